Source: an optimization exercise on an open RTL-to-GDS flow (aim: small area, a short achievable clock period and few clock cycles per item). Production flows keep margins and buffers that such runs may drop. Function was checked by simulation only, so behaviour that the tests miss may differ from the original. Runs are listed by start time; runs that overlapped did not see each other's results, and the first one shown may already differ from the original design. Not every run is shown, and edits may drop behaviour that the tests do not exercise.

==> design.v <==
module ldg_chain (
    input  wire         clk,
    input  wire         rst,         
    input  wire         in_valid,
    output wire         in_ready,
    input  wire [1:0]   in_op,       
    input  wire [143:0] in_data,     
    output wire         out_valid,
    input  wire         out_ready,
    output wire [255:0] out_entry    
);
    localparam [1:0] OP_APPEND  = 2'd0;
    localparam [1:0] OP_WORN    = 2'd1;
    localparam [1:0] OP_GENESIS = 2'd2;
    localparam [1:0] S_IDLE  = 2'd0;
    localparam [1:0] S_HASH  = 2'd1;
    localparam [1:0] S_FINAL = 2'd2;
    localparam [1:0] S_OUT   = 2'd3;
    localparam [255:0] IV = {32'h6a09e667, 32'hbb67ae85, 32'h3c6ef372, 32'ha54ff53a,
                             32'h510e527f, 32'h9b05688c, 32'h1f83d9ab, 32'h5be0cd19};
    localparam [2047:0] K_TABLE = {
        32'h428a2f98, 32'h71374491, 32'hb5c0fbcf, 32'he9b5dba5,
        32'h3956c25b, 32'h59f111f1, 32'h923f82a4, 32'hab1c5ed5,
        32'hd807aa98, 32'h12835b01, 32'h243185be, 32'h550c7dc3,
        32'h72be5d74, 32'h80deb1fe, 32'h9bdc06a7, 32'hc19bf174,
        32'he49b69c1, 32'hefbe4786, 32'h0fc19dc6, 32'h240ca1cc,
        32'h2de92c6f, 32'h4a7484aa, 32'h5cb0a9dc, 32'h76f988da,
        32'h983e5152, 32'ha831c66d, 32'hb00327c8, 32'hbf597fc7,
        32'hc6e00bf3, 32'hd5a79147, 32'h06ca6351, 32'h14292967,
        32'h27b70a85, 32'h2e1b2138, 32'h4d2c6dfc, 32'h53380d13,
        32'h650a7354, 32'h766a0abb, 32'h81c2c92e, 32'h92722c85,
        32'ha2bfe8a1, 32'ha81a664b, 32'hc24b8b70, 32'hc76c51a3,
        32'hd192e819, 32'hd6990624, 32'hf40e3585, 32'h106aa070,
        32'h19a4c116, 32'h1e376c08, 32'h2748774c, 32'h34b0bcb5,
        32'h391c0cb3, 32'h4ed8aa4a, 32'h5b9cca4f, 32'h682e6ff3,
        32'h748f82ee, 32'h78a5636f, 32'h84c87814, 32'h8cc70208,
        32'h90befffa, 32'ha4506ceb, 32'hbef9a3f7, 32'hc67178f2
    };
    function [31:0] rotr(input [31:0] x, input integer n);
        rotr = (x >> n) | (x << (32 - n));
    endfunction
    reg [1:0]   state;
    reg [11:0]  seq;         
    reg [255:0] prev;        
    reg [159:0] head;        
    reg [255:0] entry;       
    reg [5:0]   round;
    reg [31:0]  a, b, c, d, e, f, g, h;
    reg [31:0]  w [0:15];    
    wire [31:0] kt  = K_TABLE[2047 - 32*round -: 32];
    wire [31:0] s1  = rotr(e, 6) ^ rotr(e, 11) ^ rotr(e, 25);
    wire [31:0] ch  = (e & f) ^ (~e & g);
    wire [31:0] t1  = h + s1 + ch + kt + w[0];
    wire [31:0] s0  = rotr(a, 2) ^ rotr(a, 13) ^ rotr(a, 22);
    wire [31:0] maj = (a & b) ^ (a & c) ^ (b & c);
    wire [31:0] t2  = s0 + maj;
    wire [31:0] ws0   = rotr(w[1], 7) ^ rotr(w[1], 18) ^ (w[1] >> 3);
    wire [31:0] ws1   = rotr(w[14], 17) ^ rotr(w[14], 19) ^ (w[14] >> 10);
    wire [31:0] wnext = ws1 + w[9] + ws0 + w[0];
    wire [31:0] h0 = IV[255:224] + a;
    wire [31:0] h1 = IV[223:192] + b;
    wire [31:0] h2 = IV[191:160] + c;
    wire [159:0] new_head = {4'd0, seq, in_data};
    wire [511:0] block = {prev, new_head, 32'h80000000, 32'h00000000, 32'd416};
    assign in_ready  = (state == S_IDLE);
    assign out_valid = (state == S_OUT);
    assign out_entry = entry;
    integer i;
    always @(posedge clk) begin
        if (rst) begin
            state <= S_IDLE;
            seq   <= 12'd0;
            prev  <= 256'd0;
            round <= 6'd0;
        end else begin
            case (state)
                S_IDLE: if (in_valid) begin
                    case (in_op)
                        OP_APPEND: begin
                            head  <= new_head;
                            seq   <= seq + 12'd1;
                            for (i = 0; i < 16; i = i + 1)
                                w[i] <= block[511 - 32*i -: 32];
                            {a, b, c, d, e, f, g, h} <= IV;
                            round <= 6'd0;
                            state <= S_HASH;
                        end
                        OP_WORN: begin
                            entry <= {4'd0, seq, {240{1'b1}}};
                            seq   <= seq + 12'd1;
                            state <= S_OUT;
                        end
                        OP_GENESIS: begin
                            prev <= {in_data[127:0], 128'd0};
                            seq  <= 12'd0;
                        end
                        default: ;
                    endcase
                end
                S_HASH: begin
                    h <= g;
                    g <= f;
                    f <= e;
                    e <= d + t1;
                    d <= c;
                    c <= b;
                    b <= a;
                    a <= t1 + t2;
                    for (i = 0; i < 15; i = i + 1)
                        w[i] <= w[i+1];
                    w[15] <= wnext;
                    round <= round + 6'd1;
                    if (round == 6'd63)
                        state <= S_FINAL;
                end
                S_FINAL: begin
                    entry <= {head, h0, h1, h2};
                    prev  <= {head, h0, h1, h2};
                    state <= S_OUT;
                end
                S_OUT: if (out_ready)
                    state <= S_IDLE;
            endcase
        end
    end
endmodule
==> run.sh <==
#!/bin/bash
# synth_recipe.tcl (not shown) runs the flow's synth.tcl, then flattens the netlist and writes it again
# the make line also repeats each setting of config.mk as NAME=value (left out here)
make -C /OpenROAD-flow-scripts/flow DESIGN_CONFIG=/design/flow/config.mk WORK_HOME=/design/flow/orfs CLKGATE_MAP_FILE= SYNTH_SCRIPT=/design/flow/synth_recipe.tcl finish
==> config.mk <==
export PLATFORM = sky130hd
export DESIGN_NAME = ldg_chain
export DESIGN_NICKNAME = ldg_chain
export VERILOG_FILES = /design/flow/design.v
export SDC_FILE = /design/flow/constraint.sdc
export NUM_CORES = 4
export LEC_CHECK = 0
export CAP_MARGIN = 20
export CORE_MARGIN = 2
export CORE_UTILIZATION = 40
export PLACE_DENSITY = 0.6
export SLEW_MARGIN = 20
==> constraint.sdc <==
create_clock -name core_clock -period 10.0 [get_ports {clk}]
set_input_delay 2.0000 -clock core_clock [delete_from_list [all_inputs] [get_ports {clk}]]
set_output_delay 2.0000 -clock core_clock [all_outputs]
set_load 0.01 [all_outputs]
==> run notes, run 1 <==
status finished clean; most used cell, CP fa_1; hold_buf cts 0; Synth area leaders edfxtp_1 48%, dfxtp_1 7.5%, mux2_2 6.9%; first-pass GRT wire length 361000 um; post-synthesis cell count 6004; Post-synth EDFFs 1176; Detailed Route Iter0 Violations 5535; Die Y 433 um; Die Area 187000 um^2; hold-critical path depth 2; crit path max-delay cell type fa_1; final core occ 48.2%; worst endpoint required time 10.51 ns; Num CTS Buffers 156; row count 157; syn avg cell area 12.2 um^2; post-route cell area 88100 um^2; Final Skew 0.0545 ns; count of final hold-check violations 0; commonest non-fill, non-tap cell in the layout edfxtp_1; die width 433 um; Routed Antenna Nets 0; Cell variety after synth 78; main flop type after synthesis edfxtp_1; Max-cap violations 0; TritonCTS clock tree built; Placed Cells 8828; FILL cells 16300; sequential area share after synthesis 55.6%; share of layout cells above drive strength 1 17.7%; core area 183000 um^2; initial core utilization 40.2%; Synth top area share 48.1%; worst r2r path cells 40; Sink Count 1452; # nets final 7090; Final Slew Violations 0; routed wire length 254000 um; drt wl/cell 27.8 um; Clock transition at path regs 0.06 ns; Place WS 0.366 ns; worst-path maximum fanout 25; final worst path period need 9.58 ns; Placed Area 82600 um^2; first-pass detailed-route iteration total 6; worst slew pin tran 1.28 ns; CP peak stage delay 0.54 ns; Worst Hold Class flop to flop; Final setup viols 0; RSZ-0062 raised after global routing false; Final Non-Filler Cells 9130; commonest cells after routing, fill and taps aside 1176 x edfxtp_1, 453 x mux2_2, 402 x clkdlybuf4s50_1, 399 x nor2_1, 398 x buf_4; cell taking the most area after synthesis edfxtp_1; final period utilization 95.8%; setup ws final 0.425 ns; asr flop ratio synth 0%; DP Wirelength 188000 um; clk latency of the worst-skew pair 0.83 ns; fmax 104 MHz; Yosys reg bits 1452; Syn-to-layout area delta 19.9%; Root Buffer Master clkbuf_16; vias in the first global route 49400; CTS Buffer Depth 3; WP data arrival 10.09 ns; initial antenna violation count 30; largest net degree at the start of global routing 190; CP endpoint kind flop; IO Pins 408; Setup crit start kind flop; via count 50400; H-tree Lvls 4; Synth Warn # 2; RePlAce Congestion 0.968; Post-route DRC 0; synthesized cell area 73500 um^2; Setup CP Type flop to flop; grt ovf 0; Port Buffers 403; vias per cell 5.52; Max transition margin 14.8%; Global Route Usage Sum 26.8%
-- cells in the mapped netlist, drive strengths merged, types with 167 or more instances --
master / n
xnor2: 301
and2: 171
a211oi: 167
o21ai: 217
nor2: 401
mux2: 453
fa: 187
nand2b: 301
clkbuf: 348
dfxtp: 276
nand2: 322
edfxtp: 1176
inv: 275
a21oi: 240
-- metrics by stage --
step	TNS, ns	hold WS [ns]
floorplan	-3442.68	0.421
global placement	0	0.430
detailed placement	0	0.439
CTS	0	0.452
global route	0	0.471
finish	0	0.449
-- registers in the layout, summed over array words and instances (netlist names) --
signal	count
state	2
seq	12
prev	256
f	32
head	156
d	32
c	32
entry	252
a	32
e	32
round	6
h	32
b	32
w	512
g	32
-- worst max-delay path: cells and delay by family, from the launching register on --
kind,cells,cell delay (ns)
xor+xnor,2,0.39
mux,1,0.17
simple gates,6,0.95
flops,1,0.45
fa+ha+maj,9,3.49
buf+inv,9,1.22
compound gates,13,2.61
-- worst paths after layout --
path	from	to	slack [ns]
setup / recovery	round[0]	a[31]	0.42
hold / removal	prev[62]	prev[62]	0.45
setup reg to reg	round[0]	a[31]	0.42
hold reg to reg	prev[62]	prev[62]	0.45
-- area by class of cell --
type                    count  area [um^2]  area share [%]
diodes                      5         12.5          0.0142
clock buffers             218         4390            4.98
clock inverters            76         1020            1.16
inverters                 278         1040            1.18
multi-input cells        3892        30300            34.4
flip-flops and latches   1452        40800            46.4
well taps                2385         2980            3.39
repair buffers            824         7490            8.51
-- timing repair --
item	CTS	global route
gates resized for setup	0	13
setup buffers	0	3
setup endpoints to repair	0	10
-- cells by family after synthesis --
logic type               Yosys count  share of synthesized area (%)
AO/OA/AOI/OAI                   1014                           9.00
XOR/XNOR                         450                           5.36
adder cells (fa/ha/maj)          341                           7.70
buffers and inverters            663                           3.42
flip-flops                      1452                           55.6
multiplexers                     590                           8.86
other                              1                        0.00510
AND/OR/NAND/NOR                 1493                           10.1
-- metal layers --
| metal | routed length (um) | global-route usage (%) |
|---|---|---|
| met5 | 34 | 0 |
| met4 | 9580 | 9.97 |
| met1 | 109000 | 37.0 |
| met3 | 16400 | 4.07 |
| met2 | 119000 | 42.7 |
Testbench counts, summed over its fixed seeds: cycles 25,736, items 384.
Power of run 1 is left out: the tool's default activity adds up to more than one toggle a clock period on the data nets, which glitch-free logic cannot reach.
==> run 2: changes to the inputs <==
==> design.v (replaced) <==
module ldg_chain (
    input  wire         clk,
    input  wire         rst,         
    input  wire         in_valid,
    output wire         in_ready,
    input  wire [1:0]   in_op,       
    input  wire [143:0] in_data,     
    output wire         out_valid,
    input  wire         out_ready,
    output wire [255:0] out_entry    
);
    localparam [1:0] OP_APPEND  = 2'd0;
    localparam [1:0] OP_WORN    = 2'd1;
    localparam [1:0] OP_GENESIS = 2'd2;
    localparam [31:0] IV0 = 32'h6a09e667, IV1 = 32'hbb67ae85, IV2 = 32'h3c6ef372,
                      IV3 = 32'ha54ff53a, IV4 = 32'h510e527f, IV5 = 32'h9b05688c,
                      IV6 = 32'h1f83d9ab, IV7 = 32'h5be0cd19;
    function [31:0] rotr(input [31:0] x, input integer n);
        rotr = (x >> n) | (x << (32 - n));
    endfunction
    function [31:0] add_bk(input [31:0] x, input [31:0] y);
        reg [31:0] gg, pp;
        integer k, s;
        begin
            gg = x & y;
            pp = x ^ y;
            for (s = 1; s < 32; s = s * 2)
                for (k = 2*s - 1; k < 32; k = k + 2*s) begin
                    gg[k] = gg[k] | (pp[k] & gg[k-s]);
                    pp[k] = pp[k] & pp[k-s];
                end
            for (s = 8; s >= 1; s = s / 2)
                for (k = 3*s - 1; k < 32; k = k + 2*s) begin
                    gg[k] = gg[k] | (pp[k] & gg[k-s]);
                    pp[k] = pp[k] & pp[k-s];
                end
            add_bk = (x ^ y) ^ {gg[30:0], 1'b0};
        end
    endfunction
    function [63:0] csa(input [31:0] x, input [31:0] y, input [31:0] z);
        csa = {x ^ y ^ z, ((x & y) | (x & z) | (y & z)) << 1};
    endfunction
    reg         busy;        
    reg         gmode;       
    reg         pz;          
    reg         acc;         
    reg         ovalid;      
    reg         worn;        
    reg  [5:0]  rc;          
    reg  [11:0] seq;         
    reg  [31:0] a, b, c, d, e, f, g;
    reg  [31:0] hkw;         
    reg  [31:0] p [0:7];     
    reg  [31:0] q [8:15];    
    wire fin   = busy & (gmode ? (rc == 6'd23) : (rc == 6'd0));
    wire last  = fin & ~rst;
    wire ofree = ~ovalid | out_ready;
    wire idle  = ~rst & ~busy & ~acc & in_valid & ofree;
    wire start = idle & ((in_op == OP_APPEND) | (in_op == OP_GENESIS));
    wire run   = ~rst & (busy | start);
    wire take_acc = acc & in_valid;
    wire rot   = run & ~gmode & (rc >= 6'd1) & (rc <= 6'd8);    
    wire shift = run & (gmode ? (rc >= 6'd16) : (rc >= 6'd15));  
    assign in_ready  = fin | acc;
    assign out_valid = ovalid;
    assign out_entry = {4'd0, seq, {p[0][15:0], p[1], p[2], p[3], p[4], p[5], p[6], p[7]}
                                   | {240{worn}}};
    wire [31:0] S1  = rotr(e, 6) ^ rotr(e, 11) ^ rotr(e, 25);
    wire [31:0] S0  = rotr(a, 2) ^ rotr(a, 13) ^ rotr(a, 22);
    wire [31:0] ch  = (e & f) ^ (~e & g);
    wire [31:0] mj  = (a & b) ^ (a & c) ^ (b & c);
    wire [31:0] x1 = hkw ^ ch ^ mj;
    wire [31:0] y1 = {(hkw[30:0] & ch[30:0]) | (hkw[30:0] & mj[30:0]) | (ch[30:0] & mj[30:0]), 1'b0};
    wire [31:0] x2 = x1 ^ y1 ^ S1;
    wire [31:0] y2 = {(x1[30:0] & y1[30:0]) | (x1[30:0] & S1[30:0]) | (y1[30:0] & S1[30:0]), 1'b0};
    wire [31:0] x3 = x2 ^ y2 ^ S0;
    wire [31:0] y3 = {(x2[30:0] & y2[30:0]) | (x2[30:0] & S0[30:0]) | (y2[30:0] & S0[30:0]), 1'b0};
    wire [31:0] a_n = x3 + y3;
    wire [31:0] u1 = d ^ hkw ^ ch;
    wire [31:0] v1 = {(d[30:0] & hkw[30:0]) | (d[30:0] & ch[30:0]) | (hkw[30:0] & ch[30:0]), 1'b0};
    wire [31:0] u2 = u1 ^ v1 ^ S1;
    wire [31:0] v2 = {(u1[30:0] & v1[30:0]) | (u1[30:0] & S1[30:0]) | (v1[30:0] & S1[30:0]), 1'b0};
    wire [31:0] e_n = u2 + v2;
    wire [31:0] kz;
    wire kn39, kn40, kn41, kn42, kn43, kn44, kn45, kn46, kn47, kn48;
    wire kn49, kn50, kn51, kn52, kn53, kn54, kn55, kn56, kn57, kn58;
    wire kn59, kn60, kn61, kn62, kn63, kn64, kn65, kn66, kn67, kn68;
    wire kn69, kn70, kn71, kn72, kn74, kn75, kn76, kn77, kn78, kn79;
    wire kn80, kn81, kn82, kn83, kn84, kn85, kn86, kn87, kn88, kn89;
    wire kn90, kn91, kn92, kn93, kn94, kn95, kn96, kn97, kn98, kn99;
    wire kn100, kn101, kn102, kn103, kn104, kn105, kn106, kn107, kn108, kn109;
    wire kn110, kn111, kn112, kn113, kn114, kn116, kn117, kn118, kn119, kn120;
    wire kn121, kn122, kn123, kn124, kn125, kn126, kn127, kn128, kn129, kn130;
    wire kn131, kn132, kn133, kn134, kn135, kn136, kn137, kn138, kn140, kn141;
    wire kn142, kn143, kn144, kn145, kn146, kn147, kn148, kn149, kn150, kn151;
    wire kn152, kn153, kn154, kn155, kn156, kn157, kn158, kn159, kn160, kn161;
    wire kn162, kn163, kn164, kn165, kn166, kn167, kn168, kn169, kn170, kn171;
    wire kn173, kn174, kn175, kn176, kn177, kn178, kn179, kn180, kn181, kn182;
    wire kn183, kn184, kn185, kn186, kn187, kn188, kn189, kn190, kn191, kn192;
    wire kn193, kn194, kn196, kn197, kn198, kn199, kn200, kn201, kn202, kn203;
    wire kn204, kn205, kn206, kn207, kn208, kn209, kn210, kn211, kn212, kn214;
    wire kn215, kn216, kn217, kn218, kn219, kn220, kn221, kn222, kn223, kn224;
    wire kn225, kn226, kn227, kn228, kn229, kn230, kn231, kn232, kn233, kn234;
    wire kn235, kn236, kn237, kn238, kn239, kn241, kn242, kn243, kn244, kn245;
    wire kn246, kn247, kn248, kn249, kn250, kn251, kn252, kn253, kn254, kn255;
    wire kn256, kn257, kn259, kn260, kn261, kn262, kn263, kn264, kn265, kn266;
    wire kn267, kn268, kn269, kn270, kn271, kn272, kn273, kn274, kn275, kn276;
    wire kn277, kn278, kn279, kn280, kn281, kn282, kn283, kn284, kn286, kn287;
    wire kn288, kn289, kn290, kn291, kn292, kn293, kn294, kn295, kn296, kn297;
    wire kn298, kn299, kn300, kn301, kn302, kn303, kn304, kn305, kn306, kn308;
    wire kn309, kn310, kn311, kn312, kn313, kn314, kn315, kn316, kn317, kn318;
    wire kn319, kn320, kn321, kn322, kn323, kn324, kn325, kn326, kn327, kn328;
    wire kn329, kn330, kn331, kn333, kn334, kn335, kn336, kn337, kn338, kn339;
    wire kn340, kn341, kn342, kn343, kn344, kn345, kn346, kn347, kn348, kn349;
    wire kn350, kn351, kn353, kn354, kn355, kn356, kn357, kn358, kn359, kn360;
    wire kn361, kn362, kn363, kn364, kn365, kn366, kn367, kn368, kn369, kn371;
    wire kn372, kn373, kn374, kn375, kn376, kn377, kn378, kn379, kn380, kn381;
    wire kn382, kn383, kn384, kn385, kn386, kn387, kn389, kn390, kn391, kn392;
    wire kn393, kn394, kn395, kn396, kn397, kn398, kn399, kn400, kn401, kn402;
    wire kn403, kn404, kn406, kn407, kn408, kn409, kn410, kn411, kn412, kn413;
    wire kn414, kn415, kn416, kn417, kn418, kn419, kn420, kn421, kn422, kn424;
    wire kn425, kn426, kn427, kn428, kn429, kn430, kn431, kn432, kn433, kn434;
    wire kn436, kn437, kn438, kn439, kn440, kn441, kn442, kn443, kn444, kn445;
    wire kn447, kn448, kn449, kn450, kn451, kn452, kn453, kn454, kn455, kn456;
    wire kn457, kn458, kn459, kn460, kn461, kn462, kn463, kn464, kn465, kn467;
    wire kn468, kn469, kn470, kn471, kn472, kn473, kn474, kn475, kn476, kn477;
    wire kn478, kn479, kn480, kn481, kn482, kn483, kn485, kn486, kn487, kn488;
    wire kn489, kn490, kn491, kn492, kn493, kn494, kn495, kn496, kn497, kn498;
    wire kn499, kn501, kn502, kn503, kn504, kn505, kn506, kn507, kn508, kn509;
    wire kn510, kn511, kn512, kn513, kn515, kn516, kn517, kn518, kn519, kn520;
    wire kn521, kn522, kn523, kn524, kn525, kn526, kn527, kn528, kn529, kn530;
    wire kn532, kn533, kn534, kn535, kn536, kn537, kn538, kn539, kn540, kn541;
    wire kn542, kn543, kn545, kn546, kn547, kn548, kn549, kn550, kn551, kn552;
    wire kn553, kn554, kn555, kn556, kn557, kn558, kn560, kn561, kn562, kn563;
    wire kn564, kn565, kn566, kn567, kn569, kn570, kn571, kn572, kn573, kn574;
    wire kn575, kn576, kn577, kn578, kn579, kn580, kn581, kn583, kn584, kn585;
    wire kn586, kn587, kn588, kn589, kn590, kn591, kn592, kn593, kn594, kn596;
    wire kn597, kn598, kn599, kn600, kn601, kn602, kn603, kn604, kn605, kn606;
    wire kn607, kn608, kn610, kn611, kn612, kn613, kn614, kn615, kn616, kn617;
    wire kn618, kn619, kn621, kn622, kn623, kn624, kn625, kn626, kn627, kn628;
    wire kn629, kn630, kn631, kn633, kn634, kn635, kn636, kn637, kn638, kn639;
    wire kn640, kn641, kn642;
    assign kn39 = rc[4] & ~rc[2];
    assign kn40 = ~rc[5] & rc[1];
    assign kn41 = ~rc[3] & kn40;
    assign kn42 = ~rc[5] & ~rc[2];
    assign kn43 = ~kn41 & kn42;
    assign kn44 = ~rc[5] & ~rc[1];
    assign kn45 = ~rc[2] & ~rc[0];
    assign kn46 = kn44 & kn45;
    assign kn47 = kn43 & ~kn46;
    assign kn48 = ~rc[3] & ~rc[1];
    assign kn49 = rc[4] & rc[1];
    assign kn50 = ~rc[5] & kn49;
    assign kn51 = ~kn48 & ~kn50;
    assign kn52 = ~kn47 & kn51;
    assign kn53 = ~kn39 & ~kn52;
    assign kn54 = rc[5] & kn39;
    assign kn55 = ~rc[1] & kn54;
    assign kn56 = rc[4] & ~rc[3];
    assign kn57 = rc[1] & kn56;
    assign kn58 = ~rc[4] & ~rc[2];
    assign kn59 = rc[5] & ~rc[3];
    assign kn60 = kn58 & kn59;
    assign kn61 = ~kn57 & ~kn60;
    assign kn62 = ~kn55 & kn61;
    assign kn63 = rc[5] & rc[0];
    assign kn64 = rc[1] & kn63;
    assign kn65 = rc[3] & rc[2];
    assign kn66 = kn64 & kn65;
    assign kn67 = rc[2] & ~rc[0];
    assign kn68 = ~rc[4] & ~rc[1];
    assign kn69 = kn67 & kn68;
    assign kn70 = ~rc[5] & kn69;
    assign kn71 = ~kn66 & ~kn70;
    assign kn72 = kn62 & kn71;
    assign kz[31] = ~kn53 & kn72;
    assign kn74 = ~kn39 & ~kn45;
    assign kn75 = ~rc[2] & rc[1];
    assign kn76 = kn74 & kn75;
    assign kn77 = rc[2] & rc[1];
    assign kn78 = kn56 & kn77;
    assign kn79 = ~rc[4] & rc[2];
    assign kn80 = rc[5] & ~rc[1];
    assign kn81 = kn79 & kn80;
    assign kn82 = ~kn78 & ~kn81;
    assign kn83 = ~kn76 & kn82;
    assign kn84 = rc[3] & ~rc[0];
    assign kn85 = ~kn39 & kn44;
    assign kn86 = kn84 & kn85;
    assign kn87 = ~rc[0] & ~kn39;
    assign kn88 = ~rc[3] & kn44;
    assign kn89 = ~kn87 & kn88;
    assign kn90 = rc[5] & rc[2];
    assign kn91 = ~kn84 & kn90;
    assign kn92 = rc[5] & rc[1];
    assign kn93 = ~rc[4] & kn92;
    assign kn94 = ~kn91 & kn93;
    assign kn95 = ~kn89 & ~kn94;
    assign kn96 = ~kn86 & kn95;
    assign kn97 = kn83 & kn96;
    assign kn98 = rc[5] & rc[3];
    assign kn99 = kn39 & ~kn98;
    assign kn100 = rc[2] & rc[0];
    assign kn101 = ~rc[5] & rc[4];
    assign kn102 = ~rc[1] & kn101;
    assign kn103 = kn100 & kn102;
    assign kn104 = ~kn55 & ~kn103;
    assign kn105 = ~kn99 & ~kn104;
    assign kn106 = rc[3] & rc[0];
    assign kn107 = kn79 & kn106;
    assign kn108 = ~rc[1] & rc[0];
    assign kn109 = kn56 & kn108;
    assign kn110 = ~kn107 & ~kn109;
    assign kn111 = rc[2] & ~kn68;
    assign kn112 = ~kn110 & kn111;
    assign kn113 = ~kn92 & kn112;
    assign kn114 = ~kn105 & ~kn113;
    assign kz[30] = ~kn97 | ~kn114;
    assign kn116 = ~rc[0] & kn101;
    assign kn117 = ~kn80 & kn99;
    assign kn118 = ~kn116 & kn117;
    assign kn119 = ~rc[2] & kn89;
    assign kn120 = rc[4] & ~kn48;
    assign kn121 = ~kn75 & kn120;
    assign kn122 = kn63 & kn121;
    assign kn123 = ~kn119 & ~kn122;
    assign kn124 = ~kn118 & kn123;
    assign kn125 = rc[4] & ~rc[0];
    assign kn126 = ~rc[3] & kn125;
    assign kn127 = ~kn106 & ~kn126;
    assign kn128 = ~kn67 & kn127;
    assign kn129 = kn40 & kn128;
    assign kn130 = kn48 & kn67;
    assign kn131 = ~kn70 & ~kn130;
    assign kn132 = ~kn56 & ~kn65;
    assign kn133 = kn80 & kn132;
    assign kn134 = rc[3] & kn92;
    assign kn135 = kn67 & kn134;
    assign kn136 = ~kn133 & ~kn135;
    assign kn137 = kn131 & kn136;
    assign kn138 = ~kn129 & kn137;
    assign kz[29] = ~kn124 | ~kn138;
    assign kn140 = rc[5] & kn68;
    assign kn141 = ~rc[3] & ~rc[0];
    assign kn142 = kn44 & kn141;
    assign kn143 = ~kn140 & ~kn142;
    assign kn144 = ~rc[2] & ~kn143;
    assign kn145 = ~rc[5] & ~rc[4];
    assign kn146 = rc[2] & kn145;
    assign kn147 = kn106 & kn146;
    assign kn148 = ~kn45 & ~kn100;
    assign kn149 = kn102 & kn148;
    assign kn150 = ~kn147 & ~kn149;
    assign kn151 = ~kn144 & kn150;
    assign kn152 = rc[4] & rc[2];
    assign kn153 = ~kn40 & ~kn152;
    assign kn154 = rc[2] & kn40;
    assign kn155 = ~rc[3] & rc[0];
    assign kn156 = ~kn154 & kn155;
    assign kn157 = ~kn153 & kn156;
    assign kn158 = kn63 & kn152;
    assign kn159 = kn100 & kn145;
    assign kn160 = ~kn158 & ~kn159;
    assign kn161 = ~kn44 & ~kn92;
    assign kn162 = ~kn160 & kn161;
    assign kn163 = ~kn157 & ~kn162;
    assign kn164 = kn151 & kn163;
    assign kn165 = ~rc[4] & kn84;
    assign kn166 = ~kn98 & ~kn165;
    assign kn167 = ~kn126 & kn166;
    assign kn168 = kn87 & ~kn145;
    assign kn169 = kn167 & kn168;
    assign kn170 = kn75 & ~kn167;
    assign kn171 = ~kn169 & ~kn170;
    assign kz[28] = kn164 & kn171;
    assign kn173 = kn45 & kn92;
    assign kn174 = ~rc[4] & kn173;
    assign kn175 = ~rc[1] & ~kn42;
    assign kn176 = ~kn140 & kn175;
    assign kn177 = ~kn174 & ~kn176;
    assign kn178 = ~rc[3] & ~kn177;
    assign kn179 = ~rc[4] & kn155;
    assign kn180 = ~kn126 & ~kn179;
    assign kn181 = kn79 & kn84;
    assign kn182 = kn180 & ~kn181;
    assign kn183 = kn40 & ~kn182;
    assign kn184 = rc[3] & kn44;
    assign kn185 = ~kn106 & ~kn184;
    assign kn186 = ~kn74 & ~kn185;
    assign kn187 = ~rc[2] & ~rc[1];
    assign kn188 = rc[0] & ~kn145;
    assign kn189 = kn187 & kn188;
    assign kn190 = kn49 & kn90;
    assign kn191 = ~kn106 & kn190;
    assign kn192 = ~kn189 & ~kn191;
    assign kn193 = ~kn186 & kn192;
    assign kn194 = ~kn183 & kn193;
    assign kz[27] = kn178 | ~kn194;
    assign kn196 = ~rc[0] & kn80;
    assign kn197 = ~kn132 & kn196;
    assign kn198 = kn106 & kn187;
    assign kn199 = kn42 & kn84;
    assign kn200 = rc[4] & kn199;
    assign kn201 = ~kn198 & ~kn200;
    assign kn202 = ~kn197 & kn201;
    assign kn203 = rc[2] & kn155;
    assign kn204 = rc[4] & ~kn203;
    assign kn205 = kn44 & ~kn204;
    assign kn206 = kn58 & kn84;
    assign kn207 = ~kn145 & ~kn206;
    assign kn208 = ~kn42 & ~kn207;
    assign kn209 = ~kn91 & ~kn179;
    assign kn210 = rc[1] & ~kn209;
    assign kn211 = ~kn208 & ~kn210;
    assign kn212 = ~kn205 & kn211;
    assign kz[26] = kn202 & kn212;
    assign kn214 = ~rc[4] & kn67;
    assign kn215 = ~kn203 & ~kn214;
    assign kn216 = kn40 & ~kn215;
    assign kn217 = rc[5] & ~kn141;
    assign kn218 = ~kn108 & kn217;
    assign kn219 = rc[0] & kn184;
    assign kn220 = ~kn218 & ~kn219;
    assign kn221 = kn58 & ~kn220;
    assign kn222 = ~kn216 & ~kn221;
    assign kn223 = kn40 & kn186;
    assign kn224 = ~rc[0] & kn152;
    assign kn225 = kn92 & kn224;
    assign kn226 = rc[2] & kn84;
    assign kn227 = ~rc[5] & kn226;
    assign kn228 = ~kn109 & ~kn227;
    assign kn229 = ~kn225 & kn228;
    assign kn230 = ~rc[0] & ~kn58;
    assign kn231 = ~kn79 & kn106;
    assign kn232 = kn80 & ~kn231;
    assign kn233 = ~kn230 & kn232;
    assign kn234 = ~kn39 & ~kn100;
    assign kn235 = rc[1] & ~kn234;
    assign kn236 = ~kn180 & kn235;
    assign kn237 = ~kn233 & ~kn236;
    assign kn238 = kn229 & kn237;
    assign kn239 = ~kn223 & kn238;
    assign kz[25] = ~kn222 | ~kn239;
    assign kn241 = rc[0] & kn43;
    assign kn242 = ~rc[3] & kn92;
    assign kn243 = kn67 & kn242;
    assign kn244 = ~kn198 & ~kn243;
    assign kn245 = kn241 & kn244;
    assign kn246 = ~kn76 & ~kn130;
    assign kn247 = ~rc[5] & ~kn75;
    assign kn248 = kn141 & ~kn247;
    assign kn249 = ~rc[5] & kn179;
    assign kn250 = ~kn248 & ~kn249;
    assign kn251 = kn246 & kn250;
    assign kn252 = rc[3] & kn103;
    assign kn253 = ~rc[4] & ~kn108;
    assign kn254 = kn161 & kn253;
    assign kn255 = kn65 & kn254;
    assign kn256 = ~kn252 & ~kn255;
    assign kn257 = kn251 & kn256;
    assign kz[24] = kn245 | ~kn257;
    assign kn259 = kn65 & kn101;
    assign kn260 = ~rc[2] & kn106;
    assign kn261 = ~kn203 & ~kn260;
    assign kn262 = ~kn259 & kn261;
    assign kn263 = kn44 & ~kn262;
    assign kn264 = rc[3] & ~kn92;
    assign kn265 = rc[2] & kn264;
    assign kn266 = ~kn263 & ~kn265;
    assign kn267 = ~rc[4] & ~kn266;
    assign kn268 = ~kn64 & ~kn98;
    assign kn269 = ~kn88 & kn268;
    assign kn270 = kn39 & ~kn269;
    assign kn271 = ~kn80 & ~kn224;
    assign kn272 = ~kn45 & kn80;
    assign kn273 = ~kn271 & ~kn272;
    assign kn274 = ~kn243 & ~kn273;
    assign kn275 = ~kn270 & kn274;
    assign kn276 = kn41 & ~kn79;
    assign kn277 = ~kn118 & kn276;
    assign kn278 = rc[5] & kn109;
    assign kn279 = kn80 & kn84;
    assign kn280 = ~kn184 & ~kn279;
    assign kn281 = ~kn278 & kn280;
    assign kn282 = rc[2] & ~kn281;
    assign kn283 = ~kn277 & ~kn282;
    assign kn284 = kn275 & kn283;
    assign kz[23] = kn267 | ~kn284;
    assign kn286 = rc[0] & kn40;
    assign kn287 = ~rc[4] & kn286;
    assign kn288 = ~kn60 & ~kn287;
    assign kn289 = kn41 & kn67;
    assign kn290 = kn68 & kn84;
    assign kn291 = ~kn289 & ~kn290;
    assign kn292 = ~rc[2] & kn155;
    assign kn293 = kn68 & kn98;
    assign kn294 = ~kn196 & ~kn293;
    assign kn295 = ~kn292 & kn294;
    assign kn296 = kn291 & kn295;
    assign kn297 = kn288 & kn296;
    assign kn298 = kn90 & kn165;
    assign kn299 = ~kn252 & ~kn298;
    assign kn300 = kn152 & kn242;
    assign kn301 = kn77 & kn106;
    assign kn302 = ~rc[5] & kn301;
    assign kn303 = ~kn187 & ~kn199;
    assign kn304 = ~kn302 & kn303;
    assign kn305 = ~kn300 & kn304;
    assign kn306 = kn299 & kn305;
    assign kz[22] = kn297 & kn306;
    assign kn308 = kn84 & kn154;
    assign kn309 = ~rc[4] & kn130;
    assign kn310 = ~kn308 & ~kn309;
    assign kn311 = rc[3] & ~kn54;
    assign kn312 = ~kn49 & kn59;
    assign kn313 = kn45 & ~kn312;
    assign kn314 = ~kn311 & kn313;
    assign kn315 = ~rc[2] & kn44;
    assign kn316 = ~kn90 & ~kn315;
    assign kn317 = rc[4] & rc[3];
    assign kn318 = ~rc[0] & ~kn317;
    assign kn319 = ~kn316 & kn318;
    assign kn320 = ~kn314 & ~kn319;
    assign kn321 = kn310 & kn320;
    assign kn322 = kn80 & kn292;
    assign kn323 = ~kn106 & ~kn322;
    assign kn324 = kn68 & ~kn323;
    assign kn325 = rc[3] & kn286;
    assign kn326 = ~kn50 & ~kn325;
    assign kn327 = ~rc[2] & ~kn326;
    assign kn328 = ~kn74 & kn134;
    assign kn329 = ~kn162 & ~kn328;
    assign kn330 = ~kn327 & kn329;
    assign kn331 = ~kn324 & kn330;
    assign kz[21] = kn321 & kn331;
    assign kn333 = ~kn260 & ~kn279;
    assign kn334 = ~kn39 & ~kn333;
    assign kn335 = ~kn81 & ~kn334;
    assign kn336 = ~kn98 & ~kn335;
    assign kn337 = ~kn44 & ~kn152;
    assign kn338 = kn125 & kn337;
    assign kn339 = ~rc[4] & kn46;
    assign kn340 = ~kn338 & ~kn339;
    assign kn341 = kn44 & kn224;
    assign kn342 = kn75 & kn141;
    assign kn343 = ~kn259 & ~kn342;
    assign kn344 = ~kn341 & kn343;
    assign kn345 = kn340 & kn344;
    assign kn346 = ~kn41 & ~kn98;
    assign kn347 = kn39 & ~kn346;
    assign kn348 = kn92 & ~kn179;
    assign kn349 = ~kn204 & kn348;
    assign kn350 = ~kn347 & ~kn349;
    assign kn351 = kn345 & kn350;
    assign kz[20] = ~kn336 & kn351;
    assign kn353 = ~rc[1] & ~kn45;
    assign kn354 = ~kn45 & ~kn126;
    assign kn355 = kn40 & ~kn354;
    assign kn356 = ~kn75 & kn312;
    assign kn357 = ~kn355 & ~kn356;
    assign kn358 = ~kn353 & ~kn357;
    assign kn359 = ~kn81 & ~kn108;
    assign kn360 = ~kn84 & ~kn317;
    assign kn361 = ~kn359 & ~kn360;
    assign kn362 = ~rc[2] & ~kn106;
    assign kn363 = kn145 & kn362;
    assign kn364 = kn39 & kn63;
    assign kn365 = kn48 & kn145;
    assign kn366 = ~kn364 & ~kn365;
    assign kn367 = ~kn363 & kn366;
    assign kn368 = ~kn361 & kn367;
    assign kn369 = ~kn263 & kn368;
    assign kz[19] = ~kn358 & kn369;
    assign kn371 = ~kn214 & ~kn292;
    assign kn372 = ~rc[5] & ~kn371;
    assign kn373 = ~kn181 & ~kn272;
    assign kn374 = kn359 & ~kn373;
    assign kn375 = kn104 & ~kn374;
    assign kn376 = ~kn372 & kn375;
    assign kn377 = ~kn106 & ~kn217;
    assign kn378 = ~kn288 & kn377;
    assign kn379 = kn44 & kn100;
    assign kn380 = ~kn76 & ~kn379;
    assign kn381 = rc[3] & ~kn380;
    assign kn382 = kn92 & kn260;
    assign kn383 = kn84 & kn187;
    assign kn384 = ~kn300 & ~kn383;
    assign kn385 = ~kn382 & kn384;
    assign kn386 = ~kn381 & kn385;
    assign kn387 = ~kn378 & kn386;
    assign kz[18] = ~kn376 | ~kn387;
    assign kn389 = kn125 & ~kn187;
    assign kn390 = ~kn161 & kn389;
    assign kn391 = kn48 & kn152;
    assign kn392 = ~rc[5] & kn203;
    assign kn393 = ~kn391 & ~kn392;
    assign kn394 = ~kn390 & kn393;
    assign kn395 = ~kn198 & ~kn286;
    assign kn396 = rc[4] & ~kn395;
    assign kn397 = kn63 & kn265;
    assign kn398 = ~kn396 & ~kn397;
    assign kn399 = kn394 & kn398;
    assign kn400 = ~kn75 & ~kn339;
    assign kn401 = kn360 & ~kn400;
    assign kn402 = ~kn44 & ~kn98;
    assign kn403 = ~kn167 & kn402;
    assign kn404 = ~kn401 & ~kn403;
    assign kz[17] = kn399 & kn404;
    assign kn406 = kn140 & ~kn155;
    assign kn407 = kn326 & ~kn406;
    assign kn408 = ~kn148 & ~kn407;
    assign kn409 = rc[5] & kn198;
    assign kn410 = kn187 & ~kn377;
    assign kn411 = ~kn409 & kn410;
    assign kn412 = kn41 & kn214;
    assign kn413 = ~kn292 & ~kn317;
    assign kn414 = ~kn145 & ~kn190;
    assign kn415 = ~kn413 & ~kn414;
    assign kn416 = ~kn412 & ~kn415;
    assign kn417 = kn44 & ~kn180;
    assign kn418 = ~kn158 & ~kn230;
    assign kn419 = ~kn360 & kn418;
    assign kn420 = ~kn417 & ~kn419;
    assign kn421 = kn416 & kn420;
    assign kn422 = ~kn411 & kn421;
    assign kz[16] = kn408 | ~kn422;
    assign kn424 = ~kn196 & ~kn219;
    assign kn425 = ~kn234 & ~kn424;
    assign kn426 = ~kn243 & ~kn276;
    assign kn427 = kn49 & kn292;
    assign kn428 = kn141 & kn146;
    assign kn429 = ~kn427 & ~kn428;
    assign kn430 = kn426 & kn429;
    assign kn431 = ~kn206 & ~kn279;
    assign kn432 = ~kn225 & kn431;
    assign kn433 = ~kn112 & kn432;
    assign kn434 = kn430 & kn433;
    assign kz[15] = kn425 | ~kn434;
    assign kn436 = ~kn122 & ~kn241;
    assign kn437 = kn51 & kn248;
    assign kn438 = ~kn334 & ~kn437;
    assign kn439 = kn436 & kn438;
    assign kn440 = ~kn99 & ~kn214;
    assign kn441 = ~rc[1] & ~kn440;
    assign kn442 = ~kn287 & ~kn441;
    assign kn443 = ~kn173 & ~kn308;
    assign kn444 = rc[4] & ~kn443;
    assign kn445 = kn442 & ~kn444;
    assign kz[14] = ~kn439 | ~kn445;
    assign kn447 = ~kn84 & ~kn155;
    assign kn448 = kn49 & ~kn100;
    assign kn449 = ~kn447 & kn448;
    assign kn450 = kn40 & kn224;
    assign kn451 = ~kn148 & kn242;
    assign kn452 = ~kn450 & ~kn451;
    assign kn453 = ~kn449 & kn452;
    assign kn454 = ~kn342 & ~kn383;
    assign kn455 = ~rc[4] & ~kn454;
    assign kn456 = kn88 & kn125;
    assign kn457 = ~kn325 & ~kn456;
    assign kn458 = ~kn455 & kn457;
    assign kn459 = ~kn98 & ~kn140;
    assign kn460 = kn67 & ~kn459;
    assign kn461 = ~kn80 & ~kn107;
    assign kn462 = ~kn81 & ~kn196;
    assign kn463 = ~kn461 & kn462;
    assign kn464 = ~kn460 & ~kn463;
    assign kn465 = kn458 & kn464;
    assign kz[13] = ~kn453 | ~kn465;
    assign kn467 = kn42 & kn447;
    assign kn468 = rc[1] & kn467;
    assign kn469 = kn106 & ~kn414;
    assign kn470 = ~kn159 & ~kn287;
    assign kn471 = ~kn469 & kn470;
    assign kn472 = ~kn468 & kn471;
    assign kn473 = kn39 & kn184;
    assign kn474 = rc[5] & kn49;
    assign kn475 = ~kn473 & ~kn474;
    assign kn476 = kn362 & ~kn475;
    assign kn477 = kn152 & kn279;
    assign kn478 = ~kn161 & kn181;
    assign kn479 = kn81 & kn141;
    assign kn480 = ~kn478 & ~kn479;
    assign kn481 = ~kn477 & kn480;
    assign kn482 = ~kn381 & kn481;
    assign kn483 = ~kn476 & kn482;
    assign kz[12] = ~kn472 | ~kn483;
    assign kn485 = ~kn179 & ~kn317;
    assign kn486 = ~rc[1] & ~kn485;
    assign kn487 = kn101 & kn155;
    assign kn488 = rc[5] & ~kn127;
    assign kn489 = ~kn487 & ~kn488;
    assign kn490 = ~kn486 & kn489;
    assign kn491 = ~rc[2] & ~kn490;
    assign kn492 = ~kn84 & ~kn214;
    assign kn493 = kn40 & ~kn492;
    assign kn494 = ~kn107 & ~kn365;
    assign kn495 = ~kn379 & kn494;
    assign kn496 = rc[1] & kn226;
    assign kn497 = ~kn479 & ~kn496;
    assign kn498 = kn495 & kn497;
    assign kn499 = ~kn493 & kn498;
    assign kz[11] = ~kn491 & kn499;
    assign kn501 = kn75 & kn346;
    assign kn502 = ~kn64 & ~kn130;
    assign kn503 = kn152 & ~kn502;
    assign kn504 = ~kn397 & ~kn503;
    assign kn505 = ~kn501 & kn504;
    assign kn506 = rc[0] & kn293;
    assign kn507 = kn99 & kn108;
    assign kn508 = rc[0] & ~kn79;
    assign kn509 = kn88 & kn508;
    assign kn510 = ~kn507 & ~kn509;
    assign kn511 = ~kn506 & kn510;
    assign kn512 = ~kn236 & ~kn374;
    assign kn513 = kn511 & kn512;
    assign kz[10] = ~kn505 | ~kn513;
    assign kn515 = ~kn126 & ~kn152;
    assign kn516 = ~kn206 & kn515;
    assign kn517 = kn92 & ~kn516;
    assign kn518 = ~kn49 & ~kn68;
    assign kn519 = kn186 & ~kn518;
    assign kn520 = ~kn198 & kn310;
    assign kn521 = ~kn519 & kn520;
    assign kn522 = ~kn517 & kn521;
    assign kn523 = kn230 & kn264;
    assign kn524 = kn442 & kn523;
    assign kn525 = kn487 & kn507;
    assign kn526 = kn100 & kn232;
    assign kn527 = ~rc[3] & kn254;
    assign kn528 = ~kn526 & ~kn527;
    assign kn529 = ~kn525 & kn528;
    assign kn530 = ~kn524 & kn529;
    assign kz[9] = ~kn522 | ~kn530;
    assign kn532 = kn39 & ~kn220;
    assign kn533 = kn45 & kn68;
    assign kn534 = ~kn293 & ~kn391;
    assign kn535 = ~kn533 & kn534;
    assign kn536 = ~kn100 & kn365;
    assign kn537 = ~kn278 & ~kn536;
    assign kn538 = kn535 & kn537;
    assign kn539 = rc[0] & ~kn49;
    assign kn540 = ~kn126 & ~kn539;
    assign kn541 = kn90 & ~kn540;
    assign kn542 = ~kn216 & ~kn541;
    assign kn543 = kn538 & kn542;
    assign kz[8] = ~kn532 & kn543;
    assign kn545 = kn64 & kn317;
    assign kn546 = ~kn278 & ~kn545;
    assign kn547 = ~kn60 & ~kn154;
    assign kn548 = ~kn413 & ~kn547;
    assign kn549 = ~kn54 & ~kn85;
    assign kn550 = kn141 & ~kn549;
    assign kn551 = ~kn548 & ~kn550;
    assign kn552 = kn546 & kn551;
    assign kn553 = ~kn69 & ~kn301;
    assign kn554 = ~kn328 & kn553;
    assign kn555 = ~kn473 & ~kn506;
    assign kn556 = kn554 & kn555;
    assign kn557 = kn244 & ~kn252;
    assign kn558 = kn556 & kn557;
    assign kz[7] = kn552 & kn558;
    assign kn560 = kn69 & ~kn98;
    assign kn561 = ~kn174 & ~kn409;
    assign kn562 = ~kn560 & kn561;
    assign kn563 = ~kn116 & ~kn301;
    assign kn564 = ~kn342 & kn563;
    assign kn565 = ~kn121 & kn160;
    assign kn566 = kn564 & kn565;
    assign kn567 = kn326 & kn566;
    assign kz[6] = ~kn562 | ~kn567;
    assign kn569 = kn44 & kn362;
    assign kn570 = kn546 & ~kn569;
    assign kn571 = ~rc[2] & kn141;
    assign kn572 = ~kn92 & ~kn571;
    assign kn573 = ~kn348 & ~kn572;
    assign kn574 = ~kn141 & ~kn198;
    assign kn575 = ~kn518 & ~kn574;
    assign kn576 = ~kn573 & ~kn575;
    assign kn577 = kn570 & kn576;
    assign kn578 = ~kn39 & kn261;
    assign kn579 = kn40 & ~kn578;
    assign kn580 = kn299 & ~kn444;
    assign kn581 = ~kn579 & kn580;
    assign kz[5] = kn577 & kn581;
    assign kn583 = ~kn42 & ~kn79;
    assign kn584 = kn128 & kn583;
    assign kn585 = ~kn206 & ~kn584;
    assign kn586 = rc[1] & ~kn585;
    assign kn587 = ~kn66 & ~kn450;
    assign kn588 = ~kn159 & ~kn197;
    assign kn589 = kn84 & ~kn337;
    assign kn590 = ~kn67 & ~kn155;
    assign kn591 = kn68 & ~kn590;
    assign kn592 = ~kn589 & ~kn591;
    assign kn593 = kn588 & kn592;
    assign kn594 = kn587 & kn593;
    assign kz[4] = kn586 | ~kn594;
    assign kn596 = ~rc[4] & ~kn222;
    assign kn597 = kn79 & kn98;
    assign kn598 = ~kn196 & ~kn597;
    assign kn599 = ~kn569 & kn598;
    assign kn600 = ~kn165 & ~kn279;
    assign kn601 = ~kn599 & kn600;
    assign kn602 = ~kn101 & kn447;
    assign kn603 = ~kn572 & ~kn602;
    assign kn604 = ~kn227 & ~kn259;
    assign kn605 = ~kn249 & ~kn325;
    assign kn606 = kn604 & kn605;
    assign kn607 = ~kn603 & kn606;
    assign kn608 = ~kn601 & kn607;
    assign kz[3] = ~kn596 & kn608;
    assign kn610 = ~kn64 & ~kn116;
    assign kn611 = rc[3] & ~kn610;
    assign kn612 = rc[4] & kn203;
    assign kn613 = ~kn46 & ~kn365;
    assign kn614 = ~kn612 & kn613;
    assign kn615 = ~kn611 & kn614;
    assign kn616 = kn58 & ~kn377;
    assign kn617 = ~kn152 & kn447;
    assign kn618 = kn272 & ~kn617;
    assign kn619 = ~kn616 & ~kn618;
    assign kz[2] = kn615 & kn619;
    assign kn621 = ~kn249 & ~kn597;
    assign kn622 = kn291 & kn621;
    assign kn623 = ~kn173 & ~kn322;
    assign kn624 = kn587 & kn623;
    assign kn625 = kn622 & kn624;
    assign kn626 = ~kn196 & ~kn235;
    assign kn627 = ~rc[4] & ~kn626;
    assign kn628 = rc[1] & kn39;
    assign kn629 = ~kn467 & ~kn628;
    assign kn630 = ~kn468 & ~kn629;
    assign kn631 = ~kn627 & ~kn630;
    assign kz[1] = kn625 & kn631;
    assign kn633 = kn59 & kn214;
    assign kn634 = ~kn289 & ~kn477;
    assign kn635 = ~kn633 & kn634;
    assign kn636 = ~kn199 & ~kn487;
    assign kn637 = kn110 & kn636;
    assign kn638 = kn340 & kn637;
    assign kn639 = ~kn184 & ~kn628;
    assign kn640 = ~kn166 & ~kn639;
    assign kn641 = kn623 & ~kn640;
    assign kn642 = kn638 & kn641;
    assign kz[0] = kn635 & kn642;
    wire [31:0] p0m = p[0] & {32{~(pz | rst)}};
    wire [31:0] p1m = p[1] & {32{~pz}};
    wire [31:0] wn  = (rc <= 6'd7) ? p1m : q[15];
    wire [63:0] hc  = csa(g, kz, wn);
    wire [31:0] hkw_n = hc[63:32] + hc[31:0];
    wire [31:0] ws0 = rotr(p[1], 7) ^ rotr(p[1], 18) ^ (p[1] >> 3);
    wire [31:0] ws1 = rotr(q[14], 17) ^ rotr(q[14], 19) ^ (q[14] >> 10);
    wire [63:0] wc1 = csa(ws1, q[9], ws0);
    wire [63:0] wc2 = csa(wc1[63:32], wc1[31:0], p[0]);
    wire [31:0] wnext = wc2[63:32] + wc2[31:0];
    reg [31:0] tail;
    always @(*) begin
        case (rc)
            6'd7:  tail = {4'd0, seq, in_data[143:128]};
            6'd8:  tail = in_data[127:96];
            6'd9:  tail = in_data[95:64];
            6'd10: tail = in_data[63:32];
            6'd11: tail = in_data[31:0];
            6'd12: tail = {~gmode, 31'd0};
            6'd13: tail = 32'd0;
            6'd14: tail = {23'd0, ~gmode, ~gmode, 1'b0, ~gmode, 5'd0};    
            default: tail = wnext & {32{~gmode}};
        endcase
    end
    wire [255:0] new_entry = {4'd0, seq, in_data, a_n, add_bk(IV1, a), add_bk(IV2, b)};
    wire [255:0] p_cur = {p[0], p[1], p[2], p[3], p[4], p[5], p[6], p[7]};
    wire [255:0] p_shl = {p[1], p[2], p[3], p[4], p[5], p[6], p[7], rot ? p0m : q[8]};
    wire [255:0] p_nxt = (last & ~gmode) ? new_entry :
                         (rot | shift) ? p_shl : p_cur;
    wire [31:0] p0_nxt = (last & ~gmode) ? new_entry[255:224] :
                         shift ? p[1] : p0m;
    integer i;
    always @(posedge clk) begin
        for (i = 0; i < 8; i = i + 1)
            p[i] <= p_nxt[255 - 32*i -: 32];
        for (i = 8; i < 15; i = i + 1)
            q[i] <= q[i+1];
        q[15] <= tail;
        if (run & ~last) begin
            a   <= a_n;
            b   <= a;
            c   <= b;
            d   <= c;
            e   <= e_n;
            f   <= e;
            g   <= f;
            hkw <= hkw_n;
        end else begin
            a   <= IV0;
            b   <= IV1;
            c   <= IV2;
            d   <= IV3;
            e   <= IV4;
            f   <= IV5;
            g   <= IV6;
            hkw <= add_bk(IV7 + 32'h428a2f98, p0_nxt);
        end
        if (rst) begin
            busy   <= 1'b0;
            gmode  <= 1'b0;
            pz     <= 1'b1;
            acc    <= 1'b0;
            ovalid <= 1'b0;
            worn   <= 1'b0;
            rc     <= 6'd1;
            seq    <= 12'd0;
        end else begin
            rc   <= (run & ~last) ? rc + 6'd1 : 6'd1;
            busy <= start | (busy & ~last);
            if (start)
                gmode <= in_op[1];
            else if (last)
                gmode <= 1'b0;
            if (last)
                pz <= 1'b0;
            acc  <= idle & in_op[0];
            if (last & ~gmode) begin
                ovalid <= 1'b1;
                worn   <= 1'b0;
            end else if (take_acc & (in_op == OP_WORN)) begin
                ovalid <= 1'b1;
                worn   <= 1'b1;
            end else if (out_ready)
                ovalid <= 1'b0;
            if (last & gmode)
                seq <= 12'd0;
            else if (ovalid & out_ready)
                seq <= seq + 12'd1;
        end
    end
endmodule
--- a/config.mk
+++ b/config.mk
@@ -7,6 +7,7 @@
 export LEC_CHECK = 0
 export CAP_MARGIN = 20
 export CORE_MARGIN = 2
-export CORE_UTILIZATION = 40
-export PLACE_DENSITY = 0.6
+export CORE_UTILIZATION = 55
+export PLACE_DENSITY = 0.65
+export SETUP_SLACK_MARGIN = 5
 export SLEW_MARGIN = 20
==> run 2 against run 1 <==
Effect of this change:
- global-route usage is 20 points higher
- count of clock-buffer cells in the layout is 107 lower
- worst hold slack worse by 0.16 ns
- synthesized cell count shrank 15%
- flip-flop and latch count shrank 660
- synthesized area shrank 36%
- still clean
- critical path depth decreased by 18
- via count is 16% lower
- sequential share of layout area decreased by 14 points
- critical endpoint is now hkw[29]
- register-to-register slack gained 4.5 ns
- critical path type unchanged
- routed wire length shrank 17%
- core utilization grew 20 points
==> run notes, run 2 <==
FILL cells 6765 (-59%); Post-synth EDFFs 252 (-79%); worst slew pin tran 1.20 ns (-0.0776 ns); Routed Antenna Nets 0 (unchanged); Sink Count 792 (-45%); row count 107 (-32%); Worst Hold Class flop to flop; Root Buffer Master clkbuf_16; Top Usage Layer GRT met2; Setup CP Type flop to flop; post-synthesis cell count 5080 (-15%); Syn-to-layout area delta 22.7%; routed wire length 211000 um (-17%); setup TNS 0 ns (unchanged); commonest non-fill, non-tap cell in the layout nand2_1; grt ovf 0 (unchanged); met1 usage 60.2% (+23 points); H-tree Lvls 3 (-1); Largest regs p (256), q (256); leading cell type by number of instances after synthesis nand2_1; global-route track usage on met3 19.1% (+15 points); worst-path maximum fanout 31 (+24%); CP endpoint kind flop; die width 296 um (-32%); Final Skew 0.0905 ns (+0.0360 ns); RSZ-0062 raised after global routing true; Max-cap violations 0 (unchanged); CTS Buffer Depth 3 (unchanged); Synth top area share 23.1% (-25 points); Synth Warn # 3 (+1); hold_buf cts 0 (unchanged); Final setup viols 0 (unchanged); IO Pins 408 (unchanged); core area 84700 um^2 (-54%); status finished clean; vias per cell 6.38 (+15%); synthesized cell area 46800 um^2 (-36%); Setup crit start kind flop; first-pass GRT wire length 286000 um (-21%); initial core utilization 55.2% (+15 points); first-pass detailed-route iteration total 9 (+3); drt wl/cell 31.6 um (+14%); Num CTS Buffers 85 (-46%); Detailed Route Iter0 Violations 6658 (+20%); Clock transition at path regs 0.07 ns (about the same); clk latency of the worst-skew pair 0.71 ns (-0.12 ns); Final Slew Violations 0 (unchanged); top post-synthesis cells by count 842 x nand2_1, 540 x dfxtp_1, 365 x inv_1; final worst path period need 5.07 ns (-4.50 ns); met2 GRT Util 65.9% (+23 points); asr flop ratio synth 0% (unchanged); worst endpoint required time 10.51 ns (about the same); initial antenna violation count 30 (unchanged); commonest cells after routing, fill and taps aside 833 x nand2_1, 488 x dfxtp_1, 398 x clkdlybuf4s50_1, 357 x inv_1, 281 x xnor2_1; Die Y 296 um (-32%); Global Route Usage Sum 46.6% (+20 points); Synth area leaders dfxtp_1 23%, edfxtp_1 16%, fa_1 11%; WP data arrival 5.58 ns (-4.51 ns); largest net degree at the start of global routing 146 (-23%); sequential area share after synthesis 39.3% (-16 points); Port Buffers 403 (unchanged); Multi-input gate area 26800 um^2 (-11%); Cell variety after synth 98 (+26%); share of layout cells above drive strength 1 15.8% (-1.9 points); via count 42500 (-16%); Max transition margin 19.5% (+4.7 points); syn avg cell area 9.22 um^2 (-25%); main flop type after synthesis dfxtp_1; DP Wirelength 155000 um (-18%); Die Area 87500 um^2 (-53%); count of final hold-check violations 0 (unchanged); fmax 197 MHz (+89%); cell taking the most area after synthesis dfxtp_1; TritonCTS clock tree built; # nets final 6023 (-15%); vias in the first global route 38900 (-21%); Yosys reg bits 792 (-45%); Post-route DRC 0 (unchanged); RePlAce Congestion 1.13 (+17%); Reg area 18500 um^2 (-55%); final period utilization 50.7% (-45 points); final hold slack 0.289 ns (-0.160 ns)
[run 2: cell count changes in the layout (fill, tap and decap cells not counted), moves of 202 or more]
cell      delta
or2_2      +214
nor2_1     -202
dfxtp_1    +212
nand2_1    +513
buf_4      -246
edfxtp_1   -924
mux2_2     -443
[run 2: final cells by class]
type	instances	share of cell area (%)
antenna	22	0.0958
clock buffer	111	4.35
clock inverter	47	0.928
inverter	369	2.58
multi-input combinational	3588	46.7
sequential	792	32.2
tap	1144	2.49
timing repair buffer	599	10.7
[run 2: critical path, cell delays in order (launching register included)]
cell       delay [ns]
dfxtp_4          0.42
buf_12           0.22
ha_4             0.18
buf_12           0.17
inv_1            0.11
nor2_2           0.34
a21oi_1          0.11
o21ai_1          0.26
a2111oi_4        0.14
fa_1             0.50
inv_1            0.04
ha_1             0.33
o21a_1           0.20
o31a_1           0.14
o31ai_4          0.25
a31oi_4          0.14
a211oi_2         0.28
buf_4            0.18
o21ai_4          0.06
a221o_1          0.36
a21oi_2          0.18
xor2_1           0.19
a21oi_1          0.09
[run 2: routing by layer]
metal | share of wire (%) | vias up | wire length, um
met1 | 36 | 20300 | 75600
li1 | - | 17700 | -
met2 | 41 | 3605 | 86300
met3 | 16 | 893 | 33700
met4 | 7.2 | 30 | 15200
met5 | 0.13 | - | 280
[run 2: through the flow]
step                util [%]  cell area (um^2)  std cells  setup WS, ns
global placement        60.8             51500       6346          3.43
global route            67.8             57400       6654          4.87
floorplan                  -             47000       5083          4.82
finish                  67.8             57500       6672          4.93
detailed placement      60.8             51500       6346          3.31
CTS                     66.3             56200       6568          4.79
[run 2: cell families (layout without fill, tap and decap cells)]
family / after synthesis / in the layout / synth area share, %
XOR/XNOR: 419 / 419 / 7.84
adder cells (fa/ha/maj): 467 / 467 / 16.3
buffers and inverters: 707 / 1126 / 5.82
multiplexers: 22 / 22 / 0.505
AO/OA/AOI/OAI: 901 / 901 / 12.4
flip-flops: 792 / 792 / 39.3
AND/OR/NAND/NOR: 1771 / 1775 / 17.9
other: 1 / 26 / 0.00801
[run 2: final timing paths]
kind,start,to,slack [ns],cells past startpoint
worst min-delay path,q[12][10],q[11][10],0.29,0
worst max register to register,rc[3],hkw[29],4.93,22
worst max-delay path,rc[3],hkw[29],4.93,22
worst min register to register,q[12][10],q[11][10],0.29,0
[run 2: timing repair]
item	4_1_cts	5_1_grt
resized for setup	237	147
setup buffers	50	75
cloned	14	4
pin swaps	27	60
setup endpoints to repair	448	338
Testbench counts for the RTL of run 2, summed over its fixed seeds: cycles 24,768, items 384.
Power of run 2 is not shown: the default activity estimate is doubtful for this run.
==> run 3: changes to the inputs <==
--- a/design.v
+++ b/design.v
@@ -69,18 +69,12 @@
     wire [31:0] S0  = rotr(a, 2) ^ rotr(a, 13) ^ rotr(a, 22);
     wire [31:0] ch  = (e & f) ^ (~e & g);
     wire [31:0] mj  = (a & b) ^ (a & c) ^ (b & c);
-    wire [31:0] x1 = hkw ^ ch ^ mj;
-    wire [31:0] y1 = {(hkw[30:0] & ch[30:0]) | (hkw[30:0] & mj[30:0]) | (ch[30:0] & mj[30:0]), 1'b0};
-    wire [31:0] x2 = x1 ^ y1 ^ S1;
-    wire [31:0] y2 = {(x1[30:0] & y1[30:0]) | (x1[30:0] & S1[30:0]) | (y1[30:0] & S1[30:0]), 1'b0};
-    wire [31:0] x3 = x2 ^ y2 ^ S0;
-    wire [31:0] y3 = {(x2[30:0] & y2[30:0]) | (x2[30:0] & S0[30:0]) | (y2[30:0] & S0[30:0]), 1'b0};
-    wire [31:0] a_n = x3 + y3;
-    wire [31:0] u1 = d ^ hkw ^ ch;
-    wire [31:0] v1 = {(d[30:0] & hkw[30:0]) | (d[30:0] & ch[30:0]) | (hkw[30:0] & ch[30:0]), 1'b0};
-    wire [31:0] u2 = u1 ^ v1 ^ S1;
-    wire [31:0] v2 = {(u1[30:0] & v1[30:0]) | (u1[30:0] & S1[30:0]) | (v1[30:0] & S1[30:0]), 1'b0};
-    wire [31:0] e_n = u2 + v2;
+    wire [63:0] t1c = csa(hkw, ch, S1);
+    wire [63:0] ec  = csa(t1c[63:32], t1c[31:0], d);
+    wire [31:0] e_n = ec[63:32] + ec[31:0];
+    wire [63:0] ac1 = csa(t1c[63:32], t1c[31:0], mj);
+    wire [63:0] ac2 = csa(ac1[63:32], ac1[31:0], S0);
+    wire [31:0] a_n = ac2[63:32] + ac2[31:0];
     wire [31:0] kz;
     wire kn39, kn40, kn41, kn42, kn43, kn44, kn45, kn46, kn47, kn48;
     wire kn49, kn50, kn51, kn52, kn53, kn54, kn55, kn56, kn57, kn58;
==> flow/run.sh (new file) <==
#!/bin/bash
# Own layout flow: the standard flow (standard.sh, unchanged synthesis and
# steps), except that the port buffers that global placement inserts on every
# input and output are the smallest plain buffer (buf_1) instead of the
# buffer that buffer_ports picks by itself (clkdlybuf4s50_1, 2.7x the area).
# make's full output goes to flow_make.log in the work folder; each ORFS step
# also writes its own log under orfs/logs/.
set -euo pipefail
export BUFFER_PORTS_ARGS="-buffer_cell sky130_fd_sc_hd__buf_1"
bash standard.sh finish > flow_make.log 2>&1
test -f out/final.def
==> standard.sh (new file) <==
#!/bin/bash
# synth_recipe.tcl (not shown) runs the flow's synth.tcl, then flattens the netlist and writes it again
# the make line also repeats each setting of config.mk as NAME=value (left out here)
make -C /OpenROAD-flow-scripts/flow DESIGN_CONFIG=/design/flow/config.mk WORK_HOME=/design/flow/orfs CLKGATE_MAP_FILE= SYNTH_SCRIPT=/design/flow/synth_recipe.tcl "${@:-finish}"
removed: run.sh
==> run 3 against run 2 <==
Effect of this change:
- still clean on timing, DRC and antenna
- global-route usage is 0.50 points lower
- worst hold slack improved by 0.022 ns
- non-clock buffer count is 5 lower
- register-to-register slack got worse by 0.05 ns
- final cell count shrank 2.8%
- count of clock-buffer cells in the layout shrank 1
- core utilization is 2.1 points lower
- sequential share of layout area is 2.0 points higher
==> run notes, run 3 <==
status finished clean; RSZ-0062 raised after global routing true; Post-route DRC 0 (unchanged); CTS Buffer Depth 3 (unchanged); final period utilization 51.2% (+0.50 points); Sink Count 792 (unchanged); row count 105 (-1.9%); Clock transition at path regs 0.06 ns (about the same); Routed Antenna Nets 0 (unchanged); drt wl/cell 31.5 um (-0.35%); commonest non-fill, non-tap cell in the layout nand2_1; TritonCTS clock tree built; largest net degree at the start of global routing 121 (-17%); Setup CP Type flop to flop; cell taking the most area after synthesis dfxtp_1; commonest cells after routing, fill and taps aside 829 x nand2_1, 501 x dfxtp_1, 401 x buf_1, 278 x xnor2_1, 253 x inv_1; hold_buf cts 0 (unchanged); origin of the critical flop-to-flop path e[4]; Multi-input gate area 26700 um^2 (-0.60%); worst endpoint required time 10.36 ns (-0.15 ns); post-synthesis cell count 4974 (-2.1%); initial core utilization 55.7% (+0.43 points); H-tree Lvls 3 (unchanged); Final Slew Violations 0 (unchanged); Yosys reg bits 792 (unchanged); die width 293 um (-1.0%); IO Pins 408 (unchanged); Die Area 85700 um^2 (-2.0%); leading cell type by number of instances after synthesis nand2_1; core area 82400 um^2 (-2.8%); clk latency of the worst-skew pair 0.67 ns (-0.04 ns); Reg area 18500 um^2 (about the same); vias in the first global route 38600 (-0.78%); Root Buffer Master clkbuf_16; CP peak stage delay 0.65 ns (+0.15 ns); first-pass GRT wire length 280000 um (-1.9%); setup TNS 0 ns (unchanged); Post-synth EDFFs 252 (unchanged); crit path max-delay cell type fa_2; main flop type after synthesis dfxtp_1; vias per cell 6.38 (+0.12%); worst-path maximum fanout 3 (-90%); Synth Warn # 3 (unchanged); initial antenna violation count 17 (-43%); fmax 195 MHz (-0.98%); count of final hold-check violations 0 (unchanged); Detailed Route Iter0 Violations 6548 (-1.7%); CP endpoint kind flop; FILL cells 6787 (+0.33%); Synth area leaders dfxtp_1 24%, edfxtp_1 16%, fa_1 9.5%; syn avg cell area 9.22 um^2 (about the same); Num CTS Buffers 85 (unchanged); Global Route Usage Sum 46.1% (-0.50 points); Max-cap violations 0 (unchanged); # nets final 5886 (-2.3%); Syn-to-layout area delta 18.1%; Die Y 293 um (-1.0%); Final Skew 0.0275 ns (-0.0630 ns); grt ovf 0 (unchanged); asr flop ratio synth 0% (unchanged); Worst Hold Class flop to flop; DP Wirelength 148000 um (-4.3%); Cell variety after synth 90 (-8.2%); Largest regs p (256), q (256); Setup crit start kind flop; routed wire length 204000 um (-3.2%); WP data arrival 5.48 ns (-0.10 ns); via count 41400 (-2.7%); top post-synthesis cells by count 844 x nand2_1, 540 x dfxtp_1, 296 x xnor2_1; Port Buffers 403 (unchanged); final worst path period need 5.12 ns (+0.0504 ns); worst slew pin tran 1.31 ns (+0.107 ns); crit path cell chain xnor2_4 -> xnor2_2 -> fa_2 -> inv_2 -> fa_1 -> inv_2 -> fa_2 -> ha_4 -> and2_4 -> a221o_1 -> a221oi_2 -> a21boi_2 -> a21oi_4 -> buf_4 -> o21ai_0 -> o21ai_1 -> nand2b_1 -> xnor2_2 -> o21ai_0; Synth top area share 23.6% (+0.48 points); RePlAce Congestion 1.08 (-4.8%); first-pass detailed-route iteration total 7 (-2); Final setup viols 0 (unchanged); share of layout cells above drive strength 1 16.8% (+1.1 points); synthesized cell area 45900 um^2 (-2.0%); sequential area share after synthesis 40.1% (+0.82 points); crit path from e[4]; Max transition margin 12.6% (-6.9 points); Hold Startpoint q[13][15]
==> run 3: critical path: cells and delay by family (launching register included) <==
kind / cells / cell delay [ns]
buffers and inverters: 3 / 0.27
AO/OA/AOI/OAI: 7 / 1.43
AND/OR/NAND/NOR: 2 / 0.25
flip-flops: 1 / 0.37
XOR/XNOR: 3 / 0.57
adder cells (fa/ha/maj): 4 / 1.90
==> run 3: layout make-up <==
type / instances / share of cell area [%]
diodes: 14 / 0.0647
clock buffers: 110 / 4.50
clock inverters: 47 / 0.987
inverters: 285 / 2.08
multi-input cells: 3570 / 49.3
flip-flops and latches: 792 / 34.1
well taps: 1070 / 2.47
repair buffers: 594 / 6.47
repair inverters: 1 / 0.0300
==> run 3: final timing paths <==
| path | end | slack (ns) | depth (start not counted) |
|---|---|---|---|
| setup / recovery | p[5][26] | 4.88 | 19 |
| hold reg to reg | q[12][15] | 0.31 | 0 |
| setup reg to reg | p[5][26] | 4.88 | 19 |
| hold / removal | q[12][15] | 0.31 | 0 |
==> run 3: logic make-up (layout without fill, tap and decap cells) <==
family / Yosys count / after routing / synth area share [%]
flip-flops: 792 / 792 / 40.1
AND/OR/NAND/NOR: 1800 / 1804 / 18.5
other: 1 / 18 / 0.00818
buffers and inverters: 619 / 1037 / 5.17
XOR/XNOR: 416 / 416 / 7.94
AO/OA/AOI/OAI: 886 / 886 / 12.5
adder cells (fa/ha/maj): 426 / 426 / 15.1
multiplexers: 34 / 34 / 0.764
==> run 3: metal layers <==
metal	part of all wire, %	wire length [um]	GRT usage [%]	vias to the layer above
met2	41	83400	65.6	3303
met3	14	28300	14.3	822
met4	8.0	16400	28.6	18
met5	0.13	273	0	-
li1	-	-	-	17500
met1	37	75900	61.1	19800
==> run 3: timing repair <==
item | CTS | global route
gates resized for setup | 280 | 188
pin swaps | 74 | 99
setup buffers | 81 | 39
gates cloned | 14 | 3
setup endpoints to repair | 295 | 141
==> run 3: stage by stage <==
stage	std cells	instance area (um^2)	hold WS, ns	setup slack [ns]	utilization, %
after global routing	6475	54100	0.327	4.73	65.7
after global placement	6175	48000	0.310	3.40	58.3
after detailed placement	6175	48000	0.312	3.34	58.3
after floorplan	4977	46000	0.310	4.80	-
after CTS	6427	53000	0.302	4.74	64.4
final	6483	54200	0.311	4.88	65.7
Testbench counts for the RTL of run 3, summed over its fixed seeds: cycles 24,768, items 384.
Power of run 3 is not shown: default switching activity piles up to over one toggle a cycle in this logic, so the estimate is an artifact.
==> run 4: changes to the inputs <==
--- a/design.v
+++ b/design.v
@@ -50,6 +50,7 @@
     reg  [11:0] seq;         
     reg  [31:0] a, b, c, d, e, f, g;
     reg  [31:0] hkw;         
+    reg  [31:0] kreg;        
     reg  [31:0] p [0:7];     
     reg  [31:0] q [8:15];    
     wire fin   = busy & (gmode ? (rc == 6'd23) : (rc == 6'd0));
@@ -75,6 +76,7 @@
     wire [63:0] ac1 = csa(t1c[63:32], t1c[31:0], mj);
     wire [63:0] ac2 = csa(ac1[63:32], ac1[31:0], S0);
     wire [31:0] a_n = ac2[63:32] + ac2[31:0];
+    wire [5:0]  rk = rc + 6'd1;
     wire [31:0] kz;
     wire kn39, kn40, kn41, kn42, kn43, kn44, kn45, kn46, kn47, kn48;
     wire kn49, kn50, kn51, kn52, kn53, kn54, kn55, kn56, kn57, kn58;
@@ -134,94 +136,94 @@
     wire kn618, kn619, kn621, kn622, kn623, kn624, kn625, kn626, kn627, kn628;
     wire kn629, kn630, kn631, kn633, kn634, kn635, kn636, kn637, kn638, kn639;
     wire kn640, kn641, kn642;
-    assign kn39 = rc[4] & ~rc[2];
-    assign kn40 = ~rc[5] & rc[1];
-    assign kn41 = ~rc[3] & kn40;
-    assign kn42 = ~rc[5] & ~rc[2];
+    assign kn39 = rk[4] & ~rk[2];
+    assign kn40 = ~rk[5] & rk[1];
+    assign kn41 = ~rk[3] & kn40;
+    assign kn42 = ~rk[5] & ~rk[2];
     assign kn43 = ~kn41 & kn42;
-    assign kn44 = ~rc[5] & ~rc[1];
-    assign kn45 = ~rc[2] & ~rc[0];
+    assign kn44 = ~rk[5] & ~rk[1];
+    assign kn45 = ~rk[2] & ~rk[0];
     assign kn46 = kn44 & kn45;
     assign kn47 = kn43 & ~kn46;
-    assign kn48 = ~rc[3] & ~rc[1];
-    assign kn49 = rc[4] & rc[1];
-    assign kn50 = ~rc[5] & kn49;
+    assign kn48 = ~rk[3] & ~rk[1];
+    assign kn49 = rk[4] & rk[1];
+    assign kn50 = ~rk[5] & kn49;
     assign kn51 = ~kn48 & ~kn50;
     assign kn52 = ~kn47 & kn51;
     assign kn53 = ~kn39 & ~kn52;
-    assign kn54 = rc[5] & kn39;
-    assign kn55 = ~rc[1] & kn54;
-    assign kn56 = rc[4] & ~rc[3];
-    assign kn57 = rc[1] & kn56;
-    assign kn58 = ~rc[4] & ~rc[2];
-    assign kn59 = rc[5] & ~rc[3];
+    assign kn54 = rk[5] & kn39;
+    assign kn55 = ~rk[1] & kn54;
+    assign kn56 = rk[4] & ~rk[3];
+    assign kn57 = rk[1] & kn56;
+    assign kn58 = ~rk[4] & ~rk[2];
+    assign kn59 = rk[5] & ~rk[3];
     assign kn60 = kn58 & kn59;
     assign kn61 = ~kn57 & ~kn60;
     assign kn62 = ~kn55 & kn61;
-    assign kn63 = rc[5] & rc[0];
-    assign kn64 = rc[1] & kn63;
-    assign kn65 = rc[3] & rc[2];
+    assign kn63 = rk[5] & rk[0];
+    assign kn64 = rk[1] & kn63;
+    assign kn65 = rk[3] & rk[2];
     assign kn66 = kn64 & kn65;
-    assign kn67 = rc[2] & ~rc[0];
-    assign kn68 = ~rc[4] & ~rc[1];
+    assign kn67 = rk[2] & ~rk[0];
+    assign kn68 = ~rk[4] & ~rk[1];
     assign kn69 = kn67 & kn68;
-    assign kn70 = ~rc[5] & kn69;
+    assign kn70 = ~rk[5] & kn69;
     assign kn71 = ~kn66 & ~kn70;
     assign kn72 = kn62 & kn71;
     assign kz[31] = ~kn53 & kn72;
     assign kn74 = ~kn39 & ~kn45;
-    assign kn75 = ~rc[2] & rc[1];
+    assign kn75 = ~rk[2] & rk[1];
     assign kn76 = kn74 & kn75;
-    assign kn77 = rc[2] & rc[1];
+    assign kn77 = rk[2] & rk[1];
     assign kn78 = kn56 & kn77;
-    assign kn79 = ~rc[4] & rc[2];
-    assign kn80 = rc[5] & ~rc[1];
+    assign kn79 = ~rk[4] & rk[2];
+    assign kn80 = rk[5] & ~rk[1];
     assign kn81 = kn79 & kn80;
     assign kn82 = ~kn78 & ~kn81;
     assign kn83 = ~kn76 & kn82;
-    assign kn84 = rc[3] & ~rc[0];
+    assign kn84 = rk[3] & ~rk[0];
     assign kn85 = ~kn39 & kn44;
     assign kn86 = kn84 & kn85;
-    assign kn87 = ~rc[0] & ~kn39;
-    assign kn88 = ~rc[3] & kn44;
+    assign kn87 = ~rk[0] & ~kn39;
+    assign kn88 = ~rk[3] & kn44;
     assign kn89 = ~kn87 & kn88;
-    assign kn90 = rc[5] & rc[2];
+    assign kn90 = rk[5] & rk[2];
     assign kn91 = ~kn84 & kn90;
-    assign kn92 = rc[5] & rc[1];
-    assign kn93 = ~rc[4] & kn92;
+    assign kn92 = rk[5] & rk[1];
+    assign kn93 = ~rk[4] & kn92;
     assign kn94 = ~kn91 & kn93;
     assign kn95 = ~kn89 & ~kn94;
     assign kn96 = ~kn86 & kn95;
     assign kn97 = kn83 & kn96;
-    assign kn98 = rc[5] & rc[3];
+    assign kn98 = rk[5] & rk[3];
     assign kn99 = kn39 & ~kn98;
-    assign kn100 = rc[2] & rc[0];
-    assign kn101 = ~rc[5] & rc[4];
-    assign kn102 = ~rc[1] & kn101;
+    assign kn100 = rk[2] & rk[0];
+    assign kn101 = ~rk[5] & rk[4];
+    assign kn102 = ~rk[1] & kn101;
     assign kn103 = kn100 & kn102;
     assign kn104 = ~kn55 & ~kn103;
     assign kn105 = ~kn99 & ~kn104;
-    assign kn106 = rc[3] & rc[0];
+    assign kn106 = rk[3] & rk[0];
     assign kn107 = kn79 & kn106;
-    assign kn108 = ~rc[1] & rc[0];
+    assign kn108 = ~rk[1] & rk[0];
     assign kn109 = kn56 & kn108;
     assign kn110 = ~kn107 & ~kn109;
-    assign kn111 = rc[2] & ~kn68;
+    assign kn111 = rk[2] & ~kn68;
     assign kn112 = ~kn110 & kn111;
     assign kn113 = ~kn92 & kn112;
     assign kn114 = ~kn105 & ~kn113;
     assign kz[30] = ~kn97 | ~kn114;
-    assign kn116 = ~rc[0] & kn101;
+    assign kn116 = ~rk[0] & kn101;
     assign kn117 = ~kn80 & kn99;
     assign kn118 = ~kn116 & kn117;
-    assign kn119 = ~rc[2] & kn89;
-    assign kn120 = rc[4] & ~kn48;
+    assign kn119 = ~rk[2] & kn89;
+    assign kn120 = rk[4] & ~kn48;
     assign kn121 = ~kn75 & kn120;
     assign kn122 = kn63 & kn121;
     assign kn123 = ~kn119 & ~kn122;
     assign kn124 = ~kn118 & kn123;
-    assign kn125 = rc[4] & ~rc[0];
-    assign kn126 = ~rc[3] & kn125;
+    assign kn125 = rk[4] & ~rk[0];
+    assign kn126 = ~rk[3] & kn125;
     assign kn127 = ~kn106 & ~kn126;
     assign kn128 = ~kn67 & kn127;
     assign kn129 = kn40 & kn128;
@@ -229,28 +231,28 @@
     assign kn131 = ~kn70 & ~kn130;
     assign kn132 = ~kn56 & ~kn65;
     assign kn133 = kn80 & kn132;
-    assign kn134 = rc[3] & kn92;
+    assign kn134 = rk[3] & kn92;
     assign kn135 = kn67 & kn134;
     assign kn136 = ~kn133 & ~kn135;
     assign kn137 = kn131 & kn136;
     assign kn138 = ~kn129 & kn137;
     assign kz[29] = ~kn124 | ~kn138;
-    assign kn140 = rc[5] & kn68;
-    assign kn141 = ~rc[3] & ~rc[0];
+    assign kn140 = rk[5] & kn68;
+    assign kn141 = ~rk[3] & ~rk[0];
     assign kn142 = kn44 & kn141;
     assign kn143 = ~kn140 & ~kn142;
-    assign kn144 = ~rc[2] & ~kn143;
-    assign kn145 = ~rc[5] & ~rc[4];
-    assign kn146 = rc[2] & kn145;
+    assign kn144 = ~rk[2] & ~kn143;
+    assign kn145 = ~rk[5] & ~rk[4];
+    assign kn146 = rk[2] & kn145;
     assign kn147 = kn106 & kn146;
     assign kn148 = ~kn45 & ~kn100;
     assign kn149 = kn102 & kn148;
     assign kn150 = ~kn147 & ~kn149;
     assign kn151 = ~kn144 & kn150;
-    assign kn152 = rc[4] & rc[2];
+    assign kn152 = rk[4] & rk[2];
     assign kn153 = ~kn40 & ~kn152;
-    assign kn154 = rc[2] & kn40;
-    assign kn155 = ~rc[3] & rc[0];
+    assign kn154 = rk[2] & kn40;
+    assign kn155 = ~rk[3] & rk[0];
     assign kn156 = ~kn154 & kn155;
     assign kn157 = ~kn153 & kn156;
     assign kn158 = kn63 & kn152;
@@ -260,7 +262,7 @@
     assign kn162 = ~kn160 & kn161;
     assign kn163 = ~kn157 & ~kn162;
     assign kn164 = kn151 & kn163;
-    assign kn165 = ~rc[4] & kn84;
+    assign kn165 = ~rk[4] & kn84;
     assign kn166 = ~kn98 & ~kn165;
     assign kn167 = ~kn126 & kn166;
     assign kn168 = kn87 & ~kn145;
@@ -269,21 +271,21 @@
     assign kn171 = ~kn169 & ~kn170;
     assign kz[28] = kn164 & kn171;
     assign kn173 = kn45 & kn92;
-    assign kn174 = ~rc[4] & kn173;
-    assign kn175 = ~rc[1] & ~kn42;
+    assign kn174 = ~rk[4] & kn173;
+    assign kn175 = ~rk[1] & ~kn42;
     assign kn176 = ~kn140 & kn175;
     assign kn177 = ~kn174 & ~kn176;
-    assign kn178 = ~rc[3] & ~kn177;
-    assign kn179 = ~rc[4] & kn155;
+    assign kn178 = ~rk[3] & ~kn177;
+    assign kn179 = ~rk[4] & kn155;
     assign kn180 = ~kn126 & ~kn179;
     assign kn181 = kn79 & kn84;
     assign kn182 = kn180 & ~kn181;
     assign kn183 = kn40 & ~kn182;
-    assign kn184 = rc[3] & kn44;
+    assign kn184 = rk[3] & kn44;
     assign kn185 = ~kn106 & ~kn184;
     assign kn186 = ~kn74 & ~kn185;
-    assign kn187 = ~rc[2] & ~rc[1];
-    assign kn188 = rc[0] & ~kn145;
+    assign kn187 = ~rk[2] & ~rk[1];
+    assign kn188 = rk[0] & ~kn145;
     assign kn189 = kn187 & kn188;
     assign kn190 = kn49 & kn90;
     assign kn191 = ~kn106 & kn190;
@@ -291,78 +293,78 @@
     assign kn193 = ~kn186 & kn192;
     assign kn194 = ~kn183 & kn193;
     assign kz[27] = kn178 | ~kn194;
-    assign kn196 = ~rc[0] & kn80;
+    assign kn196 = ~rk[0] & kn80;
     assign kn197 = ~kn132 & kn196;
     assign kn198 = kn106 & kn187;
     assign kn199 = kn42 & kn84;
-    assign kn200 = rc[4] & kn199;
+    assign kn200 = rk[4] & kn199;
     assign kn201 = ~kn198 & ~kn200;
     assign kn202 = ~kn197 & kn201;
-    assign kn203 = rc[2] & kn155;
-    assign kn204 = rc[4] & ~kn203;
+    assign kn203 = rk[2] & kn155;
+    assign kn204 = rk[4] & ~kn203;
     assign kn205 = kn44 & ~kn204;
     assign kn206 = kn58 & kn84;
     assign kn207 = ~kn145 & ~kn206;
     assign kn208 = ~kn42 & ~kn207;
     assign kn209 = ~kn91 & ~kn179;
-    assign kn210 = rc[1] & ~kn209;
+    assign kn210 = rk[1] & ~kn209;
     assign kn211 = ~kn208 & ~kn210;
     assign kn212 = ~kn205 & kn211;
     assign kz[26] = kn202 & kn212;
-    assign kn214 = ~rc[4] & kn67;
+    assign kn214 = ~rk[4] & kn67;
     assign kn215 = ~kn203 & ~kn214;
     assign kn216 = kn40 & ~kn215;
-    assign kn217 = rc[5] & ~kn141;
+    assign kn217 = rk[5] & ~kn141;
     assign kn218 = ~kn108 & kn217;
-    assign kn219 = rc[0] & kn184;
+    assign kn219 = rk[0] & kn184;
     assign kn220 = ~kn218 & ~kn219;
     assign kn221 = kn58 & ~kn220;
     assign kn222 = ~kn216 & ~kn221;
     assign kn223 = kn40 & kn186;
-    assign kn224 = ~rc[0] & kn152;
+    assign kn224 = ~rk[0] & kn152;
     assign kn225 = kn92 & kn224;
-    assign kn226 = rc[2] & kn84;
-    assign kn227 = ~rc[5] & kn226;
+    assign kn226 = rk[2] & kn84;
+    assign kn227 = ~rk[5] & kn226;
     assign kn228 = ~kn109 & ~kn227;
     assign kn229 = ~kn225 & kn228;
-    assign kn230 = ~rc[0] & ~kn58;
+    assign kn230 = ~rk[0] & ~kn58;
     assign kn231 = ~kn79 & kn106;
     assign kn232 = kn80 & ~kn231;
     assign kn233 = ~kn230 & kn232;
     assign kn234 = ~kn39 & ~kn100;
-    assign kn235 = rc[1] & ~kn234;
+    assign kn235 = rk[1] & ~kn234;
     assign kn236 = ~kn180 & kn235;
     assign kn237 = ~kn233 & ~kn236;
     assign kn238 = kn229 & kn237;
     assign kn239 = ~kn223 & kn238;
     assign kz[25] = ~kn222 | ~kn239;
-    assign kn241 = rc[0] & kn43;
-    assign kn242 = ~rc[3] & kn92;
+    assign kn241 = rk[0] & kn43;
+    assign kn242 = ~rk[3] & kn92;
     assign kn243 = kn67 & kn242;
     assign kn244 = ~kn198 & ~kn243;
     assign kn245 = kn241 & kn244;
     assign kn246 = ~kn76 & ~kn130;
-    assign kn247 = ~rc[5] & ~kn75;
+    assign kn247 = ~rk[5] & ~kn75;
     assign kn248 = kn141 & ~kn247;
-    assign kn249 = ~rc[5] & kn179;
+    assign kn249 = ~rk[5] & kn179;
     assign kn250 = ~kn248 & ~kn249;
     assign kn251 = kn246 & kn250;
-    assign kn252 = rc[3] & kn103;
-    assign kn253 = ~rc[4] & ~kn108;
+    assign kn252 = rk[3] & kn103;
+    assign kn253 = ~rk[4] & ~kn108;
     assign kn254 = kn161 & kn253;
     assign kn255 = kn65 & kn254;
     assign kn256 = ~kn252 & ~kn255;
     assign kn257 = kn251 & kn256;
     assign kz[24] = kn245 | ~kn257;
     assign kn259 = kn65 & kn101;
-    assign kn260 = ~rc[2] & kn106;
+    assign kn260 = ~rk[2] & kn106;
     assign kn261 = ~kn203 & ~kn260;
     assign kn262 = ~kn259 & kn261;
     assign kn263 = kn44 & ~kn262;
-    assign kn264 = rc[3] & ~kn92;
-    assign kn265 = rc[2] & kn264;
+    assign kn264 = rk[3] & ~kn92;
+    assign kn265 = rk[2] & kn264;
     assign kn266 = ~kn263 & ~kn265;
-    assign kn267 = ~rc[4] & ~kn266;
+    assign kn267 = ~rk[4] & ~kn266;
     assign kn268 = ~kn64 & ~kn98;
     assign kn269 = ~kn88 & kn268;
     assign kn270 = kn39 & ~kn269;
@@ -373,21 +375,21 @@
     assign kn275 = ~kn270 & kn274;
     assign kn276 = kn41 & ~kn79;
     assign kn277 = ~kn118 & kn276;
-    assign kn278 = rc[5] & kn109;
+    assign kn278 = rk[5] & kn109;
     assign kn279 = kn80 & kn84;
     assign kn280 = ~kn184 & ~kn279;
     assign kn281 = ~kn278 & kn280;
-    assign kn282 = rc[2] & ~kn281;
+    assign kn282 = rk[2] & ~kn281;
     assign kn283 = ~kn277 & ~kn282;
     assign kn284 = kn275 & kn283;
     assign kz[23] = kn267 | ~kn284;
-    assign kn286 = rc[0] & kn40;
-    assign kn287 = ~rc[4] & kn286;
+    assign kn286 = rk[0] & kn40;
+    assign kn287 = ~rk[4] & kn286;
     assign kn288 = ~kn60 & ~kn287;
     assign kn289 = kn41 & kn67;
     assign kn290 = kn68 & kn84;
     assign kn291 = ~kn289 & ~kn290;
-    assign kn292 = ~rc[2] & kn155;
+    assign kn292 = ~rk[2] & kn155;
     assign kn293 = kn68 & kn98;
     assign kn294 = ~kn196 & ~kn293;
     assign kn295 = ~kn292 & kn294;
@@ -397,32 +399,32 @@
     assign kn299 = ~kn252 & ~kn298;
     assign kn300 = kn152 & kn242;
     assign kn301 = kn77 & kn106;
-    assign kn302 = ~rc[5] & kn301;
+    assign kn302 = ~rk[5] & kn301;
     assign kn303 = ~kn187 & ~kn199;
     assign kn304 = ~kn302 & kn303;
     assign kn305 = ~kn300 & kn304;
     assign kn306 = kn299 & kn305;
     assign kz[22] = kn297 & kn306;
     assign kn308 = kn84 & kn154;
-    assign kn309 = ~rc[4] & kn130;
+    assign kn309 = ~rk[4] & kn130;
     assign kn310 = ~kn308 & ~kn309;
-    assign kn311 = rc[3] & ~kn54;
+    assign kn311 = rk[3] & ~kn54;
     assign kn312 = ~kn49 & kn59;
     assign kn313 = kn45 & ~kn312;
     assign kn314 = ~kn311 & kn313;
-    assign kn315 = ~rc[2] & kn44;
+    assign kn315 = ~rk[2] & kn44;
     assign kn316 = ~kn90 & ~kn315;
-    assign kn317 = rc[4] & rc[3];
-    assign kn318 = ~rc[0] & ~kn317;
+    assign kn317 = rk[4] & rk[3];
+    assign kn318 = ~rk[0] & ~kn317;
     assign kn319 = ~kn316 & kn318;
     assign kn320 = ~kn314 & ~kn319;
     assign kn321 = kn310 & kn320;
     assign kn322 = kn80 & kn292;
     assign kn323 = ~kn106 & ~kn322;
     assign kn324 = kn68 & ~kn323;
-    assign kn325 = rc[3] & kn286;
+    assign kn325 = rk[3] & kn286;
     assign kn326 = ~kn50 & ~kn325;
-    assign kn327 = ~rc[2] & ~kn326;
+    assign kn327 = ~rk[2] & ~kn326;
     assign kn328 = ~kn74 & kn134;
     assign kn329 = ~kn162 & ~kn328;
     assign kn330 = ~kn327 & kn329;
@@ -434,7 +436,7 @@
     assign kn336 = ~kn98 & ~kn335;
     assign kn337 = ~kn44 & ~kn152;
     assign kn338 = kn125 & kn337;
-    assign kn339 = ~rc[4] & kn46;
+    assign kn339 = ~rk[4] & kn46;
     assign kn340 = ~kn338 & ~kn339;
     assign kn341 = kn44 & kn224;
     assign kn342 = kn75 & kn141;
@@ -448,7 +450,7 @@
     assign kn350 = ~kn347 & ~kn349;
     assign kn351 = kn345 & kn350;
     assign kz[20] = ~kn336 & kn351;
-    assign kn353 = ~rc[1] & ~kn45;
+    assign kn353 = ~rk[1] & ~kn45;
     assign kn354 = ~kn45 & ~kn126;
     assign kn355 = kn40 & ~kn354;
     assign kn356 = ~kn75 & kn312;
@@ -457,7 +459,7 @@
     assign kn359 = ~kn81 & ~kn108;
     assign kn360 = ~kn84 & ~kn317;
     assign kn361 = ~kn359 & ~kn360;
-    assign kn362 = ~rc[2] & ~kn106;
+    assign kn362 = ~rk[2] & ~kn106;
     assign kn363 = kn145 & kn362;
     assign kn364 = kn39 & kn63;
     assign kn365 = kn48 & kn145;
@@ -467,7 +469,7 @@
     assign kn369 = ~kn263 & kn368;
     assign kz[19] = ~kn358 & kn369;
     assign kn371 = ~kn214 & ~kn292;
-    assign kn372 = ~rc[5] & ~kn371;
+    assign kn372 = ~rk[5] & ~kn371;
     assign kn373 = ~kn181 & ~kn272;
     assign kn374 = kn359 & ~kn373;
     assign kn375 = kn104 & ~kn374;
@@ -476,7 +478,7 @@
     assign kn378 = ~kn288 & kn377;
     assign kn379 = kn44 & kn100;
     assign kn380 = ~kn76 & ~kn379;
-    assign kn381 = rc[3] & ~kn380;
+    assign kn381 = rk[3] & ~kn380;
     assign kn382 = kn92 & kn260;
     assign kn383 = kn84 & kn187;
     assign kn384 = ~kn300 & ~kn383;
@@ -487,11 +489,11 @@
     assign kn389 = kn125 & ~kn187;
     assign kn390 = ~kn161 & kn389;
     assign kn391 = kn48 & kn152;
-    assign kn392 = ~rc[5] & kn203;
+    assign kn392 = ~rk[5] & kn203;
     assign kn393 = ~kn391 & ~kn392;
     assign kn394 = ~kn390 & kn393;
     assign kn395 = ~kn198 & ~kn286;
-    assign kn396 = rc[4] & ~kn395;
+    assign kn396 = rk[4] & ~kn395;
     assign kn397 = kn63 & kn265;
     assign kn398 = ~kn396 & ~kn397;
     assign kn399 = kn394 & kn398;
@@ -504,7 +506,7 @@
     assign kn406 = kn140 & ~kn155;
     assign kn407 = kn326 & ~kn406;
     assign kn408 = ~kn148 & ~kn407;
-    assign kn409 = rc[5] & kn198;
+    assign kn409 = rk[5] & kn198;
     assign kn410 = kn187 & ~kn377;
     assign kn411 = ~kn409 & kn410;
     assign kn412 = kn41 & kn214;
@@ -536,10 +538,10 @@
     assign kn438 = ~kn334 & ~kn437;
     assign kn439 = kn436 & kn438;
     assign kn440 = ~kn99 & ~kn214;
-    assign kn441 = ~rc[1] & ~kn440;
+    assign kn441 = ~rk[1] & ~kn440;
     assign kn442 = ~kn287 & ~kn441;
     assign kn443 = ~kn173 & ~kn308;
-    assign kn444 = rc[4] & ~kn443;
+    assign kn444 = rk[4] & ~kn443;
     assign kn445 = kn442 & ~kn444;
     assign kz[14] = ~kn439 | ~kn445;
     assign kn447 = ~kn84 & ~kn155;
@@ -550,7 +552,7 @@
     assign kn452 = ~kn450 & ~kn451;
     assign kn453 = ~kn449 & kn452;
     assign kn454 = ~kn342 & ~kn383;
-    assign kn455 = ~rc[4] & ~kn454;
+    assign kn455 = ~rk[4] & ~kn454;
     assign kn456 = kn88 & kn125;
     assign kn457 = ~kn325 & ~kn456;
     assign kn458 = ~kn455 & kn457;
@@ -563,13 +565,13 @@
     assign kn465 = kn458 & kn464;
     assign kz[13] = ~kn453 | ~kn465;
     assign kn467 = kn42 & kn447;
-    assign kn468 = rc[1] & kn467;
+    assign kn468 = rk[1] & kn467;
     assign kn469 = kn106 & ~kn414;
     assign kn470 = ~kn159 & ~kn287;
     assign kn471 = ~kn469 & kn470;
     assign kn472 = ~kn468 & kn471;
     assign kn473 = kn39 & kn184;
-    assign kn474 = rc[5] & kn49;
+    assign kn474 = rk[5] & kn49;
     assign kn475 = ~kn473 & ~kn474;
     assign kn476 = kn362 & ~kn475;
     assign kn477 = kn152 & kn279;
@@ -581,17 +583,17 @@
     assign kn483 = ~kn476 & kn482;
     assign kz[12] = ~kn472 | ~kn483;
     assign kn485 = ~kn179 & ~kn317;
-    assign kn486 = ~rc[1] & ~kn485;
+    assign kn486 = ~rk[1] & ~kn485;
     assign kn487 = kn101 & kn155;
-    assign kn488 = rc[5] & ~kn127;
+    assign kn488 = rk[5] & ~kn127;
     assign kn489 = ~kn487 & ~kn488;
     assign kn490 = ~kn486 & kn489;
-    assign kn491 = ~rc[2] & ~kn490;
+    assign kn491 = ~rk[2] & ~kn490;
     assign kn492 = ~kn84 & ~kn214;
     assign kn493 = kn40 & ~kn492;
     assign kn494 = ~kn107 & ~kn365;
     assign kn495 = ~kn379 & kn494;
-    assign kn496 = rc[1] & kn226;
+    assign kn496 = rk[1] & kn226;
     assign kn497 = ~kn479 & ~kn496;
     assign kn498 = kn495 & kn497;
     assign kn499 = ~kn493 & kn498;
@@ -601,9 +603,9 @@
     assign kn503 = kn152 & ~kn502;
     assign kn504 = ~kn397 & ~kn503;
     assign kn505 = ~kn501 & kn504;
-    assign kn506 = rc[0] & kn293;
+    assign kn506 = rk[0] & kn293;
     assign kn507 = kn99 & kn108;
-    assign kn508 = rc[0] & ~kn79;
+    assign kn508 = rk[0] & ~kn79;
     assign kn509 = kn88 & kn508;
     assign kn510 = ~kn507 & ~kn509;
     assign kn511 = ~kn506 & kn510;
@@ -622,7 +624,7 @@
     assign kn524 = kn442 & kn523;
     assign kn525 = kn487 & kn507;
     assign kn526 = kn100 & kn232;
-    assign kn527 = ~rc[3] & kn254;
+    assign kn527 = ~rk[3] & kn254;
     assign kn528 = ~kn526 & ~kn527;
     assign kn529 = ~kn525 & kn528;
     assign kn530 = ~kn524 & kn529;
@@ -634,7 +636,7 @@
     assign kn536 = ~kn100 & kn365;
     assign kn537 = ~kn278 & ~kn536;
     assign kn538 = kn535 & kn537;
-    assign kn539 = rc[0] & ~kn49;
+    assign kn539 = rk[0] & ~kn49;
     assign kn540 = ~kn126 & ~kn539;
     assign kn541 = kn90 & ~kn540;
     assign kn542 = ~kn216 & ~kn541;
@@ -666,7 +668,7 @@
     assign kz[6] = ~kn562 | ~kn567;
     assign kn569 = kn44 & kn362;
     assign kn570 = kn546 & ~kn569;
-    assign kn571 = ~rc[2] & kn141;
+    assign kn571 = ~rk[2] & kn141;
     assign kn572 = ~kn92 & ~kn571;
     assign kn573 = ~kn348 & ~kn572;
     assign kn574 = ~kn141 & ~kn198;
@@ -681,7 +683,7 @@
     assign kn583 = ~kn42 & ~kn79;
     assign kn584 = kn128 & kn583;
     assign kn585 = ~kn206 & ~kn584;
-    assign kn586 = rc[1] & ~kn585;
+    assign kn586 = rk[1] & ~kn585;
     assign kn587 = ~kn66 & ~kn450;
     assign kn588 = ~kn159 & ~kn197;
     assign kn589 = kn84 & ~kn337;
@@ -691,7 +693,7 @@
     assign kn593 = kn588 & kn592;
     assign kn594 = kn587 & kn593;
     assign kz[4] = kn586 | ~kn594;
-    assign kn596 = ~rc[4] & ~kn222;
+    assign kn596 = ~rk[4] & ~kn222;
     assign kn597 = kn79 & kn98;
     assign kn598 = ~kn196 & ~kn597;
     assign kn599 = ~kn569 & kn598;
@@ -706,8 +708,8 @@
     assign kn608 = ~kn601 & kn607;
     assign kz[3] = ~kn596 & kn608;
     assign kn610 = ~kn64 & ~kn116;
-    assign kn611 = rc[3] & ~kn610;
-    assign kn612 = rc[4] & kn203;
+    assign kn611 = rk[3] & ~kn610;
+    assign kn612 = rk[4] & kn203;
     assign kn613 = ~kn46 & ~kn365;
     assign kn614 = ~kn612 & kn613;
     assign kn615 = ~kn611 & kn614;
@@ -722,8 +724,8 @@
     assign kn624 = kn587 & kn623;
     assign kn625 = kn622 & kn624;
     assign kn626 = ~kn196 & ~kn235;
-    assign kn627 = ~rc[4] & ~kn626;
-    assign kn628 = rc[1] & kn39;
+    assign kn627 = ~rk[4] & ~kn626;
+    assign kn628 = rk[1] & kn39;
     assign kn629 = ~kn467 & ~kn628;
     assign kn630 = ~kn468 & ~kn629;
     assign kn631 = ~kn627 & ~kn630;
@@ -742,41 +744,54 @@
     wire [31:0] p0m = p[0] & {32{~(pz | rst)}};
     wire [31:0] p1m = p[1] & {32{~pz}};
     wire [31:0] wn  = (rc <= 6'd7) ? p1m : q[15];
-    wire [63:0] hc  = csa(g, kz, wn);
+    wire [63:0] hc  = csa(g, kreg, wn);
     wire [31:0] hkw_n = hc[63:32] + hc[31:0];
     wire [31:0] ws0 = rotr(p[1], 7) ^ rotr(p[1], 18) ^ (p[1] >> 3);
     wire [31:0] ws1 = rotr(q[14], 17) ^ rotr(q[14], 19) ^ (q[14] >> 10);
     wire [63:0] wc1 = csa(ws1, q[9], ws0);
     wire [63:0] wc2 = csa(wc1[63:32], wc1[31:0], p[0]);
     wire [31:0] wnext = wc2[63:32] + wc2[31:0];
+    reg [31:0] dword;
+    always @(*) begin
+        case (rc[2:0])
+            3'd7:    dword = {4'd0, seq, in_data[143:128]};
+            3'd0:    dword = in_data[127:96];
+            3'd1:    dword = rc[5] ? {4'd0, seq, in_data[143:128]} : in_data[95:64];
+            3'd2:    dword = rc[5] ? in_data[127:96] : in_data[63:32];
+            3'd3:    dword = rc[5] ? in_data[95:64]  : in_data[31:0];
+            3'd4:    dword = in_data[63:32];
+            default: dword = in_data[31:0];
+        endcase
+    end
+    wire dtail  = (rc >= 6'd7) & (rc <= 6'd11);
+    wire lateld = ~gmode & (rc >= 6'd57) & (rc <= 6'd61);
     reg [31:0] tail;
     always @(*) begin
         case (rc)
-            6'd7:  tail = {4'd0, seq, in_data[143:128]};
-            6'd8:  tail = in_data[127:96];
-            6'd9:  tail = in_data[95:64];
-            6'd10: tail = in_data[63:32];
-            6'd11: tail = in_data[31:0];
             6'd12: tail = {~gmode, 31'd0};
             6'd13: tail = 32'd0;
             6'd14: tail = {23'd0, ~gmode, ~gmode, 1'b0, ~gmode, 5'd0};    
-            default: tail = wnext & {32{~gmode}};
+            default: tail = dtail ? dword : wnext & {32{~gmode}};
         endcase
     end
-    wire [255:0] new_entry = {4'd0, seq, in_data, a_n, add_bk(IV1, a), add_bk(IV2, b)};
-    wire [255:0] p_cur = {p[0], p[1], p[2], p[3], p[4], p[5], p[6], p[7]};
-    wire [255:0] p_shl = {p[1], p[2], p[3], p[4], p[5], p[6], p[7], rot ? p0m : q[8]};
-    wire [255:0] p_nxt = (last & ~gmode) ? new_entry :
-                         (rot | shift) ? p_shl : p_cur;
-    wire [31:0] p0_nxt = (last & ~gmode) ? new_entry[255:224] :
-                         shift ? p[1] : p0m;
+    wire last_app = last & ~gmode;
+    wire pmove = rot | shift | last_app;
+    wire [31:0] p7_in = rot ? p0m : lateld ? dword : q[8];
+    wire [31:0] p0_nxt = pmove ? p[1] : p0m;
     integer i;
     always @(posedge clk) begin
-        for (i = 0; i < 8; i = i + 1)
-            p[i] <= p_nxt[255 - 32*i -: 32];
+        if (pmove) begin
+            for (i = 0; i < 4; i = i + 1)
+                p[i] <= p[i+1];
+            p[4] <= p[5];
+            p[5] <= last_app ? a_n : p[6];
+            p[6] <= last_app ? add_bk(IV1, a) : p[7];
+            p[7] <= last_app ? add_bk(IV2, b) : p7_in;
+        end
         for (i = 8; i < 15; i = i + 1)
             q[i] <= q[i+1];
         q[15] <= tail;
+        kreg <= (run & ~last) ? kz : 32'h71374491;    
         if (run & ~last) begin
             a   <= a_n;
             b   <= a;
@@ -806,7 +821,7 @@
             rc     <= 6'd1;
             seq    <= 12'd0;
         end else begin
-            rc   <= (run & ~last) ? rc + 6'd1 : 6'd1;
+            rc   <= (start & in_op[1]) ? 6'd8 : (run & ~last) ? rc + 6'd1 : 6'd1;
             busy <= start | (busy & ~last);
             if (start)
                 gmode <= in_op[1];
==> flow/run.sh (replaced) <==
#!/bin/bash
# Own layout flow: the standard flow (standard.sh: unchanged synthesis and
# steps, the design's clock and constraints), with two changes to how the
# layout is made:
#  - the port buffers that global placement inserts on every input and output
#    are the smallest plain buffer (buf_1) instead of the one buffer_ports
#    picks by itself (clkdlybuf4s50_1, 2.7 times the area);
#  - the timing repair aims for more setup slack than config.mk may ask for
#    (SETUP_SLACK_MARGIN), so that it sizes the round logic for a shorter
#    period. The clock period and the SDC are not changed.
# make's full output goes to flow_make.log in the work folder; each ORFS step
# also writes its own log under orfs/logs/.
set -euo pipefail
export BUFFER_PORTS_ARGS="-buffer_cell sky130_fd_sc_hd__buf_1"
margin=$(cat flow/margin.txt)
if grep -q '^export SETUP_SLACK_MARGIN' config.mk; then
  sed -i "s/^export SETUP_SLACK_MARGIN.*/export SETUP_SLACK_MARGIN = $margin/" config.mk
else
  echo "export SETUP_SLACK_MARGIN = $margin" >> config.mk
fi
cp config.mk config_used.mk
bash standard.sh finish > flow_make.log 2>&1
test -f out/final.def
==> flow/margin.txt (new file) <==
5
--- a/config.mk
+++ b/config.mk
@@ -8,6 +8,9 @@
 export CAP_MARGIN = 20
 export CORE_MARGIN = 2
 export CORE_UTILIZATION = 55
+export CTS_BUF_LIST = sky130_fd_sc_hd__clkbuf_16
+export CTS_CLUSTER_DIAMETER = 80
+export CTS_CLUSTER_SIZE = 20
 export PLACE_DENSITY = 0.65
 export SETUP_SLACK_MARGIN = 5
 export SLEW_MARGIN = 20
==> run 4 against run 3 <==
Effect of this change:
- still clean
- routed wire length fell by 18%
- flip-flop and latch count rose by 32
- setup slack got worse by 0.040 ns
==> run notes, run 4 <==
sequential area share after synthesis 42.3% (+2.2 points); TritonCTS clock tree built; vias in the first global route 34500 (-11%); top post-synthesis cells by count 568 x dfxtp_1, 432 x nand2_1, 292 x nor2_1; asr flop ratio synth 0% (unchanged); syn avg cell area 9.85 um^2 (+6.8%); status finished clean; Syn-to-layout area delta 11.8%; grt ovf 0 (unchanged); Detailed Route Iter0 Violations 4188 (-36%); drt wl/cell 28.2 um (-10%); Die Y 290 um (-0.88%); Global Route Usage Sum 38.9% (-7.1 points); commonest non-fill, non-tap cell in the layout dfxtp_1; Synth area leaders dfxtp_1 25%, edfxtp_1 17%, fa_1 9.6%; Yosys reg bits 824 (+4.0%); Placed Cells 5802 (-6.0%); synthesized cell area 45000 um^2 (-1.8%); Routed Antenna Nets 0 (unchanged); Final setup viols 0 (unchanged); Clock transition at path regs 0.08 ns (+0.02 ns); vias per cell 6.11 (-4.3%); Sink Count 824 (+4.0%); clk latency of the worst-skew pair 0.68 ns (about the same); final period utilization 51.6% (+0.40 points); H-tree Lvls 2 (-1); Placed Area 47300 um^2 (-1.5%); Post-route DRC 0 (unchanged); Num CTS Buffers 52 (-39%); worst-path maximum fanout 5 (+2); fmax 194 MHz (-0.78%); final hold slack 0.274 ns (-0.0367 ns); Port Buffers 403 (unchanged); # nets final 5404 (-8.2%); Worst Hold Class flop to flop; Synth top area share 25.2% (+1.7 points); FILL cells 6911 (+1.8%); cell taking the most area after synthesis dfxtp_1; leading cell type by number of instances after synthesis dfxtp_1; via count 36300 (-12%); DP Wirelength 129000 um (-13%); Max-cap violations 0 (unchanged); Final Skew 0.0704 ns (+0.0429 ns); core area 80800 um^2 (-1.9%); commonest cells after routing, fill and taps aside 533 x dfxtp_1, 429 x nand2_1, 401 x buf_1, 286 x nor2_1, 282 x a21oi_1; Largest regs p (256), q (256); post-synthesis cell count 4574 (-8.0%); share of layout cells above drive strength 1 12.9% (-3.9 points); CTS Buffer Depth 3 (unchanged); Setup CP Type input pin to flop; routed wire length 168000 um (-18%); RSZ-0062 raised after global routing true; post-route cell area 50300 um^2 (-7.0%); RePlAce Congestion 1.05 (-2.2%); Final Slew Violations 0 (unchanged); setup TNS 0 ns (unchanged); Die Area 84200 um^2 (-1.8%); worst slew pin tran 1.21 ns (-0.0956 ns); worst endpoint required time 10.48 ns (+0.12 ns); main flop type after synthesis dfxtp_1; CP endpoint kind flop; first-pass GRT wire length 239000 um (-15%); Setup crit start kind input pin; row count 104 (-0.95%); first-pass detailed-route iteration total 6 (-1); final worst path period need 5.16 ns (+0.0405 ns); initial antenna violation count 10 (-7); WP data arrival 5.64 ns (+0.16 ns); Root Buffer Master clkbuf_16; IO Pins 408 (unchanged); initial core utilization 55.7% (+0.067 points); Synth Warn # 3 (unchanged); die width 290 um (-0.88%); largest net degree at the start of global routing 170 (+40%); Cell variety after synth 88 (-2.2%); Final Non-Filler Cells 5948 (-8.3%); Max transition margin 18.7% (+6.0 points); count of final hold-check violations 0 (unchanged); Post-synth EDFFs 256 (+1.6%)
-- run 4: changes by cell type in the layout (fill, tap and decap cells not counted), sizes merged, moves of 33 or more --
cell	change
nand2	-412
a21oi	+62
and2	+62
nor2	+65
nand3	-52
buf	-67
nand3b	+33
clkbuf	-59
inv	-71
and3	-95
-- run 4: final cells by class --
class,count,area (um^2),area share (%)
Clock buffer,53,1330,2.63
Sequential cell,824,19100,38.0
Inverter,202,768,1.53
Tap cell,1060,1330,2.63
Timing Repair Buffer,515,2440,4.85
Antenna cell,5,12.5,0.0249
Clock inverter,35,324,0.644
Multi-Input combinational cell,3254,25000,49.7
-- run 4: what timing repair did --
item | CTS | global route
setup endpoints to repair | 270 | 44
pin swaps | 38 | 69
hold buffers | 0 | 0
cloned | 1 | 0
setup buffers | 23 | 29
gates resized for setup | 108 | 118
-- run 4: critical path, cell delays in order --
cell      delay, ns
buf_12         0.10
nand2b_4       0.13
or3_4          0.35
a311oi_4       0.30
buf_6          0.17
buf_6          0.12
buf_6          0.09
o21ai_2        0.05
ha_2           0.19
a311o_1        0.30
a21oi_2        0.18
nor2_2         0.07
and4b_2        0.34
buf_4          0.13
nor3_2         0.04
o21ai_2        0.22
a31oi_4        0.13
nor2_4         0.14
a21oi_2        0.08
ha_4           0.19
xnor2_2        0.12
nand2_1        0.09
o211ai_1       0.09
-- run 4: final timing paths --
kind | start | to | slack [ns] | cells after the start
hold reg to reg | q[11][0] | q[10][0] | 0.27 | 0
hold / removal | q[11][0] | q[10][0] | 0.27 | 0
setup reg to reg | e[12] | p[5][31] | 5.00 | 18
setup / recovery | rst | hkw[31] | 4.84 | 23
-- run 4: routing by layer --
metal	vias to the layer above	share of wire [%]	track usage [%]
li1	16100	-	-
met2	2051	45	62.0
met4	2	7.3	22.5
met1	17600	38	49.6
met3	557	9.3	7.75
met5	-	0.0071	0
-- run 4: cells by family (layout without fill, tap and decap cells) --
| kind of cell | Yosys count | after routing | synth area share (%) |
|---|---|---|---|
| and+or+nand+nor | 1385 | 1386 | 15.2 |
| DFF | 824 | 824 | 42.3 |
| xor gates and xnor gates | 412 | 412 | 8.01 |
| AOI/OAI and AO/OA | 992 | 992 | 14.1 |
| adders and majority gates | 417 | 417 | 15.1 |
| buffers and inverters | 500 | 805 | 4.30 |
| other | 1 | 9 | 0.00832 |
| muxes | 43 | 43 | 0.955 |
-- run 4: metrics by stage --
| step | setup slack, ns | utilization (%) |
|---|---|---|
| 2_1_floorplan | 4.42 | - |
| 3_3_place_gp | 3.58 | 58.5 |
| 3_5_place_dp | 3.53 | 58.5 |
| 4_1_cts | 4.92 | 61.3 |
| 5_1_grt | 4.66 | 62.3 |
| 6_report | 4.84 | 62.3 |
Testbench counts for the RTL of run 4, summed over its fixed seeds: cycles 24,720, items 384.
Power of run 4 is left out for the same reason.
==> run 5: changes to the inputs <==
--- a/design.v
+++ b/design.v
@@ -50,7 +50,6 @@
     reg  [11:0] seq;         
     reg  [31:0] a, b, c, d, e, f, g;
     reg  [31:0] hkw;         
-    reg  [31:0] kreg;        
     reg  [31:0] p [0:7];     
     reg  [31:0] q [8:15];    
     wire fin   = busy & (gmode ? (rc == 6'd23) : (rc == 6'd0));
@@ -76,7 +75,7 @@
     wire [63:0] ac1 = csa(t1c[63:32], t1c[31:0], mj);
     wire [63:0] ac2 = csa(ac1[63:32], ac1[31:0], S0);
     wire [31:0] a_n = ac2[63:32] + ac2[31:0];
-    wire [5:0]  rk = rc + 6'd1;
+    wire [5:0]  rk = rc;
     wire [31:0] kz;
     wire kn39, kn40, kn41, kn42, kn43, kn44, kn45, kn46, kn47, kn48;
     wire kn49, kn50, kn51, kn52, kn53, kn54, kn55, kn56, kn57, kn58;
@@ -744,7 +743,7 @@
     wire [31:0] p0m = p[0] & {32{~(pz | rst)}};
     wire [31:0] p1m = p[1] & {32{~pz}};
     wire [31:0] wn  = (rc <= 6'd7) ? p1m : q[15];
-    wire [63:0] hc  = csa(g, kreg, wn);
+    wire [63:0] hc  = csa(g, kz, wn);
     wire [31:0] hkw_n = hc[63:32] + hc[31:0];
     wire [31:0] ws0 = rotr(p[1], 7) ^ rotr(p[1], 18) ^ (p[1] >> 3);
     wire [31:0] ws1 = rotr(q[14], 17) ^ rotr(q[14], 19) ^ (q[14] >> 10);
@@ -791,7 +790,6 @@
         for (i = 8; i < 15; i = i + 1)
             q[i] <= q[i+1];
         q[15] <= tail;
-        kreg <= (run & ~last) ? kz : 32'h71374491;    
         if (run & ~last) begin
             a   <= a_n;
             b   <= a;
==> run 5 against run 4 <==
Effect of this change:
- still clean
- global-route usage rose by 1.8 points
- sequential share of layout area fell by 1.8 points
- critical path depth rose by 3
- setup slack got worse by 0.19 ns
- count of clock-buffer cells in the layout fell by 5
- die area fell by 1.5%
- core utilization rose by 1.5 points
- register-to-register slack got worse by 0.08 ns
- final cell count barely moved
- first-iteration DRC count rose by 5.0%
- critical path type unchanged
==> run notes, run 5 <==
commonest non-fill, non-tap cell in the layout dfxtp_1; Synth top area share 24.2% (-1.0 points); Global Route Usage Sum 40.7% (+1.8 points); Setup crit start kind input pin; hold endpoint q[9][17]; first-pass GRT wire length 241000 um (+0.83%); setup TNS 0 ns (unchanged); commonest cells after routing, fill and taps aside 500 x dfxtp_1, 401 x buf_1, 340 x nand2_1, 278 x a21oi_1, 271 x inv_1; crit path from rst; Max transition margin 11.8% (-6.8 points); Clock transition at path regs 0.09 ns (about the same); CP endpoint kind flop; Root Buffer Master clkbuf_16; syn avg cell area 9.80 um^2 (-0.53%); # nets final 5417 (+0.24%); final worst path period need 5.35 ns (+0.192 ns); R2R setup slack 4.92 ns (-0.08 ns); Setup CP Type input pin to flop; Final Slew Violations 0 (unchanged); vias per cell 6.20 (+1.5%); IO Pins 408 (unchanged); hold-critical path depth 0 (unchanged); TritonCTS clock tree built; Post-synth EDFFs 256 (unchanged); post-synthesis cell count 4527 (-1.0%); crit path max-delay cell type or3_4; Die Y 288 um (-0.77%); asr flop ratio synth 0% (unchanged); main flop type after synthesis dfxtp_1; DP Wirelength 129000 um (+0.18%); Final Skew 0.0730 ns (+0.00256 ns); worst endpoint required time 10.48 ns (about the same); leading cell type by number of instances after synthesis dfxtp_1; share of layout cells above drive strength 1 16.2% (+3.3 points); Routed Antenna Nets 0 (unchanged); Die Area 82900 um^2 (-1.5%); Largest regs p (256), q (256); H-tree Lvls 2 (unchanged); Post-route DRC 0 (unchanged); WP data arrival 5.83 ns (+0.19 ns); grt ovf 0 (unchanged); Final setup viols 0 (unchanged); core area 80200 um^2 (-0.81%); Hold Startpoint q[10][17]; sequential area share after synthesis 41.5% (-0.78 points); buffers and inverters on the worst path 9 (+4); clk latency of the worst-skew pair 0.66 ns (-0.02 ns); FILL cells 6655 (-3.7%); Worst path top cell family by delay compound AO/OA/AOI/OAI gates; Yosys reg bits 792 (-3.9%); first-pass detailed-route iteration total 7 (+1); CTS Buffer Depth 3 (unchanged); routed wire length 174000 um (+3.8%); hold_buf cts 0 (unchanged); Num CTS Buffers 48 (-7.7%); Worst Hold Class flop to flop; top post-synthesis cells by count 536 x dfxtp_1, 355 x nand2_1, 297 x a21oi_1; worst-path maximum fanout 5 (unchanged); CP peak stage delay 0.34 ns (about the same); via count 36900 (+1.5%); worst slew pin tran 1.31 ns (+0.102 ns); count of final hold-check violations 0 (unchanged); final core occ 63.8% (+1.5 points); RSZ-0062 raised after global routing true; worst r2r path cells 19 (+1); Cell variety after synth 79 (-10%); final period utilization 53.5% (+1.9 points); Synth Warn # 3 (unchanged); RePlAce Congestion 1.03 (-2.1%); Reg2Reg Capture Point p[5][31]; most used cell, CP buf_6; origin of the critical flop-to-flop path e[17]; initial core utilization 55.3% (-0.42 points); fmax 187 MHz (-3.6%); Port Buffers 403 (unchanged); Detailed Route Iter0 Violations 4396 (+5.0%); Syn-to-layout area delta 15.4%; Synth area leaders dfxtp_1 24%, edfxtp_1 17%, fa_1 9.8%; cell taking the most area after synthesis dfxtp_1; vias in the first global route 34400 (-0.081%); initial antenna violation count 6 (-4); synthesized cell area 44300 um^2 (-1.5%); row count 104 (unchanged); die width 288 um (-0.77%); drt wl/cell 29.3 um (+3.8%); Max-cap violations 0 (unchanged); largest net degree at the start of global routing 126 (-26%); status finished clean; Sink Count 792 (-3.9%)
-- run 5: changes by cell type in the layout (fill, tap and decap cells not counted), sizes merged, moves of 17 or more --
cell and delta:
and3 +85, nand3b -34, inv +70, and2 -68, or3 +75, buf +59, dfxtp -32, nand2b -57
nand2 -76, nor2 -48, a22oi +17
-- run 5: how the worst max path moves through the flow --
stage | endpoint | depth (start not counted)
after floorplan | hkw[31] | 25
after global placement | hkw[31] | 23
after detailed placement | hkw[31] | 23
after CTS | hkw[31] | 22
after global routing | hkw[24] | 26
final | hkw[25] | 26
-- run 5: cell type report --
class                   count  area, um^2  area share (%)
well taps                1060        1330            2.59
clock inverters            31         213           0.416
inverters                 269        1060            2.07
diodes                      3        7.51          0.0147
clock buffers              48        1200            2.35
repair inverters            3        26.3          0.0513
multi-input cells        3163       25500            49.9
repair buffers            581        3280            6.40
flip-flops and latches    792       18500            36.2
-- run 5: cell families (layout without fill, tap and decap cells) --
kind of cell	count (synthesis)	in the layout	share of synthesized area, %
simple gates	1271	1272	14.4
compound gates	1009	1009	14.5
flops	792	792	41.5
buf+inv	576	932	4.92
fa+ha+maj	412	412	15.3
xor+xnor	409	409	8.08
mux	57	57	1.29
other cells	1	7	0.00846
-- run 5: per-stage QoR --
step | hold slack, ns | cells | area (um^2) | setup slack (ns)
after floorplan | 0.310 | 4530 | 44500 | 3.77
after detailed placement | 0.312 | 5740 | 46600 | 2.57
after global placement | 0.310 | 5740 | 46600 | 2.63
final | 0.279 | 5950 | 51200 | 4.65
after global routing | 0.293 | 5948 | 51200 | 4.53
after CTS | 0.277 | 5892 | 49800 | 4.68
-- run 5: timing repair --
| action | CTS | global route |
|---|---|---|
| setup buffers | 66 | 51 |
| gates resized for setup | 254 | 191 |
| gates cloned | 7 | 3 |
| endpoints found under the setup margin | 265 | 133 |
| pin swaps | 76 | 103 |
-- run 5: per-layer routing --
layer	part of all wire [%]	up-vias	global-route usage, %
li1	-	16200	-
met1	38	17900	50.8
met4	7.5	2	24.2
met2	45	2190	64.8
met3	9.5	543	8.99
met5	0.0057	-	0
-- run 5: worst reg2reg max path: cells and delay by family, from the launching register on --
family / cells / cell delay, ns
xor+xnor: 3 / 0.60
compound gates: 7 / 1.09
buf+inv: 4 / 0.51
fa+ha+maj: 4 / 1.82
simple gates: 1 / 0.44
flops: 1 / 0.37
Testbench counts for the RTL of run 5, summed over its fixed seeds: cycles 24,720, items 384.
Power of run 5 is left out for the same reason.
==> run 6: changes to the inputs <==
--- a/design.v
+++ b/design.v
@@ -50,6 +50,7 @@
     reg  [11:0] seq;         
     reg  [31:0] a, b, c, d, e, f, g;
     reg  [31:0] hkw;         
+    reg  [31:0] kreg;        
     reg  [31:0] p [0:7];     
     reg  [31:0] q [8:15];    
     wire fin   = busy & (gmode ? (rc == 6'd23) : (rc == 6'd0));
@@ -75,7 +76,7 @@
     wire [63:0] ac1 = csa(t1c[63:32], t1c[31:0], mj);
     wire [63:0] ac2 = csa(ac1[63:32], ac1[31:0], S0);
     wire [31:0] a_n = ac2[63:32] + ac2[31:0];
-    wire [5:0]  rk = rc;
+    wire [5:0]  rk = rc + 6'd1;
     wire [31:0] kz;
     wire kn39, kn40, kn41, kn42, kn43, kn44, kn45, kn46, kn47, kn48;
     wire kn49, kn50, kn51, kn52, kn53, kn54, kn55, kn56, kn57, kn58;
@@ -743,7 +744,7 @@
     wire [31:0] p0m = p[0] & {32{~(pz | rst)}};
     wire [31:0] p1m = p[1] & {32{~pz}};
     wire [31:0] wn  = (rc <= 6'd7) ? p1m : q[15];
-    wire [63:0] hc  = csa(g, kz, wn);
+    wire [63:0] hc  = csa(g, kreg, wn);
     wire [31:0] hkw_n = hc[63:32] + hc[31:0];
     wire [31:0] ws0 = rotr(p[1], 7) ^ rotr(p[1], 18) ^ (p[1] >> 3);
     wire [31:0] ws1 = rotr(q[14], 17) ^ rotr(q[14], 19) ^ (q[14] >> 10);
@@ -790,6 +791,7 @@
         for (i = 8; i < 15; i = i + 1)
             q[i] <= q[i+1];
         q[15] <= tail;
+        kreg <= (run & ~last) ? kz : 32'h71374491;    
         if (run & ~last) begin
             a   <= a_n;
             b   <= a;
--- a/config.mk
+++ b/config.mk
@@ -7,10 +7,10 @@
 export LEC_CHECK = 0
 export CAP_MARGIN = 20
 export CORE_MARGIN = 2
-export CORE_UTILIZATION = 55
+export CORE_UTILIZATION = 68
 export CTS_BUF_LIST = sky130_fd_sc_hd__clkbuf_16
 export CTS_CLUSTER_DIAMETER = 80
 export CTS_CLUSTER_SIZE = 20
-export PLACE_DENSITY = 0.65
+export PLACE_DENSITY = 0.78
 export SETUP_SLACK_MARGIN = 5
 export SLEW_MARGIN = 20
==> run 6 against run 5 <==
Effect of this change:
- critical path type is now flop to flop
- first-iteration DRC count is 29% higher
- die area is 18% lower
- register-to-register slack worse by 0.34 ns
- still clean on timing, DRC and antenna
==> run notes, run 6 <==
status finished clean; Final Non-Filler Cells 5751 (-3.3%); CP Capture Point p[5][31]; hold_buf cts 0 (unchanged); TritonCTS clock tree built; Die Y 261 um (-9.2%); Num CTS Buffers 48 (unchanged); Worst Hold Class flop to flop; share of layout cells above drive strength 1 12.7% (-3.5 points); first-pass GRT wire length 238000 um (-1.4%); Detailed Route Iter0 Violations 5657 (+29%); fmax 185 MHz (-1.2%); top post-synthesis cells by count 568 x dfxtp_1, 432 x nand2_1, 292 x nor2_1; Cell variety after synth 88 (+11%); Root Buffer Master clkbuf_16; largest net degree at the start of global routing 144 (+14%); Final setup viols 0 (unchanged); Synth area leaders dfxtp_1 25%, edfxtp_1 17%, fa_1 9.6%; grt ovf 0 (unchanged); FILL cells 4204 (-37%); worst slew pin tran 1.19 ns (-0.119 ns); Yosys reg bits 824 (+4.0%); Worst path top cell family by delay adder cells; Place WS 3.20 ns (+0.632 ns); Placed Cells 5594 (-2.5%); worst-path maximum fanout 5 (unchanged); setup ws final 4.58 ns (-0.0628 ns); Reg area 19100 um^2 (+3.2%); core area 65600 um^2 (-18%); RSZ-0062 raised after global routing true; setup TNS 0 ns (unchanged); vias per cell 6.67 (+7.6%); sequential area share after synthesis 42.3% (+0.78 points); Die Area 68300 um^2 (-18%); Global Route Usage Sum 48.3% (+7.6 points); Synth top area share 25.2% (+1.0 points); H-tree Lvls 2 (unchanged); initial antenna violation count 5 (-1); final worst path period need 5.42 ns (+0.0628 ns); drt wl/cell 29.7 um (+1.4%); final period utilization 54.2% (+0.63 points); crit path max-delay cell type fa_1; Syn-to-layout area delta 11.2%; CP peak stage delay 0.64 ns (+0.30 ns); Post-synth EDFFs 256 (unchanged); Final Skew 0.0590 ns (-0.0140 ns); worst endpoint required time 10.39 ns (-0.09 ns); synthesized cell area 45000 um^2 (+1.6%); Max transition margin 20.3% (+8.5 points); final core occ 76.3% (+12 points); asr flop ratio synth 0% (unchanged); Setup crit start kind flop; Post-route DRC 0 (unchanged); # nets final 5410 (-0.13%); R2R setup slack 4.58 ns (-0.34 ns); DP Wirelength 121000 um (-6.8%); Multi-input gate area 25100 um^2 (-1.9%); row count 94 (-9.6%); commonest cells after routing, fill and taps aside 541 x dfxtp_1, 426 x nand2_1, 402 x buf_1, 282 x nor2_1, 277 x a21oi_1; commonest non-fill, non-tap cell in the layout dfxtp_1; cell taking the most area after synthesis dfxtp_1; WP data arrival 5.80 ns (-0.03 ns); Synth Warn # 3 (unchanged); count of final hold-check violations 0 (unchanged); Setup CP Type flop to flop; Largest regs p (256), q (256); Final Slew Violations 0 (unchanged); Max-cap violations 0 (unchanged); clk latency of the worst-skew pair 0.68 ns (+0.02 ns); main flop type after synthesis dfxtp_1; die width 261 um (-9.2%); RePlAce Congestion 1.06 (+2.8%); worst r2r path cells 19 (unchanged); leading cell type by number of instances after synthesis dfxtp_1; routed wire length 171000 um (-2.0%); vias in the first global route 35900 (+4.3%); Port Buffers 403 (unchanged); initial core utilization 68.6% (+13 points); Sink Count 824 (+4.0%); Reg2Reg Capture Point p[5][31]; buffers and inverters on the worst path 3 (-6); first-pass detailed-route iteration total 10 (+3); via count 38300 (+4.0%); post-synthesis cell count 4574 (+1.0%); IO Pins 408 (unchanged); Routed Antenna Nets 0 (unchanged); CP endpoint kind flop; syn avg cell area 9.85 um^2 (+0.53%); Hold Startpoint q[11][6]; Worst path depth 19 (-27%); most used cell, CP fa_1; origin of the critical flop-to-flop path e[25]; crit path cell chain xor2_2 -> xnor2_1 -> fa_1 -> fa_1 -> inv_2 -> fa_1 -> ha_2 -> inv_2 -> fa_2 -> nor2b_4 -> o2111ai_4 -> a21oi_2 -> buf_6 -> o211ai_1 -> a21boi_2 -> o2111ai_2 -> a32oi_2 -> xnor2_2 -> o21ai_1; crit path from e[25]; CTS Buffer Depth 3 (unchanged); Clock transition at path regs 0.09 ns (about the same)
-- run 6: final cells by class --
cell class,instances,area share [%]
antenna,3,0.0150
clock buffer,48,2.40
clock inverter,31,0.465
inverter,202,1.53
multi-input combinational,3253,50.0
sequential,824,38.2
tap,864,2.16
timing repair buffer,526,5.26
-- run 6: worst min path at each step --
stage / slack [ns] / to / cells after the start
after floorplan: 0.31 / q[10][0] / 0
after global placement: 0.31 / q[12][6] / 0
after detailed placement: 0.31 / q[11][18] / 0
after CTS: 0.32 / q[10][6] / 0
after global routing: 0.33 / q[10][6] / 0
final: 0.31 / q[10][6] / 0
-- run 6: timing repair --
item / CTS / global route
setup buffers: 38 / 34
gates cloned: 3 / 0
setup endpoints to repair: 432 / 275
gates resized for setup: 108 / 151
pin swaps: 44 / 81
-- run 6: cell families (layout without fill, tap and decap cells) --
group	after synthesis	count (layout)	share of synthesized area [%]
AOI/OAI and AO/OA	992	992	14.1
xor gates and xnor gates	412	412	8.01
adders and majority gates	417	417	15.1
buffers and inverters	500	807	4.30
DFF	824	824	42.3
muxes	43	43	0.955
other	1	7	0.00832
and+or+nand+nor	1385	1385	15.2
-- run 6: metal layers --
metal	share of wire, %	track usage [%]	up-vias
met5	0.0047	0	-
met4	10	37.1	2
met3	13	13.8	943
met2	43	73.6	3196
met1	34	58.2	18100
li1	-	-	16100
-- run 6: metrics by stage --
step | hold slack [ns] | instance area (um^2)
after floorplan | 0.310 | 45100
after global placement | 0.309 | 47000
after detailed placement | 0.312 | 47000
after CTS | 0.321 | 49200
after global routing | 0.329 | 50100
final | 0.311 | 50100
Testbench counts for the RTL of run 6, summed over its fixed seeds: cycles 24,720, items 384.
Power of run 6 is left out for the same reason.
==> run 7: changes to the inputs <==
--- a/design.v
+++ b/design.v
@@ -42,10 +42,14 @@
     endfunction
     reg         busy;        
     reg         gmode;       
+    reg         wmode;       
+    reg         rmode;       
+    reg         pq;          
+    reg  [2:0]  qph;         
     reg         pz;          
+    reg         rstd;        
     reg         acc;         
     reg         ovalid;      
-    reg         worn;        
     reg  [5:0]  rc;          
     reg  [11:0] seq;         
     reg  [31:0] a, b, c, d, e, f, g;
@@ -53,19 +57,27 @@
     reg  [31:0] kreg;        
     reg  [31:0] p [0:7];     
     reg  [31:0] q [8:15];    
-    wire fin   = busy & (gmode ? (rc == 6'd23) : (rc == 6'd0));
+    wire amode = ~gmode & ~wmode & ~rmode;
+    wire fin   = busy & (gmode ? (rc == 6'd23) : wmode ? (rc == 6'd17) :
+                         rmode ? (rc == 6'd9) : (rc == 6'd0));
     wire last  = fin & ~rst;
     wire ofree = ~ovalid | out_ready;
-    wire idle  = ~rst & ~busy & ~acc & in_valid & ofree;
-    wire start = idle & ((in_op == OP_APPEND) | (in_op == OP_GENESIS));
+    wire free  = ~rst & ~busy & ~acc;
+    wire idle  = free & in_valid & ofree;
+    wire start_app  = idle & (in_op == OP_APPEND) & ~rstd & ~pq;
+    wire start_gen  = idle & (in_op == OP_GENESIS);
+    wire start_worn = idle & (in_op == OP_WORN) & ~pq;
+    wire start_rest = free & pq & ofree & (qph == 3'd7) &
+                      ~(in_valid & (in_op != OP_APPEND));
+    wire start = start_app | start_gen | start_worn | start_rest;
     wire run   = ~rst & (busy | start);
     wire take_acc = acc & in_valid;
-    wire rot   = run & ~gmode & (rc >= 6'd1) & (rc <= 6'd8);    
-    wire shift = run & (gmode ? (rc >= 6'd16) : (rc >= 6'd15));  
-    assign in_ready  = fin | acc;
+    wire rot   = run & amode & (rc >= 6'd1) & (rc <= 6'd8);     
+    wire shift = run & (gmode ? (rc >= 6'd16) : amode ? (rc >= 6'd15) : busy);
+    wire fill  = busy & wmode & (rc >= 6'd10);
+    assign in_ready  = (fin & ~rmode) | acc;
     assign out_valid = ovalid;
-    assign out_entry = {4'd0, seq, {p[0][15:0], p[1], p[2], p[3], p[4], p[5], p[6], p[7]}
-                                   | {240{worn}}};
+    assign out_entry = {4'd0, seq, p[0][15:0], p[1], p[2], p[3], p[4], p[5], p[6], p[7]};
     wire [31:0] S1  = rotr(e, 6) ^ rotr(e, 11) ^ rotr(e, 25);
     wire [31:0] S0  = rotr(a, 2) ^ rotr(a, 13) ^ rotr(a, 22);
     wire [31:0] ch  = (e & f) ^ (~e & g);
@@ -741,7 +753,7 @@
     assign kn641 = kn623 & ~kn640;
     assign kn642 = kn638 & kn641;
     assign kz[0] = kn635 & kn642;
-    wire [31:0] p0m = p[0] & {32{~(pz | rst)}};
+    wire [31:0] p0m = p[0] & {32{~pz}};
     wire [31:0] p1m = p[1] & {32{~pz}};
     wire [31:0] wn  = (rc <= 6'd7) ? p1m : q[15];
     wire [63:0] hc  = csa(g, kreg, wn);
@@ -764,20 +776,28 @@
         endcase
     end
     wire dtail  = (rc >= 6'd7) & (rc <= 6'd11);
-    wire lateld = ~gmode & (rc >= 6'd57) & (rc <= 6'd61);
-    reg [31:0] tail;
+    wire lateld = amode & (rc >= 6'd57) & (rc <= 6'd61);
+    wire tp0 = busy & wmode & (rc <= 6'd9);                       
+    wire tq8 = (busy & ((wmode & (rc >= 6'd10)) | rmode)) | (~busy & pq);   
+    wire tk  = (rc >= 6'd7) & (rc <= 6'd14);
+    reg [31:0] tother;
     always @(*) begin
-        case (rc)
-            6'd12: tail = {~gmode, 31'd0};
-            6'd13: tail = 32'd0;
-            6'd14: tail = {23'd0, ~gmode, ~gmode, 1'b0, ~gmode, 5'd0};    
-            default: tail = dtail ? dword : wnext & {32{~gmode}};
+        if (tp0)
+            tother = p[0];
+        else if (tq8)
+            tother = q[8];
+        else case (rc)
+            6'd12: tother = {~gmode, 31'd0};
+            6'd13: tother = 32'd0;
+            6'd14: tother = {23'd0, ~gmode, ~gmode, 1'b0, ~gmode, 5'd0};    
+            default: tother = dtail ? dword : 32'd0;
         endcase
     end
-    wire last_app = last & ~gmode;
+    wire [31:0] tail = (~tp0 & ~tq8 & ~tk & ~gmode) ? wnext : tother;
+    wire last_app = last & amode;
     wire pmove = rot | shift | last_app;
-    wire [31:0] p7_in = rot ? p0m : lateld ? dword : q[8];
-    wire [31:0] p0_nxt = pmove ? p[1] : p0m;
+    wire [31:0] p7_in = rot ? p0m : lateld ? dword : fill ? 32'hffffffff : q[8];
+    wire [31:0] p0_nxt = busy ? p[1] : p0m;
     integer i;
     always @(posedge clk) begin
         if (pmove) begin
@@ -792,6 +812,7 @@
             q[i] <= q[i+1];
         q[15] <= tail;
         kreg <= (run & ~last) ? kz : 32'h71374491;    
+        rstd <= rst;
         if (run & ~last) begin
             a   <= a_n;
             b   <= a;
@@ -811,32 +832,42 @@
             g   <= IV6;
             hkw <= add_bk(IV7 + 32'h428a2f98, p0_nxt);
         end
+        qph <= (last & wmode) ? 3'd1 : qph + 3'd1;
         if (rst) begin
             busy   <= 1'b0;
             gmode  <= 1'b0;
+            wmode  <= 1'b0;
+            rmode  <= 1'b0;
+            pq     <= 1'b0;
             pz     <= 1'b1;
             acc    <= 1'b0;
             ovalid <= 1'b0;
-            worn   <= 1'b0;
             rc     <= 6'd1;
             seq    <= 12'd0;
         end else begin
-            rc   <= (start & in_op[1]) ? 6'd8 : (run & ~last) ? rc + 6'd1 : 6'd1;
+            rc   <= start_gen ? 6'd8 : (run & ~last) ? rc + 6'd1 : 6'd1;
             busy <= start | (busy & ~last);
-            if (start)
-                gmode <= in_op[1];
-            else if (last)
+            if (start) begin
+                gmode <= start_gen;
+                wmode <= start_worn;
+                rmode <= start_rest;
+            end else if (last) begin
                 gmode <= 1'b0;
-            if (last)
+                wmode <= 1'b0;
+                rmode <= 1'b0;
+            end
+            if (last & (amode | gmode))
                 pz <= 1'b0;
-            acc  <= idle & in_op[0];
-            if (last & ~gmode) begin
+            if (last & wmode)
+                pq <= 1'b1;
+            else if (last & (rmode | gmode))
+                pq <= 1'b0;
+            acc  <= idle & ((in_op == 2'd3) | ((in_op == OP_WORN) & pq));
+            if (last & (amode | wmode))
                 ovalid <= 1'b1;
-                worn   <= 1'b0;
-            end else if (take_acc & (in_op == OP_WORN)) begin
+            else if (take_acc & (in_op == OP_WORN))
                 ovalid <= 1'b1;
-                worn   <= 1'b1;
-            end else if (out_ready)
+            else if (out_ready)
                 ovalid <= 1'b0;
             if (last & gmode)
                 seq <= 12'd0;
--- a/config.mk
+++ b/config.mk
@@ -7,10 +7,10 @@
 export LEC_CHECK = 0
 export CAP_MARGIN = 20
 export CORE_MARGIN = 2
-export CORE_UTILIZATION = 68
+export CORE_UTILIZATION = 55
 export CTS_BUF_LIST = sky130_fd_sc_hd__clkbuf_16
 export CTS_CLUSTER_DIAMETER = 80
 export CTS_CLUSTER_SIZE = 20
-export PLACE_DENSITY = 0.78
+export PLACE_DENSITY = 0.65
 export SETUP_SLACK_MARGIN = 5
 export SLEW_MARGIN = 20
==> run 7 against run 6 <==
Effect of this change:
- critical path depth down 12
- flip-flop and latch count up 6
- synthesized cell count down 2.0%
- final cell count increased by 1.5%
==> run notes, run 7 <==
share of layout cells above drive strength 1 5.72% (-7.0 points); Post-synth EDFFs 256 (unchanged); CTS Buffer Depth 3 (unchanged); Num CTS Buffers 53 (+10%); drt wl/cell 31.6 um (+6.2%); Top Usage Layer GRT met2; Detailed Route Iter0 Violations 4292 (-24%); proportion of synthesized area in mux cells 0.881% (-0.074 points); initial antenna violation count 11 (+6); grt ovf 0 (unchanged); CP endpoint kind output pin; met2 GRT Util 67.6% (-5.9 points); worst slew pin tran 1.23 ns (+0.0323 ns); commonest cells after routing, fill and taps aside 547 x dfxtp_1, 410 x nand2_1, 403 x buf_1, 329 x inv_1, 288 x xnor2_1; Max transition margin 17.3% (-3.0 points); Global Route Usage Sum 43.7% (-4.6 points); Setup CP Type flop to output pin; Yosys reg bits 830 (+0.73%); Root Buffer Master clkbuf_16; H-tree Lvls 2 (unchanged); status finished clean; Die Area 83300 um^2 (+22%); Final Skew 0.0416 ns (-0.0174 ns); top post-synthesis cells by count 574 x dfxtp_1, 411 x nand2_1, 315 x inv_1; RSZ-0062 raised after global routing true; vias in the first global route 35000 (-2.7%); RePlAce Congestion 1.04 (-1.9%); Setup crit start kind flop; Sink Count 830 (+0.73%); Clock transition at path regs 0.09 ns (about the same); final core occ 60.8% (-16 points); setup TNS 0 ns (unchanged); first-pass GRT wire length 256000 um (+7.8%); main flop type after synthesis dfxtp_1; Final setup viols 0 (unchanged); row count 104 (+11%); DP Wirelength 144000 um (+19%); main combinational cell family by area after synthesis adder cells; Cell variety after synth 89 (+1.1%); global-route track usage on met3 9.08% (-4.7 points); Port Buffers 403 (unchanged); vias per cell 6.26 (-6.1%); Synth area leaders dfxtp_1 26%, edfxtp_1 17%, fa_1 9.7%; Worst Hold Class flop to flop; clk latency of the worst-skew pair 0.66 ns (-0.02 ns); worst-path maximum fanout 16 (+11); commonest non-fill, non-tap cell in the layout dfxtp_1; routed wire length 184000 um (+7.9%); core area 80400 um^2 (+23%); R2R setup slack 5.10 ns (+0.52 ns); setup ws final 5.08 ns (+0.499 ns); largest net degree at the start of global routing 92 (-36%); synthesized cell area 44600 um^2 (-1.1%); leading cell type by number of instances after synthesis dfxtp_1; Max-cap violations 0 (unchanged); worst endpoint required time 8.00 ns (-2.39 ns); hold_buf cts 0 (unchanged); met1 usage 53.8% (-4.4 points); Synth Warn # 3 (unchanged); TritonCTS clock tree built; Post-route DRC 0 (unchanged); final period utilization 49.2% (-5.0 points); count of final hold-check violations 0 (unchanged); # nets final 5294 (-2.1%); Place WS 4.36 ns (+1.16 ns); via count 36600 (-4.7%); sequential area share after synthesis 43.0% (+0.72 points); Die Y 289 um (+10%); Largest regs p (256), q (256); FILL cells 6948 (+65%); post-synthesis cell count 4482 (-2.0%); Synth top area share 25.8% (+0.54 points); die width 289 um (+10%); Syn-to-layout area delta 9.70%; simple-gate share of the synthesized area 12.4% (-2.8 points); xor and xnor area share after synthesis 8.30% (+0.28 points); Final Slew Violations 0 (unchanged); final worst path period need 4.92 ns (-0.499 ns); first-pass detailed-route iteration total 6 (-4); cell taking the most area after synthesis dfxtp_1; adder-cell share of the synthesized area 15.8% (+0.64 points); WP data arrival 2.92 ns (-2.88 ns); fmax 203 MHz (+10%); initial core utilization 55.4% (-13 points); Routed Antenna Nets 0 (unchanged); IO Pins 408 (unchanged); Compound-Gate Fraction of Synth Area 14.3% (+0.17 points); asr flop ratio synth 0% (unchanged); syn avg cell area 9.94 um^2 (+0.98%)
run 7: changes by cell type in the layout (fill, tap and decap cells not counted), sizes merged, moves of 23 or more:
| cell | change |
|---|---|
| nand3b | -33 |
| o221ai | +25 |
| a21o | -34 |
| inv | +119 |
| nor3b | +38 |
| nor2 | -23 |
| buf | -40 |
| or2 | -237 |
run 7: critical path: stages, from the launching register on:
cell      delay, ns
dfxtp_1        0.49
buf_4          0.31
or2_1          0.32
or4_1          0.41
a21oi_1        0.17
o21ai_2        0.17
o21bai_1       0.22
buf_1          0.17
run 7: cells by family (layout without fill, tap and decap cells):
kind of cell,after synthesis,after routing
and+or+nand+nor,1157,1159
adders and majority gates,438,438
other,1,12
DFF,830,830
AOI/OAI and AO/OA,992,992
muxes,39,39
buffers and inverters,605,889
xor gates and xnor gates,420,420
run 7: routing by layer:
layer  share of wire, %  up-vias  wire length (um)
met2                 44     2386             81300
met4                9.6        8             17600
met3                 10      659             18400
li1                   -    15800                 -
met1                 36    17700             67000
met5              0.029        -                53
run 7: what timing repair did:
item | 4_1_cts | 5_1_grt
setup buffers | 1 | 10
endpoints found under the setup margin | 42 | 193
gates cloned | 2 | 0
pin swaps | 3 | 8
gates resized for setup | 30 | 57
run 7: per-stage QoR:
stage | hold slack (ns) | cells | cell area [um^2]
global route | 0.327 | 5831 | 48900
CTS | 0.319 | 5821 | 48600
floorplan | 0.310 | 4485 | 44600
finish | 0.316 | 5839 | 48900
detailed placement | 0.312 | 5729 | 46800
global placement | 0.310 | 5728 | 46800
run 7: final cells by class:
class | count | area (um^2) | area share [%]
Antenna cell | 8 | 20.0 | 0.0409
Sequential cell | 830 | 19200 | 39.3
Multi-Input combinational cell | 3052 | 23300 | 47.7
Clock buffer | 55 | 1380 | 2.81
Timing Repair Buffer | 483 | 2150 | 4.40
Clock inverter | 34 | 284 | 0.581
Tap cell | 1060 | 1330 | 2.71
Inverter | 317 | 1190 | 2.44
run 7: path summary, 6_finish.rpt:
path             start   endpoint  depth (start not counted)
max              rc[5]   in_ready                          7
min          q[11][18]  q[10][18]                          0
max reg2reg       e[9]   p[5][24]                         16
min reg2reg  q[11][18]  q[10][18]                          0
Testbench counts for the RTL of run 7, summed over its fixed seeds: cycles 24,720, items 384.
Power of run 7 is left out for the same reason.
==> run 8: changes to the inputs <==
--- a/config.mk
+++ b/config.mk
@@ -7,10 +7,10 @@
 export LEC_CHECK = 0
 export CAP_MARGIN = 20
 export CORE_MARGIN = 2
-export CORE_UTILIZATION = 55
+export CORE_UTILIZATION = 45
 export CTS_BUF_LIST = sky130_fd_sc_hd__clkbuf_16
 export CTS_CLUSTER_DIAMETER = 80
 export CTS_CLUSTER_SIZE = 20
-export PLACE_DENSITY = 0.65
+export PLACE_DENSITY = 0.55
 export SETUP_SLACK_MARGIN = 5
 export SLEW_MARGIN = 20
==> run 8 against run 7 <==
Effect of this change:
- sequential share of layout area fell by 0.36 points
- clock skew down 0.012 ns
- still clean on timing, DRC and antenna
- critical path depth is 4 higher
- flip-flop and latch count did not move
- global-route usage decreased by 8.2 points
- core utilization is 11 points lower
- routed wire length decreased by 0.16%
- synthesized cell count unchanged
- non-clock buffer count increased by 12
==> run notes, run 8 <==
H-tree Lvls 2 (unchanged); buffers and inverters on the worst path 2 (unchanged); crit path from rc[2]; Die Area 102000 um^2 (+22%); largest net degree at the start of global routing 173 (+88%); first-pass detailed-route iteration total 8 (+2); fmax 199 MHz (-2.0%); synthesized cell area 44600 um^2 (unchanged); WP data arrival 5.54 ns (+2.62 ns); final worst path period need 5.02 ns (+0.102 ns); origin of the critical flop-to-flop path rc[2]; Compound-Gate Fraction of Synth Area 14.3% (unchanged); Setup crit start kind flop; proportion of synthesized area in mux cells 0.881% (unchanged); Worst Hold Class flop to flop; Final Skew 0.0297 ns (-0.0119 ns); crit path max-delay cell type ha_1; CTS Buffer Depth 3 (unchanged); Setup CP Type flop to flop; drt wl/cell 30.3 um (-4.1%); count of final hold-check violations 0 (unchanged); crit path cell chain nand3_1 -> nor2_1 -> xor2_1 -> buf_4 -> ha_1 -> inv_1 -> and3_1 -> nor2_1 -> o22ai_1 -> a221o_1 -> o21ai_0; Syn-to-layout area delta 10.8%; clk latency of the worst-skew pair 0.70 ns (+0.04 ns); Max transition margin 15.9% (-1.5 points); worst endpoint required time 10.52 ns (+2.52 ns); Detailed Route Iter0 Violations 4081 (-4.9%); Port Buffers 403 (unchanged); Final setup viols 0 (unchanged); Max-cap violations 0 (unchanged); CP peak stage delay 0.85 ns (+0.36 ns); grt ovf 0 (unchanged); hold_buf cts 0 (unchanged); top post-synthesis cells by count 574 x dfxtp_1, 411 x nand2_1, 315 x inv_1; TritonCTS clock tree built; syn avg cell area 9.94 um^2 (unchanged); Sink Count 830 (unchanged); initial core utilization 45.4% (-10 points); FILL cells 9315 (+34%); Worst path top cell family by delay compound AO/OA/AOI/OAI gates; worst slew pin tran 1.25 ns (+0.0235 ns); via count 35400 (-3.3%); routed wire length 184000 um (-0.16%); final period utilization 50.2% (+1.0 points); Global Route Usage Sum 35.5% (-8.2 points); CP endpoint kind flop; IO Pins 408 (unchanged); Synth area leaders dfxtp_1 26%, edfxtp_1 17%, fa_1 9.7%; Yosys reg bits 830 (unchanged); # nets final 5304 (+0.19%); asr flop ratio synth 0% (unchanged); commonest cells after routing, fill and taps aside 542 x dfxtp_1, 409 x nand2_1, 403 x buf_1, 332 x inv_1, 287 x xnor2_1; Synth Warn # 3 (unchanged); Routed Antenna Nets 0 (unchanged); main flop type after synthesis dfxtp_1; DP Wirelength 143000 um (-0.48%); share of layout cells above drive strength 1 6.33% (+0.61 points); main combinational cell family by area after synthesis adder cells; die width 319 um (+10%); initial antenna violation count 6 (-5); Worst path depth 11 (+4); Largest regs p (256), q (256); cell taking the most area after synthesis dfxtp_1; simple-gate share of the synthesized area 12.4% (unchanged); Synth top area share 25.8% (unchanged); commonest non-fill, non-tap cell in the layout dfxtp_1; first-pass GRT wire length 256000 um (about the same); Die Y 319 um (+10%); most used cell, CP nor2_1; post-synthesis cell count 4482 (unchanged); worst-path maximum fanout 23 (+7); row count 115 (+11%); CP Capture Point kreg[17]; R2R setup slack 4.98 ns (-0.12 ns); adder-cell share of the synthesized area 15.8% (unchanged); Root Buffer Master clkbuf_16; status finished clean; Cell variety after synth 89 (unchanged); worst r2r path cells 11 (-5); RePlAce Congestion 1.03 (-0.84%); Reg2Reg Capture Point kreg[17]; xor and xnor area share after synthesis 8.30% (unchanged); RSZ-0062 raised after global routing true; sequential area share after synthesis 43.0% (unchanged); Post-synth EDFFs 256 (unchanged); Post-route DRC 0 (unchanged); setup TNS 0 ns (unchanged); Num CTS Buffers 53 (unchanged); vias per cell 5.82 (-7.0%); leading cell type by number of instances after synthesis dfxtp_1; vias in the first global route 33700 (-3.6%); Final Slew Violations 0 (unchanged); core area 98300 um^2 (+22%); Clock transition at path regs 0.09 ns (about the same)
[run 8: cell types whose count changed in the layout (fill, tap and decap cells not counted), moves of 4 or more]
cell | previous run | this run
buf_4 | 75 | 89
a311oi_1 | 27 | 22
a311oi_2 | 0 | 5
dfxtp_1 | 547 | 542
diode_2 | 8 | 3
dfxtp_4 | 4 | 8
[run 8: final cells by class]
class,instances,area (um^2),share of cell area (%)
Multi-Input combinational cell,3050,23400,47.4
Clock inverter,38,284,0.575
Antenna cell,3,7.51,0.0152
Inverter,317,1190,2.42
Tap cell,1287,1610,3.26
Timing Repair Buffer,495,2240,4.54
Sequential cell,830,19200,39.0
Clock buffer,57,1430,2.89
[run 8: layer usage]
layer / up-vias / track usage (%) / wire length, um
met4: 2 / 22.9 / 13900
li1: 15800 / - / -
met5: - / 0 / 11
met2: 1671 / 55.9 / 83300
met1: 17500 / 45.5 / 73700
met3: 418 / 5.67 / 13200
[run 8: stage by stage]
step,std cells,area (um^2),hold slack (ns),util (%),worst slack [ns]
after floorplan,4485,44600,0.310,-,4.46
after global placement,5968,47200,0.310,48.1,4.48
after detailed placement,5969,47200,0.312,48.1,4.46
after CTS,6065,49000,0.321,49.9,4.97
after global routing,6074,49400,0.333,50.2,4.98
final,6077,49400,0.328,50.3,4.98
[run 8: how the worst min path moves through the flow]
stage,end,startpoint,cells past startpoint
6_report,q[11][2],q[12][2],0
5_1_grt,q[12][14],q[13][14],0
2_1_floorplan,q[10][0],q[11][0],0
3_3_place_gp,q[10][1],q[11][1],0
4_1_cts,q[10][30],q[11][30],0
3_5_place_dp,q[10][4],q[11][4],0
[run 8: kinds of logic (layout without fill, tap and decap cells)]
logic type                 count (synthesis)  in the layout
AOI/OAI and AO/OA                        992            992
xor gates and xnor gates                 420            420
adders and majority gates                438            438
buffers and inverters                    605            907
DFF                                      830            830
muxes                                     39             39
other                                      1              7
and+or+nand+nor                         1157           1157
[run 8: timing repair]
item                       in CTS  in global routing
gates resized for setup        25                 85
setup buffers                   1                  9
pin swaps                       3                 10
setup endpoints to repair      39                 53
Power of run 8 is left out for the same reason.
==> run 9: changes to the inputs <==
--- a/config.mk
+++ b/config.mk
@@ -7,10 +7,10 @@
 export LEC_CHECK = 0
 export CAP_MARGIN = 20
 export CORE_MARGIN = 2
-export CORE_UTILIZATION = 45
+export CORE_UTILIZATION = 50
 export CTS_BUF_LIST = sky130_fd_sc_hd__clkbuf_16
 export CTS_CLUSTER_DIAMETER = 80
 export CTS_CLUSTER_SIZE = 20
-export PLACE_DENSITY = 0.55
+export PLACE_DENSITY = 0.6
 export SETUP_SLACK_MARGIN = 5
 export SLEW_MARGIN = 20
==> run 9 against run 8 <==
Effect of this change:
- still clean on timing, DRC and antenna
- critical path depth increased by 5
- worst hold slack improved by 0.0014 ns
- global-route usage increased by 3.9 points
- die area decreased by 9.9%
- synthesized area unchanged
- first-iteration DRC count increased by 5.4%
- core utilization increased by 5.5 points
- via count increased by 0.75%
- sequential share of layout area increased by 0.096 points
- design area decreased by 0.23%
- routed wire length about the same
- synthesized cell count unchanged
==> run notes, run 9 <==
largest net degree at the start of global routing 195 (+13%); main flop type after synthesis dfxtp_1; final core occ 55.8% (+5.5 points); Max-cap violations 0 (unchanged); Detailed Route Iter0 Violations 4300 (+5.4%); fmax 204 MHz (+2.3%); commonest non-fill, non-tap cell in the layout dfxtp_1; CTS Buffer Depth 3 (unchanged); hold_buf cts 0 (unchanged); syn avg cell area 9.94 um^2 (unchanged); core area 88400 um^2 (-10%); post-synthesis cell count 4482 (unchanged); row count 109 (-5.2%); Synth Warn # 3 (unchanged); Reg area 19200 um^2 (about the same); clk latency of the worst-skew pair 0.69 ns (about the same); Yosys reg bits 830 (unchanged); Post-route DRC 0 (unchanged); Sink Count 830 (unchanged); initial core utilization 50.4% (+5.1 points); FILL cells 8056 (-14%); setup ws final 5.09 ns (+0.113 ns); vias per cell 5.99 (+2.9%); H-tree Lvls 2 (unchanged); Root Buffer Master clkbuf_16; # nets final 5297 (-0.13%); Place WS 4.31 ns (-0.152 ns); CP endpoint kind flop; die width 303 um (-5.1%); first-pass GRT wire length 253000 um (-1.1%); final worst path period need 4.91 ns (-0.113 ns); DP Wirelength 143000 um (about the same); initial antenna violation count 11 (+5); via count 35600 (+0.75%); Final Skew 0.0322 ns (+0.00251 ns); commonest cells after routing, fill and taps aside 542 x dfxtp_1, 410 x nand2_1, 403 x buf_1, 334 x inv_1, 285 x xnor2_1; vias in the first global route 34000 (+1.0%); worst-path maximum fanout 7 (-70%); cell taking the most area after synthesis dfxtp_1; Clock transition at path regs 0.09 ns (about the same); Routed Antenna Nets 0 (unchanged); Post-synth EDFFs 256 (unchanged); Setup crit start kind flop; Synth area leaders dfxtp_1 26%, edfxtp_1 17%, fa_1 9.7%; share of layout cells above drive strength 1 6.21% (-0.12 points); final period utilization 49.1% (-1.1 points); first-pass detailed-route iteration total 6 (-2); RSZ-0062 raised after global routing true; Die Area 91500 um^2 (-9.9%); IO Pins 408 (unchanged); Num CTS Buffers 54 (+1.9%); Syn-to-layout area delta 10.6%; Max transition margin 11.4% (-4.5 points); Largest regs p (256), q (256); Final Slew Violations 0 (unchanged); synthesized cell area 44600 um^2 (unchanged); Global Route Usage Sum 39.4% (+3.9 points); Synth top area share 25.8% (unchanged); count of final hold-check violations 0 (unchanged); Port Buffers 403 (unchanged); Cell variety after synth 89 (unchanged); leading cell type by number of instances after synthesis dfxtp_1; worst slew pin tran 1.32 ns (+0.0693 ns); Multi-input gate area 23400 um^2 (+0.25%); TritonCTS clock tree built; WP data arrival 5.32 ns (-0.22 ns); Final setup viols 0 (unchanged); Setup CP Type flop to flop; setup TNS 0 ns (unchanged); sequential area share after synthesis 43.0% (unchanged); worst endpoint required time 10.41 ns (-0.11 ns); asr flop ratio synth 0% (unchanged); status finished clean; RePlAce Congestion 1.01 (-1.7%); drt wl/cell 30.9 um (+2.1%); top post-synthesis cells by count 574 x dfxtp_1, 411 x nand2_1, 315 x inv_1; Worst Hold Class flop to flop; grt ovf 0 (unchanged); routed wire length 184000 um (about the same); Die Y 303 um (-5.1%)
run 9: final timing paths:
kind | start | to | slack (ns) | cells after the start
setup / recovery | e[21] | p[5][30] | 5.09 | 16
hold / removal | q[12][25] | q[11][25] | 0.33 | 0
setup reg to reg | e[21] | p[5][30] | 5.09 | 16
hold reg to reg | q[12][25] | q[11][25] | 0.33 | 0
run 9: routing by layer:
| metal | GRT usage (%) | up-vias | routed length (um) |
|---|---|---|---|
| met5 | 0 | - | 76 |
| met4 | 20.6 | 10 | 12000 |
| met3 | 10.3 | 458 | 18100 |
| met2 | 63.5 | 1912 | 84000 |
| met1 | 48.5 | 17400 | 70100 |
| li1 | - | 15800 | - |
run 9: logic make-up after synthesis:
logic type,count (synthesis),share of synthesized area [%]
compound gates,992,14.3
xor+xnor,420,8.30
fa+ha+maj,438,15.8
buf+inv,605,5.38
flops,830,43.0
mux,39,0.881
other cells,1,0.00841
simple gates,1157,12.4
run 9: timing repair:
action | CTS | global route
pin swaps | 4 | 14
gates cloned | 0 | 1
endpoints found under the setup margin | 45 | 68
setup buffers | 3 | 13
resized for setup | 45 | 74
run 9: final cells by class:
| cell class | instances | area share, % |
|---|---|---|
| antenna | 6 | 0.0305 |
| clock buffer | 56 | 2.84 |
| clock inverter | 41 | 0.604 |
| inverter | 317 | 2.42 |
| multi-input combinational | 3050 | 47.6 |
| sequential | 830 | 39.0 |
| tap | 1165 | 2.96 |
| timing repair buffer | 487 | 4.51 |
run 9: critical path, cell delays in order (launching register included):
cell and delay [ns]:
dfxtp_2 0.44, xor2_1 0.20, xnor2_1 0.12, fa_1 0.58, inv_1 0.11, fa_1 0.51, fa_1 0.42, ha_1 0.42
a21oi_2 0.20, o211ai_1 0.11, a211oi_2 0.32, o21ai_4 0.14, a21oi_2 0.24, nor2_2 0.09, a2111oi_4 0.38, xor2_1 0.26
o21ai_0 0.11
run 9: per-stage QoR:
stage	std cells	area (um^2)	hold slack, ns
floorplan	4485	44600	0.310
CTS	5932	48900	0.323
finish	5952	49300	0.330
global placement	5831	47000	0.310
global route	5946	49300	0.332
detailed placement	5832	47000	0.312
Power of run 9 is left out for the same reason.
==> run 10: changes to the inputs <==
==> flow/margin.txt (replaced) <==
5.3
--- a/config.mk
+++ b/config.mk
@@ -7,10 +7,10 @@
 export LEC_CHECK = 0
 export CAP_MARGIN = 20
 export CORE_MARGIN = 2
-export CORE_UTILIZATION = 50
+export CORE_UTILIZATION = 55
 export CTS_BUF_LIST = sky130_fd_sc_hd__clkbuf_16
 export CTS_CLUSTER_DIAMETER = 80
 export CTS_CLUSTER_SIZE = 20
-export PLACE_DENSITY = 0.6
-export SETUP_SLACK_MARGIN = 5
+export PLACE_DENSITY = 0.65
 export SLEW_MARGIN = 20
+export SETUP_SLACK_MARGIN = 5.3
==> run 10 against run 9 <==
Effect of this change:
- still clean on timing, DRC and antenna
- via count increased by 1.7%
- critical path depth increased by 1
- first-iteration DRC count decreased by 0.84%
- global-route usage increased by 2.9 points
- sequential share of layout area decreased by 0.72 points
- routed wire length decreased by 3.1%
- worst hold slack got worse by 0.0015 ns
- design area increased by 2.2%
- count of clock-buffer cells in the layout decreased by 3
- register-to-register slack improved by 0.15 ns
- setup slack improved by 0.15 ns
- die area decreased by 9.0%
- critical path type unchanged
- largest cell class unchanged
- highest routed layer unchanged
==> run notes, run 10 <==
status finished clean; Largest regs p (256), q (256); Global Route Usage Sum 42.2% (+2.9 points); vias in the first global route 34200 (+0.61%); xor and xnor area share after synthesis 8.30% (unchanged); # nets final 5350 (+1.0%); fmax 210 MHz (+3.1%); clk latency of the worst-skew pair 0.65 ns (-0.04 ns); Sink Count 830 (unchanged); Die Area 83300 um^2 (-9.0%); Placed Area 46900 um^2 (-0.16%); adder-cell share of the synthesized area 15.8% (unchanged); commonest non-fill, non-tap cell in the layout dfxtp_1; Root Buffer Master clkbuf_16; core area 80400 um^2 (-9.0%); FILL cells 6801 (-16%); WP data arrival 5.13 ns (-0.19 ns); Multi-input gate area 24300 um^2 (+3.5%); worst endpoint required time 10.37 ns (-0.04 ns); Die Y 289 um (-4.6%); setup TNS 0 ns (unchanged); Synth top area share 25.8% (unchanged); Final Skew 0.0309 ns (-0.00129 ns); TritonCTS clock tree built; routed wire length 179000 um (-3.1%); crit path max-delay cell type fa_1; final worst path period need 4.76 ns (-0.146 ns); synthesized cell area 44600 um^2 (unchanged); syn avg cell area 9.94 um^2 (unchanged); crit path cell chain xor2_2 -> xnor2_1 -> fa_1 -> inv_1 -> fa_1 -> fa_1 -> ha_4 -> a21oi_4 -> o21ai_2 -> a211oi_2 -> o21ai_4 -> a21oi_4 -> nor2_2 -> a2111oi_4 -> xor2_1 -> buf_4 -> o21ai_1; Setup CP Type flop to flop; Yosys reg bits 830 (unchanged); cell taking the most area after synthesis dfxtp_1; Final Non-Filler Cells 5890 (-1.0%); DP Wirelength 136000 um (-4.9%); grt ovf 0 (unchanged); Reg area 19300 um^2 (+0.27%); post-synthesis cell count 4482 (unchanged); sequential area share after synthesis 43.0% (unchanged); Setup crit start kind flop; simple-gate share of the synthesized area 12.4% (unchanged); Synth Warn # 3 (unchanged); CP endpoint kind flop; proportion of synthesized area in mux cells 0.881% (unchanged); buffers and inverters on the worst path 2 (+1); Cell variety after synth 89 (unchanged); top post-synthesis cells by count 574 x dfxtp_1, 411 x nand2_1, 315 x inv_1; asr flop ratio synth 0% (unchanged); drt wl/cell 30.3 um (-2.1%); CTS Buffer Depth 3 (unchanged); Worst path top cell family by delay adder cells; count of final hold-check violations 0 (unchanged); Post-synth EDFFs 256 (unchanged); Detailed Route Iter0 Violations 4264 (-0.84%); first-pass detailed-route iteration total 8 (+2); Port Buffers 403 (unchanged); main combinational cell family by area after synthesis adder cells; initial antenna violation count 7 (-4); via count 36200 (+1.7%); leading cell type by number of instances after synthesis dfxtp_1; Compound-Gate Fraction of Synth Area 14.3% (unchanged); Max transition margin 13.1% (+1.7 points); vias per cell 6.15 (+2.7%); initial core utilization 55.4% (+5.0 points); Final Slew Violations 0 (unchanged); Synth area leaders dfxtp_1 26%, edfxtp_1 17%, fa_1 9.7%; Post-route DRC 0 (unchanged); die width 289 um (-4.6%); Placed Cells 5738 (-1.6%); Routed Antenna Nets 0 (unchanged); post-route cell area 50300 um^2 (+2.2%); most used cell, CP fa_1; RSZ-0062 raised after global routing true; share of layout cells above drive strength 1 9.30% (+3.1 points); Syn-to-layout area delta 12.9%; Num CTS Buffers 52 (-3.7%); hold_buf cts 0 (unchanged); worst slew pin tran 1.29 ns (-0.0280 ns); row count 104 (-4.6%); commonest cells after routing, fill and taps aside 536 x dfxtp_1, 410 x nand2_1, 403 x buf_1, 322 x inv_1, 270 x xnor2_1; Max-cap violations 0 (unchanged); R2R setup slack 5.24 ns (+0.15 ns); RePlAce Congestion 1.04 (+2.6%); Clock transition at path regs 0.09 ns (about the same); Final setup viols 0 (unchanged); IO Pins 408 (unchanged); Worst Hold Class flop to flop; final period utilization 47.6% (-1.5 points); largest net degree at the start of global routing 91 (-53%); H-tree Lvls 2 (unchanged); main flop type after synthesis dfxtp_1; first-pass GRT wire length 249000 um (-1.8%); CP peak stage delay 0.63 ns (+0.05 ns); worst-path maximum fanout 5 (-2)
run 10: changes by cell type in the layout (fill, tap and decap cells not counted), sizes merged:
| cell | before | now |
|---|---|---|
| diode | 6 | 3 |
| inv | 348 | 340 |
| clkinvlp | 0 | 1 |
| nand2b | 100 | 102 |
| buf | 486 | 538 |
| clkbuf | 57 | 53 |
| or3 | 16 | 18 |
| bufinv | 0 | 1 |
run 10: logic make-up (layout without fill, tap and decap cells):
logic type,count (synthesis),in the layout
xor gates and xnor gates,420,420
DFF,830,830
and+or+nand+nor,1157,1161
buffers and inverters,605,943
muxes,39,39
other,1,7
AOI/OAI and AO/OA,992,992
adders and majority gates,438,438
run 10: through the flow:
stage	hold slack, ns	worst slack (ns)	util, %
finish	0.328	5.24	62.6
global route	0.332	5.07	62.6
CTS	0.329	5.18	61.4
detailed placement	0.312	3.44	58.3
global placement	0.310	3.47	58.3
floorplan	0.310	4.46	-
run 10: path summary, 6_finish.rpt:
check / depth (start not counted) / endpoint / from
worst max-delay path: 17 / p[5][30] / e[6]
worst min-delay path: 0 / q[11][25] / q[12][25]
worst max register to register: 17 / p[5][30] / e[6]
worst min register to register: 0 / q[11][25] / q[12][25]
run 10: cell type report:
cell class / instances / area share, %
timing repair buffer: 538 / 5.23
antenna: 3 / 0.0149
clock inverter: 35 / 0.547
inverter: 317 / 2.40
multi-input combinational: 3054 / 48.2
clock buffer: 53 / 2.63
tap: 1060 / 2.63
sequential: 830 / 38.3
run 10: metal layers:
metal,part of all wire (%),GRT usage (%),vias to the layer above
met2,44,65.5,2084
li1,-,-,15900
met1,37,52.0,17600
met3,9.1,8.76,576
met4,9.5,32.0,4
met5,0.019,0,-
run 10: repair_timing:
action / CTS / global route
setup buffers: 25 / 32
resized for setup: 163 / 143
pin swaps: 29 / 67
cloned: 4 / 0
endpoints found under the hold margin: 0 / 0
endpoints found under the setup margin: 236 / 311
Power of run 10 is left out for the same reason.
==> run 11: changes to the inputs <==
==> flow/margin.txt (replaced) <==
5.15
--- a/config.mk
+++ b/config.mk
@@ -13,4 +13,4 @@
 export CTS_CLUSTER_SIZE = 20
 export PLACE_DENSITY = 0.65
 export SLEW_MARGIN = 20
-export SETUP_SLACK_MARGIN = 5.3
+export SETUP_SLACK_MARGIN = 5.15
==> run 11 against run 10 <==
Effect of this change:
- global-route usage up 1.6 points
- routed wire length up 4.0%
- critical endpoint is now p[7][25]
- worst hold slack got worse by 0.016 ns
- via count is 1.7% higher
- core utilization shrank 1.1 points
- setup slack worse by 0.054 ns
==> run notes, run 11 <==
status finished clean; worst slew pin tran 1.29 ns (-0.00268 ns); worst endpoint required time 10.33 ns (-0.04 ns); RSZ-0062 raised after global routing true; CTS Buffer Depth 3 (unchanged); initial antenna violation count 12 (+5); Cell variety after synth 89 (unchanged); RePlAce Congestion 1.04 (about the same); row count 104 (unchanged); vias in the first global route 35100 (+2.4%); Final setup viols 0 (unchanged); commonest non-fill, non-tap cell in the layout dfxtp_1; TritonCTS clock tree built; Global Route Usage Sum 43.8% (+1.6 points); Synth area leaders dfxtp_1 26%, edfxtp_1 17%, fa_1 9.7%; final worst path period need 4.82 ns (+0.0537 ns); worst-path maximum fanout 60 (+55); Die Y 289 um (unchanged); H-tree Lvls 2 (unchanged); synthesized cell area 44600 um^2 (unchanged); Setup crit start kind input pin; DP Wirelength 144000 um (+5.7%); routed wire length 186000 um (+4.0%); Max transition margin 13.1% (+0.043 points); Largest regs p (256), q (256); Post-route DRC 0 (unchanged); Synth Warn # 3 (unchanged); Sink Count 830 (unchanged); Die Area 83300 um^2 (unchanged); Max-cap violations 0 (unchanged); WP data arrival 5.14 ns (about the same); FILL cells 6864 (+0.93%); count of final hold-check violations 0 (unchanged); Num CTS Buffers 53 (+1.9%); Root Buffer Master clkbuf_16; initial core utilization 55.4% (unchanged); final period utilization 48.2% (+0.54 points); first-pass detailed-route iteration total 7 (-1); Reg area 19300 um^2 (-0.12%); sequential area share after synthesis 43.0% (unchanged); Final Skew 0.0358 ns (+0.00493 ns); Multi-input gate area 23700 um^2 (-2.3%); post-synthesis cell count 4482 (unchanged); Syn-to-layout area delta 10.9%; Final Slew Violations 0 (unchanged); Setup CP Type input pin to flop; CP endpoint kind flop; Detailed Route Iter0 Violations 4485 (+5.2%); share of layout cells above drive strength 1 7.19% (-2.1 points); via count 36800 (+1.7%); main flop type after synthesis dfxtp_1; setup TNS 0 ns (unchanged); syn avg cell area 9.94 um^2 (unchanged); Worst Hold Class flop to flop; asr flop ratio synth 0% (unchanged); vias per cell 6.29 (+2.2%); fmax 208 MHz (-1.1%); Post-synth EDFFs 256 (unchanged); Synth top area share 25.8% (unchanged); Yosys reg bits 830 (unchanged); first-pass GRT wire length 257000 um (+3.1%); Clock transition at path regs 0.10 ns (about the same); top post-synthesis cells by count 574 x dfxtp_1, 411 x nand2_1, 315 x inv_1; largest net degree at the start of global routing 92 (+1.1%); Routed Antenna Nets 0 (unchanged); die width 289 um (unchanged); IO Pins 408 (unchanged); grt ovf 0 (unchanged); Port Buffers 403 (unchanged); commonest cells after routing, fill and taps aside 539 x dfxtp_1, 410 x nand2_1, 403 x buf_1, 326 x inv_1, 279 x xnor2_1; leading cell type by number of instances after synthesis dfxtp_1; core area 80400 um^2 (unchanged); # nets final 5310 (-0.75%); cell taking the most area after synthesis dfxtp_1; drt wl/cell 31.7 um (+4.5%); clk latency of the worst-skew pair 0.66 ns (about the same)
-- run 11: cell types whose count changed in the layout (fill, tap and decap cells not counted), sizes merged --
cell / change
nand2b: -2
nand3: +1
inv: +1
clkbuf: +2
clkinv: -3
bufinv: +1
buf: -41
or3: +1
diode: +9
-- run 11: area by class of cell --
type,count,share of cell area (%)
multi-input combinational,3054,47.9
sequential,830,39.0
antenna,12,0.0607
inverter,317,2.42
tap,1060,2.68
clock inverter,34,0.574
clock buffer,55,2.78
timing repair buffer,497,4.58
-- run 11: layer usage --
layer | GRT usage [%] | part of all wire (%) | vias to the layer above
li1 | - | - | 15900
met1 | 53.6 | 36 | 17900
met2 | 67.5 | 44 | 2366
met3 | 9.55 | 9.6 | 674
met4 | 34.1 | 9.6 | 12
met5 | 0 | 0.046 | -
-- run 11: logic make-up (layout without fill, tap and decap cells) --
logic type | Yosys count | count (layout) | share of synthesized area, %
flip-flops | 830 | 830 | 43.0
XOR/XNOR | 420 | 420 | 8.30
other | 1 | 16 | 0.00841
buffers and inverters | 605 | 903 | 5.38
AO/OA/AOI/OAI | 992 | 992 | 14.3
adder cells (fa/ha/maj) | 438 | 438 | 15.8
AND/OR/NAND/NOR | 1157 | 1161 | 12.4
multiplexers | 39 | 39 | 0.881
-- run 11: final timing paths --
path	startpoint	end	slack (ns)	cells after the start
hold / removal	q[11][18]	q[10][18]	0.31	0
setup / recovery	rst	p[7][25]	5.18	9
setup reg to reg	rc[3]	hkw[23]	5.20	17
hold reg to reg	q[11][18]	q[10][18]	0.31	0
-- run 11: timing repair --
| action | 4_1_cts | 5_1_grt |
|---|---|---|
| resized for setup | 54 | 124 |
| endpoints found under the setup margin | 205 | 245 |
| hold buffers | 0 | 0 |
| gates cloned | 2 | 2 |
| pin swaps | 6 | 27 |
| setup buffers | 5 | 20 |
-- run 11: stage by stage --
step           setup WS (ns)  util (%)  hold WS (ns)  cells  instance area (um^2)
2_1_floorplan           4.46         -         0.310   4485                 44600
3_3_place_gp            4.44      58.2         0.310   5728                 46800
3_5_place_dp            4.36      58.2         0.312   5729                 46800
4_1_cts                 5.12      60.6         0.319   5825                 48700
5_1_grt                 5.03      61.4         0.323   5847                 49400
6_report                5.18      61.5         0.312   5859                 49400
-- run 11: worst max-delay path: stages --
cell	delay, ns
buf_1	0.26
nor4_2	0.51
a21boi_1	0.31
o21bai_1	0.17
nor2b_4	0.15
buf_4	0.56
a211oi_1	0.18
a311oi_1	0.77
a21oi_1	0.16
Power of run 11 is left out for the same reason.
==> run 12: changes to the inputs <==
==> flow/margin.txt (replaced) <==
5.45
--- a/config.mk
+++ b/config.mk
@@ -13,4 +13,4 @@
 export CTS_CLUSTER_SIZE = 20
 export PLACE_DENSITY = 0.65
 export SLEW_MARGIN = 20
-export SETUP_SLACK_MARGIN = 5.15
+export SETUP_SLACK_MARGIN = 5.45
==> run 12 against run 11 <==
Effect of this change:
- synthesized cell count is the same
- clock skew down 0.0041 ns
- critical path depth grew 6
- highest routed layer unchanged
- routed wire length decreased by 3.0%
- setup slack better by 0.17 ns
==> run notes, run 12 <==
Final setup viols 0 (unchanged); worst endpoint required time 10.39 ns (+0.06 ns); main flop type after synthesis dfxtp_1; simple-gate share of the synthesized area 12.4% (unchanged); Largest regs p (256), q (256); Port Buffers 403 (unchanged); origin of the critical flop-to-flop path e[30]; die width 289 um (unchanged); R2R setup slack 5.35 ns (+0.15 ns); worst slew pin tran 1.23 ns (-0.0616 ns); final worst path period need 4.65 ns (-0.169 ns); post-route cell area 51300 um^2 (+3.8%); Max-cap violations 0 (unchanged); worst-path maximum fanout 5 (-92%); Synth area leaders dfxtp_1 26%, edfxtp_1 17%, fa_1 9.7%; # nets final 5380 (+1.3%); first-pass GRT wire length 248000 um (-3.3%); syn avg cell area 9.94 um^2 (unchanged); Clock transition at path regs 0.09 ns (about the same); fmax 215 MHz (+3.6%); Final Non-Filler Cells 5924 (+1.1%); routed wire length 180000 um (-3.0%); Placed Cells 5722 (-0.12%); share of layout cells above drive strength 1 11.4% (+4.2 points); initial antenna violation count 8 (-4); Post-synth EDFFs 256 (unchanged); Setup CP Type flop to flop; largest net degree at the start of global routing 90 (-2.2%); Routed Antenna Nets 0 (unchanged); Die Y 289 um (unchanged); leading cell type by number of instances after synthesis dfxtp_1; row count 104 (unchanged); Yosys reg bits 830 (unchanged); CTS Buffer Depth 3 (unchanged); sequential area share after synthesis 43.0% (unchanged); synthesized cell area 44600 um^2 (unchanged); asr flop ratio synth 0% (unchanged); hold endpoint q[11][25]; hold_buf cts 0 (unchanged); Synth top area share 25.8% (unchanged); Detailed Route Iter0 Violations 4383 (-2.3%); clk latency of the worst-skew pair 0.67 ns (about the same); vias per cell 6.17 (-1.9%); Die Area 83300 um^2 (unchanged); adder-cell share of the synthesized area 15.8% (unchanged); setup TNS 0 ns (unchanged); final period utilization 46.5% (-1.7 points); xor and xnor area share after synthesis 8.30% (unchanged); RePlAce Congestion 1.04 (-0.13%); DP Wirelength 135000 um (-6.0%); Final Skew 0.0317 ns (-0.00411 ns); Reg2Reg Capture Point p[5][30]; vias in the first global route 34300 (-2.2%); CP endpoint kind flop; hold-critical path depth 0 (unchanged); H-tree Lvls 2 (unchanged); Num CTS Buffers 53 (unchanged); status finished clean; Setup crit start kind flop; Cell variety after synth 89 (unchanged); Compound-Gate Fraction of Synth Area 14.3% (unchanged); Worst Hold Class flop to flop; top post-synthesis cells by count 574 x dfxtp_1, 411 x nand2_1, 315 x inv_1; worst r2r path cells 15 (-2); Global Route Usage Sum 42.1% (-1.7 points); cell taking the most area after synthesis dfxtp_1; Final Slew Violations 0 (unchanged); TritonCTS clock tree built; Sink Count 830 (unchanged); IO Pins 408 (unchanged); WP data arrival 5.04 ns (-0.10 ns); Max transition margin 17.3% (+4.1 points); core area 80400 um^2 (unchanged); post-synthesis cell count 4482 (unchanged); count of final hold-check violations 0 (unchanged); grt ovf 0 (unchanged); proportion of synthesized area in mux cells 0.881% (unchanged); drt wl/cell 30.4 um (-4.1%); Syn-to-layout area delta 15.1%; via count 36500 (-0.78%); main combinational cell family by area after synthesis adder cells; crit path from e[30]; RSZ-0062 raised after global routing true; commonest cells after routing, fill and taps aside 534 x dfxtp_1, 406 x nand2_1, 402 x buf_1, 322 x inv_1, 265 x nor2_1; Synth Warn # 3 (unchanged); commonest non-fill, non-tap cell in the layout dfxtp_1; Root Buffer Master clkbuf_16; first-pass detailed-route iteration total 7 (unchanged); Post-route DRC 0 (unchanged); initial core utilization 55.4% (unchanged); Hold Startpoint q[12][25]; Placed Area 46800 um^2 (about the same)
-- run 12: cell counts after synthesis --
No cell type changed its count.
-- run 12: kinds of logic (layout without fill, tap and decap cells) --
family | after synthesis | count (layout)
other | 1 | 8
AO/OA/AOI/OAI | 992 | 992
AND/OR/NAND/NOR | 1157 | 1163
flip-flops | 830 | 830
adder cells (fa/ha/maj) | 438 | 438
buffers and inverters | 605 | 974
XOR/XNOR | 420 | 420
multiplexers | 39 | 39
-- run 12: how the worst max path moves through the flow --
| stage | end | cells past startpoint |
|---|---|---|
| after CTS | kreg[2] | 9 |
| after global placement | kreg[2] | 9 |
| after detailed placement | kreg[2] | 9 |
| after global routing | p[5][30] | 16 |
| after floorplan | p[0][0] | 8 |
| final | p[5][30] | 15 |
-- run 12: layer usage --
metal	GRT usage, %	up-vias	share of wire (%)	wire length, um
met5	0	-	0.0056	10
met4	31.7	2	9.3	16700
met3	9.98	591	9.5	17200
met2	65.3	2166	45	80400
met1	51.0	17800	37	65700
li1	-	16000	-	-
-- run 12: critical path, stage by stage, from the launching register on --
cell       delay (ns)
dfxtp_4          0.37
buf_4            0.16
xor2_1           0.17
xnor2_1          0.29
fa_1             0.50
inv_1            0.26
fa_1             0.51
fa_1             0.47
ha_1             0.38
a21oi_1          0.23
nand2_1          0.12
a21oi_4          0.18
nor2_2           0.08
a2111oi_4        0.31
xor2_1           0.27
o21ai_1          0.08
-- run 12: repair_timing --
item / in CTS / in global routing
gates cloned: 4 / 5
pin swaps: 59 / 98
gates resized for setup: 229 / 189
setup buffers: 49 / 47
endpoints found under the setup margin: 418 / 372
endpoints found under the hold margin: 0 / 0
-- run 12: through the flow --
stage	hold WS [ns]	worst slack [ns]	utilization [%]
global placement	0.310	4.05	58.2
detailed placement	0.312	3.96	58.2
CTS	0.326	5.15	62.1
global route	0.328	5.27	63.8
floorplan	0.310	4.46	-
finish	0.324	5.35	63.8
-- run 12: final cells by class --
class                   instances  area [um^2]
repair buffers                565         3000
clock inverters                37          323
fillers                      6682        29100
inverters                     317         1220
diodes                          4         10.0
clock buffers                  55         1380
multi-input cells            3056        24800
well taps                    1060         1330
flip-flops and latches        830        19300
Power of run 12 is left out for the same reason.
==> run 13: changes to the inputs <==
==> flow/margin.txt (replaced) <==
5.6
--- a/config.mk
+++ b/config.mk
@@ -13,4 +13,4 @@
 export CTS_CLUSTER_SIZE = 20
 export PLACE_DENSITY = 0.65
 export SLEW_MARGIN = 20
-export SETUP_SLACK_MARGIN = 5.45
+export SETUP_SLACK_MARGIN = 5.6
==> run 13 against run 12 <==
Effect of this change:
- still clean on timing, DRC and antenna
- worst hold slack got worse by 0.0049 ns
- count of clock-buffer cells in the layout decreased by 2
- critical path depth increased by 3
- register-to-register slack about the same
- synthesized cell count unchanged
- first-iteration DRC count decreased by 4.8%
- design area increased by 0.63%
- core utilization increased by 0.40 points
- maximum frequency decreased by 0.21%
- highest routed layer unchanged
==> run notes, run 13 <==
Worst Hold Class flop to flop; Syn-to-layout area delta 15.8%; initial core utilization 55.4% (unchanged); Largest regs p (256), q (256); FILL cells 6712 (+0.45%); Post-synth EDFFs 256 (unchanged); commonest cells after routing, fill and taps aside 530 x dfxtp_1, 407 x nand2_1, 402 x buf_1, 320 x inv_1, 267 x nor2_1; H-tree Lvls 2 (unchanged); largest net degree at the start of global routing 92 (+2.2%); Max-cap violations 0 (unchanged); vias in the first global route 34800 (+1.5%); DP Wirelength 138000 um (+2.2%); Synth top area share 25.8% (unchanged); Place WS 4.14 ns (+0.181 ns); grt ovf 0 (unchanged); TritonCTS clock tree built; sequential area share after synthesis 43.0% (unchanged); final period utilization 46.6% (+0.097 points); Num CTS Buffers 53 (unchanged); Reg2Reg Capture Point p[5][16]; CP peak stage delay 0.56 ns (+0.05 ns); count of final hold-check violations 0 (unchanged); via count 37000 (+1.2%); Setup crit start kind flop; Routed Antenna Nets 0 (unchanged); Synth area leaders dfxtp_1 26%, edfxtp_1 17%, fa_1 9.7%; WP data arrival 5.06 ns (+0.02 ns); Post-route DRC 0 (unchanged); worst slew pin tran 1.20 ns (-0.0278 ns); routed wire length 184000 um (+2.0%); Worst path top cell family by delay adder cells; Reg area 19300 um^2 (about the same); crit path from e[12]; worst r2r path cells 18 (+3); Port Buffers 403 (unchanged); die width 289 um (unchanged); core area 80400 um^2 (unchanged); Max transition margin 19.2% (+1.9 points); first-pass detailed-route iteration total 9 (+2); leading cell type by number of instances after synthesis dfxtp_1; final worst path period need 4.66 ns (+0.00970 ns); # nets final 5404 (+0.45%); crit path max-delay cell type fa_1; first-pass GRT wire length 252000 um (+1.7%); buffers and inverters on the worst path 3 (+1); Cell variety after synth 89 (unchanged); Root Buffer Master clkbuf_16; Final setup viols 0 (unchanged); commonest non-fill, non-tap cell in the layout dfxtp_1; status finished clean; Final Skew 0.0337 ns (+0.00197 ns); origin of the critical flop-to-flop path e[12]; CTS Buffer Depth 3 (unchanged); Worst path depth 18 (+3); Final Slew Violations 0 (unchanged); RePlAce Congestion 1.09 (+5.5%); Detailed Route Iter0 Violations 4172 (-4.8%); CP endpoint kind flop; Final Non-Filler Cells 5952 (+0.47%); share of layout cells above drive strength 1 12.8% (+1.4 points); asr flop ratio synth 0% (unchanged); Multi-input gate area 25000 um^2 (+0.86%); initial antenna violation count 8 (unchanged); drt wl/cell 30.8 um (+1.5%); synthesized cell area 44600 um^2 (unchanged); Placed Cells 5720 (-0.035%); Die Area 83300 um^2 (unchanged); Die Y 289 um (unchanged); R2R setup slack 5.34 ns (about the same); final core occ 64.2% (+0.40 points); RSZ-0062 raised after global routing true; fmax 215 MHz (-0.21%); hold_buf cts 0 (unchanged); most used cell, CP fa_1; syn avg cell area 9.94 um^2 (unchanged); Global Route Usage Sum 42.9% (+0.86 points); Sink Count 830 (unchanged); clk latency of the worst-skew pair 0.68 ns (about the same); Clock transition at path regs 0.09 ns (about the same); row count 104 (unchanged); IO Pins 408 (unchanged); setup TNS 0 ns (unchanged); main flop type after synthesis dfxtp_1; Synth Warn # 3 (unchanged); setup ws final 5.34 ns (-0.00970 ns); top post-synthesis cells by count 574 x dfxtp_1, 411 x nand2_1, 315 x inv_1; worst endpoint required time 10.41 ns (+0.02 ns); post-synthesis cell count 4482 (unchanged); cell taking the most area after synthesis dfxtp_1; Yosys reg bits 830 (unchanged); crit path cell chain xor2_2 -> xnor2_2 -> fa_1 -> inv_2 -> fa_1 -> fa_1 -> ha_4 -> buf_6 -> a211oi_4 -> o21ai_2 -> buf_4 -> and2_4 -> o21ai_4 -> o21a_1 -> nor3_2 -> or3_4 -> xnor2_4 -> o21ai_1; worst-path maximum fanout 4 (-1); vias per cell 6.21 (+0.71%); CP Capture Point p[5][16]; Setup CP Type flop to flop
## run 13: changes by cell type in the layout (fill, tap and decap cells not counted), sizes merged, moves of 2 or more
cell	change
bufbuf	+2
clkbuf	-4
buf	+23
clkinv	+5
## run 13: worst min path at each step
stage               slack (ns)       from   endpoint  depth (start not counted)
finish                    0.32   q[11][3]   q[10][3]                          0
global route              0.32   q[11][3]   q[10][3]                          0
CTS                       0.32   q[11][3]   q[10][3]                          0
detailed placement        0.31  q[13][23]  q[12][23]                          0
global placement          0.31   q[12][2]   q[11][2]                          0
floorplan                 0.31   q[11][0]   q[10][0]                          0
## run 13: cell type report
cell class	instances	area share, %
multi-input cells	3055	48.4
flip-flops and latches	830	37.4
repair buffers	589	6.08
clock buffers	53	2.57
well taps	1060	2.57
inverters	317	2.34
clock inverters	42	0.640
diodes	5	0.0242
repair inverters	1	0.0170
## run 13: logic make-up after synthesis
family,synth area share (%)
buffers and inverters,5.38
muxes,0.881
and+or+nand+nor,12.4
other,0.00841
AOI/OAI and AO/OA,14.3
adders and majority gates,15.8
xor gates and xnor gates,8.30
DFF,43.0
## run 13: per-layer routing
metal / vias to the layer above / track usage (%) / part of all wire (%)
li1: 16100 / - / -
met1: 18000 / 51.8 / 36
met4: 6 / 29.9 / 8.8
met3: 655 / 11.2 / 11
met5: - / 0 / 0.017
met2: 2307 / 67.3 / 44
## run 13: timing repair
| item | CTS | global route |
|---|---|---|
| pin swaps | 81 | 99 |
| endpoints found under the setup margin | 447 | 397 |
| resized for setup | 253 | 205 |
| setup buffers | 69 | 54 |
| gates cloned | 8 | 1 |
## run 13: per-stage QoR
stage	cell area (um^2)	hold slack (ns)
after CTS	50200	0.321
after global routing	51600	0.318
final	51600	0.319
after detailed placement	46800	0.312
after floorplan	44700	0.310
after global placement	46800	0.310
Power of run 13 is left out for the same reason.
==> run 14: changes to the inputs <==
--- a/design.v
+++ b/design.v
@@ -800,11 +800,12 @@
     wire [31:0] p0_nxt = busy ? p[1] : p0m;
     integer i;
     always @(posedge clk) begin
+        p[5] <= ({32{last_app}} & a_n) | ({32{pmove & ~last_app}} & p[6]) |
+                ({32{~pmove}} & p[5]);
         if (pmove) begin
             for (i = 0; i < 4; i = i + 1)
                 p[i] <= p[i+1];
             p[4] <= p[5];
-            p[5] <= last_app ? a_n : p[6];
             p[6] <= last_app ? add_bk(IV1, a) : p[7];
             p[7] <= last_app ? add_bk(IV2, b) : p7_in;
         end
==> flow/margin.txt (replaced) <==
5.45
--- a/config.mk
+++ b/config.mk
@@ -13,4 +13,4 @@
 export CTS_CLUSTER_SIZE = 20
 export PLACE_DENSITY = 0.65
 export SLEW_MARGIN = 20
-export SETUP_SLACK_MARGIN = 5.6
+export SETUP_SLACK_MARGIN = 5.45
==> run 14 against run 13 <==
Effect of this change:
- count of clock-buffer cells in the layout decreased by 2
- highest routed layer unchanged
- flip-flop and latch count stayed put
- die area fell by 1.2%
- via count down 2.2%
- routed wire length decreased by 5.6%
- non-clock buffer count is 30 lower
- worst hold slack better by 0.0062 ns
- largest cell class unchanged
==> run notes, run 14 <==
initial core utilization 55.6% (+0.19 points); drt wl/cell 29.8 um (-3.4%); worst slew pin tran 1.20 ns (-0.00334 ns); fmax 198 MHz (-7.8%); Compound-Gate Fraction of Synth Area 14.5% (+0.29 points); commonest cells after routing, fill and taps aside 575 x dfxtp_1, 402 x buf_1, 358 x nand2_1, 317 x a21oi_1, 261 x xnor2_1; Reg area 18900 um^2 (-1.9%); proportion of synthesized area in mux cells 1.43% (+0.55 points); Detailed Route Iter0 Violations 4593 (+10%); count of final hold-check violations 0 (unchanged); simple-gate share of the synthesized area 12.0% (-0.35 points); first-pass detailed-route iteration total 7 (-2); asr flop ratio synth 0% (unchanged); final period utilization 50.5% (+3.9 points); H-tree Lvls 2 (unchanged); Final Slew Violations 0 (unchanged); worst-path maximum fanout 3 (-1); Post-route DRC 0 (unchanged); via count 36200 (-2.2%); CTS Buffer Depth 3 (unchanged); commonest non-fill, non-tap cell in the layout dfxtp_1; Max-cap violations 0 (unchanged); worst endpoint required time 10.52 ns (+0.11 ns); largest net degree at the start of global routing 86 (-6.5%); Global Route Usage Sum 41.1% (-1.8 points); synthesized cell area 44000 um^2 (-1.3%); die width 287 um (-0.62%); Yosys reg bits 830 (unchanged); routed wire length 173000 um (-5.6%); Routed Antenna Nets 0 (unchanged); setup TNS 0 ns (unchanged); clk latency of the worst-skew pair 0.66 ns (-0.02 ns); Final Skew 0.0447 ns (+0.0110 ns); Die Area 82300 um^2 (-1.2%); initial antenna violation count 6 (-2); Synth Warn # 3 (unchanged); vias in the first global route 34100 (-2.2%); top post-synthesis cells by count 606 x dfxtp_1, 361 x nand2_1, 333 x a21oi_1; DP Wirelength 130000 um (-6.4%); RePlAce Congestion 1.05 (-4.1%); main flop type after synthesis dfxtp_1; met2 GRT Util 64.5% (-2.7 points); Worst Hold Class flop to flop; Syn-to-layout area delta 13.6%; Final setup viols 0 (unchanged); IO Pins 408 (unchanged); Setup crit start kind flop; post-synthesis cell count 4396 (-1.9%); WP data arrival 5.57 ns (+0.51 ns); CP endpoint kind flop; Post-synth EDFFs 224 (-13%); adder-cell share of the synthesized area 16.0% (+0.20 points); RSZ-0062 raised after global routing true; Synth area leaders dfxtp_1 28%, edfxtp_1 15%, fa_1 9.9%; leading cell type by number of instances after synthesis dfxtp_1; Multi-input gate area 24200 um^2 (-2.9%); Setup CP Type flop to flop; main combinational cell family by area after synthesis adder cells; sequential area share after synthesis 42.8% (-0.18 points); TritonCTS clock tree built; Cell variety after synth 78 (-12%); Root Buffer Master clkbuf_16; xor and xnor area share after synthesis 8.40% (+0.10 points); share of layout cells above drive strength 1 9.55% (-3.3 points); final worst path period need 5.05 ns (+0.392 ns); cell taking the most area after synthesis dfxtp_1; Clock transition at path regs 0.08 ns (about the same); Sink Count 830 (unchanged); hold_buf cts 0 (unchanged); first-pass GRT wire length 242000 um (-4.0%); Synth top area share 27.6% (+1.8 points); status finished clean; global-route track usage on met3 7.79% (-3.4 points); row count 103 (-0.96%); core area 79100 um^2 (-1.6%); Top Usage Layer GRT met2; Die Y 287 um (-0.62%); # nets final 5288 (-2.1%); Largest regs p (256), q (256); Port Buffers 403 (unchanged); Num CTS Buffers 51 (-3.8%); syn avg cell area 10.0 um^2 (+0.67%); grt ovf 0 (unchanged); met1 usage 53.8% (+1.9 points); Max transition margin 20.2% (+1.1 points); vias per cell 6.21 (about the same); FILL cells 6706 (-0.089%)
run 14: cell types whose count changed in the layout (fill, tap and decap cells not counted), moves of 32 or more:
cell / previous run / this run
a21oi_1: 253 / 317
or3_1: 13 / 96
nor2_1: 267 / 219
inv_1: 320 / 257
buf_4: 160 / 128
nand2_1: 407 / 358
edfxtp_1: 256 / 224
nand2b_1: 98 / 49
dfxtp_1: 530 / 575
run 14: critical path: stages (launching register included):
cell      delay (ns)
dfxtp_4         0.38
xor2_4          0.19
xnor2_2         0.16
fa_1            0.53
inv_2           0.05
fa_2            0.58
fa_1            0.44
ha_2            0.21
fa_2            0.34
a211o_1         0.29
a2111o_1        0.41
nand3_2         0.13
a21oi_4         0.08
o21ba_4         0.24
buf_4           0.13
buf_6           0.12
a211o_1         0.28
a21oi_2         0.16
xnor2_1         0.13
nor2_1          0.06
run 14: routing by layer:
layer	part of all wire [%]	wire [um]
met1	38	65800
met5	0.074	128
met4	7.0	12100
met2	45	77700
met3	10	17600
run 14: final cells by class:
class | instances | share of cell area, %
Antenna cell | 3 | 0.0150
Clock buffer | 51 | 2.55
Clock inverter | 36 | 0.583
Inverter | 255 | 1.95
Multi-Input combinational cell | 3034 | 48.5
Sequential cell | 830 | 37.9
Tap cell | 1050 | 2.63
Timing Repair Buffer | 559 | 5.91
run 14: path summary, 6_finish.rpt:
check | to | slack [ns] | start | depth (start not counted)
hold reg to reg | q[12][4] | 0.33 | q[13][4] | 0
setup / recovery | a[31] | 4.95 | e[12] | 19
setup reg to reg | a[31] | 4.95 | e[12] | 19
hold / removal | q[12][4] | 0.33 | q[13][4] | 0
run 14: repair_timing:
item / in CTS / in global routing
endpoints found under the setup margin: 382 / 344
cloned: 5 / 1
setup buffers: 76 / 18
pin swaps: 44 / 54
endpoints found under the hold margin: 0 / 0
gates resized for setup: 150 / 121
run 14: cells by family after synthesis:
family,after synthesis
adder cells (fa/ha/maj),438
XOR/XNOR,422
flip-flops,830
buffers and inverters,537
other,1
AO/OA/AOI/OAI,1009
AND/OR/NAND/NOR,1097
multiplexers,62
run 14: stage by stage:
stage          hold slack (ns)  instance area, um^2  std cells  setup slack (ns)  util [%]
2_1_floorplan            0.310                44100       4399              5.10         -
3_3_place_gp             0.310                46300       5628              3.82      58.6
3_5_place_dp             0.312                46300       5628              3.80      58.6
4_1_cts                  0.328                49300       5796              5.03      62.3
5_1_grt                  0.330                50000       5815              4.83      63.2
6_report                 0.325                50000       5818              4.95      63.2
Testbench counts for the RTL of run 14, summed over its fixed seeds: cycles 24,720, items 384.
Power of run 14 is left out for the same reason.
==> run 15: changes to the inputs <==
--- a/design.v
+++ b/design.v
@@ -51,6 +51,7 @@
     reg         acc;         
     reg         ovalid;      
     reg  [5:0]  rc;          
+    reg         wsel;        
     reg  [11:0] seq;         
     reg  [31:0] a, b, c, d, e, f, g;
     reg  [31:0] hkw;         
@@ -70,7 +71,9 @@
     wire start_rest = free & pq & ofree & (qph == 3'd7) &
                       ~(in_valid & (in_op != OP_APPEND));
     wire start = start_app | start_gen | start_worn | start_rest;
+    wire [5:0] rc_nxt;
     wire run   = ~rst & (busy | start);
+    assign rc_nxt = start_gen ? 6'd8 : (run & ~last) ? rc + 6'd1 : 6'd1;
     wire take_acc = acc & in_valid;
     wire rot   = run & amode & (rc >= 6'd1) & (rc <= 6'd8);     
     wire shift = run & (gmode ? (rc >= 6'd16) : amode ? (rc >= 6'd15) : busy);
@@ -755,7 +758,7 @@
     assign kz[0] = kn635 & kn642;
     wire [31:0] p0m = p[0] & {32{~pz}};
     wire [31:0] p1m = p[1] & {32{~pz}};
-    wire [31:0] wn  = (rc <= 6'd7) ? p1m : q[15];
+    wire [31:0] wn  = wsel ? p1m : q[15];
     wire [63:0] hc  = csa(g, kreg, wn);
     wire [31:0] hkw_n = hc[63:32] + hc[31:0];
     wire [31:0] ws0 = rotr(p[1], 7) ^ rotr(p[1], 18) ^ (p[1] >> 3);
@@ -800,12 +803,11 @@
     wire [31:0] p0_nxt = busy ? p[1] : p0m;
     integer i;
     always @(posedge clk) begin
-        p[5] <= ({32{last_app}} & a_n) | ({32{pmove & ~last_app}} & p[6]) |
-                ({32{~pmove}} & p[5]);
         if (pmove) begin
             for (i = 0; i < 4; i = i + 1)
                 p[i] <= p[i+1];
             p[4] <= p[5];
+            p[5] <= last_app ? a_n : p[6];
             p[6] <= last_app ? add_bk(IV1, a) : p[7];
             p[7] <= last_app ? add_bk(IV2, b) : p7_in;
         end
@@ -844,9 +846,11 @@
             acc    <= 1'b0;
             ovalid <= 1'b0;
             rc     <= 6'd1;
+            wsel   <= 1'b1;
             seq    <= 12'd0;
         end else begin
-            rc   <= start_gen ? 6'd8 : (run & ~last) ? rc + 6'd1 : 6'd1;
+            rc   <= rc_nxt;
+            wsel <= rc_nxt <= 6'd7;
             busy <= start | (busy & ~last);
             if (start) begin
                 gmode <= start_gen;
==> run 15 against run 14 <==
Effect of this change:
- core utilization is 0.35 points higher
- final cell count barely moved
- flip-flop and latch count grew 1
- synthesized area up 0.74%
- non-clock buffer count up 45
==> run notes, run 15 <==
Final Skew 0.0400 ns (-0.00472 ns); Hold Startpoint q[13][26]; RePlAce Congestion 1.03 (-1.6%); post-synthesis cell count 4383 (-0.30%); Clock transition at path regs 0.09 ns (about the same); count of final hold-check violations 0 (unchanged); first-pass detailed-route iteration total 9 (+2); via count 36700 (+1.6%); Reg area 19300 um^2 (+2.0%); cell taking the most area after synthesis dfxtp_1; Setup crit start kind flop; IO Pins 408 (unchanged); leading cell type by number of instances after synthesis dfxtp_1; Final setup viols 0 (unchanged); Max transition margin 20.0% (-0.27 points); worst-path maximum fanout 6 (+3); CTS Buffer Depth 3 (unchanged); grt ovf 0 (unchanged); # nets final 5270 (-0.34%); sequential area share after synthesis 43.3% (+0.45 points); hold_buf cts 0 (unchanged); status finished clean; R2R setup slack 5.08 ns (+0.13 ns); FILL cells 6670 (-0.54%); synthesized cell area 44300 um^2 (+0.74%); Die Area 82900 um^2 (+0.73%); Post-synth EDFFs 256 (+14%); Cell variety after synth 84 (+7.7%); crit path from e[8]; asr flop ratio synth 0% (unchanged); Synth top area share 26.0% (-1.6 points); setup TNS 0 ns (unchanged); commonest cells after routing, fill and taps aside 534 x dfxtp_1, 401 x buf_1, 382 x nand2_1, 264 x a21oi_1, 256 x edfxtp_1; Max-cap violations 0 (unchanged); Routed Antenna Nets 0 (unchanged); TritonCTS clock tree built; first-pass GRT wire length 248000 um (+2.4%); Port Buffers 403 (unchanged); Worst Hold Class flop to flop; worst slew pin tran 1.19 ns (-0.00659 ns); initial antenna violation count 6 (unchanged); CP endpoint kind flop; final period utilization 49.2% (-1.3 points); Synth area leaders dfxtp_1 26%, edfxtp_1 17%, fa_1 9.8%; drt wl/cell 30.4 um (+2.1%); vias per cell 6.32 (+1.7%); Multi-input gate area 24700 um^2 (+1.8%); largest net degree at the start of global routing 102 (+19%); Global Route Usage Sum 42.0% (+0.85 points); H-tree Lvls 2 (unchanged); Root Buffer Master clkbuf_16; Syn-to-layout area delta 14.9%; final worst path period need 4.92 ns (-0.126 ns); Sink Count 831 (+0.12%); Detailed Route Iter0 Violations 5411 (+18%); syn avg cell area 10.1 um^2 (+1.0%); top post-synthesis cells by count 575 x dfxtp_1, 386 x nand2_1, 287 x xnor2_1; routed wire length 177000 um (+2.1%); Largest regs p (256), q (256); Setup CP Type flop to flop; initial core utilization 55.3% (-0.31 points); RSZ-0062 raised after global routing true; worst endpoint required time 10.39 ns (-0.13 ns); clk latency of the worst-skew pair 0.67 ns (about the same); DP Wirelength 131000 um (+1.1%); commonest non-fill, non-tap cell in the layout dfxtp_1; Final Slew Violations 0 (unchanged); main flop type after synthesis dfxtp_1; Num CTS Buffers 51 (unchanged); Die Y 288 um (+0.37%); fmax 203 MHz (+2.6%); Yosys reg bits 831 (+0.12%); vias in the first global route 34200 (+0.39%); share of layout cells above drive strength 1 12.4% (+2.8 points); core area 80200 um^2 (+1.3%); Synth Warn # 3 (unchanged); WP data arrival 5.31 ns (-0.26 ns); row count 104 (+0.97%); Post-route DRC 0 (unchanged); die width 288 um (+0.37%); origin of the critical flop-to-flop path e[8]
[run 15: cell types whose count changed after synthesis, moves of 18 or more]
| cell | before | now |
|---|---|---|
| nand2b_1 | 51 | 16 |
| inv_1 | 252 | 185 |
| a31oi_1 | 33 | 55 |
| nand2_1 | 361 | 386 |
| a311oi_1 | 5 | 28 |
| clkbuf_1 | 246 | 267 |
| a211oi_1 | 40 | 61 |
| edfxtp_1 | 224 | 256 |
| a31o_2 | 2 | 37 |
| a21oi_1 | 333 | 283 |
| dfxtp_1 | 606 | 575 |
| o221ai_1 | 25 | 7 |
| nor2b_1 | 29 | 56 |
[run 15: cells by family (layout without fill, tap and decap cells)]
| logic type | Yosys count | after routing | synth area share (%) |
|---|---|---|---|
| buf+inv | 519 | 879 | 4.61 |
| fa+ha+maj | 438 | 438 | 15.9 |
| other cells | 1 | 12 | 0.00846 |
| flops | 831 | 831 | 43.3 |
| xor+xnor | 416 | 416 | 8.22 |
| simple gates | 1105 | 1105 | 12.0 |
| mux | 41 | 41 | 0.928 |
| compound gates | 1032 | 1032 | 15.1 |
[run 15: final timing paths]
path	endpoint	cells after the start
min reg2reg	q[12][26]	0
max reg2reg	p[5][30]	17
max	p[5][30]	17
min	q[12][26]	0
[run 15: what timing repair did]
item,CTS,global route
setup endpoints to repair,462,73
gates cloned,3,1
setup buffers,92,34
pin swaps,77,80
gates resized for setup,231,136
[run 15: worst max-delay path, cell delays in order, from the launching register on]
cell and delay [ns]:
dfxtp_4 0.41, xor2_1 0.25, xnor2_1 0.13, fa_1 0.59, inv_1 0.07, fa_1 0.47
fa_2 0.58, ha_4 0.24, a21oi_2 0.14, o21ai_2 0.09, a2111oi_4 0.38, a21boi_4 0.14
a221oi_4 0.42, o21ai_4 0.12, a211oi_2 0.27, xor2_2 0.17, buf_6 0.13, o21ai_0 0.07
[run 15: stage by stage]
stage	worst slack [ns]	utilization [%]	hold WS [ns]	instance area (um^2)	std cells
after global routing	4.91	63.5	0.329	50900	5807
after CTS	5.08	62.3	0.314	49900	5771
after floorplan	2.48	-	0.310	44400	4386
final	5.08	63.5	0.316	50900	5814
after global placement	4.18	58.1	0.310	46600	5590
after detailed placement	4.09	58.1	0.312	46600	5590
[run 15: final cells by class]
type / instances / area share, %
inverter: 189 / 1.43
tap: 1060 / 2.60
clock inverter: 35 / 0.511
antenna: 8 / 0.0393
clock buffer: 51 / 2.51
sequential: 831 / 37.9
timing repair buffer: 604 / 6.52
multi-input combinational: 3036 / 48.5
[run 15: routing by layer]
layer	track usage, %	vias to the layer above	routed length [um]
met5	0	-	87
met4	20.4	4	11100
met3	8.95	521	20700
met2	61.9	2472	75000
met1	58.7	17800	69900
li1	-	15900	-
Testbench counts for the RTL of run 15, summed over its fixed seeds: cycles 24,720, items 384.
Power of run 15 is left out for the same reason.
==> run 16: changes to the inputs <==
--- a/config.mk
+++ b/config.mk
@@ -5,12 +5,12 @@
 export SDC_FILE = /design/flow/constraint.sdc
 export NUM_CORES = 4
 export LEC_CHECK = 0
-export CAP_MARGIN = 20
+export CAP_MARGIN = 10
 export CORE_MARGIN = 2
 export CORE_UTILIZATION = 55
 export CTS_BUF_LIST = sky130_fd_sc_hd__clkbuf_16
 export CTS_CLUSTER_DIAMETER = 80
 export CTS_CLUSTER_SIZE = 20
 export PLACE_DENSITY = 0.65
-export SLEW_MARGIN = 20
+export SLEW_MARGIN = 10
 export SETUP_SLACK_MARGIN = 5.45
==> run 16 against run 15 <==
Effect of this change:
- still clean on timing, DRC and antenna
- routed wire length is essentially flat
- register-to-register slack is essentially flat
- global-route usage is the same
- final cell count is essentially flat
- setup slack lost 0.0096 ns
- core utilization is essentially flat
- highest routed layer is now met4
==> run notes, run 16 <==
xor and xnor area share after synthesis 8.22% (unchanged); via count 36600 (-0.40%); IO Pins 408 (unchanged); Detailed Route Iter0 Violations 5310 (-1.9%); Synth area leaders dfxtp_1 26%, edfxtp_1 17%, fa_1 9.8%; CTS Buffer Depth 3 (unchanged); Post-route DRC 0 (unchanged); post-route cell area 50900 um^2 (about the same); Root Buffer Master clkbuf_16; simple-gate share of the synthesized area 12.0% (unchanged); # nets final 5271 (+0.019%); commonest cells after routing, fill and taps aside 534 x dfxtp_1, 401 x buf_1, 382 x nand2_1, 265 x a21oi_1, 256 x edfxtp_1; Die Area 82900 um^2 (unchanged); largest net degree at the start of global routing 102 (unchanged); cell taking the most area after synthesis dfxtp_1; core area 80200 um^2 (unchanged); RePlAce Congestion 1.03 (unchanged); Cell variety after synth 84 (unchanged); Reg area 19300 um^2 (unchanged); commonest non-fill, non-tap cell in the layout dfxtp_1; leading cell type by number of instances after synthesis dfxtp_1; initial core utilization 55.3% (unchanged); initial antenna violation count 6 (unchanged); syn avg cell area 10.1 um^2 (unchanged); Placed Area 46600 um^2 (unchanged); RSZ-0062 raised after global routing true; WP data arrival 5.32 ns (about the same); die width 288 um (unchanged); TritonCTS clock tree built; final worst path period need 4.93 ns (+0.00958 ns); routed wire length 177000 um (about the same); Final setup viols 0 (unchanged); count of final hold-check violations 0 (unchanged); final hold slack 0.319 ns (+0.00354 ns); Post-synth EDFFs 256 (unchanged); top post-synthesis cells by count 575 x dfxtp_1, 386 x nand2_1, 287 x xnor2_1; grt ovf 0 (unchanged); Yosys reg bits 831 (unchanged); synthesized cell area 44300 um^2 (unchanged); Clock transition at path regs 0.09 ns (about the same); FILL cells 6670 (unchanged); final period utilization 49.3% (+0.096 points); post-synthesis cell count 4383 (unchanged); share of layout cells above drive strength 1 12.4% (about the same); asr flop ratio synth 0% (unchanged); vias per cell 6.30 (-0.35%); Largest regs p (256), q (256); Synth Warn # 3 (unchanged); Port Buffers 403 (unchanged); H-tree Lvls 2 (unchanged); main flop type after synthesis dfxtp_1; Max transition margin 16.9% (-3.1 points); main combinational cell family by area after synthesis adder cells; worst endpoint required time 10.39 ns (about the same); vias in the first global route 34200 (unchanged); first-pass detailed-route iteration total 6 (-3); worst slew pin tran 1.25 ns (+0.0572 ns); CP endpoint kind flop; proportion of synthesized area in mux cells 0.928% (unchanged); Num CTS Buffers 51 (unchanged); Setup CP Type flop to flop; worst-path maximum fanout 6 (unchanged); Compound-Gate Fraction of Synth Area 15.1% (unchanged); Sink Count 831 (unchanged); Synth top area share 26.0% (unchanged); row count 104 (unchanged); Routed Antenna Nets 0 (unchanged); Setup crit start kind flop; sequential area share after synthesis 43.3% (unchanged); status finished clean; clk latency of the worst-skew pair 0.66 ns (about the same); first-pass GRT wire length 248000 um (unchanged); Final Slew Violations 0 (unchanged); Die Y 288 um (unchanged); Global Route Usage Sum 42.0% (unchanged); fmax 203 MHz (-0.19%); DP Wirelength 131000 um (unchanged); adder-cell share of the synthesized area 15.9% (unchanged); Final Skew 0.0380 ns (-0.00206 ns); Multi-input gate area 24700 um^2 (about the same); Syn-to-layout area delta 14.8% (about the same); Worst Hold Class flop to flop; Max-cap violations 0 (unchanged); setup TNS 0 ns (unchanged); hold_buf cts 0 (unchanged); drt wl/cell 30.4 um (about the same)
## run 16: layout make-up
type,instances,area share (%)
Antenna cell,4,0.0197
Inverter,189,1.43
Timing Repair Buffer,605,6.53
Tap cell,1060,2.60
Multi-Input combinational cell,3036,48.5
Sequential cell,831,37.9
Clock buffer,51,2.51
Clock inverter,35,0.511
## run 16: metal layers
| metal | vias up | GRT usage (%) | routed length (um) |
|---|---|---|---|
| met5 | - | 0 | 0 |
| met4 | 0 | 20.4 | 10800 |
| met3 | 477 | 8.95 | 20500 |
| met2 | 2467 | 61.9 | 75400 |
| met1 | 17700 | 58.7 | 70300 |
| li1 | 15900 | - | - |
## run 16: what timing repair did
action | in CTS | in global routing
setup buffers | 92 | 34
setup endpoints to repair | 462 | 73
cloned | 3 | 1
pin swaps | 77 | 80
hold endpoints to repair | 0 | 0
resized for setup | 231 | 136
## run 16: cell families (layout without fill, tap and decap cells)
logic type,after synthesis,count (layout)
and+or+nand+nor,1105,1105
AOI/OAI and AO/OA,1032,1032
xor gates and xnor gates,416,416
muxes,41,41
DFF,831,831
other,1,8
adders and majority gates,438,438
buffers and inverters,519,880
## run 16: worst paths after layout
check / start / endpoint / slack [ns] / cells after the start
worst max register to register: e[8] / p[5][30] / 5.07 / 17
worst min-delay path: q[13][26] / q[12][26] / 0.32 / 0
worst max-delay path: e[8] / p[5][30] / 5.07 / 17
worst min register to register: q[13][26] / q[12][26] / 0.32 / 0
## run 16: worst max-delay path, stage by stage (launching register included)
cell and delay, ns:
dfxtp_4 0.41, xor2_1 0.25, xnor2_1 0.13, fa_1 0.59, inv_1 0.07, fa_1 0.47
fa_2 0.58, ha_4 0.24, a21oi_2 0.14, o21ai_2 0.09, a2111oi_4 0.38, a21boi_4 0.14
a221oi_4 0.42, o21ai_4 0.12, a211oi_2 0.27, xor2_2 0.17, buf_6 0.13, o21ai_0 0.07
## run 16: metrics by stage
step	util (%)	worst slack, ns	instances
2_1_floorplan	-	2.48	4386
3_3_place_gp	58.1	4.18	5590
3_5_place_dp	58.1	4.09	5590
4_1_cts	62.3	5.08	5771
5_1_grt	63.5	4.91	5808
6_report	63.5	5.07	5811
Power of run 16 is left out for the same reason.
==> run 17: changes to the inputs <==
--- a/design.v
+++ b/design.v
@@ -51,7 +51,6 @@
     reg         acc;         
     reg         ovalid;      
     reg  [5:0]  rc;          
-    reg         wsel;        
     reg  [11:0] seq;         
     reg  [31:0] a, b, c, d, e, f, g;
     reg  [31:0] hkw;         
@@ -71,9 +70,7 @@
     wire start_rest = free & pq & ofree & (qph == 3'd7) &
                       ~(in_valid & (in_op != OP_APPEND));
     wire start = start_app | start_gen | start_worn | start_rest;
-    wire [5:0] rc_nxt;
     wire run   = ~rst & (busy | start);
-    assign rc_nxt = start_gen ? 6'd8 : (run & ~last) ? rc + 6'd1 : 6'd1;
     wire take_acc = acc & in_valid;
     wire rot   = run & amode & (rc >= 6'd1) & (rc <= 6'd8);     
     wire shift = run & (gmode ? (rc >= 6'd16) : amode ? (rc >= 6'd15) : busy);
@@ -758,7 +755,7 @@
     assign kz[0] = kn635 & kn642;
     wire [31:0] p0m = p[0] & {32{~pz}};
     wire [31:0] p1m = p[1] & {32{~pz}};
-    wire [31:0] wn  = wsel ? p1m : q[15];
+    wire [31:0] wn  = (rc <= 6'd7) ? p1m : q[15];
     wire [63:0] hc  = csa(g, kreg, wn);
     wire [31:0] hkw_n = hc[63:32] + hc[31:0];
     wire [31:0] ws0 = rotr(p[1], 7) ^ rotr(p[1], 18) ^ (p[1] >> 3);
@@ -846,11 +843,9 @@
             acc    <= 1'b0;
             ovalid <= 1'b0;
             rc     <= 6'd1;
-            wsel   <= 1'b1;
             seq    <= 12'd0;
         end else begin
-            rc   <= rc_nxt;
-            wsel <= rc_nxt <= 6'd7;
+            rc   <= start_gen ? 6'd8 : (run & ~last) ? rc + 6'd1 : 6'd1;
             busy <= start | (busy & ~last);
             if (start) begin
                 gmode <= start_gen;
==> flow/margin.txt (replaced) <==
5.5
==> config.mk (replaced) <==
export PLATFORM = sky130hd
export DESIGN_NAME = ldg_chain
export DESIGN_NICKNAME = ldg_chain
export VERILOG_FILES = /design/flow/design.v
export SDC_FILE = /design/flow/constraint.sdc
export NUM_CORES = 4
export LEC_CHECK = 0
export CAP_MARGIN = 20
export CORE_MARGIN = 2
export CORE_UTILIZATION = 55
export CTS_BUF_LIST = sky130_fd_sc_hd__clkbuf_16
export CTS_CLUSTER_DIAMETER = 80
export CTS_CLUSTER_SIZE = 20
export PLACE_DENSITY = 0.65
export SLEW_MARGIN = 20
export SETUP_SLACK_MARGIN = 5.5
==> run 17 against run 16 <==
Effect of this change:
- still clean on timing, DRC and antenna
- final cell count grew 1.7%
- global-route usage shrank 0.29 points
- clock skew shrank 0.0061 ns
- design area grew 0.88%
==> run notes, run 17 <==
CP peak stage delay 0.70 ns (+0.11 ns); Reg2Reg Capture Point p[7][30]; cell taking the most area after synthesis dfxtp_1; Worst path depth 12 (-5); worst slew pin tran 1.21 ns (-0.0322 ns); setup TNS 0 ns (unchanged); fmax 211 MHz (+4.2%); TritonCTS clock tree built; Synth top area share 25.8% (-0.18 points); Final setup viols 0 (unchanged); Routed Antenna Nets 0 (unchanged); Placed Area 46800 um^2 (+0.48%); Final Slew Violations 0 (unchanged); post-route cell area 51400 um^2 (+0.88%); commonest cells after routing, fill and taps aside 529 x dfxtp_1, 406 x nand2_1, 402 x buf_1, 313 x inv_1, 267 x nor2_1; Hold Startpoint q[13][31]; first-pass GRT wire length 246000 um (-0.98%); Sink Count 830 (-0.12%); worst endpoint required time 10.34 ns (-0.05 ns); sequential area share after synthesis 43.0% (-0.27 points); CTS Buffer Depth 3 (unchanged); leading cell type by number of instances after synthesis dfxtp_1; final period utilization 47.3% (-2.0 points); Post-synth EDFFs 256 (unchanged); Num CTS Buffers 54 (+5.9%); Synth area leaders dfxtp_1 26%, edfxtp_1 17%, fa_1 9.7%; Place WS 4.29 ns (+0.200 ns); setup ws final 5.27 ns (+0.200 ns); asr flop ratio synth 0% (unchanged); commonest non-fill, non-tap cell in the layout dfxtp_1; row count 104 (unchanged); initial antenna violation count 7 (+1); drt wl/cell 30.2 um (-0.85%); RSZ-0062 raised after global routing true; Setup CP Type flop to flop; Global Route Usage Sum 41.7% (-0.29 points); Max transition margin 19.0% (+2.1 points); final worst path period need 4.73 ns (-0.200 ns); share of layout cells above drive strength 1 11.6% (-0.84 points); hold-critical path depth 0 (unchanged); Die Area 83300 um^2 (+0.52%); crit path from b[1]; routed wire length 178000 um (+0.86%); Largest regs p (256), q (256); crit path cell chain a311oi_1 -> a21bo_2 -> a21oi_1 -> nor3_1 -> a21boi_1 -> o32ai_2 -> inv_1 -> o2111ai_2 -> nand2_1 -> ha_1 -> nor2_1 -> a31oi_1; vias per cell 6.16 (-2.2%); count of final hold-check violations 0 (unchanged); Port Buffers 403 (unchanged); largest net degree at the start of global routing 194 (+90%); Max-cap violations 0 (unchanged); Final Skew 0.0318 ns (-0.00614 ns); Setup crit start kind flop; crit path max-delay cell type a31oi_1; Worst path top cell family by delay compound AO/OA/AOI/OAI gates; Post-route DRC 0 (unchanged); Cell variety after synth 89 (+6.0%); vias in the first global route 34200 (-0.085%); R2R setup slack 5.27 ns (+0.20 ns); top post-synthesis cells by count 574 x dfxtp_1, 411 x nand2_1, 315 x inv_1; FILL cells 6690 (+0.30%); core area 80400 um^2 (+0.32%); grt ovf 0 (unchanged); Yosys reg bits 830 (-0.12%); origin of the critical flop-to-flop path b[1]; Clock transition at path regs 0.09 ns (about the same); syn avg cell area 9.94 um^2 (-1.7%); worst-path maximum fanout 6 (unchanged); post-synthesis cell count 4482 (+2.3%); DP Wirelength 136000 um (+3.9%); die width 289 um (+0.26%); final hold slack 0.326 ns (+0.00718 ns); clk latency of the worst-skew pair 0.67 ns (about the same); Detailed Route Iter0 Violations 4198 (-21%); IO Pins 408 (unchanged); # nets final 5368 (+1.8%); Syn-to-layout area delta 15.2%; H-tree Lvls 2 (unchanged); via count 36400 (-0.49%); initial core utilization 55.4% (+0.11 points); first-pass detailed-route iteration total 7 (+1); CP Capture Point p[7][30]; Die Y 289 um (+0.26%); Root Buffer Master clkbuf_16; WP data arrival 5.07 ns (-0.25 ns); CP endpoint kind flop; synthesized cell area 44600 um^2 (+0.53%); status finished clean; buffers and inverters on the worst path 1 (-1); Worst Hold Class flop to flop; worst r2r path cells 12 (-5); RePlAce Congestion 1.03 (-0.26%); Synth Warn # 3 (unchanged); main flop type after synthesis dfxtp_1
-- run 17: cell count changes in the layout (fill, tap and decap cells not counted), moves of 42 or more --
cell | before | now
inv_1 | 190 | 313
nand2b_1 | 16 | 98
or3_1 | 82 | 14
nor2_1 | 204 | 267
buf_4 | 174 | 121
nor3_1 | 87 | 45
-- run 17: logic make-up after synthesis --
logic type	Yosys count	synth area share, %
DFF	830	43.0
other	1	0.00841
adders and majority gates	438	15.8
and+or+nand+nor	1157	12.4
AOI/OAI and AO/OA	992	14.3
buffers and inverters	605	5.38
muxes	39	0.881
xor gates and xnor gates	420	8.30
-- run 17: how the worst min path moves through the flow --
stage	to	slack, ns
floorplan	q[10][0]	0.31
global placement	q[12][7]	0.31
detailed placement	q[11][18]	0.31
CTS	q[11][30]	0.32
global route	q[11][30]	0.33
finish	q[12][31]	0.33
-- run 17: metrics by stage --
stage,util (%),std cells
6_report,63.9,5911
5_1_grt,63.9,5908
4_1_cts,62.4,5871
3_5_place_dp,58.2,5720
3_3_place_gp,58.2,5720
2_1_floorplan,-,4485
-- run 17: final cells by class --
type / instances / area, um^2 / area share (%)
Multi-Input combinational cell: 3051 / 24800 / 48.3
Sequential cell: 830 / 19300 / 37.6
Timing Repair Buffer: 557 / 3050 / 5.94
Clock buffer: 55 / 1380 / 2.68
Tap cell: 1060 / 1330 / 2.58
Inverter: 317 / 1220 / 2.38
Clock inverter: 38 / 285 / 0.555
Antenna cell: 3 / 7.51 / 0.0146
-- run 17: what timing repair did --
item / 4_1_cts / 5_1_grt
pin swaps: 63 / 68
endpoints found under the setup margin: 250 / 438
gates resized for setup: 278 / 156
setup buffers: 55 / 34
hold buffers: 0 / 0
gates cloned: 3 / 3
-- run 17: layer usage --
layer	routed length (um)	track usage (%)
met5	23	0
met4	16800	31.3
met3	16300	7.46
met2	78500	64.3
met1	66800	52.5
Testbench counts for the RTL of run 17, summed over its fixed seeds: cycles 24,720, items 384.
Power of run 17 is left out for the same reason.

==> afterwards: timing with drivers on the ports <==
Ports are ideal in the flow. The routed layouts listed here were re-timed in OpenROAD.
Step 1, drivers: a clkbuf_16 drives clk and a buf_2 each remaining input, both assumed.
Step 2 also shifts input and output timing later by t, the mid clock arrival at the registers, as if the neighbouring blocks saw the same clock.
Three values: ideal ports, drivers, drivers and shift; two values: the first two.
run | shift t [ns] | slack for setup (ns) | worst data-port slew with drivers (ns)
run 1 | 0.895 | 0.425 / 0.425 / 0.425 | 0.11
run 2 | 0.730 | 4.928 / 4.928 / 4.395 | 0.13
run 3 | 0.724 | 4.878 / 4.878 / 4.320 | 0.13
run 4 | 0.718 | 4.838 / 4.851 / 4.133 | 0.08
run 5 | 0.694 | 4.646 / 4.662 / 3.968 | 0.07
run 6 | 0.726 | 4.583 / 4.583 / 3.999 | 0.06
run 7 | 0.709 | 5.082 / 5.008 / 4.523 | 0.12
run 8 | 0.760 | 4.980 / 4.980 / 4.562 | 0.06
run 9 | 0.744 | 5.092 / 5.092 / 4.406 | 0.11
run 10 | 0.708 | 5.238 / 5.238 / 4.722 | 0.12
run 11 | 0.712 | 5.185 / 5.119 / 4.524 | 0.11
run 12 | 0.730 | 5.353 / 5.353 / 4.815 | 0.11
run 13 | 0.730 | 5.344 / 5.344 / 4.950 | 0.13
run 14 | 0.710 | 4.951 / 4.951 / 4.891 | 0.12
run 15 | 0.711 | 5.078 / 5.078 / 4.836 | 0.11
run 16 | 0.710 | 5.068 / 5.068 / 4.857 | 0.11
run 17 | 0.724 | 5.268 / 5.268 / 4.761 | 0.12
After both steps setup and hold are still met in every run listed. For run 4, which loses most, drivers alone change the setup slack by +0.013 ns; drivers and shift together by -0.705 ns.
